Context: an optimization exercise on an open-source flow, tuned for small area, a short achievable clock period and few clock cycles per item. The choices shown serve that exercise and are no tape-out recipe.
Where RTL was checked, it was by simulation tests only, not by an equivalence proof against the original.
The runs stand in the order in which they began. Some may have run side by side, so a run need not build on the results above it, and the first need not be the original design.
Not every run is shown, and edits may drop behaviour that the tests do not exercise.
Function not checked in runs 1 to 5: the RTL went through the layout flow alone.

## design/flow/design.v

```verilog
module plate_compose (
    input  wire        clk,
    input  wire        rst,           
    input  wire        in_valid,
    output wire        in_ready,
    input  wire        in_first,      
    input  wire        in_last,       
    input  wire [1:0]  in_mode,       
    input  wire [15:0] in_opac,       
    input  wire        in_has_alpha,  
    input  wire [15:0] in_alpha,      
    input  wire [15:0] in_s0,         
    input  wire [15:0] in_s1,         
    input  wire [15:0] in_s2,         
    output wire        out_valid,
    input  wire        out_ready,
    output wire [15:0] out_c0,
    output wire [15:0] out_c1,
    output wire [15:0] out_c2
);
    localparam [2:0] S_WAIT = 3'd0,    
                     S_AL   = 3'd1,    
                     S_SA   = 3'd2,    
                     S_T    = 3'd3,    
                     S_T2   = 3'd4,    
                     S_R    = 3'd5,    
                     S_DONE = 3'd6;
    localparam [1:0] M_OVER = 2'd0, M_ADD = 2'd1, M_MAX = 2'd2, M_MUL = 2'd3;
    reg [2:0]  state;
    reg [15:0] v [0:2];
    reg [1:0]  mode;
    reg [15:0] opac, alpha;
    reg        has_alpha, last;
    reg [15:0] s [0:2];
    reg [15:0] al;                     
    reg [15:0] sa;                     
    reg [15:0] t;                      
    reg [1:0]  ch;                     
    reg  [15:0] lm_a, lm_b;
    wire [32:0] lm_n = {lm_a, 1'b0} * lm_b + 33'd65535;
    wire [32:0] lm_q = lm_n / 33'd131070;
    wire [15:0] lm   = lm_q[15:0];
    wire [15:0] u  = v[ch];
    wire [15:0] sc = s[ch];
    always @(*) begin
        lm_a = sc;
        lm_b = al;
        case (state)
            S_AL: begin lm_a = alpha; lm_b = opac; end
            S_SA: begin lm_a = sc;    lm_b = al;   end
            S_T:  if (mode == M_OVER) begin lm_a = u;            lm_b = 16'hFFFF - al; end
                  else                begin lm_a = 16'hFFFF - sc; lm_b = al;          end
            S_T2: begin lm_a = u;     lm_b = 16'hFFFF - t; end
            default: ;
        endcase
    end
    wire [16:0] sum_over = {1'b0, sa} + {1'b0, t};
    wire [16:0] sum_add  = {1'b0, u} + {1'b0, sa};
    assign in_ready  = (state == S_WAIT);
    assign out_valid = (state == S_DONE);
    assign out_c0 = v[0];
    assign out_c1 = v[1];
    assign out_c2 = v[2];
    always @(posedge clk) begin
        if (rst) begin
            state <= S_WAIT;
        end else begin
            case (state)
            S_WAIT: if (in_valid) begin
                if (in_first) begin
                    v[0] <= in_s0;  v[1] <= in_s1;  v[2] <= in_s2;
                    if (in_last) state <= S_DONE;
                end else begin
                    mode <= in_mode;  opac <= in_opac;
                    has_alpha <= in_has_alpha;  alpha <= in_alpha;
                    s[0] <= in_s0;  s[1] <= in_s1;  s[2] <= in_s2;
                    last  <= in_last;
                    state <= S_AL;
                end
            end
            S_AL: begin
                al    <= has_alpha ? lm : opac;
                ch    <= 2'd0;
                state <= S_SA;
            end
            S_SA: begin
                sa    <= lm;
                state <= (mode == M_OVER || mode == M_MUL) ? S_T : S_R;
            end
            S_T: begin
                t     <= lm;
                state <= (mode == M_MUL) ? S_T2 : S_R;
            end
            S_T2: begin
                t     <= lm;
                state <= S_R;
            end
            S_R: begin
                case (mode)
                    M_OVER: v[ch] <= sum_over[16] ? 16'hFFFF : sum_over[15:0];
                    M_ADD:  v[ch] <= sum_add[16]  ? 16'hFFFF : sum_add[15:0];
                    M_MAX:  v[ch] <= (u > sa) ? u : sa;
                    M_MUL:  v[ch] <= t;
                endcase
                if (ch == 2'd2) begin
                    state <= last ? S_DONE : S_WAIT;
                end else begin
                    ch    <= ch + 2'd1;
                    state <= S_SA;
                end
            end
            S_DONE: if (out_ready) state <= S_WAIT;
            default: state <= S_WAIT;
            endcase
        end
    end
endmodule
```

## design/flow/config.mk

```make
export PLATFORM = sky130hd
export DESIGN_NAME = plate_compose
export DESIGN_NICKNAME = plate_compose
export VERILOG_FILES = /design/flow/design.v
export SDC_FILE = /design/flow/constraint.sdc
export NUM_CORES = 4
export LEC_CHECK = 0
export CAP_MARGIN = 20
export CORE_MARGIN = 2
export CORE_UTILIZATION = 40
export PLACE_DENSITY = 0.6
export SLEW_MARGIN = 20
```

## design/flow/run.sh

```bash
#!/bin/bash
# synth_recipe.tcl (not shown) runs the flow's synth.tcl, then flattens the netlist and writes it again
# the make line also repeats each setting of config.mk as NAME=value (left out here)
make -C /OpenROAD-flow-scripts/flow DESIGN_CONFIG=/design/flow/config.mk WORK_HOME=/design/flow/orfs CLKGATE_MAP_FILE= SYNTH_SCRIPT=/design/flow/synth_recipe.tcl finish
```

## design/flow/constraint.sdc

```tcl
create_clock -name core_clock -period 40.0 [get_ports {clk}]
set_input_delay 8.0000 -clock core_clock [delete_from_list [all_inputs] [get_ports {clk}]]
set_output_delay 8.0000 -clock core_clock [all_outputs]
set_load 0.01 [all_outputs]
```

==> summary.md, run 1 <==
| Metric | Value |
|---|---|
| FMAX | `0.02993 GHz` |
| Mapped Cells | `4247` |
| Worst Setup Path Type | `flop to flop` |
| DRT Pass-1 Iters | `6` |
| Cell Rows | `107` |
| Outcome | `no timing/DRC/antenna violations` |
| Tot GR Track Use | `26.68%` |
| Post-synth cell types | `140` |
| Gpl congestion | `0.9506` |
| Global-route wire length before repair | `187.1 mm` |
| Share of synthesized registers carrying an async set or reset | `0%` |
| Die W | `296.3 µm` |
| Antenna violations before repair | `1` |
| Post-synthesis mux area share | `3.328%` |
| IO Port Bufs | `138` |
| Final setup vio count | `0` |
| Final hold violation count | `0` |
| Crit path launch type | `flop` |
| Setup Skew | `11.92 ps` |
| Worst-Margin Slew | `1096 ps` |
| Initial cell density of the core | `40.27%` |
| Critical path's slowest cell | `nor4_2` |
| Adder and majority gate portion of the synthesized area | `17.81%` |
| Synth area leaders | `edfxtp_1, fa_1, ha_1` |
| Antenna diodes | `0` |
| Synth top area share | `17.40%` |
| Post-synth EDFFs | `198` |
| WL final | `119.8 mm` |
| RSZ-0062 raised after global routing | `false` |
| Post-synthesis compound-gate area fraction | `23.68%` |
| Setup TNS | `0 ps` |
| DR vias | `33940` |
| Fillers | `8602` |
| Post-DR wirelength/cell | `22.03 µm` |
| Insertion delay to the later sink of the worst-skew pair | `530 ps` |
| CP max stage delay | `920 ps` |
| Postcts setup bufs | `0` |
| CORE AREA | `84880 µm²` |
| Vias in the first global route | `31850` |
| DRC violation count after routing | `0` |
| Synthesized area | `34180 µm²` |
| DRT antenna net count | `0` |
| #FFs+latches synth | `203` |
| Num Clock Sinks | `203` |
| Crit path arrival time | `33800 ps` |
| Initial drt markers | `3211` |
| CTS tree | `built` |
| Num CTS Buffers | `22` |
| Die area | `87800 µm²` |
| Vias/cell | `6.240` |
| H-tree levels | `1` |
| Post-DP HPWL | `96.53 mm` |
| Period utilisation layout | `83.53%` |
| Hold-fix buffers, CTS | `0` |
| Top FF cell, synth | `edfxtp_1` |
| Fraction of layout cells with a size suffix above 1 | `7.497%` |
| Crit path capture type | `flop` |
| Area Overhead vs Synth | `9.295%` |
| WP data required | `40390 ps` |
| Post-synthesis simple-gate area fraction | `26.38%` |
| Max cap viols | `0` |
| Cts repair resizes | `0` |
| Worst relative slew slack | `26.59%` |
| Slew Viols, Final | `0` |
| Xor and xnor fraction of the mapped netlist area | `5.217%` |
| Min-delay worst type | `flop to flop` |
| Chip height | `296.3 µm` |
| Largest net degree at the start of global routing | `56` |
| Sequential area share after synthesis | `17.69%` |
| Ys Warns | `2` |
| Grt ovf | `0` |
| I/O pins | `139` |
| Root Driver | `clkbuf_16` |
| Clock buffer depth | `3` |
| Clock slew seen by the registers of the worst setup and hold paths | `70 ps` |
| Min Tclk post-route | `33410 ps` |
| Syn Area/Cell | `8.048 µm²` |
| Yosys top cell by area | `edfxtp_1` |
| Worst Path Max Fanout | `23` |
| Nets@finish | `4738` |
| Main combinational cell family by area after synthesis | `simple AND/OR/NAND/NOR gates` |
## synthesized netlist by cell type, types with 61 or more instances
| library cell | count |
|---|---|
| ha_1 | 173 |
| or3_1 | 66 |
| nand2_1 | 452 |
| fa_1 | 196 |
| inv_1 | 313 |
| nand3_1 | 121 |
| and2_1 | 72 |
| clkbuf_1 | 117 |
| a21oi_1 | 249 |
| o211ai_1 | 61 |
| nor4_1 | 73 |
| xnor2_1 | 147 |
| edfxtp_1 | 198 |
| o21ai_0 | 174 |
| nand4_1 | 69 |
| nor2_1 | 421 |
| nor3_1 | 123 |
## layout by cell type, fill, tap and decap left out, drive strengths merged, types with 19 or more instances in the layout
master         count
nand2            452
nor2             428
inv              320
a21oi            259
o21ai            217
edfxtp           198
fa               196
ha               173
xnor2            149
nor3             139
clkdlybuf4s50    138
nand3            125
nor4              84
nand4             74
and2              72
o211ai            68
or3               67
a211oi            59
buf               56
o31ai             54
xor2              52
or4               47
a31oi             45
or2               43
and3              42
nor2b             41
mux2i             40
nand2b            38
a21o              37
o21a              35
mux2              30
a211o             29
a22oi             28
clkbuf            28
o31a              23
and4              20
o41ai             20
o22ai             19
o211a             19
## state kept, by name, indices dropped and copies added (netlist names), named ones only
| name | flops |
|---|---|
| al | 16 |
| last | 1 |
| v | 64 |
| t | 16 |
| opac | 16 |
| mode | 2 |
| state | 3 |
| has_alpha | 1 |
| sa | 16 |
| alpha | 16 |
| s | 48 |
| ch | 2 |
## metrics by stage
step | hold slack, ps | instances | worst slack [ps] | util (%) | cell area (µm²)
after floorplan | 532.8 | 4247 | 13660 | - | 34180
after global placement | 553.7 | 5396 | 7511 | 43.15 | 36630
after detailed placement | 596.7 | 5399 | 7519 | 43.20 | 36670
after CTS | 603.5 | 5438 | 7413 | 43.99 | 37340
after global routing | 632.2 | 5439 | 4734 | 44.01 | 37350
final | 604.5 | 5439 | 6589 | 44.01 | 37350
## area by class of cell
class | count | area, µm² | area share [%]
clock buffers | 27 | 569.3 | 1.524
clock inverters | 12 | 101.3 | 0.2713
inverters | 321 | 1205 | 3.226
multi-input cells | 3537 | 26190 | 70.10
flip-flops and latches | 203 | 6046 | 16.18
well taps | 1144 | 1431 | 3.832
repair buffers | 195 | 1817 | 4.863
## metal layers
layer  global-route usage (%)  share of wire, %  vias to the layer above
met2                    43.70                46                     1425
met3                    1.965               6.5                      180
met1                    38.30                46                    16570
li1                         -                 -                    15760
met5                        0                 0                        -
met4                    6.085               2.2                        0
## worst max-delay path, delay by kind of cell, from the launching register on
kind            cells  cell delay, ps
compound gates     22            9120
xor+xnor            4            1480
fa+ha+maj           7            3520
buf+inv             5             890
flops               1             830
mux                 4            1910
simple gates       36           15490
## kinds of logic after synthesis
| family | count (synthesis) |
|---|---|
| adder cells (fa/ha/maj) | 369 |
| buffers and inverters | 507 |
| multiplexers | 87 |
| XOR/XNOR | 201 |
| AND/OR/NAND/NOR | 1739 |
| AO/OA/AOI/OAI | 1141 |
| flip-flops | 203 |
## path summary, 6_finish.rpt
check	start	slack [ps]	depth (start not counted)	end
worst min-delay path	ch[1]	600	1	flop
worst max-delay path	state[1]	6590	78	al[0]
worst min register to register	ch[1]	600	1	flop
worst max register to register	state[1]	6590	78	al[0]
Power of run 1 is left out: the tool's default activity adds up to more than one toggle a clock period on the data nets, which glitch-free logic cannot reach.
==> run 2, diff against run 1 <==
==> design/flow/design.v (replaced) <==
module plate_compose (
    input  wire        clk,
    input  wire        rst,           
    input  wire        in_valid,
    output wire        in_ready,
    input  wire        in_first,      
    input  wire        in_last,       
    input  wire [1:0]  in_mode,       
    input  wire [15:0] in_opac,       
    input  wire        in_has_alpha,  
    input  wire [15:0] in_alpha,      
    input  wire [15:0] in_s0,         
    input  wire [15:0] in_s1,         
    input  wire [15:0] in_s2,         
    output wire        out_valid,
    input  wire        out_ready,
    output wire [15:0] out_c0,
    output wire [15:0] out_c1,
    output wire [15:0] out_c2
);
    localparam [1:0] M_OVER = 2'd0, M_ADD = 2'd1, M_MAX = 2'd2, M_MUL = 2'd3;
    reg        rdy;                    
    reg        park;                   
    reg        o_v;                    
    reg [47:0] o;                      
    reg        r0_v, r0_first, r0_last, r0_ha;
    reg [1:0]  r0_mode;
    reg [15:0] r0_opac, r0_alpha;
    reg [47:0] r0_s;
    reg        s1_v, s1_first, s1_last;
    reg [1:0]  s1_mode;
    reg [15:0] s1_al;
    reg [47:0] s1_s;
    reg        s2_v, s2_last, s2_first;
    reg        s2_over, s2_add, s2_max, s2_mul;
    reg [15:0] s2_al;
    reg [47:0] s2_pre;
    reg [47:0] v;
    wire acc  = in_valid & rdy;
    wire hold = park;
    wire [15:0] al_m;
    plate_lmul u_al (.a(r0_alpha), .b(r0_opac), .q(al_m));
    wire [15:0] al_n = r0_first ? 16'hFFFF : (r0_ha ? al_m : r0_opac);
    wire        inv_s = (s1_mode == M_MUL) & ~s1_first;
    wire [47:0] s_x   = inv_s ? ~s1_s : s1_s;
    wire [47:0] pre_n;
    plate_lmul u_p0 (.a(s_x[15:0]),  .b(s1_al), .q(pre_n[15:0]));
    plate_lmul u_p1 (.a(s_x[31:16]), .b(s1_al), .q(pre_n[31:16]));
    plate_lmul u_p2 (.a(s_x[47:32]), .b(s1_al), .q(pre_n[47:32]));
    wire [47:0] res;
    genvar c;
    generate for (c = 0; c < 3; c = c + 1) begin : ch
        wire [15:0] u   = v[16*c +: 16];
        wire [15:0] pre = s2_pre[16*c +: 16];
        wire [15:0] k   = ({16{s2_over}} & ~s2_al) |
                          ({16{s2_mul}}  & ~pre)   |
                          {16{s2_add}};
        wire [15:0] b   = s2_mul ? 16'd0 : pre;
        wire [31:0] t   = u * k + 32'd32768;
        wire [16:0] cy  = {1'b0, t[15:0]} + {1'b0, t[31:16]};
        wire [16:0] sum = {1'b0, t[31:16]} + {1'b0, b} + {16'd0, cy[16]};
        wire [15:0] bl  = sum[16] ? 16'hFFFF : sum[15:0];
        assign res[16*c +: 16] = (s2_max && u > pre) ? u : (s2_max ? pre : bl);
    end endgenerate
    wire fin    = s2_v & s2_last & ~hold;      
    wire o_free = ~o_v | out_ready;
    assign in_ready  = rdy;
    assign out_valid = o_v;
    assign out_c0 = o[15:0];
    assign out_c1 = o[31:16];
    assign out_c2 = o[47:32];
    always @(posedge clk) begin
        if (!hold) begin
            r0_first <= in_first;  r0_last <= in_last;  r0_mode <= in_mode;
            r0_ha <= in_has_alpha;  r0_opac <= in_opac;  r0_alpha <= in_alpha;
            r0_s <= {in_s2, in_s1, in_s0};
            s1_first <= r0_first;  s1_last <= r0_last;  s1_mode <= r0_mode;
            s1_al <= al_n;  s1_s <= r0_s;
            s2_first <= s1_first;  s2_last <= s1_last;
            s2_over <= ~s1_first & (s1_mode == M_OVER);
            s2_add  <= ~s1_first & (s1_mode == M_ADD);
            s2_max  <= ~s1_first & (s1_mode == M_MAX);
            s2_mul  <= ~s1_first & (s1_mode == M_MUL);
            s2_al <= s1_al;  s2_pre <= pre_n;
            if (s2_v) v <= res;
        end
        if (hold ? out_ready : (fin & o_free))
            o <= hold ? v : res;
        if (rst) begin
            rdy <= 1'b1;  park <= 1'b0;  o_v <= 1'b0;
            r0_v <= 1'b0;  s1_v <= 1'b0;  s2_v <= 1'b0;
        end else begin
            if (!hold) begin
                r0_v <= acc;  s1_v <= r0_v;  s2_v <= s1_v;
            end
            if (hold) begin
                park <= ~out_ready;
                rdy  <= out_ready;
            end else begin
                park <= fin & ~o_free;
                rdy  <= ~(fin & ~o_free);
                if (fin) o_v <= 1'b1;
                else if (out_ready) o_v <= 1'b0;
            end
        end
    end
endmodule
module plate_lmul (
    input  wire [15:0] a,
    input  wire [15:0] b,
    output wire [15:0] q
);
    wire [31:0] t  = a * b + 32'd32768;
    wire [16:0] cy = {1'b0, t[15:0]} + {1'b0, t[31:16]};
    assign q = t[31:16] + {15'd0, cy[16]};
endmodule
==> run 2 against run 1 <==
Net effect: highest routed layer is now met5; critical path depth fell by 33; critical endpoint is now v[40]; first-iteration DRC count up 6.9%; flip-flop and latch count grew 121; count of clock-buffer cells in the layout increased by 20; core utilization decreased by 0.72 points; still clean on timing, DRC and antenna.
==> summary.md, run 2 <==
| Metric | Value |
|---|---|
| Most frequent cells in the layout | `inv_1, fa_1, nand2_1` |
| WHS Path Cells | `0 (-1)` |
| WP data required | `40380 ps (about the same)` |
| Syn Area/Cell | `9.139 µm² (+14%)` |
| Postcts setup bufs | `0 (unchanged)` |
| Ys Warns | `1 (-1)` |
| FMAX | `0.07738 GHz (+160%)` |
| Clock buffer depth | `3 (unchanged)` |
| CP max stage delay | `860 ps (-60 ps)` |
| Insertion delay to the later sink of the worst-skew pair | `660 ps (+130 ps)` |
| Chip height | `448.6 µm (+51%)` |
| Slew Viols, Final | `0 (unchanged)` |
| Sequential area share after synthesis | `12.23% (-5.5 points)` |
| Area Overhead vs Synth | `7.726%` |
| Cell Rows | `163 (+52%)` |
| Setup Skew | `45.14 ps (+33.21 ps)` |
| Yosys top cell by area | `fa_1` |
| Num Clock Sinks | `324 (+60%)` |
| Worst-Margin Slew | `1152 ps (+55.84 ps)` |
| CORE AREA | `196800 µm² (+130%)` |
| Post-synth EDFFs | `318 (+61%)` |
| Tot GR Track Use | `21.88% (-4.8 points)` |
| Period utilisation layout | `32.31% (-51 points)` |
| Vias/cell | `5.166 (-17%)` |
| DRT Pass-1 Iters | `5 (-1)` |
| Min-delay worst type | `flop to flop` |
| Initial drt markers | `3433 (+6.9%)` |
| Antenna violations before repair | `7 (+6)` |
| Vias in the first global route | `63770 (+100%)` |
| Crit path arrival time | `13300 ps (-20500 ps)` |
| Cts repair resizes | `0 (unchanged)` |
| Initial cell density of the core | `40.18% (-0.086 points)` |
| DRC violation count after routing | `0 (unchanged)` |
| Max cap viols | `0 (unchanged)` |
| #FFs+latches synth | `324 (+60%)` |
| Gpl congestion | `0.9469 (-0.39%)` |
| Crit path launch type | `flop` |
| Critical path's slowest cell | `o31ai_2` |
| Commonest non-fill, non-tap cell in the layout | `inv_1` |
| I/O pins | `139 (unchanged)` |
| Grt ovf | `0 (unchanged)` |
| DR vias | `58490 (+72%)` |
| Top FF cell, synth | `edfxtp_1` |
| Min Tclk post-route | `12920 ps (-20490 ps)` |
| Num CTS Buffers | `43 (+95%)` |
| Reg2Reg Depth | `45 (-42%)` |
| Synth area leaders | `fa_1, ha_1, edfxtp_1` |
| Post-DP HPWL | `168.7 mm (+75%)` |
| CTS tree | `built` |
| Synth top area share | `34.53% (+17 points)` |
| Cell with the most instances after synthesis | `inv_1` |
| RSZ-0062 raised after global routing | `false` |
| Crit path capture type | `flop` |
| Root Driver | `clkbuf_16` |
| Post-DR wirelength/cell | `19.06 µm (-13%)` |
| Final Hold Slack | `404.6 ps (-199.8 ps)` |
| Die area | `201300 µm² (+130%)` |
| Nets@finish | `11120 (+130%)` |
| IO Port Bufs | `138 (unchanged)` |
| H-tree levels | `2 (+1)` |
| Worst path most repeated cell | `fa_1` |
| Clock slew seen by the registers of the worst setup and hold paths | `70 ps (about the same)` |
| Synthesized area | `79080 µm² (+130%)` |
| Final hold violation count | `0 (unchanged)` |
| Final setup vio count | `0 (unchanged)` |
| Setup TNS | `0 ps (unchanged)` |
| Global-route wire length before repair | `351.5 mm (+88%)` |
| Post-synth cell types | `94 (-33%)` |
| Hold-fix buffers, CTS | `0 (unchanged)` |
| Largest net degree at the start of global routing | `89 (+59%)` |
| Fraction of layout cells with a size suffix above 1 | `3.848% (-3.6 points)` |
| Top cells by count, synth | `inv_1, fa_1, nand2_1, ha_1, and2_1` |
| Worst relative slew slack | `22.81% (-3.8 points)` |
| DRT antenna net count | `0 (unchanged)` |
| Worst Setup Path Type | `flop to flop` |
| Outcome | `no timing/DRC/antenna violations` |
| Share of synthesized registers carrying an async set or reset | `0% (unchanged)` |
| WL final | `215.8 mm (+80%)` |
| Worst Path Max Fanout | `28 (+22%)` |
| Mapped Cells | `8653 (+100%)` |
| Die W | `448.6 µm (+51%)` |
==> run 2: cell type report <==
class | count | area, µm²
Fill cell | 19220 | 111600
Multi-Input combinational cell | 6156 | 61420
Sequential cell | 324 | 9669
Inverter | 1845 | 6933
Tap cell | 2640 | 3303
Timing Repair Buffer | 276 | 2425
Clock buffer | 47 | 1091
Clock inverter | 32 | 341.6
Antenna cell | 3 | 7.507
==> run 2: worst max-delay path: cells and delay by family (launching register included) <==
kind | cells | cell delay [ps]
AO/OA/AOI/OAI | 21 | 5440
XOR/XNOR | 1 | 290
adder cells (fa/ha/maj) | 10 | 4430
buffers and inverters | 7 | 1190
flip-flops | 1 | 320
multiplexers | 1 | 340
AND/OR/NAND/NOR | 5 | 580
==> run 2: per-layer routing <==
metal  share of wire [%]  global-route usage [%]  wire length (µm)  vias up
li1                    -                       -                 -    26820
met1                  44                   29.45             94890    29720
met2                  47                   36.90            102200     1558
met3                 5.2                   2.478             11310      385
met4                 3.4                   6.751              7402        2
met5              0.0051                       0                11        -
==> run 2: path summary, 6_finish.rpt <==
path | from | end | slack [ps]
worst max-delay path | s2_mul | v[40] | 27080
worst min-delay path | r0_s[27] | s1_s[27] | 400
worst max register to register | s2_mul | v[40] | 27080
worst min register to register | r0_s[27] | s1_s[27] | 400
==> run 2: logic make-up (layout without fill, tap and decap cells) <==
family / count (synthesis) / count (layout) / share of synthesized area (%)
compound gates: 901 / 901 / 7.452
xor+xnor: 322 / 322 / 3.604
fa+ha+maj: 2382 / 2382 / 50.64
buf+inv: 2173 / 2200 / 10.32
flops: 324 / 324 / 12.23
mux: 47 / 47 / 0.6440
other cells: 0 / 3 / 0
simple gates: 2504 / 2504 / 15.12
==> run 2: stage by stage <==
stage               instance area, µm²  std cells  utilization (%)  setup WS, ps
floorplan                        79080       8653                -         28660
global placement                 83690      11240            42.52         27160
detailed placement               83730      11240            42.54         27100
CTS                              85160      11320            43.27         27090
global route                     85180      11320            43.28         26440
finish                           85190      11320            43.28         27080
Power of run 2 is left out for the same reason.
==> run 3, diff against run 2 <==
==> design/flow/design.v (replaced) <==
module plate_compose (
    input  wire        clk,
    input  wire        rst,           
    input  wire        in_valid,
    output wire        in_ready,
    input  wire        in_first,      
    input  wire        in_last,       
    input  wire [1:0]  in_mode,       
    input  wire [15:0] in_opac,       
    input  wire        in_has_alpha,  
    input  wire [15:0] in_alpha,      
    input  wire [15:0] in_s0,         
    input  wire [15:0] in_s1,         
    input  wire [15:0] in_s2,         
    output wire        out_valid,
    input  wire        out_ready,
    output wire [15:0] out_c0,
    output wire [15:0] out_c1,
    output wire [15:0] out_c2
);
    localparam [1:0] M_OVER = 2'd0, M_ADD = 2'd1, M_MAX = 2'd2, M_MUL = 2'd3;
    reg        rdy;                    
    reg        park;                   
    reg        o_v;                    
    reg [47:0] o;                      
    reg        r0_v, r0_first, r0_last, r0_ha;
    reg [1:0]  r0_mode;
    reg [15:0] r0_opac, r0_alpha;
    reg [47:0] r0_s;
    reg        s1_v, s1_first, s1_last;
    reg [1:0]  s1_mode;
    reg [15:0] s1_al;
    reg [47:0] s1_s;
    reg        s2_v, s2_last, s2_first;
    reg        s2_max, s2_mul;
    reg [15:0] s2_k;                   
    reg [47:0] s2_pre;
    reg [47:0] v;
    wire acc  = in_valid & rdy;
    wire hold = park;
    wire [15:0] al_m;
    plate_lmul u_al (.a(r0_alpha), .b(r0_opac), .r(al_m));
    wire [15:0] al_n = r0_first ? 16'hFFFF : (r0_ha ? al_m : r0_opac);
    wire        inv_s = (s1_mode == M_MUL) & ~s1_first;
    wire [47:0] s_x   = inv_s ? ~s1_s : s1_s;
    wire [47:0] pre_n;
    plate_lmul u_p0 (.a(s_x[15:0]),  .b(s1_al), .r(pre_n[15:0]));
    plate_lmul u_p1 (.a(s_x[31:16]), .b(s1_al), .r(pre_n[31:16]));
    plate_lmul u_p2 (.a(s_x[47:32]), .b(s1_al), .r(pre_n[47:32]));
    wire [47:0] res;
    genvar c;
    generate for (c = 0; c < 3; c = c + 1) begin : ch
        wire [15:0] u   = v[16*c +: 16];
        wire [15:0] pre = s2_pre[16*c +: 16];
        wire [15:0] k   = s2_mul ? ~pre : s2_k;
        wire [15:0] bn  = s2_mul ? 16'hFFFF : ~pre;
        wire [16:0] sum;
        plate_lmul_acc u_acc (.a(u), .b(k), .bn(bn), .r(sum));
        wire [15:0] bl  = sum[16] ? 16'hFFFF : sum[15:0];
        assign res[16*c +: 16] = s2_max ? ((u > pre) ? u : pre) : bl;
    end endgenerate
    wire fin    = s2_v & s2_last & ~hold;      
    wire o_free = ~o_v | out_ready;
    assign in_ready  = rdy;
    assign out_valid = o_v;
    assign out_c0 = o[15:0];
    assign out_c1 = o[31:16];
    assign out_c2 = o[47:32];
    always @(posedge clk) begin
        if (!hold) begin
            r0_first <= in_first;  r0_last <= in_last;  r0_mode <= in_mode;
            r0_ha <= in_has_alpha;  r0_opac <= in_opac;  r0_alpha <= in_alpha;
            r0_s <= {in_s2, in_s1, in_s0};
            s1_first <= r0_first;  s1_last <= r0_last;  s1_mode <= r0_mode;
            s1_al <= al_n;  s1_s <= r0_s;
            s2_first <= s1_first;  s2_last <= s1_last;
            s2_max  <= ~s1_first & (s1_mode == M_MAX);
            s2_mul  <= ~s1_first & (s1_mode == M_MUL);
            s2_k    <= s1_first ? 16'h0000 :
                       (s1_mode == M_OVER) ? ~s1_al : 16'hFFFF;
            s2_pre  <= pre_n;
            if (s2_v) v <= res;
        end
        if (hold ? out_ready : (fin & o_free))
            o <= hold ? v : res;
        if (rst) begin
            rdy <= 1'b1;  park <= 1'b0;  o_v <= 1'b0;
            r0_v <= 1'b0;  s1_v <= 1'b0;  s2_v <= 1'b0;
        end else begin
            if (!hold) begin
                r0_v <= acc;  s1_v <= r0_v;  s2_v <= s1_v;
            end
            if (hold) begin
                park <= ~out_ready;
                rdy  <= out_ready;
            end else begin
                park <= fin & ~o_free;
                rdy  <= ~(fin & ~o_free);
                if (fin) o_v <= 1'b1;
                else if (out_ready) o_v <= 1'b0;
            end
        end
    end
endmodule
module plate_fa (
    input  wire a,
    input  wire b,
    input  wire c,
    output wire s,
    output wire co
);
    assign s  = a ^ b ^ c;
    assign co = (a & b) | (a & c) | (b & c);
endmodule
module plate_lmul (
    input  wire [15:0] a,
    input  wire [15:0] b,
    output wire [15:0] r
);
    wire pn_0_0 = ~(a[0] & b[0]);
    wire pn_0_1 = ~(a[0] & b[1]);
    wire pn_0_2 = ~(a[0] & b[2]);
    wire pn_0_3 = ~(a[0] & b[3]);
    wire pn_0_4 = ~(a[0] & b[4]);
    wire pn_0_5 = ~(a[0] & b[5]);
    wire pn_0_6 = ~(a[0] & b[6]);
    wire pn_0_7 = ~(a[0] & b[7]);
    wire pn_0_8 = ~(a[0] & b[8]);
    wire pn_0_9 = ~(a[0] & b[9]);
    wire pn_0_10 = ~(a[0] & b[10]);
    wire pn_0_11 = ~(a[0] & b[11]);
    wire pn_0_12 = ~(a[0] & b[12]);
    wire pn_0_13 = ~(a[0] & b[13]);
    wire pn_0_14 = ~(a[0] & b[14]);
    wire pn_0_15 = ~(a[0] & b[15]);
    wire pn_1_0 = ~(a[1] & b[0]);
    wire pn_1_1 = ~(a[1] & b[1]);
    wire pn_1_2 = ~(a[1] & b[2]);
    wire pn_1_3 = ~(a[1] & b[3]);
    wire pn_1_4 = ~(a[1] & b[4]);
    wire pn_1_5 = ~(a[1] & b[5]);
    wire pn_1_6 = ~(a[1] & b[6]);
    wire pn_1_7 = ~(a[1] & b[7]);
    wire pn_1_8 = ~(a[1] & b[8]);
    wire pn_1_9 = ~(a[1] & b[9]);
    wire pn_1_10 = ~(a[1] & b[10]);
    wire pn_1_11 = ~(a[1] & b[11]);
    wire pn_1_12 = ~(a[1] & b[12]);
    wire pn_1_13 = ~(a[1] & b[13]);
    wire pn_1_14 = ~(a[1] & b[14]);
    wire pn_1_15 = ~(a[1] & b[15]);
    wire pn_2_0 = ~(a[2] & b[0]);
    wire pn_2_1 = ~(a[2] & b[1]);
    wire pn_2_2 = ~(a[2] & b[2]);
    wire pn_2_3 = ~(a[2] & b[3]);
    wire pn_2_4 = ~(a[2] & b[4]);
    wire pn_2_5 = ~(a[2] & b[5]);
    wire pn_2_6 = ~(a[2] & b[6]);
    wire pn_2_7 = ~(a[2] & b[7]);
    wire pn_2_8 = ~(a[2] & b[8]);
    wire pn_2_9 = ~(a[2] & b[9]);
    wire pn_2_10 = ~(a[2] & b[10]);
    wire pn_2_11 = ~(a[2] & b[11]);
    wire pn_2_12 = ~(a[2] & b[12]);
    wire pn_2_13 = ~(a[2] & b[13]);
    wire pn_2_14 = ~(a[2] & b[14]);
    wire pn_2_15 = ~(a[2] & b[15]);
    wire pn_3_0 = ~(a[3] & b[0]);
    wire pn_3_1 = ~(a[3] & b[1]);
    wire pn_3_2 = ~(a[3] & b[2]);
    wire pn_3_3 = ~(a[3] & b[3]);
    wire pn_3_4 = ~(a[3] & b[4]);
    wire pn_3_5 = ~(a[3] & b[5]);
    wire pn_3_6 = ~(a[3] & b[6]);
    wire pn_3_7 = ~(a[3] & b[7]);
    wire pn_3_8 = ~(a[3] & b[8]);
    wire pn_3_9 = ~(a[3] & b[9]);
    wire pn_3_10 = ~(a[3] & b[10]);
    wire pn_3_11 = ~(a[3] & b[11]);
    wire pn_3_12 = ~(a[3] & b[12]);
    wire pn_3_13 = ~(a[3] & b[13]);
    wire pn_3_14 = ~(a[3] & b[14]);
    wire pn_3_15 = ~(a[3] & b[15]);
    wire pn_4_0 = ~(a[4] & b[0]);
    wire pn_4_1 = ~(a[4] & b[1]);
    wire pn_4_2 = ~(a[4] & b[2]);
    wire pn_4_3 = ~(a[4] & b[3]);
    wire pn_4_4 = ~(a[4] & b[4]);
    wire pn_4_5 = ~(a[4] & b[5]);
    wire pn_4_6 = ~(a[4] & b[6]);
    wire pn_4_7 = ~(a[4] & b[7]);
    wire pn_4_8 = ~(a[4] & b[8]);
    wire pn_4_9 = ~(a[4] & b[9]);
    wire pn_4_10 = ~(a[4] & b[10]);
    wire pn_4_11 = ~(a[4] & b[11]);
    wire pn_4_12 = ~(a[4] & b[12]);
    wire pn_4_13 = ~(a[4] & b[13]);
    wire pn_4_14 = ~(a[4] & b[14]);
    wire pn_4_15 = ~(a[4] & b[15]);
    wire pn_5_0 = ~(a[5] & b[0]);
    wire pn_5_1 = ~(a[5] & b[1]);
    wire pn_5_2 = ~(a[5] & b[2]);
    wire pn_5_3 = ~(a[5] & b[3]);
    wire pn_5_4 = ~(a[5] & b[4]);
    wire pn_5_5 = ~(a[5] & b[5]);
    wire pn_5_6 = ~(a[5] & b[6]);
    wire pn_5_7 = ~(a[5] & b[7]);
    wire pn_5_8 = ~(a[5] & b[8]);
    wire pn_5_9 = ~(a[5] & b[9]);
    wire pn_5_10 = ~(a[5] & b[10]);
    wire pn_5_11 = ~(a[5] & b[11]);
    wire pn_5_12 = ~(a[5] & b[12]);
    wire pn_5_13 = ~(a[5] & b[13]);
    wire pn_5_14 = ~(a[5] & b[14]);
    wire pn_5_15 = ~(a[5] & b[15]);
    wire pn_6_0 = ~(a[6] & b[0]);
    wire pn_6_1 = ~(a[6] & b[1]);
    wire pn_6_2 = ~(a[6] & b[2]);
    wire pn_6_3 = ~(a[6] & b[3]);
    wire pn_6_4 = ~(a[6] & b[4]);
    wire pn_6_5 = ~(a[6] & b[5]);
    wire pn_6_6 = ~(a[6] & b[6]);
    wire pn_6_7 = ~(a[6] & b[7]);
    wire pn_6_8 = ~(a[6] & b[8]);
    wire pn_6_9 = ~(a[6] & b[9]);
    wire pn_6_10 = ~(a[6] & b[10]);
    wire pn_6_11 = ~(a[6] & b[11]);
    wire pn_6_12 = ~(a[6] & b[12]);
    wire pn_6_13 = ~(a[6] & b[13]);
    wire pn_6_14 = ~(a[6] & b[14]);
    wire pn_6_15 = ~(a[6] & b[15]);
    wire pn_7_0 = ~(a[7] & b[0]);
    wire pn_7_1 = ~(a[7] & b[1]);
    wire pn_7_2 = ~(a[7] & b[2]);
    wire pn_7_3 = ~(a[7] & b[3]);
    wire pn_7_4 = ~(a[7] & b[4]);
    wire pn_7_5 = ~(a[7] & b[5]);
    wire pn_7_6 = ~(a[7] & b[6]);
    wire pn_7_7 = ~(a[7] & b[7]);
    wire pn_7_8 = ~(a[7] & b[8]);
    wire pn_7_9 = ~(a[7] & b[9]);
    wire pn_7_10 = ~(a[7] & b[10]);
    wire pn_7_11 = ~(a[7] & b[11]);
    wire pn_7_12 = ~(a[7] & b[12]);
    wire pn_7_13 = ~(a[7] & b[13]);
    wire pn_7_14 = ~(a[7] & b[14]);
    wire pn_7_15 = ~(a[7] & b[15]);
    wire pn_8_0 = ~(a[8] & b[0]);
    wire pn_8_1 = ~(a[8] & b[1]);
    wire pn_8_2 = ~(a[8] & b[2]);
    wire pn_8_3 = ~(a[8] & b[3]);
    wire pn_8_4 = ~(a[8] & b[4]);
    wire pn_8_5 = ~(a[8] & b[5]);
    wire pn_8_6 = ~(a[8] & b[6]);
    wire pn_8_7 = ~(a[8] & b[7]);
    wire pn_8_8 = ~(a[8] & b[8]);
    wire pn_8_9 = ~(a[8] & b[9]);
    wire pn_8_10 = ~(a[8] & b[10]);
    wire pn_8_11 = ~(a[8] & b[11]);
    wire pn_8_12 = ~(a[8] & b[12]);
    wire pn_8_13 = ~(a[8] & b[13]);
    wire pn_8_14 = ~(a[8] & b[14]);
    wire pn_8_15 = ~(a[8] & b[15]);
    wire pn_9_0 = ~(a[9] & b[0]);
    wire pn_9_1 = ~(a[9] & b[1]);
    wire pn_9_2 = ~(a[9] & b[2]);
    wire pn_9_3 = ~(a[9] & b[3]);
    wire pn_9_4 = ~(a[9] & b[4]);
    wire pn_9_5 = ~(a[9] & b[5]);
    wire pn_9_6 = ~(a[9] & b[6]);
    wire pn_9_7 = ~(a[9] & b[7]);
    wire pn_9_8 = ~(a[9] & b[8]);
    wire pn_9_9 = ~(a[9] & b[9]);
    wire pn_9_10 = ~(a[9] & b[10]);
    wire pn_9_11 = ~(a[9] & b[11]);
    wire pn_9_12 = ~(a[9] & b[12]);
    wire pn_9_13 = ~(a[9] & b[13]);
    wire pn_9_14 = ~(a[9] & b[14]);
    wire pn_9_15 = ~(a[9] & b[15]);
    wire pn_10_0 = ~(a[10] & b[0]);
    wire pn_10_1 = ~(a[10] & b[1]);
    wire pn_10_2 = ~(a[10] & b[2]);
    wire pn_10_3 = ~(a[10] & b[3]);
    wire pn_10_4 = ~(a[10] & b[4]);
    wire pn_10_5 = ~(a[10] & b[5]);
    wire pn_10_6 = ~(a[10] & b[6]);
    wire pn_10_7 = ~(a[10] & b[7]);
    wire pn_10_8 = ~(a[10] & b[8]);
    wire pn_10_9 = ~(a[10] & b[9]);
    wire pn_10_10 = ~(a[10] & b[10]);
    wire pn_10_11 = ~(a[10] & b[11]);
    wire pn_10_12 = ~(a[10] & b[12]);
    wire pn_10_13 = ~(a[10] & b[13]);
    wire pn_10_14 = ~(a[10] & b[14]);
    wire pn_10_15 = ~(a[10] & b[15]);
    wire pn_11_0 = ~(a[11] & b[0]);
    wire pn_11_1 = ~(a[11] & b[1]);
    wire pn_11_2 = ~(a[11] & b[2]);
    wire pn_11_3 = ~(a[11] & b[3]);
    wire pn_11_4 = ~(a[11] & b[4]);
    wire pn_11_5 = ~(a[11] & b[5]);
    wire pn_11_6 = ~(a[11] & b[6]);
    wire pn_11_7 = ~(a[11] & b[7]);
    wire pn_11_8 = ~(a[11] & b[8]);
    wire pn_11_9 = ~(a[11] & b[9]);
    wire pn_11_10 = ~(a[11] & b[10]);
    wire pn_11_11 = ~(a[11] & b[11]);
    wire pn_11_12 = ~(a[11] & b[12]);
    wire pn_11_13 = ~(a[11] & b[13]);
    wire pn_11_14 = ~(a[11] & b[14]);
    wire pn_11_15 = ~(a[11] & b[15]);
    wire pn_12_0 = ~(a[12] & b[0]);
    wire pn_12_1 = ~(a[12] & b[1]);
    wire pn_12_2 = ~(a[12] & b[2]);
    wire pn_12_3 = ~(a[12] & b[3]);
    wire pn_12_4 = ~(a[12] & b[4]);
    wire pn_12_5 = ~(a[12] & b[5]);
    wire pn_12_6 = ~(a[12] & b[6]);
    wire pn_12_7 = ~(a[12] & b[7]);
    wire pn_12_8 = ~(a[12] & b[8]);
    wire pn_12_9 = ~(a[12] & b[9]);
    wire pn_12_10 = ~(a[12] & b[10]);
    wire pn_12_11 = ~(a[12] & b[11]);
    wire pn_12_12 = ~(a[12] & b[12]);
    wire pn_12_13 = ~(a[12] & b[13]);
    wire pn_12_14 = ~(a[12] & b[14]);
    wire pn_12_15 = ~(a[12] & b[15]);
    wire pn_13_0 = ~(a[13] & b[0]);
    wire pn_13_1 = ~(a[13] & b[1]);
    wire pn_13_2 = ~(a[13] & b[2]);
    wire pn_13_3 = ~(a[13] & b[3]);
    wire pn_13_4 = ~(a[13] & b[4]);
    wire pn_13_5 = ~(a[13] & b[5]);
    wire pn_13_6 = ~(a[13] & b[6]);
    wire pn_13_7 = ~(a[13] & b[7]);
    wire pn_13_8 = ~(a[13] & b[8]);
    wire pn_13_9 = ~(a[13] & b[9]);
    wire pn_13_10 = ~(a[13] & b[10]);
    wire pn_13_11 = ~(a[13] & b[11]);
    wire pn_13_12 = ~(a[13] & b[12]);
    wire pn_13_13 = ~(a[13] & b[13]);
    wire pn_13_14 = ~(a[13] & b[14]);
    wire pn_13_15 = ~(a[13] & b[15]);
    wire pn_14_0 = ~(a[14] & b[0]);
    wire pn_14_1 = ~(a[14] & b[1]);
    wire pn_14_2 = ~(a[14] & b[2]);
    wire pn_14_3 = ~(a[14] & b[3]);
    wire pn_14_4 = ~(a[14] & b[4]);
    wire pn_14_5 = ~(a[14] & b[5]);
    wire pn_14_6 = ~(a[14] & b[6]);
    wire pn_14_7 = ~(a[14] & b[7]);
    wire pn_14_8 = ~(a[14] & b[8]);
    wire pn_14_9 = ~(a[14] & b[9]);
    wire pn_14_10 = ~(a[14] & b[10]);
    wire pn_14_11 = ~(a[14] & b[11]);
    wire pn_14_12 = ~(a[14] & b[12]);
    wire pn_14_13 = ~(a[14] & b[13]);
    wire pn_14_14 = ~(a[14] & b[14]);
    wire pn_14_15 = ~(a[14] & b[15]);
    wire pn_15_0 = ~(a[15] & b[0]);
    wire pn_15_1 = ~(a[15] & b[1]);
    wire pn_15_2 = ~(a[15] & b[2]);
    wire pn_15_3 = ~(a[15] & b[3]);
    wire pn_15_4 = ~(a[15] & b[4]);
    wire pn_15_5 = ~(a[15] & b[5]);
    wire pn_15_6 = ~(a[15] & b[6]);
    wire pn_15_7 = ~(a[15] & b[7]);
    wire pn_15_8 = ~(a[15] & b[8]);
    wire pn_15_9 = ~(a[15] & b[9]);
    wire pn_15_10 = ~(a[15] & b[10]);
    wire pn_15_11 = ~(a[15] & b[11]);
    wire pn_15_12 = ~(a[15] & b[12]);
    wire pn_15_13 = ~(a[15] & b[13]);
    wire pn_15_14 = ~(a[15] & b[14]);
    wire pn_15_15 = ~(a[15] & b[15]);
    wire w1, w2;
    plate_fa f0 (.a(pn_0_2), .b(pn_1_1), .c(pn_2_0), .s(w1), .co(w2));
    wire w3, w4;
    plate_fa f1 (.a(pn_0_3), .b(pn_1_2), .c(pn_2_1), .s(w3), .co(w4));
    wire w5, w6;
    plate_fa f2 (.a(pn_3_0), .b(w2), .c(w3), .s(w5), .co(w6));
    wire w7, w8;
    plate_fa f3 (.a(pn_0_4), .b(pn_1_3), .c(pn_2_2), .s(w7), .co(w8));
    wire w9, w10;
    plate_fa f4 (.a(pn_3_1), .b(pn_4_0), .c(w4), .s(w9), .co(w10));
    wire w11, w12;
    plate_fa f5 (.a(w7), .b(w6), .c(w9), .s(w11), .co(w12));
    wire w13, w14;
    plate_fa f6 (.a(pn_0_5), .b(pn_1_4), .c(pn_2_3), .s(w13), .co(w14));
    wire w15, w16;
    plate_fa f7 (.a(pn_3_2), .b(pn_4_1), .c(pn_5_0), .s(w15), .co(w16));
    wire w17, w18;
    plate_fa f8 (.a(w8), .b(w13), .c(w15), .s(w17), .co(w18));
    wire w19, w20;
    plate_fa f9 (.a(w10), .b(w17), .c(w12), .s(w19), .co(w20));
    wire w21, w22;
    plate_fa f10 (.a(pn_0_6), .b(pn_1_5), .c(pn_2_4), .s(w21), .co(w22));
    wire w23, w24;
    plate_fa f11 (.a(pn_3_3), .b(pn_4_2), .c(pn_5_1), .s(w23), .co(w24));
    wire w25, w26;
    plate_fa f12 (.a(pn_6_0), .b(w14), .c(w16), .s(w25), .co(w26));
    wire w27, w28;
    plate_fa f13 (.a(w21), .b(w23), .c(w18), .s(w27), .co(w28));
    wire w29, w30;
    plate_fa f14 (.a(w25), .b(w27), .c(w20), .s(w29), .co(w30));
    wire w31, w32;
    plate_fa f15 (.a(pn_0_7), .b(pn_1_6), .c(pn_2_5), .s(w31), .co(w32));
    wire w33, w34;
    plate_fa f16 (.a(pn_3_4), .b(pn_4_3), .c(pn_5_2), .s(w33), .co(w34));
    wire w35, w36;
    plate_fa f17 (.a(pn_6_1), .b(pn_7_0), .c(w22), .s(w35), .co(w36));
    wire w37, w38;
    plate_fa f18 (.a(w24), .b(w31), .c(w33), .s(w37), .co(w38));
    wire w39, w40;
    plate_fa f19 (.a(w26), .b(w35), .c(w37), .s(w39), .co(w40));
    wire w41, w42;
    plate_fa f20 (.a(w28), .b(w39), .c(w30), .s(w41), .co(w42));
    wire w43, w44;
    plate_fa f21 (.a(pn_0_8), .b(pn_1_7), .c(pn_2_6), .s(w43), .co(w44));
    wire w45, w46;
    plate_fa f22 (.a(pn_3_5), .b(pn_4_4), .c(pn_5_3), .s(w45), .co(w46));
    wire w47, w48;
    plate_fa f23 (.a(pn_6_2), .b(pn_7_1), .c(pn_8_0), .s(w47), .co(w48));
    wire w49, w50;
    plate_fa f24 (.a(w32), .b(w34), .c(w43), .s(w49), .co(w50));
    wire w51, w52;
    plate_fa f25 (.a(w45), .b(w47), .c(w36), .s(w51), .co(w52));
    wire w53, w54;
    plate_fa f26 (.a(w38), .b(w49), .c(w51), .s(w53), .co(w54));
    wire w55, w56;
    plate_fa f27 (.a(w40), .b(w53), .c(w42), .s(w55), .co(w56));
    wire w57, w58;
    plate_fa f28 (.a(pn_0_9), .b(pn_1_8), .c(pn_2_7), .s(w57), .co(w58));
    wire w59, w60;
    plate_fa f29 (.a(pn_3_6), .b(pn_4_5), .c(pn_5_4), .s(w59), .co(w60));
    wire w61, w62;
    plate_fa f30 (.a(pn_6_3), .b(pn_7_2), .c(pn_8_1), .s(w61), .co(w62));
    wire w63, w64;
    plate_fa f31 (.a(pn_9_0), .b(w44), .c(w46), .s(w63), .co(w64));
    wire w65, w66;
    plate_fa f32 (.a(w48), .b(w57), .c(w59), .s(w65), .co(w66));
    wire w67, w68;
    plate_fa f33 (.a(w61), .b(w50), .c(w63), .s(w67), .co(w68));
    wire w69, w70;
    plate_fa f34 (.a(w65), .b(w52), .c(w67), .s(w69), .co(w70));
    wire w71, w72;
    plate_fa f35 (.a(w54), .b(w69), .c(w56), .s(w71), .co(w72));
    wire w73, w74;
    plate_fa f36 (.a(pn_0_10), .b(pn_1_9), .c(pn_2_8), .s(w73), .co(w74));
    wire w75, w76;
    plate_fa f37 (.a(pn_3_7), .b(pn_4_6), .c(pn_5_5), .s(w75), .co(w76));
    wire w77, w78;
    plate_fa f38 (.a(pn_6_4), .b(pn_7_3), .c(pn_8_2), .s(w77), .co(w78));
    wire w79, w80;
    plate_fa f39 (.a(pn_9_1), .b(pn_10_0), .c(w58), .s(w79), .co(w80));
    wire w81, w82;
    plate_fa f40 (.a(w60), .b(w62), .c(w73), .s(w81), .co(w82));
    wire w83, w84;
    plate_fa f41 (.a(w75), .b(w77), .c(w64), .s(w83), .co(w84));
    wire w85, w86;
    plate_fa f42 (.a(w66), .b(w79), .c(w81), .s(w85), .co(w86));
    wire w87, w88;
    plate_fa f43 (.a(w68), .b(w83), .c(w85), .s(w87), .co(w88));
    wire w89, w90;
    plate_fa f44 (.a(w70), .b(w87), .c(w72), .s(w89), .co(w90));
    wire w91, w92;
    plate_fa f45 (.a(pn_0_11), .b(pn_1_10), .c(pn_2_9), .s(w91), .co(w92));
    wire w93, w94;
    plate_fa f46 (.a(pn_3_8), .b(pn_4_7), .c(pn_5_6), .s(w93), .co(w94));
    wire w95, w96;
    plate_fa f47 (.a(pn_6_5), .b(pn_7_4), .c(pn_8_3), .s(w95), .co(w96));
    wire w97, w98;
    plate_fa f48 (.a(pn_9_2), .b(pn_10_1), .c(pn_11_0), .s(w97), .co(w98));
    wire w99, w100;
    plate_fa f49 (.a(w74), .b(w76), .c(w78), .s(w99), .co(w100));
    wire w101, w102;
    plate_fa f50 (.a(w91), .b(w93), .c(w95), .s(w101), .co(w102));
    wire w103, w104;
    plate_fa f51 (.a(w97), .b(w80), .c(w82), .s(w103), .co(w104));
    wire w105, w106;
    plate_fa f52 (.a(w99), .b(w101), .c(w84), .s(w105), .co(w106));
    wire w107, w108;
    plate_fa f53 (.a(w86), .b(w103), .c(w105), .s(w107), .co(w108));
    wire w109, w110;
    plate_fa f54 (.a(w88), .b(w107), .c(w90), .s(w109), .co(w110));
    wire w111, w112;
    plate_fa f55 (.a(pn_0_12), .b(pn_1_11), .c(pn_2_10), .s(w111), .co(w112));
    wire w113, w114;
    plate_fa f56 (.a(pn_3_9), .b(pn_4_8), .c(pn_5_7), .s(w113), .co(w114));
    wire w115, w116;
    plate_fa f57 (.a(pn_6_6), .b(pn_7_5), .c(pn_8_4), .s(w115), .co(w116));
    wire w117, w118;
    plate_fa f58 (.a(pn_9_3), .b(pn_10_2), .c(pn_11_1), .s(w117), .co(w118));
    wire w119, w120;
    plate_fa f59 (.a(pn_12_0), .b(w92), .c(w94), .s(w119), .co(w120));
    wire w121, w122;
    plate_fa f60 (.a(w96), .b(w98), .c(w111), .s(w121), .co(w122));
    wire w123, w124;
    plate_fa f61 (.a(w113), .b(w115), .c(w117), .s(w123), .co(w124));
    wire w125, w126;
    plate_fa f62 (.a(w100), .b(w102), .c(w119), .s(w125), .co(w126));
    wire w127, w128;
    plate_fa f63 (.a(w121), .b(w123), .c(w104), .s(w127), .co(w128));
    wire w129, w130;
    plate_fa f64 (.a(w125), .b(w106), .c(w127), .s(w129), .co(w130));
    wire w131, w132;
    plate_fa f65 (.a(w108), .b(w129), .c(w110), .s(w131), .co(w132));
    wire w133, w134;
    plate_fa f66 (.a(pn_0_13), .b(pn_1_12), .c(pn_2_11), .s(w133), .co(w134));
    wire w135, w136;
    plate_fa f67 (.a(pn_3_10), .b(pn_4_9), .c(pn_5_8), .s(w135), .co(w136));
    wire w137, w138;
    plate_fa f68 (.a(pn_6_7), .b(pn_7_6), .c(pn_8_5), .s(w137), .co(w138));
    wire w139, w140;
    plate_fa f69 (.a(pn_9_4), .b(pn_10_3), .c(pn_11_2), .s(w139), .co(w140));
    wire w141, w142;
    plate_fa f70 (.a(pn_12_1), .b(pn_13_0), .c(w112), .s(w141), .co(w142));
    wire w143, w144;
    plate_fa f71 (.a(w114), .b(w116), .c(w118), .s(w143), .co(w144));
    wire w145, w146;
    plate_fa f72 (.a(w133), .b(w135), .c(w137), .s(w145), .co(w146));
    wire w147, w148;
    plate_fa f73 (.a(w139), .b(w120), .c(w122), .s(w147), .co(w148));
    wire w149, w150;
    plate_fa f74 (.a(w124), .b(w141), .c(w143), .s(w149), .co(w150));
    wire w151, w152;
    plate_fa f75 (.a(w145), .b(w126), .c(w147), .s(w151), .co(w152));
    wire w153, w154;
    plate_fa f76 (.a(w149), .b(w128), .c(w151), .s(w153), .co(w154));
    wire w155, w156;
    plate_fa f77 (.a(w130), .b(w153), .c(w132), .s(w155), .co(w156));
    wire w157, w158;
    plate_fa f78 (.a(pn_0_14), .b(pn_1_13), .c(pn_2_12), .s(w157), .co(w158));
    wire w159, w160;
    plate_fa f79 (.a(pn_3_11), .b(pn_4_10), .c(pn_5_9), .s(w159), .co(w160));
    wire w161, w162;
    plate_fa f80 (.a(pn_6_8), .b(pn_7_7), .c(pn_8_6), .s(w161), .co(w162));
    wire w163, w164;
    plate_fa f81 (.a(pn_9_5), .b(pn_10_4), .c(pn_11_3), .s(w163), .co(w164));
    wire w165, w166;
    plate_fa f82 (.a(pn_12_2), .b(pn_13_1), .c(pn_14_0), .s(w165), .co(w166));
    wire w167, w168;
    plate_fa f83 (.a(w134), .b(w136), .c(w138), .s(w167), .co(w168));
    wire w169, w170;
    plate_fa f84 (.a(w140), .b(w157), .c(w159), .s(w169), .co(w170));
    wire w171, w172;
    plate_fa f85 (.a(w161), .b(w163), .c(w165), .s(w171), .co(w172));
    wire w173, w174;
    plate_fa f86 (.a(w142), .b(w144), .c(w146), .s(w173), .co(w174));
    wire w175, w176;
    plate_fa f87 (.a(w167), .b(w169), .c(w171), .s(w175), .co(w176));
    wire w177, w178;
    plate_fa f88 (.a(w148), .b(w150), .c(w173), .s(w177), .co(w178));
    wire w179, w180;
    plate_fa f89 (.a(w175), .b(w152), .c(w177), .s(w179), .co(w180));
    wire w181, w182;
    plate_fa f90 (.a(w154), .b(w179), .c(w156), .s(w181), .co(w182));
    wire w183, w184;
    plate_fa f91 (.a(1'b0), .b(pn_0_15), .c(pn_1_14), .s(w183), .co(w184));
    wire w185, w186;
    plate_fa f92 (.a(pn_2_13), .b(pn_3_12), .c(pn_4_11), .s(w185), .co(w186));
    wire w187, w188;
    plate_fa f93 (.a(pn_5_10), .b(pn_6_9), .c(pn_7_8), .s(w187), .co(w188));
    wire w189, w190;
    plate_fa f94 (.a(pn_8_7), .b(pn_9_6), .c(pn_10_5), .s(w189), .co(w190));
    wire w191, w192;
    plate_fa f95 (.a(pn_11_4), .b(pn_12_3), .c(pn_13_2), .s(w191), .co(w192));
    wire w193, w194;
    plate_fa f96 (.a(pn_14_1), .b(pn_15_0), .c(w158), .s(w193), .co(w194));
    wire w195, w196;
    plate_fa f97 (.a(w160), .b(w162), .c(w164), .s(w195), .co(w196));
    wire w197, w198;
    plate_fa f98 (.a(w166), .b(w183), .c(w185), .s(w197), .co(w198));
    wire w199, w200;
    plate_fa f99 (.a(w187), .b(w189), .c(w191), .s(w199), .co(w200));
    wire w201, w202;
    plate_fa f100 (.a(w168), .b(w170), .c(w172), .s(w201), .co(w202));
    wire w203, w204;
    plate_fa f101 (.a(w193), .b(w195), .c(w197), .s(w203), .co(w204));
    wire w205, w206;
    plate_fa f102 (.a(w199), .b(w174), .c(w176), .s(w205), .co(w206));
    wire w207, w208;
    plate_fa f103 (.a(w201), .b(w203), .c(w178), .s(w207), .co(w208));
    wire w209, w210;
    plate_fa f104 (.a(w205), .b(w180), .c(w207), .s(w209), .co(w210));
    wire w211, w212;
    plate_fa f105 (.a(pn_1_15), .b(pn_2_14), .c(pn_3_13), .s(w211), .co(w212));
    wire w213, w214;
    plate_fa f106 (.a(pn_4_12), .b(pn_5_11), .c(pn_6_10), .s(w213), .co(w214));
    wire w215, w216;
    plate_fa f107 (.a(pn_7_9), .b(pn_8_8), .c(pn_9_7), .s(w215), .co(w216));
    wire w217, w218;
    plate_fa f108 (.a(pn_10_6), .b(pn_11_5), .c(pn_12_4), .s(w217), .co(w218));
    wire w219, w220;
    plate_fa f109 (.a(pn_13_3), .b(pn_14_2), .c(pn_15_1), .s(w219), .co(w220));
    wire w221, w222;
    plate_fa f110 (.a(w184), .b(w186), .c(w188), .s(w221), .co(w222));
    wire w223, w224;
    plate_fa f111 (.a(w190), .b(w192), .c(w211), .s(w223), .co(w224));
    wire w225, w226;
    plate_fa f112 (.a(w213), .b(w215), .c(w217), .s(w225), .co(w226));
    wire w227, w228;
    plate_fa f113 (.a(w219), .b(w194), .c(w196), .s(w227), .co(w228));
    wire w229, w230;
    plate_fa f114 (.a(w198), .b(w200), .c(w221), .s(w229), .co(w230));
    wire w231, w232;
    plate_fa f115 (.a(w223), .b(w225), .c(w202), .s(w231), .co(w232));
    wire w233, w234;
    plate_fa f116 (.a(w227), .b(w204), .c(w229), .s(w233), .co(w234));
    wire w235, w236;
    plate_fa f117 (.a(w206), .b(w231), .c(w233), .s(w235), .co(w236));
    wire w237, w238;
    plate_fa f118 (.a(w208), .b(w235), .c(w210), .s(w237), .co(w238));
    wire w239, w240;
    plate_fa f119 (.a(pn_2_15), .b(pn_3_14), .c(pn_4_13), .s(w239), .co(w240));
    wire w241, w242;
    plate_fa f120 (.a(pn_5_12), .b(pn_6_11), .c(pn_7_10), .s(w241), .co(w242));
    wire w243, w244;
    plate_fa f121 (.a(pn_8_9), .b(pn_9_8), .c(pn_10_7), .s(w243), .co(w244));
    wire w245, w246;
    plate_fa f122 (.a(pn_11_6), .b(pn_12_5), .c(pn_13_4), .s(w245), .co(w246));
    wire w247, w248;
    plate_fa f123 (.a(pn_14_3), .b(pn_15_2), .c(w212), .s(w247), .co(w248));
    wire w249, w250;
    plate_fa f124 (.a(w214), .b(w216), .c(w218), .s(w249), .co(w250));
    wire w251, w252;
    plate_fa f125 (.a(w220), .b(w239), .c(w241), .s(w251), .co(w252));
    wire w253, w254;
    plate_fa f126 (.a(w243), .b(w245), .c(w222), .s(w253), .co(w254));
    wire w255, w256;
    plate_fa f127 (.a(w224), .b(w226), .c(w247), .s(w255), .co(w256));
    wire w257, w258;
    plate_fa f128 (.a(w249), .b(w251), .c(w228), .s(w257), .co(w258));
    wire w259, w260;
    plate_fa f129 (.a(w230), .b(w253), .c(w255), .s(w259), .co(w260));
    wire w261, w262;
    plate_fa f130 (.a(w232), .b(w257), .c(w234), .s(w261), .co(w262));
    wire w263, w264;
    plate_fa f131 (.a(w259), .b(w236), .c(w261), .s(w263), .co(w264));
    wire w265, w266;
    plate_fa f132 (.a(pn_3_15), .b(pn_4_14), .c(pn_5_13), .s(w265), .co(w266));
    wire w267, w268;
    plate_fa f133 (.a(pn_6_12), .b(pn_7_11), .c(pn_8_10), .s(w267), .co(w268));
    wire w269, w270;
    plate_fa f134 (.a(pn_9_9), .b(pn_10_8), .c(pn_11_7), .s(w269), .co(w270));
    wire w271, w272;
    plate_fa f135 (.a(pn_12_6), .b(pn_13_5), .c(pn_14_4), .s(w271), .co(w272));
    wire w273, w274;
    plate_fa f136 (.a(pn_15_3), .b(w240), .c(w242), .s(w273), .co(w274));
    wire w275, w276;
    plate_fa f137 (.a(w244), .b(w246), .c(w265), .s(w275), .co(w276));
    wire w277, w278;
    plate_fa f138 (.a(w267), .b(w269), .c(w271), .s(w277), .co(w278));
    wire w279, w280;
    plate_fa f139 (.a(w248), .b(w250), .c(w252), .s(w279), .co(w280));
    wire w281, w282;
    plate_fa f140 (.a(w273), .b(w275), .c(w277), .s(w281), .co(w282));
    wire w283, w284;
    plate_fa f141 (.a(w254), .b(w256), .c(w279), .s(w283), .co(w284));
    wire w285, w286;
    plate_fa f142 (.a(w281), .b(w258), .c(w260), .s(w285), .co(w286));
    wire w287, w288;
    plate_fa f143 (.a(w283), .b(w262), .c(w285), .s(w287), .co(w288));
    wire w289, w290;
    plate_fa f144 (.a(pn_4_15), .b(pn_5_14), .c(pn_6_13), .s(w289), .co(w290));
    wire w291, w292;
    plate_fa f145 (.a(pn_7_12), .b(pn_8_11), .c(pn_9_10), .s(w291), .co(w292));
    wire w293, w294;
    plate_fa f146 (.a(pn_10_9), .b(pn_11_8), .c(pn_12_7), .s(w293), .co(w294));
    wire w295, w296;
    plate_fa f147 (.a(pn_13_6), .b(pn_14_5), .c(pn_15_4), .s(w295), .co(w296));
    wire w297, w298;
    plate_fa f148 (.a(w266), .b(w268), .c(w270), .s(w297), .co(w298));
    wire w299, w300;
    plate_fa f149 (.a(w272), .b(w289), .c(w291), .s(w299), .co(w300));
    wire w301, w302;
    plate_fa f150 (.a(w293), .b(w295), .c(w274), .s(w301), .co(w302));
    wire w303, w304;
    plate_fa f151 (.a(w276), .b(w278), .c(w297), .s(w303), .co(w304));
    wire w305, w306;
    plate_fa f152 (.a(w299), .b(w280), .c(w301), .s(w305), .co(w306));
    wire w307, w308;
    plate_fa f153 (.a(w282), .b(w303), .c(w284), .s(w307), .co(w308));
    wire w309, w310;
    plate_fa f154 (.a(w305), .b(w286), .c(w307), .s(w309), .co(w310));
    wire w311, w312;
    plate_fa f155 (.a(pn_5_15), .b(pn_6_14), .c(pn_7_13), .s(w311), .co(w312));
    wire w313, w314;
    plate_fa f156 (.a(pn_8_12), .b(pn_9_11), .c(pn_10_10), .s(w313), .co(w314));
    wire w315, w316;
    plate_fa f157 (.a(pn_11_9), .b(pn_12_8), .c(pn_13_7), .s(w315), .co(w316));
    wire w317, w318;
    plate_fa f158 (.a(pn_14_6), .b(pn_15_5), .c(w290), .s(w317), .co(w318));
    wire w319, w320;
    plate_fa f159 (.a(w292), .b(w294), .c(w296), .s(w319), .co(w320));
    wire w321, w322;
    plate_fa f160 (.a(w311), .b(w313), .c(w315), .s(w321), .co(w322));
    wire w323, w324;
    plate_fa f161 (.a(w298), .b(w300), .c(w317), .s(w323), .co(w324));
    wire w325, w326;
    plate_fa f162 (.a(w319), .b(w321), .c(w302), .s(w325), .co(w326));
    wire w327, w328;
    plate_fa f163 (.a(w304), .b(w323), .c(w306), .s(w327), .co(w328));
    wire w329, w330;
    plate_fa f164 (.a(w325), .b(w308), .c(w327), .s(w329), .co(w330));
    wire w331, w332;
    plate_fa f165 (.a(pn_6_15), .b(pn_7_14), .c(pn_8_13), .s(w331), .co(w332));
    wire w333, w334;
    plate_fa f166 (.a(pn_9_12), .b(pn_10_11), .c(pn_11_10), .s(w333), .co(w334));
    wire w335, w336;
    plate_fa f167 (.a(pn_12_9), .b(pn_13_8), .c(pn_14_7), .s(w335), .co(w336));
    wire w337, w338;
    plate_fa f168 (.a(pn_15_6), .b(w312), .c(w314), .s(w337), .co(w338));
    wire w339, w340;
    plate_fa f169 (.a(w316), .b(w331), .c(w333), .s(w339), .co(w340));
    wire w341, w342;
    plate_fa f170 (.a(w335), .b(w318), .c(w320), .s(w341), .co(w342));
    wire w343, w344;
    plate_fa f171 (.a(w322), .b(w337), .c(w339), .s(w343), .co(w344));
    wire w345, w346;
    plate_fa f172 (.a(w324), .b(w341), .c(w343), .s(w345), .co(w346));
    wire w347, w348;
    plate_fa f173 (.a(w326), .b(w345), .c(w328), .s(w347), .co(w348));
    wire w349, w350;
    plate_fa f174 (.a(pn_7_15), .b(pn_8_14), .c(pn_9_13), .s(w349), .co(w350));
    wire w351, w352;
    plate_fa f175 (.a(pn_10_12), .b(pn_11_11), .c(pn_12_10), .s(w351), .co(w352));
    wire w353, w354;
    plate_fa f176 (.a(pn_13_9), .b(pn_14_8), .c(pn_15_7), .s(w353), .co(w354));
    wire w355, w356;
    plate_fa f177 (.a(w332), .b(w334), .c(w336), .s(w355), .co(w356));
    wire w357, w358;
    plate_fa f178 (.a(w349), .b(w351), .c(w353), .s(w357), .co(w358));
    wire w359, w360;
    plate_fa f179 (.a(w338), .b(w340), .c(w355), .s(w359), .co(w360));
    wire w361, w362;
    plate_fa f180 (.a(w357), .b(w342), .c(w344), .s(w361), .co(w362));
    wire w363, w364;
    plate_fa f181 (.a(w359), .b(w346), .c(w361), .s(w363), .co(w364));
    wire w365, w366;
    plate_fa f182 (.a(pn_8_15), .b(pn_9_14), .c(pn_10_13), .s(w365), .co(w366));
    wire w367, w368;
    plate_fa f183 (.a(pn_11_12), .b(pn_12_11), .c(pn_13_10), .s(w367), .co(w368));
    wire w369, w370;
    plate_fa f184 (.a(pn_14_9), .b(pn_15_8), .c(w350), .s(w369), .co(w370));
    wire w371, w372;
    plate_fa f185 (.a(w352), .b(w354), .c(w365), .s(w371), .co(w372));
    wire w373, w374;
    plate_fa f186 (.a(w367), .b(w356), .c(w358), .s(w373), .co(w374));
    wire w375, w376;
    plate_fa f187 (.a(w369), .b(w371), .c(w360), .s(w375), .co(w376));
    wire w377, w378;
    plate_fa f188 (.a(w373), .b(w362), .c(w375), .s(w377), .co(w378));
    wire w379, w380;
    plate_fa f189 (.a(pn_9_15), .b(pn_10_14), .c(pn_11_13), .s(w379), .co(w380));
    wire w381, w382;
    plate_fa f190 (.a(pn_12_12), .b(pn_13_11), .c(pn_14_10), .s(w381), .co(w382));
    wire w383, w384;
    plate_fa f191 (.a(pn_15_9), .b(w366), .c(w368), .s(w383), .co(w384));
    wire w385, w386;
    plate_fa f192 (.a(w379), .b(w381), .c(w370), .s(w385), .co(w386));
    wire w387, w388;
    plate_fa f193 (.a(w372), .b(w383), .c(w374), .s(w387), .co(w388));
    wire w389, w390;
    plate_fa f194 (.a(w385), .b(w376), .c(w387), .s(w389), .co(w390));
    wire w391, w392;
    plate_fa f195 (.a(pn_10_15), .b(pn_11_14), .c(pn_12_13), .s(w391), .co(w392));
    wire w393, w394;
    plate_fa f196 (.a(pn_13_12), .b(pn_14_11), .c(pn_15_10), .s(w393), .co(w394));
    wire w395, w396;
    plate_fa f197 (.a(w380), .b(w382), .c(w391), .s(w395), .co(w396));
    wire w397, w398;
    plate_fa f198 (.a(w393), .b(w384), .c(w395), .s(w397), .co(w398));
    wire w399, w400;
    plate_fa f199 (.a(w386), .b(w397), .c(w388), .s(w399), .co(w400));
    wire w401, w402;
    plate_fa f200 (.a(pn_11_15), .b(pn_12_14), .c(pn_13_13), .s(w401), .co(w402));
    wire w403, w404;
    plate_fa f201 (.a(pn_14_12), .b(pn_15_11), .c(w392), .s(w403), .co(w404));
    wire w405, w406;
    plate_fa f202 (.a(w394), .b(w401), .c(w396), .s(w405), .co(w406));
    wire w407, w408;
    plate_fa f203 (.a(w403), .b(w398), .c(w405), .s(w407), .co(w408));
    wire w409, w410;
    plate_fa f204 (.a(pn_12_15), .b(pn_13_14), .c(pn_14_13), .s(w409), .co(w410));
    wire w411, w412;
    plate_fa f205 (.a(pn_15_12), .b(w402), .c(w409), .s(w411), .co(w412));
    wire w413, w414;
    plate_fa f206 (.a(w404), .b(w411), .c(w406), .s(w413), .co(w414));
    wire w415, w416;
    plate_fa f207 (.a(pn_13_15), .b(pn_14_14), .c(pn_15_13), .s(w415), .co(w416));
    wire w417, w418;
    plate_fa f208 (.a(w410), .b(w415), .c(w412), .s(w417), .co(w418));
    wire w419, w420;
    plate_fa f209 (.a(pn_14_15), .b(pn_15_14), .c(w416), .s(w419), .co(w420));
    wire w421, w422;
    plate_fa f210 (.a(pn_0_1), .b(pn_1_0), .c(w263), .s(w421), .co(w422));
    wire w423, w424;
    plate_fa f211 (.a(w1), .b(w264), .c(w287), .s(w423), .co(w424));
    wire w425, w426;
    plate_fa f212 (.a(w5), .b(w288), .c(w309), .s(w425), .co(w426));
    wire w427, w428;
    plate_fa f213 (.a(w11), .b(w310), .c(w329), .s(w427), .co(w428));
    wire w429, w430;
    plate_fa f214 (.a(w19), .b(w330), .c(w347), .s(w429), .co(w430));
    wire w431, w432;
    plate_fa f215 (.a(w29), .b(w363), .c(w348), .s(w431), .co(w432));
    wire w433, w434;
    plate_fa f216 (.a(w364), .b(w377), .c(w41), .s(w433), .co(w434));
    wire w435, w436;
    plate_fa f217 (.a(w378), .b(w389), .c(w55), .s(w435), .co(w436));
    wire w437, w438;
    plate_fa f218 (.a(w390), .b(w399), .c(w71), .s(w437), .co(w438));
    wire w439, w440;
    plate_fa f219 (.a(w407), .b(w400), .c(w89), .s(w439), .co(w440));
    wire w441, w442;
    plate_fa f220 (.a(w408), .b(w413), .c(w109), .s(w441), .co(w442));
    wire w443, w444;
    plate_fa f221 (.a(w417), .b(w414), .c(w131), .s(w443), .co(w444));
    wire w445, w446;
    plate_fa f222 (.a(w419), .b(w418), .c(w155), .s(w445), .co(w446));
    wire w447, w448;
    plate_fa f223 (.a(pn_15_15), .b(w420), .c(w181), .s(w447), .co(w448));
    wire w449, w450;
    plate_fa f224 (.a(w209), .b(w182), .c(w448), .s(w449), .co(w450));
    wire [49:0] ra = {1'b0, 1'b0, 1'b0, ~pn_15_15, ~w418, ~w414, ~w408, ~w400, ~w390, ~w378, ~w364, ~w348, ~w330, ~w310, ~w288, ~w264, ~w238, ~w237, ~w449, ~w446, ~w444, ~w442, ~w440, ~w438, ~w436, ~w434, ~w432, ~w430, ~w428, ~w426, ~w424, ~w422, ~w238, ~pn_0_0, ~w182, ~w181, ~w155, ~w131, ~w109, ~w89, ~w71, ~w55, ~w41, ~w29, ~w19, ~w11, ~w5, ~w1, ~pn_0_1, ~pn_0_0};
    wire [49:0] rb = {1'b0, 1'b0, 1'b0, ~w420, ~w419, ~w417, ~w413, ~w407, ~w399, ~w389, ~w377, ~w363, ~w347, ~w329, ~w309, ~w287, ~w263, ~w450, 1'b0, ~w447, ~w445, ~w443, ~w441, ~w439, ~w437, ~w435, ~w433, ~w431, ~w429, ~w427, ~w425, ~w423, ~w421, ~w237, ~w209, 1'b0, 1'b0, 1'b0, 1'b0, 1'b0, 1'b0, 1'b0, 1'b0, 1'b0, 1'b0, 1'b0, 1'b0, 1'b0, ~pn_1_0, 1'b0};
    wire [49:0] sm = ra + rb;
    assign r = sm[47:32];
endmodule
module plate_lmul_acc (
    input  wire [15:0] a,
    input  wire [15:0] b,
    input  wire [15:0] bn,    
    output wire [16:0] r
);
    wire pn_0_0 = ~(a[0] & b[0]);
    wire pn_0_1 = ~(a[0] & b[1]);
    wire pn_0_2 = ~(a[0] & b[2]);
    wire pn_0_3 = ~(a[0] & b[3]);
    wire pn_0_4 = ~(a[0] & b[4]);
    wire pn_0_5 = ~(a[0] & b[5]);
    wire pn_0_6 = ~(a[0] & b[6]);
    wire pn_0_7 = ~(a[0] & b[7]);
    wire pn_0_8 = ~(a[0] & b[8]);
    wire pn_0_9 = ~(a[0] & b[9]);
    wire pn_0_10 = ~(a[0] & b[10]);
    wire pn_0_11 = ~(a[0] & b[11]);
    wire pn_0_12 = ~(a[0] & b[12]);
    wire pn_0_13 = ~(a[0] & b[13]);
    wire pn_0_14 = ~(a[0] & b[14]);
    wire pn_0_15 = ~(a[0] & b[15]);
    wire pn_1_0 = ~(a[1] & b[0]);
    wire pn_1_1 = ~(a[1] & b[1]);
    wire pn_1_2 = ~(a[1] & b[2]);
    wire pn_1_3 = ~(a[1] & b[3]);
    wire pn_1_4 = ~(a[1] & b[4]);
    wire pn_1_5 = ~(a[1] & b[5]);
    wire pn_1_6 = ~(a[1] & b[6]);
    wire pn_1_7 = ~(a[1] & b[7]);
    wire pn_1_8 = ~(a[1] & b[8]);
    wire pn_1_9 = ~(a[1] & b[9]);
    wire pn_1_10 = ~(a[1] & b[10]);
    wire pn_1_11 = ~(a[1] & b[11]);
    wire pn_1_12 = ~(a[1] & b[12]);
    wire pn_1_13 = ~(a[1] & b[13]);
    wire pn_1_14 = ~(a[1] & b[14]);
    wire pn_1_15 = ~(a[1] & b[15]);
    wire pn_2_0 = ~(a[2] & b[0]);
    wire pn_2_1 = ~(a[2] & b[1]);
    wire pn_2_2 = ~(a[2] & b[2]);
    wire pn_2_3 = ~(a[2] & b[3]);
    wire pn_2_4 = ~(a[2] & b[4]);
    wire pn_2_5 = ~(a[2] & b[5]);
    wire pn_2_6 = ~(a[2] & b[6]);
    wire pn_2_7 = ~(a[2] & b[7]);
    wire pn_2_8 = ~(a[2] & b[8]);
    wire pn_2_9 = ~(a[2] & b[9]);
    wire pn_2_10 = ~(a[2] & b[10]);
    wire pn_2_11 = ~(a[2] & b[11]);
    wire pn_2_12 = ~(a[2] & b[12]);
    wire pn_2_13 = ~(a[2] & b[13]);
    wire pn_2_14 = ~(a[2] & b[14]);
    wire pn_2_15 = ~(a[2] & b[15]);
    wire pn_3_0 = ~(a[3] & b[0]);
    wire pn_3_1 = ~(a[3] & b[1]);
    wire pn_3_2 = ~(a[3] & b[2]);
    wire pn_3_3 = ~(a[3] & b[3]);
    wire pn_3_4 = ~(a[3] & b[4]);
    wire pn_3_5 = ~(a[3] & b[5]);
    wire pn_3_6 = ~(a[3] & b[6]);
    wire pn_3_7 = ~(a[3] & b[7]);
    wire pn_3_8 = ~(a[3] & b[8]);
    wire pn_3_9 = ~(a[3] & b[9]);
    wire pn_3_10 = ~(a[3] & b[10]);
    wire pn_3_11 = ~(a[3] & b[11]);
    wire pn_3_12 = ~(a[3] & b[12]);
    wire pn_3_13 = ~(a[3] & b[13]);
    wire pn_3_14 = ~(a[3] & b[14]);
    wire pn_3_15 = ~(a[3] & b[15]);
    wire pn_4_0 = ~(a[4] & b[0]);
    wire pn_4_1 = ~(a[4] & b[1]);
    wire pn_4_2 = ~(a[4] & b[2]);
    wire pn_4_3 = ~(a[4] & b[3]);
    wire pn_4_4 = ~(a[4] & b[4]);
    wire pn_4_5 = ~(a[4] & b[5]);
    wire pn_4_6 = ~(a[4] & b[6]);
    wire pn_4_7 = ~(a[4] & b[7]);
    wire pn_4_8 = ~(a[4] & b[8]);
    wire pn_4_9 = ~(a[4] & b[9]);
    wire pn_4_10 = ~(a[4] & b[10]);
    wire pn_4_11 = ~(a[4] & b[11]);
    wire pn_4_12 = ~(a[4] & b[12]);
    wire pn_4_13 = ~(a[4] & b[13]);
    wire pn_4_14 = ~(a[4] & b[14]);
    wire pn_4_15 = ~(a[4] & b[15]);
    wire pn_5_0 = ~(a[5] & b[0]);
    wire pn_5_1 = ~(a[5] & b[1]);
    wire pn_5_2 = ~(a[5] & b[2]);
    wire pn_5_3 = ~(a[5] & b[3]);
    wire pn_5_4 = ~(a[5] & b[4]);
    wire pn_5_5 = ~(a[5] & b[5]);
    wire pn_5_6 = ~(a[5] & b[6]);
    wire pn_5_7 = ~(a[5] & b[7]);
    wire pn_5_8 = ~(a[5] & b[8]);
    wire pn_5_9 = ~(a[5] & b[9]);
    wire pn_5_10 = ~(a[5] & b[10]);
    wire pn_5_11 = ~(a[5] & b[11]);
    wire pn_5_12 = ~(a[5] & b[12]);
    wire pn_5_13 = ~(a[5] & b[13]);
    wire pn_5_14 = ~(a[5] & b[14]);
    wire pn_5_15 = ~(a[5] & b[15]);
    wire pn_6_0 = ~(a[6] & b[0]);
    wire pn_6_1 = ~(a[6] & b[1]);
    wire pn_6_2 = ~(a[6] & b[2]);
    wire pn_6_3 = ~(a[6] & b[3]);
    wire pn_6_4 = ~(a[6] & b[4]);
    wire pn_6_5 = ~(a[6] & b[5]);
    wire pn_6_6 = ~(a[6] & b[6]);
    wire pn_6_7 = ~(a[6] & b[7]);
    wire pn_6_8 = ~(a[6] & b[8]);
    wire pn_6_9 = ~(a[6] & b[9]);
    wire pn_6_10 = ~(a[6] & b[10]);
    wire pn_6_11 = ~(a[6] & b[11]);
    wire pn_6_12 = ~(a[6] & b[12]);
    wire pn_6_13 = ~(a[6] & b[13]);
    wire pn_6_14 = ~(a[6] & b[14]);
    wire pn_6_15 = ~(a[6] & b[15]);
    wire pn_7_0 = ~(a[7] & b[0]);
    wire pn_7_1 = ~(a[7] & b[1]);
    wire pn_7_2 = ~(a[7] & b[2]);
    wire pn_7_3 = ~(a[7] & b[3]);
    wire pn_7_4 = ~(a[7] & b[4]);
    wire pn_7_5 = ~(a[7] & b[5]);
    wire pn_7_6 = ~(a[7] & b[6]);
    wire pn_7_7 = ~(a[7] & b[7]);
    wire pn_7_8 = ~(a[7] & b[8]);
    wire pn_7_9 = ~(a[7] & b[9]);
    wire pn_7_10 = ~(a[7] & b[10]);
    wire pn_7_11 = ~(a[7] & b[11]);
    wire pn_7_12 = ~(a[7] & b[12]);
    wire pn_7_13 = ~(a[7] & b[13]);
    wire pn_7_14 = ~(a[7] & b[14]);
    wire pn_7_15 = ~(a[7] & b[15]);
    wire pn_8_0 = ~(a[8] & b[0]);
    wire pn_8_1 = ~(a[8] & b[1]);
    wire pn_8_2 = ~(a[8] & b[2]);
    wire pn_8_3 = ~(a[8] & b[3]);
    wire pn_8_4 = ~(a[8] & b[4]);
    wire pn_8_5 = ~(a[8] & b[5]);
    wire pn_8_6 = ~(a[8] & b[6]);
    wire pn_8_7 = ~(a[8] & b[7]);
    wire pn_8_8 = ~(a[8] & b[8]);
    wire pn_8_9 = ~(a[8] & b[9]);
    wire pn_8_10 = ~(a[8] & b[10]);
    wire pn_8_11 = ~(a[8] & b[11]);
    wire pn_8_12 = ~(a[8] & b[12]);
    wire pn_8_13 = ~(a[8] & b[13]);
    wire pn_8_14 = ~(a[8] & b[14]);
    wire pn_8_15 = ~(a[8] & b[15]);
    wire pn_9_0 = ~(a[9] & b[0]);
    wire pn_9_1 = ~(a[9] & b[1]);
    wire pn_9_2 = ~(a[9] & b[2]);
    wire pn_9_3 = ~(a[9] & b[3]);
    wire pn_9_4 = ~(a[9] & b[4]);
    wire pn_9_5 = ~(a[9] & b[5]);
    wire pn_9_6 = ~(a[9] & b[6]);
    wire pn_9_7 = ~(a[9] & b[7]);
    wire pn_9_8 = ~(a[9] & b[8]);
    wire pn_9_9 = ~(a[9] & b[9]);
    wire pn_9_10 = ~(a[9] & b[10]);
    wire pn_9_11 = ~(a[9] & b[11]);
    wire pn_9_12 = ~(a[9] & b[12]);
    wire pn_9_13 = ~(a[9] & b[13]);
    wire pn_9_14 = ~(a[9] & b[14]);
    wire pn_9_15 = ~(a[9] & b[15]);
    wire pn_10_0 = ~(a[10] & b[0]);
    wire pn_10_1 = ~(a[10] & b[1]);
    wire pn_10_2 = ~(a[10] & b[2]);
    wire pn_10_3 = ~(a[10] & b[3]);
    wire pn_10_4 = ~(a[10] & b[4]);
    wire pn_10_5 = ~(a[10] & b[5]);
    wire pn_10_6 = ~(a[10] & b[6]);
    wire pn_10_7 = ~(a[10] & b[7]);
    wire pn_10_8 = ~(a[10] & b[8]);
    wire pn_10_9 = ~(a[10] & b[9]);
    wire pn_10_10 = ~(a[10] & b[10]);
    wire pn_10_11 = ~(a[10] & b[11]);
    wire pn_10_12 = ~(a[10] & b[12]);
    wire pn_10_13 = ~(a[10] & b[13]);
    wire pn_10_14 = ~(a[10] & b[14]);
    wire pn_10_15 = ~(a[10] & b[15]);
    wire pn_11_0 = ~(a[11] & b[0]);
    wire pn_11_1 = ~(a[11] & b[1]);
    wire pn_11_2 = ~(a[11] & b[2]);
    wire pn_11_3 = ~(a[11] & b[3]);
    wire pn_11_4 = ~(a[11] & b[4]);
    wire pn_11_5 = ~(a[11] & b[5]);
    wire pn_11_6 = ~(a[11] & b[6]);
    wire pn_11_7 = ~(a[11] & b[7]);
    wire pn_11_8 = ~(a[11] & b[8]);
    wire pn_11_9 = ~(a[11] & b[9]);
    wire pn_11_10 = ~(a[11] & b[10]);
    wire pn_11_11 = ~(a[11] & b[11]);
    wire pn_11_12 = ~(a[11] & b[12]);
    wire pn_11_13 = ~(a[11] & b[13]);
    wire pn_11_14 = ~(a[11] & b[14]);
    wire pn_11_15 = ~(a[11] & b[15]);
    wire pn_12_0 = ~(a[12] & b[0]);
    wire pn_12_1 = ~(a[12] & b[1]);
    wire pn_12_2 = ~(a[12] & b[2]);
    wire pn_12_3 = ~(a[12] & b[3]);
    wire pn_12_4 = ~(a[12] & b[4]);
    wire pn_12_5 = ~(a[12] & b[5]);
    wire pn_12_6 = ~(a[12] & b[6]);
    wire pn_12_7 = ~(a[12] & b[7]);
    wire pn_12_8 = ~(a[12] & b[8]);
    wire pn_12_9 = ~(a[12] & b[9]);
    wire pn_12_10 = ~(a[12] & b[10]);
    wire pn_12_11 = ~(a[12] & b[11]);
    wire pn_12_12 = ~(a[12] & b[12]);
    wire pn_12_13 = ~(a[12] & b[13]);
    wire pn_12_14 = ~(a[12] & b[14]);
    wire pn_12_15 = ~(a[12] & b[15]);
    wire pn_13_0 = ~(a[13] & b[0]);
    wire pn_13_1 = ~(a[13] & b[1]);
    wire pn_13_2 = ~(a[13] & b[2]);
    wire pn_13_3 = ~(a[13] & b[3]);
    wire pn_13_4 = ~(a[13] & b[4]);
    wire pn_13_5 = ~(a[13] & b[5]);
    wire pn_13_6 = ~(a[13] & b[6]);
    wire pn_13_7 = ~(a[13] & b[7]);
    wire pn_13_8 = ~(a[13] & b[8]);
    wire pn_13_9 = ~(a[13] & b[9]);
    wire pn_13_10 = ~(a[13] & b[10]);
    wire pn_13_11 = ~(a[13] & b[11]);
    wire pn_13_12 = ~(a[13] & b[12]);
    wire pn_13_13 = ~(a[13] & b[13]);
    wire pn_13_14 = ~(a[13] & b[14]);
    wire pn_13_15 = ~(a[13] & b[15]);
    wire pn_14_0 = ~(a[14] & b[0]);
    wire pn_14_1 = ~(a[14] & b[1]);
    wire pn_14_2 = ~(a[14] & b[2]);
    wire pn_14_3 = ~(a[14] & b[3]);
    wire pn_14_4 = ~(a[14] & b[4]);
    wire pn_14_5 = ~(a[14] & b[5]);
    wire pn_14_6 = ~(a[14] & b[6]);
    wire pn_14_7 = ~(a[14] & b[7]);
    wire pn_14_8 = ~(a[14] & b[8]);
    wire pn_14_9 = ~(a[14] & b[9]);
    wire pn_14_10 = ~(a[14] & b[10]);
    wire pn_14_11 = ~(a[14] & b[11]);
    wire pn_14_12 = ~(a[14] & b[12]);
    wire pn_14_13 = ~(a[14] & b[13]);
    wire pn_14_14 = ~(a[14] & b[14]);
    wire pn_14_15 = ~(a[14] & b[15]);
    wire pn_15_0 = ~(a[15] & b[0]);
    wire pn_15_1 = ~(a[15] & b[1]);
    wire pn_15_2 = ~(a[15] & b[2]);
    wire pn_15_3 = ~(a[15] & b[3]);
    wire pn_15_4 = ~(a[15] & b[4]);
    wire pn_15_5 = ~(a[15] & b[5]);
    wire pn_15_6 = ~(a[15] & b[6]);
    wire pn_15_7 = ~(a[15] & b[7]);
    wire pn_15_8 = ~(a[15] & b[8]);
    wire pn_15_9 = ~(a[15] & b[9]);
    wire pn_15_10 = ~(a[15] & b[10]);
    wire pn_15_11 = ~(a[15] & b[11]);
    wire pn_15_12 = ~(a[15] & b[12]);
    wire pn_15_13 = ~(a[15] & b[13]);
    wire pn_15_14 = ~(a[15] & b[14]);
    wire pn_15_15 = ~(a[15] & b[15]);
    wire w1, w2;
    plate_fa f0 (.a(pn_0_2), .b(pn_1_1), .c(pn_2_0), .s(w1), .co(w2));
    wire w3, w4;
    plate_fa f1 (.a(pn_0_3), .b(pn_1_2), .c(pn_2_1), .s(w3), .co(w4));
    wire w5, w6;
    plate_fa f2 (.a(pn_3_0), .b(w2), .c(w3), .s(w5), .co(w6));
    wire w7, w8;
    plate_fa f3 (.a(pn_0_4), .b(pn_1_3), .c(pn_2_2), .s(w7), .co(w8));
    wire w9, w10;
    plate_fa f4 (.a(pn_3_1), .b(pn_4_0), .c(w4), .s(w9), .co(w10));
    wire w11, w12;
    plate_fa f5 (.a(w7), .b(w6), .c(w9), .s(w11), .co(w12));
    wire w13, w14;
    plate_fa f6 (.a(pn_0_5), .b(pn_1_4), .c(pn_2_3), .s(w13), .co(w14));
    wire w15, w16;
    plate_fa f7 (.a(pn_3_2), .b(pn_4_1), .c(pn_5_0), .s(w15), .co(w16));
    wire w17, w18;
    plate_fa f8 (.a(w8), .b(w13), .c(w15), .s(w17), .co(w18));
    wire w19, w20;
    plate_fa f9 (.a(w10), .b(w17), .c(w12), .s(w19), .co(w20));
    wire w21, w22;
    plate_fa f10 (.a(pn_0_6), .b(pn_1_5), .c(pn_2_4), .s(w21), .co(w22));
    wire w23, w24;
    plate_fa f11 (.a(pn_3_3), .b(pn_4_2), .c(pn_5_1), .s(w23), .co(w24));
    wire w25, w26;
    plate_fa f12 (.a(pn_6_0), .b(w14), .c(w16), .s(w25), .co(w26));
    wire w27, w28;
    plate_fa f13 (.a(w21), .b(w23), .c(w18), .s(w27), .co(w28));
    wire w29, w30;
    plate_fa f14 (.a(w25), .b(w27), .c(w20), .s(w29), .co(w30));
    wire w31, w32;
    plate_fa f15 (.a(pn_0_7), .b(pn_1_6), .c(pn_2_5), .s(w31), .co(w32));
    wire w33, w34;
    plate_fa f16 (.a(pn_3_4), .b(pn_4_3), .c(pn_5_2), .s(w33), .co(w34));
    wire w35, w36;
    plate_fa f17 (.a(pn_6_1), .b(pn_7_0), .c(w22), .s(w35), .co(w36));
    wire w37, w38;
    plate_fa f18 (.a(w24), .b(w31), .c(w33), .s(w37), .co(w38));
    wire w39, w40;
    plate_fa f19 (.a(w26), .b(w35), .c(w37), .s(w39), .co(w40));
    wire w41, w42;
    plate_fa f20 (.a(w28), .b(w39), .c(w30), .s(w41), .co(w42));
    wire w43, w44;
    plate_fa f21 (.a(pn_0_8), .b(pn_1_7), .c(pn_2_6), .s(w43), .co(w44));
    wire w45, w46;
    plate_fa f22 (.a(pn_3_5), .b(pn_4_4), .c(pn_5_3), .s(w45), .co(w46));
    wire w47, w48;
    plate_fa f23 (.a(pn_6_2), .b(pn_7_1), .c(pn_8_0), .s(w47), .co(w48));
    wire w49, w50;
    plate_fa f24 (.a(w32), .b(w34), .c(w43), .s(w49), .co(w50));
    wire w51, w52;
    plate_fa f25 (.a(w45), .b(w47), .c(w36), .s(w51), .co(w52));
    wire w53, w54;
    plate_fa f26 (.a(w38), .b(w49), .c(w51), .s(w53), .co(w54));
    wire w55, w56;
    plate_fa f27 (.a(w40), .b(w53), .c(w42), .s(w55), .co(w56));
    wire w57, w58;
    plate_fa f28 (.a(pn_0_9), .b(pn_1_8), .c(pn_2_7), .s(w57), .co(w58));
    wire w59, w60;
    plate_fa f29 (.a(pn_3_6), .b(pn_4_5), .c(pn_5_4), .s(w59), .co(w60));
    wire w61, w62;
    plate_fa f30 (.a(pn_6_3), .b(pn_7_2), .c(pn_8_1), .s(w61), .co(w62));
    wire w63, w64;
    plate_fa f31 (.a(pn_9_0), .b(w44), .c(w46), .s(w63), .co(w64));
    wire w65, w66;
    plate_fa f32 (.a(w48), .b(w57), .c(w59), .s(w65), .co(w66));
    wire w67, w68;
    plate_fa f33 (.a(w61), .b(w50), .c(w63), .s(w67), .co(w68));
    wire w69, w70;
    plate_fa f34 (.a(w65), .b(w52), .c(w67), .s(w69), .co(w70));
    wire w71, w72;
    plate_fa f35 (.a(w54), .b(w69), .c(w56), .s(w71), .co(w72));
    wire w73, w74;
    plate_fa f36 (.a(pn_0_10), .b(pn_1_9), .c(pn_2_8), .s(w73), .co(w74));
    wire w75, w76;
    plate_fa f37 (.a(pn_3_7), .b(pn_4_6), .c(pn_5_5), .s(w75), .co(w76));
    wire w77, w78;
    plate_fa f38 (.a(pn_6_4), .b(pn_7_3), .c(pn_8_2), .s(w77), .co(w78));
    wire w79, w80;
    plate_fa f39 (.a(pn_9_1), .b(pn_10_0), .c(w58), .s(w79), .co(w80));
    wire w81, w82;
    plate_fa f40 (.a(w60), .b(w62), .c(w73), .s(w81), .co(w82));
    wire w83, w84;
    plate_fa f41 (.a(w75), .b(w77), .c(w64), .s(w83), .co(w84));
    wire w85, w86;
    plate_fa f42 (.a(w66), .b(w79), .c(w81), .s(w85), .co(w86));
    wire w87, w88;
    plate_fa f43 (.a(w68), .b(w83), .c(w85), .s(w87), .co(w88));
    wire w89, w90;
    plate_fa f44 (.a(w70), .b(w87), .c(w72), .s(w89), .co(w90));
    wire w91, w92;
    plate_fa f45 (.a(pn_0_11), .b(pn_1_10), .c(pn_2_9), .s(w91), .co(w92));
    wire w93, w94;
    plate_fa f46 (.a(pn_3_8), .b(pn_4_7), .c(pn_5_6), .s(w93), .co(w94));
    wire w95, w96;
    plate_fa f47 (.a(pn_6_5), .b(pn_7_4), .c(pn_8_3), .s(w95), .co(w96));
    wire w97, w98;
    plate_fa f48 (.a(pn_9_2), .b(pn_10_1), .c(pn_11_0), .s(w97), .co(w98));
    wire w99, w100;
    plate_fa f49 (.a(w74), .b(w76), .c(w78), .s(w99), .co(w100));
    wire w101, w102;
    plate_fa f50 (.a(w91), .b(w93), .c(w95), .s(w101), .co(w102));
    wire w103, w104;
    plate_fa f51 (.a(w97), .b(w80), .c(w82), .s(w103), .co(w104));
    wire w105, w106;
    plate_fa f52 (.a(w99), .b(w101), .c(w84), .s(w105), .co(w106));
    wire w107, w108;
    plate_fa f53 (.a(w86), .b(w103), .c(w105), .s(w107), .co(w108));
    wire w109, w110;
    plate_fa f54 (.a(w88), .b(w107), .c(w90), .s(w109), .co(w110));
    wire w111, w112;
    plate_fa f55 (.a(pn_0_12), .b(pn_1_11), .c(pn_2_10), .s(w111), .co(w112));
    wire w113, w114;
    plate_fa f56 (.a(pn_3_9), .b(pn_4_8), .c(pn_5_7), .s(w113), .co(w114));
    wire w115, w116;
    plate_fa f57 (.a(pn_6_6), .b(pn_7_5), .c(pn_8_4), .s(w115), .co(w116));
    wire w117, w118;
    plate_fa f58 (.a(pn_9_3), .b(pn_10_2), .c(pn_11_1), .s(w117), .co(w118));
    wire w119, w120;
    plate_fa f59 (.a(pn_12_0), .b(w92), .c(w94), .s(w119), .co(w120));
    wire w121, w122;
    plate_fa f60 (.a(w96), .b(w98), .c(w111), .s(w121), .co(w122));
    wire w123, w124;
    plate_fa f61 (.a(w113), .b(w115), .c(w117), .s(w123), .co(w124));
    wire w125, w126;
    plate_fa f62 (.a(w100), .b(w102), .c(w119), .s(w125), .co(w126));
    wire w127, w128;
    plate_fa f63 (.a(w121), .b(w123), .c(w104), .s(w127), .co(w128));
    wire w129, w130;
    plate_fa f64 (.a(w125), .b(w106), .c(w127), .s(w129), .co(w130));
    wire w131, w132;
    plate_fa f65 (.a(w108), .b(w129), .c(w110), .s(w131), .co(w132));
    wire w133, w134;
    plate_fa f66 (.a(pn_0_13), .b(pn_1_12), .c(pn_2_11), .s(w133), .co(w134));
    wire w135, w136;
    plate_fa f67 (.a(pn_3_10), .b(pn_4_9), .c(pn_5_8), .s(w135), .co(w136));
    wire w137, w138;
    plate_fa f68 (.a(pn_6_7), .b(pn_7_6), .c(pn_8_5), .s(w137), .co(w138));
    wire w139, w140;
    plate_fa f69 (.a(pn_9_4), .b(pn_10_3), .c(pn_11_2), .s(w139), .co(w140));
    wire w141, w142;
    plate_fa f70 (.a(pn_12_1), .b(pn_13_0), .c(w112), .s(w141), .co(w142));
    wire w143, w144;
    plate_fa f71 (.a(w114), .b(w116), .c(w118), .s(w143), .co(w144));
    wire w145, w146;
    plate_fa f72 (.a(w133), .b(w135), .c(w137), .s(w145), .co(w146));
    wire w147, w148;
    plate_fa f73 (.a(w139), .b(w120), .c(w122), .s(w147), .co(w148));
    wire w149, w150;
    plate_fa f74 (.a(w124), .b(w141), .c(w143), .s(w149), .co(w150));
    wire w151, w152;
    plate_fa f75 (.a(w145), .b(w126), .c(w147), .s(w151), .co(w152));
    wire w153, w154;
    plate_fa f76 (.a(w149), .b(w128), .c(w151), .s(w153), .co(w154));
    wire w155, w156;
    plate_fa f77 (.a(w130), .b(w153), .c(w132), .s(w155), .co(w156));
    wire w157, w158;
    plate_fa f78 (.a(pn_0_14), .b(pn_1_13), .c(pn_2_12), .s(w157), .co(w158));
    wire w159, w160;
    plate_fa f79 (.a(pn_3_11), .b(pn_4_10), .c(pn_5_9), .s(w159), .co(w160));
    wire w161, w162;
    plate_fa f80 (.a(pn_6_8), .b(pn_7_7), .c(pn_8_6), .s(w161), .co(w162));
    wire w163, w164;
    plate_fa f81 (.a(pn_9_5), .b(pn_10_4), .c(pn_11_3), .s(w163), .co(w164));
    wire w165, w166;
    plate_fa f82 (.a(pn_12_2), .b(pn_13_1), .c(pn_14_0), .s(w165), .co(w166));
    wire w167, w168;
    plate_fa f83 (.a(w134), .b(w136), .c(w138), .s(w167), .co(w168));
    wire w169, w170;
    plate_fa f84 (.a(w140), .b(w157), .c(w159), .s(w169), .co(w170));
    wire w171, w172;
    plate_fa f85 (.a(w161), .b(w163), .c(w165), .s(w171), .co(w172));
    wire w173, w174;
    plate_fa f86 (.a(w142), .b(w144), .c(w146), .s(w173), .co(w174));
    wire w175, w176;
    plate_fa f87 (.a(w167), .b(w169), .c(w171), .s(w175), .co(w176));
    wire w177, w178;
    plate_fa f88 (.a(w148), .b(w150), .c(w173), .s(w177), .co(w178));
    wire w179, w180;
    plate_fa f89 (.a(w175), .b(w152), .c(w177), .s(w179), .co(w180));
    wire w181, w182;
    plate_fa f90 (.a(w154), .b(w179), .c(w156), .s(w181), .co(w182));
    wire w183, w184;
    plate_fa f91 (.a(1'b0), .b(pn_0_15), .c(pn_1_14), .s(w183), .co(w184));
    wire w185, w186;
    plate_fa f92 (.a(pn_2_13), .b(pn_3_12), .c(pn_4_11), .s(w185), .co(w186));
    wire w187, w188;
    plate_fa f93 (.a(pn_5_10), .b(pn_6_9), .c(pn_7_8), .s(w187), .co(w188));
    wire w189, w190;
    plate_fa f94 (.a(pn_8_7), .b(pn_9_6), .c(pn_10_5), .s(w189), .co(w190));
    wire w191, w192;
    plate_fa f95 (.a(pn_11_4), .b(pn_12_3), .c(pn_13_2), .s(w191), .co(w192));
    wire w193, w194;
    plate_fa f96 (.a(pn_14_1), .b(pn_15_0), .c(w158), .s(w193), .co(w194));
    wire w195, w196;
    plate_fa f97 (.a(w160), .b(w162), .c(w164), .s(w195), .co(w196));
    wire w197, w198;
    plate_fa f98 (.a(w166), .b(w183), .c(w185), .s(w197), .co(w198));
    wire w199, w200;
    plate_fa f99 (.a(w187), .b(w189), .c(w191), .s(w199), .co(w200));
    wire w201, w202;
    plate_fa f100 (.a(w168), .b(w170), .c(w172), .s(w201), .co(w202));
    wire w203, w204;
    plate_fa f101 (.a(w193), .b(w195), .c(w197), .s(w203), .co(w204));
    wire w205, w206;
    plate_fa f102 (.a(w199), .b(w174), .c(w176), .s(w205), .co(w206));
    wire w207, w208;
    plate_fa f103 (.a(w201), .b(w203), .c(w178), .s(w207), .co(w208));
    wire w209, w210;
    plate_fa f104 (.a(w205), .b(w180), .c(w207), .s(w209), .co(w210));
    wire w211, w212;
    plate_fa f105 (.a(pn_1_15), .b(pn_2_14), .c(pn_3_13), .s(w211), .co(w212));
    wire w213, w214;
    plate_fa f106 (.a(pn_4_12), .b(pn_5_11), .c(pn_6_10), .s(w213), .co(w214));
    wire w215, w216;
    plate_fa f107 (.a(pn_7_9), .b(pn_8_8), .c(pn_9_7), .s(w215), .co(w216));
    wire w217, w218;
    plate_fa f108 (.a(pn_10_6), .b(pn_11_5), .c(pn_12_4), .s(w217), .co(w218));
    wire w219, w220;
    plate_fa f109 (.a(pn_13_3), .b(pn_14_2), .c(pn_15_1), .s(w219), .co(w220));
    wire w221, w222;
    plate_fa f110 (.a(w184), .b(w186), .c(w188), .s(w221), .co(w222));
    wire w223, w224;
    plate_fa f111 (.a(w190), .b(w192), .c(w211), .s(w223), .co(w224));
    wire w225, w226;
    plate_fa f112 (.a(w213), .b(w215), .c(w217), .s(w225), .co(w226));
    wire w227, w228;
    plate_fa f113 (.a(w219), .b(w194), .c(w196), .s(w227), .co(w228));
    wire w229, w230;
    plate_fa f114 (.a(w198), .b(w200), .c(w221), .s(w229), .co(w230));
    wire w231, w232;
    plate_fa f115 (.a(w223), .b(w225), .c(w202), .s(w231), .co(w232));
    wire w233, w234;
    plate_fa f116 (.a(w227), .b(w204), .c(w229), .s(w233), .co(w234));
    wire w235, w236;
    plate_fa f117 (.a(w206), .b(w231), .c(w233), .s(w235), .co(w236));
    wire w237, w238;
    plate_fa f118 (.a(w208), .b(w235), .c(w210), .s(w237), .co(w238));
    wire w239, w240;
    plate_fa f119 (.a(pn_2_15), .b(pn_3_14), .c(pn_4_13), .s(w239), .co(w240));
    wire w241, w242;
    plate_fa f120 (.a(pn_5_12), .b(pn_6_11), .c(pn_7_10), .s(w241), .co(w242));
    wire w243, w244;
    plate_fa f121 (.a(pn_8_9), .b(pn_9_8), .c(pn_10_7), .s(w243), .co(w244));
    wire w245, w246;
    plate_fa f122 (.a(pn_11_6), .b(pn_12_5), .c(pn_13_4), .s(w245), .co(w246));
    wire w247, w248;
    plate_fa f123 (.a(pn_14_3), .b(pn_15_2), .c(w212), .s(w247), .co(w248));
    wire w249, w250;
    plate_fa f124 (.a(w214), .b(w216), .c(w218), .s(w249), .co(w250));
    wire w251, w252;
    plate_fa f125 (.a(w220), .b(w239), .c(w241), .s(w251), .co(w252));
    wire w253, w254;
    plate_fa f126 (.a(w243), .b(w245), .c(w222), .s(w253), .co(w254));
    wire w255, w256;
    plate_fa f127 (.a(w224), .b(w226), .c(w247), .s(w255), .co(w256));
    wire w257, w258;
    plate_fa f128 (.a(w249), .b(w251), .c(w228), .s(w257), .co(w258));
    wire w259, w260;
    plate_fa f129 (.a(w230), .b(w253), .c(w255), .s(w259), .co(w260));
    wire w261, w262;
    plate_fa f130 (.a(w232), .b(w257), .c(w234), .s(w261), .co(w262));
    wire w263, w264;
    plate_fa f131 (.a(w259), .b(w236), .c(w261), .s(w263), .co(w264));
    wire w265, w266;
    plate_fa f132 (.a(pn_3_15), .b(pn_4_14), .c(pn_5_13), .s(w265), .co(w266));
    wire w267, w268;
    plate_fa f133 (.a(pn_6_12), .b(pn_7_11), .c(pn_8_10), .s(w267), .co(w268));
    wire w269, w270;
    plate_fa f134 (.a(pn_9_9), .b(pn_10_8), .c(pn_11_7), .s(w269), .co(w270));
    wire w271, w272;
    plate_fa f135 (.a(pn_12_6), .b(pn_13_5), .c(pn_14_4), .s(w271), .co(w272));
    wire w273, w274;
    plate_fa f136 (.a(pn_15_3), .b(w240), .c(w242), .s(w273), .co(w274));
    wire w275, w276;
    plate_fa f137 (.a(w244), .b(w246), .c(w265), .s(w275), .co(w276));
    wire w277, w278;
    plate_fa f138 (.a(w267), .b(w269), .c(w271), .s(w277), .co(w278));
    wire w279, w280;
    plate_fa f139 (.a(w248), .b(w250), .c(w252), .s(w279), .co(w280));
    wire w281, w282;
    plate_fa f140 (.a(w273), .b(w275), .c(w277), .s(w281), .co(w282));
    wire w283, w284;
    plate_fa f141 (.a(w254), .b(w256), .c(w279), .s(w283), .co(w284));
    wire w285, w286;
    plate_fa f142 (.a(w281), .b(w258), .c(w260), .s(w285), .co(w286));
    wire w287, w288;
    plate_fa f143 (.a(w283), .b(w262), .c(w285), .s(w287), .co(w288));
    wire w289, w290;
    plate_fa f144 (.a(pn_4_15), .b(pn_5_14), .c(pn_6_13), .s(w289), .co(w290));
    wire w291, w292;
    plate_fa f145 (.a(pn_7_12), .b(pn_8_11), .c(pn_9_10), .s(w291), .co(w292));
    wire w293, w294;
    plate_fa f146 (.a(pn_10_9), .b(pn_11_8), .c(pn_12_7), .s(w293), .co(w294));
    wire w295, w296;
    plate_fa f147 (.a(pn_13_6), .b(pn_14_5), .c(pn_15_4), .s(w295), .co(w296));
    wire w297, w298;
    plate_fa f148 (.a(w266), .b(w268), .c(w270), .s(w297), .co(w298));
    wire w299, w300;
    plate_fa f149 (.a(w272), .b(w289), .c(w291), .s(w299), .co(w300));
    wire w301, w302;
    plate_fa f150 (.a(w293), .b(w295), .c(w274), .s(w301), .co(w302));
    wire w303, w304;
    plate_fa f151 (.a(w276), .b(w278), .c(w297), .s(w303), .co(w304));
    wire w305, w306;
    plate_fa f152 (.a(w299), .b(w280), .c(w301), .s(w305), .co(w306));
    wire w307, w308;
    plate_fa f153 (.a(w282), .b(w303), .c(w284), .s(w307), .co(w308));
    wire w309, w310;
    plate_fa f154 (.a(w305), .b(w286), .c(w307), .s(w309), .co(w310));
    wire w311, w312;
    plate_fa f155 (.a(pn_5_15), .b(pn_6_14), .c(pn_7_13), .s(w311), .co(w312));
    wire w313, w314;
    plate_fa f156 (.a(pn_8_12), .b(pn_9_11), .c(pn_10_10), .s(w313), .co(w314));
    wire w315, w316;
    plate_fa f157 (.a(pn_11_9), .b(pn_12_8), .c(pn_13_7), .s(w315), .co(w316));
    wire w317, w318;
    plate_fa f158 (.a(pn_14_6), .b(pn_15_5), .c(w290), .s(w317), .co(w318));
    wire w319, w320;
    plate_fa f159 (.a(w292), .b(w294), .c(w296), .s(w319), .co(w320));
    wire w321, w322;
    plate_fa f160 (.a(w311), .b(w313), .c(w315), .s(w321), .co(w322));
    wire w323, w324;
    plate_fa f161 (.a(w298), .b(w300), .c(w317), .s(w323), .co(w324));
    wire w325, w326;
    plate_fa f162 (.a(w319), .b(w321), .c(w302), .s(w325), .co(w326));
    wire w327, w328;
    plate_fa f163 (.a(w304), .b(w323), .c(w306), .s(w327), .co(w328));
    wire w329, w330;
    plate_fa f164 (.a(w325), .b(w308), .c(w327), .s(w329), .co(w330));
    wire w331, w332;
    plate_fa f165 (.a(pn_6_15), .b(pn_7_14), .c(pn_8_13), .s(w331), .co(w332));
    wire w333, w334;
    plate_fa f166 (.a(pn_9_12), .b(pn_10_11), .c(pn_11_10), .s(w333), .co(w334));
    wire w335, w336;
    plate_fa f167 (.a(pn_12_9), .b(pn_13_8), .c(pn_14_7), .s(w335), .co(w336));
    wire w337, w338;
    plate_fa f168 (.a(pn_15_6), .b(w312), .c(w314), .s(w337), .co(w338));
    wire w339, w340;
    plate_fa f169 (.a(w316), .b(w331), .c(w333), .s(w339), .co(w340));
    wire w341, w342;
    plate_fa f170 (.a(w335), .b(w318), .c(w320), .s(w341), .co(w342));
    wire w343, w344;
    plate_fa f171 (.a(w322), .b(w337), .c(w339), .s(w343), .co(w344));
    wire w345, w346;
    plate_fa f172 (.a(w324), .b(w341), .c(w343), .s(w345), .co(w346));
    wire w347, w348;
    plate_fa f173 (.a(w326), .b(w345), .c(w328), .s(w347), .co(w348));
    wire w349, w350;
    plate_fa f174 (.a(pn_7_15), .b(pn_8_14), .c(pn_9_13), .s(w349), .co(w350));
    wire w351, w352;
    plate_fa f175 (.a(pn_10_12), .b(pn_11_11), .c(pn_12_10), .s(w351), .co(w352));
    wire w353, w354;
    plate_fa f176 (.a(pn_13_9), .b(pn_14_8), .c(pn_15_7), .s(w353), .co(w354));
    wire w355, w356;
    plate_fa f177 (.a(w332), .b(w334), .c(w336), .s(w355), .co(w356));
    wire w357, w358;
    plate_fa f178 (.a(w349), .b(w351), .c(w353), .s(w357), .co(w358));
    wire w359, w360;
    plate_fa f179 (.a(w338), .b(w340), .c(w355), .s(w359), .co(w360));
    wire w361, w362;
    plate_fa f180 (.a(w357), .b(w342), .c(w344), .s(w361), .co(w362));
    wire w363, w364;
    plate_fa f181 (.a(w359), .b(w346), .c(w361), .s(w363), .co(w364));
    wire w365, w366;
    plate_fa f182 (.a(pn_8_15), .b(pn_9_14), .c(pn_10_13), .s(w365), .co(w366));
    wire w367, w368;
    plate_fa f183 (.a(pn_11_12), .b(pn_12_11), .c(pn_13_10), .s(w367), .co(w368));
    wire w369, w370;
    plate_fa f184 (.a(pn_14_9), .b(pn_15_8), .c(w350), .s(w369), .co(w370));
    wire w371, w372;
    plate_fa f185 (.a(w352), .b(w354), .c(w365), .s(w371), .co(w372));
    wire w373, w374;
    plate_fa f186 (.a(w367), .b(w356), .c(w358), .s(w373), .co(w374));
    wire w375, w376;
    plate_fa f187 (.a(w369), .b(w371), .c(w360), .s(w375), .co(w376));
    wire w377, w378;
    plate_fa f188 (.a(w373), .b(w362), .c(w375), .s(w377), .co(w378));
    wire w379, w380;
    plate_fa f189 (.a(pn_9_15), .b(pn_10_14), .c(pn_11_13), .s(w379), .co(w380));
    wire w381, w382;
    plate_fa f190 (.a(pn_12_12), .b(pn_13_11), .c(pn_14_10), .s(w381), .co(w382));
    wire w383, w384;
    plate_fa f191 (.a(pn_15_9), .b(w366), .c(w368), .s(w383), .co(w384));
    wire w385, w386;
    plate_fa f192 (.a(w379), .b(w381), .c(w370), .s(w385), .co(w386));
    wire w387, w388;
    plate_fa f193 (.a(w372), .b(w383), .c(w374), .s(w387), .co(w388));
    wire w389, w390;
    plate_fa f194 (.a(w385), .b(w376), .c(w387), .s(w389), .co(w390));
    wire w391, w392;
    plate_fa f195 (.a(pn_10_15), .b(pn_11_14), .c(pn_12_13), .s(w391), .co(w392));
    wire w393, w394;
    plate_fa f196 (.a(pn_13_12), .b(pn_14_11), .c(pn_15_10), .s(w393), .co(w394));
    wire w395, w396;
    plate_fa f197 (.a(w380), .b(w382), .c(w391), .s(w395), .co(w396));
    wire w397, w398;
    plate_fa f198 (.a(w393), .b(w384), .c(w395), .s(w397), .co(w398));
    wire w399, w400;
    plate_fa f199 (.a(w386), .b(w397), .c(w388), .s(w399), .co(w400));
    wire w401, w402;
    plate_fa f200 (.a(pn_11_15), .b(pn_12_14), .c(pn_13_13), .s(w401), .co(w402));
    wire w403, w404;
    plate_fa f201 (.a(pn_14_12), .b(pn_15_11), .c(w392), .s(w403), .co(w404));
    wire w405, w406;
    plate_fa f202 (.a(w394), .b(w401), .c(w396), .s(w405), .co(w406));
    wire w407, w408;
    plate_fa f203 (.a(w403), .b(w398), .c(w405), .s(w407), .co(w408));
    wire w409, w410;
    plate_fa f204 (.a(pn_12_15), .b(pn_13_14), .c(pn_14_13), .s(w409), .co(w410));
    wire w411, w412;
    plate_fa f205 (.a(pn_15_12), .b(w402), .c(w409), .s(w411), .co(w412));
    wire w413, w414;
    plate_fa f206 (.a(w404), .b(w411), .c(w406), .s(w413), .co(w414));
    wire w415, w416;
    plate_fa f207 (.a(pn_13_15), .b(pn_14_14), .c(pn_15_13), .s(w415), .co(w416));
    wire w417, w418;
    plate_fa f208 (.a(w410), .b(w415), .c(w412), .s(w417), .co(w418));
    wire w419, w420;
    plate_fa f209 (.a(pn_14_15), .b(pn_15_14), .c(w416), .s(w419), .co(w420));
    wire w421, w422;
    plate_fa f210 (.a(pn_0_1), .b(pn_1_0), .c(w263), .s(w421), .co(w422));
    wire w423, w424;
    plate_fa f211 (.a(w1), .b(w264), .c(w287), .s(w423), .co(w424));
    wire w425, w426;
    plate_fa f212 (.a(w5), .b(w288), .c(w309), .s(w425), .co(w426));
    wire w427, w428;
    plate_fa f213 (.a(w11), .b(w310), .c(w329), .s(w427), .co(w428));
    wire w429, w430;
    plate_fa f214 (.a(w19), .b(w330), .c(w347), .s(w429), .co(w430));
    wire w431, w432;
    plate_fa f215 (.a(w29), .b(w363), .c(w348), .s(w431), .co(w432));
    wire w433, w434;
    plate_fa f216 (.a(w364), .b(w377), .c(w41), .s(w433), .co(w434));
    wire w435, w436;
    plate_fa f217 (.a(w378), .b(w389), .c(w55), .s(w435), .co(w436));
    wire w437, w438;
    plate_fa f218 (.a(w390), .b(w399), .c(w71), .s(w437), .co(w438));
    wire w439, w440;
    plate_fa f219 (.a(w407), .b(w400), .c(w89), .s(w439), .co(w440));
    wire w441, w442;
    plate_fa f220 (.a(w408), .b(w413), .c(w440), .s(w441), .co(w442));
    wire w443, w444;
    plate_fa f221 (.a(w417), .b(w414), .c(w442), .s(w443), .co(w444));
    wire w445, w446;
    plate_fa f222 (.a(w419), .b(w418), .c(w444), .s(w445), .co(w446));
    wire w447, w448;
    plate_fa f223 (.a(pn_15_15), .b(w420), .c(w446), .s(w447), .co(w448));
    wire w449, w450;
    plate_fa f224 (.a(w209), .b(w182), .c(w448), .s(w449), .co(w450));
    wire w451, w452;
    plate_fa f225 (.a(bn[0]), .b(w237), .c(w450), .s(w451), .co(w452));
    wire w453, w454;
    plate_fa f226 (.a(bn[1]), .b(w263), .c(w238), .s(w453), .co(w454));
    wire w455, w456;
    plate_fa f227 (.a(bn[2]), .b(w264), .c(w287), .s(w455), .co(w456));
    wire w457, w458;
    plate_fa f228 (.a(bn[3]), .b(w288), .c(w309), .s(w457), .co(w458));
    wire w459, w460;
    plate_fa f229 (.a(bn[4]), .b(w310), .c(w329), .s(w459), .co(w460));
    wire w461, w462;
    plate_fa f230 (.a(bn[5]), .b(w330), .c(w347), .s(w461), .co(w462));
    wire w463, w464;
    plate_fa f231 (.a(bn[6]), .b(w363), .c(w348), .s(w463), .co(w464));
    wire w465, w466;
    plate_fa f232 (.a(bn[7]), .b(w364), .c(w377), .s(w465), .co(w466));
    wire w467, w468;
    plate_fa f233 (.a(bn[8]), .b(w378), .c(w389), .s(w467), .co(w468));
    wire w469, w470;
    plate_fa f234 (.a(bn[9]), .b(w390), .c(w399), .s(w469), .co(w470));
    wire w471, w472;
    plate_fa f235 (.a(bn[10]), .b(w407), .c(w400), .s(w471), .co(w472));
    wire w473, w474;
    plate_fa f236 (.a(bn[11]), .b(w408), .c(w413), .s(w473), .co(w474));
    wire w475, w476;
    plate_fa f237 (.a(bn[12]), .b(w417), .c(w414), .s(w475), .co(w476));
    wire w477, w478;
    plate_fa f238 (.a(bn[13]), .b(w419), .c(w418), .s(w477), .co(w478));
    wire w479, w480;
    plate_fa f239 (.a(bn[14]), .b(pn_15_15), .c(w420), .s(w479), .co(w480));
    wire [49:0] ra = {1'b0, 1'b0, ~bn[15], ~w478, ~w476, ~w474, ~w472, ~w470, ~w468, ~w466, ~w464, ~w462, ~w460, ~w458, ~w456, ~w454, ~w452, ~w451, ~w449, ~w181, ~w155, ~w131, ~w109, ~w438, ~w436, ~w434, ~w432, ~w430, ~w428, ~w426, ~w424, ~w422, ~w238, ~pn_0_0, ~w182, ~w181, ~w155, ~w131, ~w109, ~w89, ~w71, ~w55, ~w41, ~w29, ~w19, ~w11, ~w5, ~w1, ~pn_0_1, ~pn_0_0};
    wire [49:0] rb = {1'b0, 1'b0, ~w480, ~w479, ~w477, ~w475, ~w473, ~w471, ~w469, ~w467, ~w465, ~w463, ~w461, ~w459, ~w457, ~w455, ~w453, 1'b0, 1'b0, ~w447, ~w445, ~w443, ~w441, ~w439, ~w437, ~w435, ~w433, ~w431, ~w429, ~w427, ~w425, ~w423, ~w421, ~w237, ~w209, 1'b0, 1'b0, 1'b0, 1'b0, 1'b0, 1'b0, 1'b0, 1'b0, 1'b0, 1'b0, 1'b0, 1'b0, 1'b0, ~pn_1_0, 1'b0};
    wire [49:0] sm = ra + rb;
    assign r = sm[48:32];
endmodule
--- a/design/flow/config.mk
+++ b/design/flow/config.mk
@@ -12 +12,3 @@
 export SLEW_MARGIN = 20
+export SYNTH_HIERARCHICAL = 1
+export SYNTH_MINIMUM_KEEP_SIZE = 0
==> run 3 against run 2 <==
Net effect: clock skew fell by 14 ps; wire length is 1.6% higher; register-to-register slack improved by 1300 ps; critical path depth fell by 13; die area is 13% lower; critical endpoint is now o[46]; largest cell class unchanged.
==> summary.md, run 3 <==
| Metric | Value |
|---|---|
| Adder and majority gate portion of the synthesized area | `52.22% (+1.6 points)` |
| Yosys top cell by area | `fa_1` |
| Commonest non-fill, non-tap cell in the layout | `nand2_1` |
| Final Non-Filler Cells | `9038 (-20%)` |
| Worst relative slew slack | `33.76% (+11 points)` |
| Period utilisation layout | `29.00% (-3.3 points)` |
| Sequential area share after synthesis | `14.04% (+1.8 points)` |
| Gpl congestion | `0.9692 (+2.4%)` |
| Cts repair resizes | `0 (unchanged)` |
| Placed cells | `8963 (-20%)` |
| Xor and xnor fraction of the mapped netlist area | `1.830% (-1.8 points)` |
| Nets@finish | `8762 (-21%)` |
| FMAX | `0.08622 GHz (+11%)` |
| Antenna diodes | `0 (-3)` |
| Crit path arrival time | `12070 ps (-1230 ps)` |
| Mapped Cells | `6968 (-19%)` |
| DR vias | `52670 (-10%)` |
| Synth top area share | `47.38% (+13 points)` |
| IO Port Bufs | `138 (unchanged)` |
| Grt ovf | `0 (unchanged)` |
| Final hold violation count | `0 (unchanged)` |
| Worst Path Max Fanout | `38 (+36%)` |
| Synth area leaders | `fa_1, edfxtp_1, nand2_1` |
| Clock buffer depth | `3 (unchanged)` |
| Outcome | `no timing/DRC/antenna violations` |
| Top cells by count, synth | `nand2_1, fa_1, inv_1, clkbuf_1, edfxtp_1` |
| Clock slew seen by the registers of the worst setup and hold paths | `60 ps (about the same)` |
| Root Driver | `clkbuf_16` |
| DRT antenna net count | `0 (unchanged)` |
| RSZ-0062 raised after global routing | `false` |
| Reg2Reg Depth | `32 (-29%)` |
| Cell Rows | `151 (-7.4%)` |
| Tot GR Track Use | `25.41% (+3.5 points)` |
| Post-synthesis simple-gate area fraction | `16.40% (+1.3 points)` |
| CTS tree | `built` |
| Crit path capture type | `flop` |
| Num Clock Sinks | `322 (-0.62%)` |
| #FFs+latches synth | `322 (-0.62%)` |
| Fraction of layout cells with a size suffix above 1 | `5.073% (+1.2 points)` |
| Initial cell density of the core | `40.35% (+0.17 points)` |
| Top FF cell, synth | `edfxtp_1` |
| Post-synthesis compound-gate area fraction | `8.335% (+0.88 points)` |
| Die area | `174500 µm² (-13%)` |
| Worst Setup Path Type | `flop to flop` |
| Post-synth EDFFs | `316 (-0.63%)` |
| Min-delay worst type | `flop to flop` |
| Critical path's slowest cell | `edfxtp_1` |
| Main combinational cell family by area after synthesis | `adder cells` |
| Vias/cell | `5.828 (+13%)` |
| Share of synthesized registers carrying an async set or reset | `0% (unchanged)` |
| Num CTS Buffers | `41 (-4.7%)` |
| Placed instance area | `71900 µm² (-14%)` |
| Setup Skew | `30.66 ps (-14.48 ps)` |
| Slew Viols, Final | `0 (unchanged)` |
| Worst-Margin Slew | `981.1 ps (-171.1 ps)` |
| Post-route cell area | `73300 µm² (-14%)` |
| HP Start | `r0_s[43]` |
| Post-DR wirelength/cell | `24.25 µm (+27%)` |
| Worst path most repeated cell | `fa_1` |
| DRT Pass-1 Iters | `6 (+1)` |
| Ys Warns | `7 (+6)` |
| Global-route wire length before repair | `341.5 mm (-2.9%)` |
| Post-DP HPWL | `165.9 mm (-1.6%)` |
| Area Overhead vs Synth | `7.083%` |
| Largest net degree at the start of global routing | `80 (-10%)` |
| Antenna violations before repair | `2 (-5)` |
| Reg-to-reg startpoint | `s2_mul` |
| Postcts setup bufs | `0 (unchanged)` |
| Syn Area/Cell | `9.824 µm² (+7.5%)` |
| Max cap viols | `0 (unchanged)` |
| Core utilization of the finished layout | `43.21% (-0.078 points)` |
| WL final | `219.2 mm (+1.6%)` |
| Initial drt markers | `4778 (+39%)` |
| Min Tclk post-route | `11600 ps (-1325 ps)` |
| H-tree levels | `2 (unchanged)` |
| Vias in the first global route | `57390 (-10%)` |
| Post-synth cell types | `85 (-9.6%)` |
| Post-synthesis mux area share | `1.073% (+0.43 points)` |
| Fillers | `16170 (-16%)` |
| Die W | `417.7 µm (-6.9%)` |
| Insertion delay to the later sink of the worst-skew pair | `630 ps (-30 ps)` |
| Crit path launch type | `flop` |
| CORE AREA | `169700 µm² (-14%)` |
| CP max stage delay | `940 ps (+80 ps)` |
| DRC violation count after routing | `0 (unchanged)` |
| WP data required | `40470 ps (+90 ps)` |
| Most frequent cells in the layout | `nand2_1, fa_1, inv_1` |
| Chip height | `417.7 µm (-6.9%)` |
| Hold-fix buffers, CTS | `0 (unchanged)` |
| Cell with the most instances after synthesis | `nand2_1` |
| I/O pins | `139 (unchanged)` |
| WHS Path Cells | `0 (unchanged)` |
| Worst setup startpoint | `s2_mul` |
| Synthesized area | `68460 µm² (-13%)` |
| Final setup vio count | `0 (unchanged)` |
| Setup TNS | `0 ps (unchanged)` |
## run 3: changes by cell type in the layout (fill, tap and decap cells not counted), sizes merged, moves of 41 or more
cell / change
inv: -1328
nand2: +779
ha: -753
and2: -567
fa: +256
xnor2: -144
nor2: -119
nor2b: -79
o21ai: -60
buf: +58
mux2i: +45
nand2b: -42
or3: +41
## run 3: kinds of logic after synthesis
family / count (synthesis)
xor+xnor: 143
compound gates: 840
flops: 322
simple gates: 2628
buf+inv: 1071
fa+ha+maj: 1885
other cells: 7
mux: 72
## run 3: routing by layer
| metal | GRT usage [%] | wire (µm) | up-vias |
|---|---|---|---|
| met1 | 34.01 | 88190 | 27400 |
| li1 | - | - | 22040 |
| met2 | 41.68 | 104000 | 2755 |
| met5 | 0 | 0 | - |
| met3 | 4.823 | 19520 | 479 |
| met4 | 8.138 | 7479 | 0 |
## run 3: layout make-up
cell class	count	area, µm²	share of cell area [%]
inverters	514	1937	2.642
well taps	2218	2775	3.786
repair buffers	334	2853	3.892
clock inverters	27	305.3	0.4165
multi-input cells	5575	54730	74.66
clock buffers	48	1095	1.494
flip-flops and latches	322	9609	13.11
## run 3: worst paths after layout
kind / to / slack (ps)
worst max-delay path: o[46] / 28400
worst max register to register: o[46] / 28400
worst min register to register: s1_s[43] / 420
worst min-delay path: s1_s[43] / 420
## run 3: worst max-delay path: cells and delay by family (launching register included)
family                   cells  cell delay (ps)
AND/OR/NAND/NOR              6             1170
adder cells (fa/ha/maj)     16             6510
buffers and inverters        4             1030
AO/OA/AOI/OAI                5             1200
flip-flops                   1              940
multiplexers                 1              560
## run 3: per-module statistics from Yosys, one instance, submodules excluded
module          times used  cell area (µm²)  cells inside
plate_compose            1            14370          1059
plate_lmul_acc           3             3048           611
plate_lmul               4             3127           614
plate_fa              1620            20.02             1
## run 3: stage by stage
step	hold WS [ps]	setup slack, ps
after floorplan	400.3	29490
after global placement	402.1	28820
after detailed placement	404.5	28530
after CTS	417.9	28480
after global routing	421.3	27870
final	417.6	28400
Power of run 3 is left out for the same reason.
--- run 4: outline of the changes from run 3 ---
design/flow/design.v: 1577 -> 2177 lines; modules unchanged: 2
  plate_ha: new, 9 lines
  plate_lmul: edited, 716 -> 1026 lines, not shown
  plate_lmul_acc: edited, 747 -> 1028 lines, shown in part
==> module plate_ha as of run 4 <==
module plate_ha (
    input  wire a,
    input  wire b,
    output wire s,
    output wire co
);
    assign s  = a ^ b;
    assign co = a & b;
endmodule
==> module plate_lmul_acc, changes in run 4, first 33 of 1009 lines <==
@@ -263,484 +263,765 @@
     wire w1, w2;
-    plate_fa f0 (.a(pn_0_2), .b(pn_1_1), .c(pn_2_0), .s(w1), .co(w2));
+    plate_fa f0 (.a(pn_0_13), .b(pn_1_12), .c(pn_2_11), .s(w1), .co(w2));
     wire w3, w4;
-    plate_fa f1 (.a(pn_0_3), .b(pn_1_2), .c(pn_2_1), .s(w3), .co(w4));
+    plate_fa f1 (.a(pn_0_14), .b(pn_1_13), .c(pn_2_12), .s(w3), .co(w4));
     wire w5, w6;
-    plate_fa f2 (.a(pn_3_0), .b(w2), .c(w3), .s(w5), .co(w6));
+    plate_fa f2 (.a(pn_3_11), .b(pn_4_10), .c(pn_5_9), .s(w5), .co(w6));
     wire w7, w8;
-    plate_fa f3 (.a(pn_0_4), .b(pn_1_3), .c(pn_2_2), .s(w7), .co(w8));
+    plate_ha h0 (.a(pn_0_15), .b(pn_1_14), .s(w7), .co(w8));
     wire w9, w10;
-    plate_fa f4 (.a(pn_3_1), .b(pn_4_0), .c(w4), .s(w9), .co(w10));
+    plate_fa f3 (.a(pn_2_13), .b(pn_3_12), .c(pn_4_11), .s(w9), .co(w10));
     wire w11, w12;
-    plate_fa f5 (.a(w7), .b(w6), .c(w9), .s(w11), .co(w12));
+    plate_fa f4 (.a(pn_5_10), .b(pn_6_9), .c(pn_7_8), .s(w11), .co(w12));
     wire w13, w14;
-    plate_fa f6 (.a(pn_0_5), .b(pn_1_4), .c(pn_2_3), .s(w13), .co(w14));
+    plate_fa f5 (.a(pn_1_15), .b(pn_2_14), .c(pn_3_13), .s(w13), .co(w14));
     wire w15, w16;
-    plate_fa f7 (.a(pn_3_2), .b(pn_4_1), .c(pn_5_0), .s(w15), .co(w16));
+    plate_fa f6 (.a(pn_4_12), .b(pn_5_11), .c(pn_6_10), .s(w15), .co(w16));
     wire w17, w18;
-    plate_fa f8 (.a(w8), .b(w13), .c(w15), .s(w17), .co(w18));
+    plate_fa f7 (.a(pn_7_9), .b(pn_8_8), .c(pn_9_7), .s(w17), .co(w18));
     wire w19, w20;
-    plate_fa f9 (.a(w10), .b(w17), .c(w12), .s(w19), .co(w20));
+    plate_fa f8 (.a(pn_2_15), .b(pn_3_14), .c(pn_4_13), .s(w19), .co(w20));
     wire w21, w22;
-    plate_fa f10 (.a(pn_0_6), .b(pn_1_5), .c(pn_2_4), .s(w21), .co(w22));
==> run 4 against run 3 <==
Net effect: first-iteration DRC count fell by 10%; fmax rose by 16%; count of clock-buffer cells in the layout did not move; cell count fell by 2.3%; critical path type unchanged.
==> summary.md, run 4 <==
| Metric | Value |
|---|---|
| Setup Skew | `37.68 ps (+7.023 ps)` |
| Synthesized area | `69610 µm² (+1.7%)` |
| Root Driver | `clkbuf_16` |
| Sequential area share after synthesis | `13.81% (-0.23 points)` |
| CP max stage delay | `1010 ps (+70 ps)` |
| Max Used Layer | `met4` |
| Gpl congestion | `0.9103 (-6.1%)` |
| Top cells by count, synth | `nand2_1, fa_1, clkbuf_1, ha_1, edfxtp_1` |
| Min Tclk post-route | `9970 ps (-1628 ps)` |
| Num CTS Buffers | `43 (+4.9%)` |
| Hold-fix buffers, CTS | `0 (unchanged)` |
| Cell Rows | `153 (+1.3%)` |
| Reg2reg end | `v[20]` |
| Crit path capture type | `flop` |
| Largest net degree at the start of global routing | `90 (+13%)` |
| Die W | `421.2 µm (+0.83%)` |
| Top FF cell, synth | `edfxtp_1` |
| Mapped Cells | `6464 (-7.2%)` |
| Die area | `177400 µm² (+1.7%)` |
| DRT antenna net count | `0 (unchanged)` |
| Fillers | `16530 (+2.2%)` |
| Grt ovf | `0 (unchanged)` |
| Initial drt markers | `4281 (-10%)` |
| Final hold violation count | `0 (unchanged)` |
| Critical path's slowest cell | `edfxtp_1` |
| Final setup vio count | `0 (unchanged)` |
| Worst-Margin Slew | `1205 ps (+223.9 ps)` |
| FMAX | `0.1003 GHz (+16%)` |
| Clock slew seen by the registers of the worst setup and hold paths | `80 ps (+20 ps)` |
| Area Overhead vs Synth | `8.166%` |
| I/O pins | `139 (unchanged)` |
| Vias in the first global route | `55240 (-3.8%)` |
| Global-route wire length before repair | `326.3 mm (-4.4%)` |
| Worst relative slew slack | `19.67% (-14 points)` |
| Post-synth cell types | `84 (-1.2%)` |
| #FFs+latches synth | `322 (unchanged)` |
| Cell with the most instances after synthesis | `nand2_1` |
| Reg-to-reg startpoint | `s2_mul` |
| Worst path most repeated cell | `fa_1` |
| Commonest non-fill, non-tap cell in the layout | `nand2_1` |
| Reg2Reg Depth | `25 (-22%)` |
| WL final | `209.0 mm (-4.7%)` |
| Worst path depth | `25 (-22%)` |
| IO Port Bufs | `138 (unchanged)` |
| Worst setup path end | `v[20]` |
| Worst Path Max Fanout | `67 (+76%)` |
| Cts repair resizes | `0 (unchanged)` |
| Worst path bufs/invs | `3 (-1)` |
| Share of synthesized registers carrying an async set or reset | `0% (unchanged)` |
| Syn Area/Cell | `10.77 µm² (+9.6%)` |
| Outcome | `no timing/DRC/antenna violations` |
| Setup TNS | `0 ps (unchanged)` |
| WP data required | `40350 ps (-120 ps)` |
| Met2 Wirelength | `96.53 mm (-7.2%)` |
| Worst reg-to-reg setup slack | `30030 ps (+1630 ps)` |
| Initial cell density of the core | `40.13% (-0.22 points)` |
| Post-DR wirelength/cell | `23.66 µm (-2.4%)` |
| Postcts setup bufs | `0 (unchanged)` |
| Crit path arrival time | `10320 ps (-1750 ps)` |
| Clock buffer depth | `3 (unchanged)` |
| Critical path's top delay family | `adder cells` |
| DRT met1 WL | `84.40 mm (-4.3%)` |
| DRT Pass-1 Iters | `8 (+2)` |
| Vias/cell | `5.664 (-2.8%)` |
| Worst setup startpoint | `s2_mul` |
| Worst Setup Path Type | `flop to flop` |
| Synth top area share | `51.14% (+3.8 points)` |
| Ys Warns | `7 (unchanged)` |
| DR vias | `50030 (-5.0%)` |
| H-tree levels | `2 (unchanged)` |
| Post-synth EDFFs | `316 (unchanged)` |
| Synth area leaders | `fa_1, edfxtp_1, nand2_1` |
| Post-DP HPWL | `158.7 mm (-4.4%)` |
| DRC violation count after routing | `0 (unchanged)` |
| Yosys top cell by area | `fa_1` |
| Min-delay worst type | `flop to flop` |
| CORE AREA | `173400 µm² (+2.2%)` |
| Max cap viols | `0 (unchanged)` |
| Num Clock Sinks | `322 (unchanged)` |
| Crit path launch type | `flop` |
| Insertion delay to the later sink of the worst-skew pair | `640 ps (about the same)` |
| Most frequent cells in the layout | `nand2_1, fa_1, ha_1` |
| Period utilisation layout | `24.92% (-4.1 points)` |
| RSZ-0062 raised after global routing | `false` |
| Routed wl met3 | `18.42 mm (-5.6%)` |
| Fraction of layout cells with a size suffix above 1 | `5.318% (+0.24 points)` |
| Chip height | `421.2 µm (+0.83%)` |
| Antenna violations before repair | `2 (unchanged)` |
| Nets@finish | `8732 (-0.34%)` |
| CTS tree | `built` |
| Tot GR Track Use | `23.80% (-1.6 points)` |
| Slew Viols, Final | `0 (unchanged)` |
==> run 4: metrics by stage <==
step | hold WS [ps] | setup slack (ps) | area (µm²) | util, % | cells
final | 400.7 | 30030 | 75290 | 43.41 | 8832
after global routing | 416.5 | 29500 | 75290 | 43.41 | 8832
after CTS | 404.6 | 30170 | 75270 | 43.40 | 8830
after detailed placement | 404.5 | 30170 | 73840 | 42.57 | 8750
after global placement | 401.2 | 30270 | 73830 | 42.57 | 8749
after floorplan | 400.3 | 29490 | 70310 | - | 6653
==> run 4: layout make-up <==
cell class / count / area, µm² / area share (%)
diodes: 1 / 2.502 / 0.003324
flip-flops and latches: 322 / 9609 / 12.76
clock inverters: 32 / 336.6 / 0.4470
clock buffers: 48 / 1095 / 1.454
inverters: 138 / 525.5 / 0.6980
repair buffers: 287 / 2511 / 3.335
well taps: 2325 / 2909 / 3.864
multi-input cells: 5679 / 58300 / 77.44
==> run 4: metal layers <==
layer	up-vias	track usage, %
li1	20850	-
met1	26080	32.12
met2	2585	38.01
met3	510	4.434
met4	0	9.516
met5	-	0
==> run 4: logic make-up (layout without fill, tap and decap cells) <==
family | Yosys count | after routing | share of synthesized area [%]
other cells | 7 | 197 | 0.03776
xor+xnor | 153 | 153 | 1.925
mux | 76 | 76 | 1.136
buf+inv | 652 | 505 | 3.584
fa+ha+maj | 2172 | 2172 | 58.22
compound gates | 595 | 595 | 6.261
simple gates | 2487 | 2487 | 15.03
flops | 322 | 322 | 13.81
==> run 4: worst min path at each step <==
stage              from  slack [ps]  cells after the start        to
6_report        r0_s[4]         400                      0   s1_s[4]
5_1_grt         r0_s[4]         420                      0   s1_s[4]
4_1_cts         r0_s[4]         400                      0   s1_s[4]
3_5_place_dp   r0_s[14]         400                      0  s1_s[14]
3_3_place_gp    s1_last         400                      0   s2_last
2_1_floorplan   r0_last         400                      0   s1_last
==> run 4: per-module statistics from Yosys, one instance, submodules excluded <==
module          cells inside  cell area, µm²  flops+latches
plate_compose           1059           14370            322
plate_lmul_acc           483            2263              0
plate_lmul               458            2130              0
plate_fa                   1           20.02              0
plate_ha                   1           12.51              0
Power of run 4 is left out for the same reason.
==> run 5, diff against run 4 <==
--- a/design/flow/design.v
+++ b/design/flow/design.v
@@ -34,5 +34,5 @@
     reg        s2_v, s2_last, s2_first;
-    reg        s2_max, s2_mul;
-    reg [15:0] s2_k;                   
-    reg [47:0] s2_pre;
+    reg        s2_max;
+    reg [47:0] s2_k;                   
+    reg [47:0] s2_bn;                  
     reg [47:0] v;
@@ -43,8 +43,11 @@
     wire [15:0] al_n = r0_first ? 16'hFFFF : (r0_ha ? al_m : r0_opac);
-    wire        inv_s = (s1_mode == M_MUL) & ~s1_first;
-    wire [47:0] s_x   = inv_s ? ~s1_s : s1_s;
     wire [47:0] pre_n;
-    plate_lmul u_p0 (.a(s_x[15:0]),  .b(s1_al), .r(pre_n[15:0]));
-    plate_lmul u_p1 (.a(s_x[31:16]), .b(s1_al), .r(pre_n[31:16]));
-    plate_lmul u_p2 (.a(s_x[47:32]), .b(s1_al), .r(pre_n[47:32]));
+    plate_lmul u_p0 (.a(s1_s[15:0]),  .b(s1_al), .r(pre_n[15:0]));
+    plate_lmul u_p1 (.a(s1_s[31:16]), .b(s1_al), .r(pre_n[31:16]));
+    plate_lmul u_p2 (.a(s1_s[47:32]), .b(s1_al), .r(pre_n[47:32]));
+    wire        s1_mul = (s1_mode == M_MUL) & ~s1_first;
+    wire [15:0] k_com  = s1_first ? 16'h0000 :
+                         (s1_mode == M_OVER) ? ~s1_al : 16'hFFFF;
+    wire [47:0] k_n    = s1_mul ? ~pre_n : {3{k_com}};
+    wire [47:0] bn_n   = s1_mul ? 48'hFFFF_FFFF_FFFF : ~pre_n;
     wire [47:0] res;
@@ -53,5 +56,5 @@
         wire [15:0] u   = v[16*c +: 16];
-        wire [15:0] pre = s2_pre[16*c +: 16];
-        wire [15:0] k   = s2_mul ? ~pre : s2_k;
-        wire [15:0] bn  = s2_mul ? 16'hFFFF : ~pre;
+        wire [15:0] k   = s2_k[16*c +: 16];
+        wire [15:0] bn  = s2_bn[16*c +: 16];
+        wire [15:0] pre = ~bn;
         wire [16:0] sum;
@@ -74,9 +77,8 @@
             s1_first <= r0_first;  s1_last <= r0_last;  s1_mode <= r0_mode;
-            s1_al <= al_n;  s1_s <= r0_s;
+            s1_al <= al_n;
+            s1_s  <= (r0_mode == M_MUL && !r0_first) ? ~r0_s : r0_s;
             s2_first <= s1_first;  s2_last <= s1_last;
             s2_max  <= ~s1_first & (s1_mode == M_MAX);
-            s2_mul  <= ~s1_first & (s1_mode == M_MUL);
-            s2_k    <= s1_first ? 16'h0000 :
-                       (s1_mode == M_OVER) ? ~s1_al : 16'hFFFF;
-            s2_pre  <= pre_n;
+            s2_k    <= k_n;
+            s2_bn   <= bn_n;
             if (s2_v) v <= res;
==> run 5 against run 4 <==
Net effect: critical path depth is 24 lower; via count is 0.96% lower; setup slack better by 260 ps; cell area is 0.60% higher; largest cell class unchanged.
==> summary.md, run 5 <==
| Metric | Value |
|---|---|
| Initial drt markers | `4367 (+2.0%)` |
| Top FF cell, synth | `edfxtp_1` |
| I/O pins | `139 (unchanged)` |
| #FFs+latches synth | `353 (+9.6%)` |
| Vias in the first global route | `54280 (-1.7%)` |
| Share of synthesized registers carrying an async set or reset | `0% (unchanged)` |
| Critical path's slowest cell | `clkdlybuf4s50_1` |
| Reg2reg end | `o[30]` |
| Worst Path Max Fanout | `1 (-99%)` |
| FMAX | `0.1030 GHz (+2.7%)` |
| Area Overhead vs Synth | `7.338%` |
| Worst path cell trace | `clkdlybuf4s50_1` |
| Worst reg-to-reg setup slack | `31420 ps (+1390 ps)` |
| Worst hold endpoint | `s2_last` |
| Gpl congestion | `0.9206 (+1.1%)` |
| Hold-fix buffers, CTS | `0 (unchanged)` |
| Cell Rows | `154 (+0.65%)` |
| Clock slew seen by the registers of the worst setup and hold paths | `80 ps (about the same)` |
| Num Clock Sinks | `353 (+9.6%)` |
| Clock buffer depth | `3 (unchanged)` |
| Crit path arrival time | `1710 ps (-8610 ps)` |
| Period utilisation layout | `24.27% (-0.65 points)` |
| Num CTS Buffers | `48 (+12%)` |
| Final setup vio count | `0 (unchanged)` |
| Post-synth cell types | `91 (+8.3%)` |
| Sequential area share after synthesis | `14.94% (+1.1 points)` |
| Die area | `179800 µm² (+1.4%)` |
| Setup Skew | `55.35 ps (+17.67 ps)` |
| Insertion delay to the later sink of the worst-skew pair | `710 ps (+70 ps)` |
| WL final | `206.2 mm (-1.3%)` |
| Outcome | `no timing/DRC/antenna violations` |
| Min Tclk post-route | `9709 ps (-260.8 ps)` |
| Initial cell density of the core | `40.15% (about the same)` |
| Die W | `424.0 µm (+0.68%)` |
| Mapped Cells | `6459 (-0.077%)` |
| Crit path launch type | `flop` |
| Worst path bufs/invs | `1 (-2)` |
| WHS Path Cells | `0 (unchanged)` |
| Synthesized area | `70560 µm² (+1.4%)` |
| Synth area leaders | `fa_1, edfxtp_1, nand2_1` |
| Reg2Reg Depth | `21 (-16%)` |
| Cts repair resizes | `0 (unchanged)` |
| Final hold violation count | `0 (unchanged)` |
| Cell with the most instances after synthesis | `nand2_1` |
| DRC violation count after routing | `0 (unchanged)` |
| Syn Area/Cell | `10.92 µm² (+1.5%)` |
| Setup TNS | `0 ps (unchanged)` |
| Postcts setup bufs | `0 (unchanged)` |
| Root Driver | `clkbuf_16` |
| DRT antenna net count | `0 (unchanged)` |
| IO Port Bufs | `138 (unchanged)` |
| Nets@finish | `8650 (-0.94%)` |
| Reg-to-reg startpoint | `v[24]` |
| H-tree levels | `2 (unchanged)` |
| Worst relative slew slack | `28.38% (+8.7 points)` |
| Worst-Margin Slew | `1074 ps (-130.7 ps)` |
| Antenna violations before repair | `3 (+1)` |
| Largest net degree at the start of global routing | `88 (-2.2%)` |
| DRT Pass-1 Iters | `6 (-2)` |
| Commonest non-fill, non-tap cell in the layout | `nand2_1` |
| Final Hold Slack | `474.0 ps (+73.29 ps)` |
| Top cells by count, synth | `nand2_1, fa_1, clkbuf_1, ha_1, edfxtp_1` |
| Post-DP HPWL | `155.7 mm (-1.9%)` |
| Crit path capture type | `primary output` |
| Critical path's top delay family | `buffers and inverters` |
| DR vias | `49550 (-0.96%)` |
| Chip height | `424.0 µm (+0.68%)` |
| Post-DR wirelength/cell | `23.52 µm (-0.59%)` |
| Yosys top cell by area | `fa_1` |
| Tot GR Track Use | `23.39% (-0.41 points)` |
| Fillers | `16500 (-0.17%)` |
| CORE AREA | `175700 µm² (+1.3%)` |
| CP max stage delay | `570 ps (-440 ps)` |
| HP Start | `s1_last` |
| Final Non-Filler Cells | `8767 (-0.74%)` |
| Max cap viols | `0 (unchanged)` |
| CTS tree | `built` |
| Post-synth EDFFs | `347 (+9.8%)` |
| Ys Warns | `7 (unchanged)` |
| Synth top area share | `50.44% (-0.69 points)` |
| Placed cells | `8678 (-0.82%)` |
| Slew Viols, Final | `0 (unchanged)` |
| Fraction of layout cells with a size suffix above 1 | `4.528% (-0.79 points)` |
| WP data required | `32000 ps (-8350 ps)` |
| Min-delay worst type | `flop to flop` |
| RSZ-0062 raised after global routing | `false` |
| Most frequent cells in the layout | `nand2_1, fa_1, ha_1` |
| Global-route wire length before repair | `322.6 mm (-1.1%)` |
| Worst Setup Path Type | `flop to primary output` |
| Grt ovf | `0 (unchanged)` |
| Vias/cell | `5.651 (-0.23%)` |
run 5: logic make-up after synthesis:
kind of cell               after synthesis  share of synthesized area, %
AOI/OAI and AO/OA                      649                         6.853
xor gates and xnor gates               153                         1.899
adders and majority gates             2172                         57.43
buffers and inverters                  641                         3.555
DFF                                    353                         14.94
muxes                                   52                        0.8192
other                                    7                       0.03724
and+or+nand+nor                       2432                         14.47
run 5: worst max-delay path by stage:
stage,startpoint,endpoint,cells past startpoint
2_1_floorplan,out_ready,o[0],2
3_5_place_dp,out_ready,o[12],4
4_1_cts,o[42],out_c2[10],1
3_3_place_gp,out_ready,o[12],4
5_1_grt,o[42],out_c2[10],1
6_report,o[42],out_c2[10],1
run 5: layer usage:
metal | vias to the layer above | GRT usage (%) | share of wire (%)
li1 | 20760 | - | -
met1 | 26160 | 32.25 | 42
met2 | 2288 | 37.31 | 47
met3 | 335 | 4.272 | 8.3
met4 | 4 | 7.728 | 3.4
met5 | - | 0 | 0.019
run 5: metrics by stage:
step | area [µm²] | worst slack, ps | utilization, %
CTS | 75730 | 30220 | 43.09
finish | 75740 | 30290 | 43.10
detailed placement | 74100 | 30270 | 42.17
floorplan | 71270 | 29490 | -
global route | 75740 | 30270 | 43.10
global placement | 74100 | 30270 | 42.17
run 5: final cells by class:
type / count / area, µm² / share of cell area, %
antenna: 1 / 2.502 / 0.003304
clock buffer: 57 / 1245 / 1.644
clock inverter: 30 / 376.6 / 0.4972
inverter: 124 / 473.0 / 0.6245
multi-input combinational: 5654 / 58260 / 76.93
sequential: 353 / 10540 / 13.92
tap: 2340 / 2928 / 3.866
timing repair buffer: 208 / 1911 / 2.523
run 5: modules after synthesis (local to each module, per instance):
module	flip-flops and latches	times used
plate_compose	353	1
plate_fa	0	1778
plate_ha	0	346
plate_lmul	0	4
plate_lmul_acc	0	3
Power of run 5 is left out for the same reason.
==> run 6, diff against run 5 <==
--- a/design/flow/design.v
+++ b/design/flow/design.v
@@ -116,2 +116,16 @@
 endmodule
+module plate_xn (
+    input  wire a,
+    input  wire b,
+    output wire y
+);
+    assign y = ~(a ^ b);
+endmodule
+module plate_or (
+    input  wire a,
+    input  wire b,
+    output wire y
+);
+    assign y = a | b;
+endmodule
 module plate_ha (
@@ -515,3 +529,4 @@
     wire w129, w130;
-    plate_fa h1 (.a(pn_9_0), .b(w25), .c(1'b1), .s(w129), .co(w130));
+    plate_xn hx1 (.a(pn_9_0), .b(w25), .y(w129));
+    plate_or ho1 (.a(pn_9_0), .b(w25), .y(w130));
     wire w131, w132;
@@ -521,3 +536,4 @@
     wire w135, w136;
-    plate_fa h2 (.a(w27), .b(w29), .c(1'b1), .s(w135), .co(w136));
+    plate_xn hx2 (.a(w27), .b(w29), .y(w135));
+    plate_or ho2 (.a(w27), .b(w29), .y(w136));
     wire w137, w138;
@@ -527,3 +543,4 @@
     wire w141, w142;
-    plate_fa h3 (.a(w33), .b(w35), .c(1'b1), .s(w141), .co(w142));
+    plate_xn hx3 (.a(w33), .b(w35), .y(w141));
+    plate_or ho3 (.a(w33), .b(w35), .y(w142));
     wire w143, w144;
@@ -533,3 +550,4 @@
     wire w147, w148;
-    plate_fa h4 (.a(w41), .b(w43), .c(1'b1), .s(w147), .co(w148));
+    plate_xn hx4 (.a(w41), .b(w43), .y(w147));
+    plate_or ho4 (.a(w41), .b(w43), .y(w148));
     wire w149, w150;
@@ -539,3 +557,4 @@
     wire w153, w154;
-    plate_fa h5 (.a(w49), .b(w51), .c(1'b1), .s(w153), .co(w154));
+    plate_xn hx5 (.a(w49), .b(w51), .y(w153));
+    plate_or ho5 (.a(w49), .b(w51), .y(w154));
     wire w155, w156;
@@ -545,3 +564,4 @@
     wire w159, w160;
-    plate_fa h6 (.a(w52), .b(w59), .c(1'b1), .s(w159), .co(w160));
+    plate_xn hx6 (.a(w52), .b(w59), .y(w159));
+    plate_or ho6 (.a(w52), .b(w59), .y(w160));
     wire w161, w162;
@@ -557,3 +577,4 @@
     wire w171, w172;
-    plate_fa h7 (.a(w73), .b(w75), .c(1'b1), .s(w171), .co(w172));
+    plate_xn hx7 (.a(w73), .b(w75), .y(w171));
+    plate_or ho7 (.a(w73), .b(w75), .y(w172));
     wire w173, w174;
@@ -615,3 +636,4 @@
     wire w229, w230;
-    plate_fa h8 (.a(pn_6_0), .b(w113), .c(1'b1), .s(w229), .co(w230));
+    plate_xn hx8 (.a(pn_6_0), .b(w113), .y(w229));
+    plate_or ho8 (.a(pn_6_0), .b(w113), .y(w230));
     wire w231, w232;
@@ -619,3 +641,4 @@
     wire w233, w234;
-    plate_fa h9 (.a(w115), .b(w117), .c(1'b1), .s(w233), .co(w234));
+    plate_xn hx9 (.a(w115), .b(w117), .y(w233));
+    plate_or ho9 (.a(w115), .b(w117), .y(w234));
     wire w235, w236;
@@ -623,3 +646,4 @@
     wire w237, w238;
-    plate_fa h10 (.a(w121), .b(w123), .c(1'b1), .s(w237), .co(w238));
+    plate_xn hx10 (.a(w121), .b(w123), .y(w237));
+    plate_or ho10 (.a(w121), .b(w123), .y(w238));
     wire w239, w240;
@@ -753,7 +777,10 @@
     wire w367, w368;
-    plate_fa h11 (.a(pn_3_0), .b(w313), .c(1'b1), .s(w367), .co(w368));
+    plate_xn hx11 (.a(pn_3_0), .b(w313), .y(w367));
+    plate_or ho11 (.a(pn_3_0), .b(w313), .y(w368));
     wire w369, w370;
-    plate_fa h12 (.a(w314), .b(w315), .c(1'b1), .s(w369), .co(w370));
+    plate_xn hx12 (.a(w314), .b(w315), .y(w369));
+    plate_or ho12 (.a(w314), .b(w315), .y(w370));
     wire w371, w372;
-    plate_fa h13 (.a(w316), .b(w317), .c(1'b1), .s(w371), .co(w372));
+    plate_xn hx13 (.a(w316), .b(w317), .y(w371));
+    plate_or ho13 (.a(w316), .b(w317), .y(w372));
     wire w373, w374;
@@ -837,5 +864,7 @@
     wire w451, w452;
-    plate_fa h14 (.a(w395), .b(w421), .c(1'b1), .s(w451), .co(w452));
+    plate_xn hx14 (.a(w395), .b(w421), .y(w451));
+    plate_or ho14 (.a(w395), .b(w421), .y(w452));
     wire w453, w454;
-    plate_fa h15 (.a(w422), .b(w423), .c(1'b1), .s(w453), .co(w454));
+    plate_xn hx15 (.a(w422), .b(w423), .y(w453));
+    plate_or ho15 (.a(w422), .b(w423), .y(w454));
     wire w455, w456;
@@ -867,31 +896,46 @@
     wire w481, w482;
-    plate_fa h16 (.a(w392), .b(w393), .c(1'b1), .s(w481), .co(w482));
+    plate_xn hx16 (.a(w392), .b(w393), .y(w481));
+    plate_or ho16 (.a(w392), .b(w393), .y(w482));
     wire w483, w484;
-    plate_fa h17 (.a(w394), .b(w395), .c(1'b1), .s(w483), .co(w484));
+    plate_xn hx17 (.a(w394), .b(w395), .y(w483));
+    plate_or ho17 (.a(w394), .b(w395), .y(w484));
     wire w485, w486;
-    plate_fa h18 (.a(w396), .b(w397), .c(1'b1), .s(w485), .co(w486));
+    plate_xn hx18 (.a(w396), .b(w397), .y(w485));
+    plate_or ho18 (.a(w396), .b(w397), .y(w486));
     wire w487, w488;
-    plate_fa h19 (.a(w398), .b(w399), .c(1'b1), .s(w487), .co(w488));
+    plate_xn hx19 (.a(w398), .b(w399), .y(w487));
+    plate_or ho19 (.a(w398), .b(w399), .y(w488));
     wire w489, w490;
-    plate_fa h20 (.a(w400), .b(w401), .c(1'b1), .s(w489), .co(w490));
+    plate_xn hx20 (.a(w400), .b(w401), .y(w489));
+    plate_or ho20 (.a(w400), .b(w401), .y(w490));
     wire w491, w492;
-    plate_fa h21 (.a(w402), .b(w403), .c(1'b1), .s(w491), .co(w492));
+    plate_xn hx21 (.a(w402), .b(w403), .y(w491));
+    plate_or ho21 (.a(w402), .b(w403), .y(w492));
     wire w493, w494;
-    plate_fa h22 (.a(w405), .b(w404), .c(1'b1), .s(w493), .co(w494));
+    plate_xn hx22 (.a(w405), .b(w404), .y(w493));
+    plate_or ho22 (.a(w405), .b(w404), .y(w494));
     wire w495, w496;
-    plate_fa h23 (.a(w406), .b(w407), .c(1'b1), .s(w495), .co(w496));
+    plate_xn hx23 (.a(w406), .b(w407), .y(w495));
+    plate_or ho23 (.a(w406), .b(w407), .y(w496));
     wire w497, w498;
-    plate_fa h24 (.a(w408), .b(w409), .c(1'b1), .s(w497), .co(w498));
+    plate_xn hx24 (.a(w408), .b(w409), .y(w497));
+    plate_or ho24 (.a(w408), .b(w409), .y(w498));
     wire w499, w500;
-    plate_fa h25 (.a(w410), .b(w411), .c(1'b1), .s(w499), .co(w500));
+    plate_xn hx25 (.a(w410), .b(w411), .y(w499));
+    plate_or ho25 (.a(w410), .b(w411), .y(w500));
     wire w501, w502;
-    plate_fa h26 (.a(w413), .b(w412), .c(1'b1), .s(w501), .co(w502));
+    plate_xn hx26 (.a(w413), .b(w412), .y(w501));
+    plate_or ho26 (.a(w413), .b(w412), .y(w502));
     wire w503, w504;
-    plate_fa h27 (.a(w414), .b(w415), .c(1'b1), .s(w503), .co(w504));
+    plate_xn hx27 (.a(w414), .b(w415), .y(w503));
+    plate_or ho27 (.a(w414), .b(w415), .y(w504));
     wire w505, w506;
-    plate_fa h28 (.a(w417), .b(w416), .c(1'b1), .s(w505), .co(w506));
+    plate_xn hx28 (.a(w417), .b(w416), .y(w505));
+    plate_or ho28 (.a(w417), .b(w416), .y(w506));
     wire w507, w508;
-    plate_fa h29 (.a(w419), .b(w418), .c(1'b1), .s(w507), .co(w508));
+    plate_xn hx29 (.a(w419), .b(w418), .y(w507));
+    plate_or ho29 (.a(w419), .b(w418), .y(w508));
     wire w509, w510;
-    plate_fa h30 (.a(pn_15_15), .b(w420), .c(1'b1), .s(w509), .co(w510));
+    plate_xn hx30 (.a(pn_15_15), .b(w420), .y(w509));
+    plate_or ho30 (.a(pn_15_15), .b(w420), .y(w510));
     wire [49:0] ra = {1'b1, 1'b1, w510, w508, w506, w504, w502, w500, w498, w496, w494, w492, w490, w488, w486, w484, w482, w480, w478, w476, w474, w472, w470, w468, w466, w464, w462, w460, w458, w456, w454, w452, w450, w449, w390, w388, w386, w384, w382, w380, w378, w376, w374, w372, w370, w368, w366, w365, pn_0_1, pn_0_0};
@@ -899,5 +943,7 @@
     wire [49:0] kk, pp;
-    plate_ha hb0 (.a(ra[0]), .b(rb[0]), .s(pp[0]), .co(kk[0]));
+    assign kk[0] = ra[0];
+    assign pp[0] = ~ra[0];
     plate_ha hb1 (.a(ra[1]), .b(rb[1]), .s(pp[1]), .co(kk[1]));
-    plate_ha hb2 (.a(ra[2]), .b(rb[2]), .s(pp[2]), .co(kk[2]));
+    assign kk[2] = ra[2];
+    assign pp[2] = ~ra[2];
     plate_ha hb3 (.a(ra[3]), .b(rb[3]), .s(pp[3]), .co(kk[3]));
@@ -915,3 +961,4 @@
     plate_ha hb15 (.a(ra[15]), .b(rb[15]), .s(pp[15]), .co(kk[15]));
-    plate_ha hb16 (.a(ra[16]), .b(rb[16]), .s(pp[16]), .co(kk[16]));
+    assign kk[16] = ra[16];
+    assign pp[16] = ~ra[16];
     plate_ha hb17 (.a(ra[17]), .b(rb[17]), .s(pp[17]), .co(kk[17]));
@@ -946,5 +993,8 @@
     plate_ha hb46 (.a(ra[46]), .b(rb[46]), .s(pp[46]), .co(kk[46]));
-    plate_ha hb47 (.a(ra[47]), .b(rb[47]), .s(pp[47]), .co(kk[47]));
-    plate_ha hb48 (.a(ra[48]), .b(rb[48]), .s(pp[48]), .co(kk[48]));
-    plate_ha hb49 (.a(ra[49]), .b(rb[49]), .s(pp[49]), .co(kk[49]));
+    assign kk[47] = ra[47];
+    assign pp[47] = ~ra[47];
+    assign kk[48] = 1'b1;
+    assign pp[48] = 1'b0;
+    assign kk[49] = 1'b1;
+    assign pp[49] = 1'b0;
     wire [49:0] gg = ~(kk | pp);
@@ -1542,3 +1592,4 @@
     wire w129, w130;
-    plate_fa h1 (.a(pn_9_0), .b(w25), .c(1'b1), .s(w129), .co(w130));
+    plate_xn hx1 (.a(pn_9_0), .b(w25), .y(w129));
+    plate_or ho1 (.a(pn_9_0), .b(w25), .y(w130));
     wire w131, w132;
@@ -1548,3 +1599,4 @@
     wire w135, w136;
-    plate_fa h2 (.a(w27), .b(w29), .c(1'b1), .s(w135), .co(w136));
+    plate_xn hx2 (.a(w27), .b(w29), .y(w135));
+    plate_or ho2 (.a(w27), .b(w29), .y(w136));
     wire w137, w138;
@@ -1554,3 +1606,4 @@
     wire w141, w142;
-    plate_fa h3 (.a(w33), .b(w35), .c(1'b1), .s(w141), .co(w142));
+    plate_xn hx3 (.a(w33), .b(w35), .y(w141));
+    plate_or ho3 (.a(w33), .b(w35), .y(w142));
     wire w143, w144;
@@ -1560,3 +1613,4 @@
     wire w147, w148;
-    plate_fa h4 (.a(w41), .b(w43), .c(1'b1), .s(w147), .co(w148));
+    plate_xn hx4 (.a(w41), .b(w43), .y(w147));
+    plate_or ho4 (.a(w41), .b(w43), .y(w148));
     wire w149, w150;
@@ -1566,3 +1620,4 @@
     wire w153, w154;
-    plate_fa h5 (.a(w49), .b(w51), .c(1'b1), .s(w153), .co(w154));
+    plate_xn hx5 (.a(w49), .b(w51), .y(w153));
+    plate_or ho5 (.a(w49), .b(w51), .y(w154));
     wire w155, w156;
@@ -1572,3 +1627,4 @@
     wire w159, w160;
-    plate_fa h6 (.a(w52), .b(w59), .c(1'b1), .s(w159), .co(w160));
+    plate_xn hx6 (.a(w52), .b(w59), .y(w159));
+    plate_or ho6 (.a(w52), .b(w59), .y(w160));
     wire w161, w162;
@@ -1584,3 +1640,4 @@
     wire w171, w172;
-    plate_fa h7 (.a(w73), .b(w75), .c(1'b1), .s(w171), .co(w172));
+    plate_xn hx7 (.a(w73), .b(w75), .y(w171));
+    plate_or ho7 (.a(w73), .b(w75), .y(w172));
     wire w173, w174;
@@ -1642,3 +1699,4 @@
     wire w229, w230;
-    plate_fa h8 (.a(pn_6_0), .b(w113), .c(1'b1), .s(w229), .co(w230));
+    plate_xn hx8 (.a(pn_6_0), .b(w113), .y(w229));
+    plate_or ho8 (.a(pn_6_0), .b(w113), .y(w230));
     wire w231, w232;
@@ -1646,3 +1704,4 @@
     wire w233, w234;
-    plate_fa h9 (.a(w115), .b(w117), .c(1'b1), .s(w233), .co(w234));
+    plate_xn hx9 (.a(w115), .b(w117), .y(w233));
+    plate_or ho9 (.a(w115), .b(w117), .y(w234));
     wire w235, w236;
@@ -1650,3 +1709,4 @@
     wire w237, w238;
-    plate_fa h10 (.a(w121), .b(w123), .c(1'b1), .s(w237), .co(w238));
+    plate_xn hx10 (.a(w121), .b(w123), .y(w237));
+    plate_or ho10 (.a(w121), .b(w123), .y(w238));
     wire w239, w240;
@@ -1780,7 +1840,10 @@
     wire w367, w368;
-    plate_fa h11 (.a(pn_3_0), .b(w313), .c(1'b1), .s(w367), .co(w368));
+    plate_xn hx11 (.a(pn_3_0), .b(w313), .y(w367));
+    plate_or ho11 (.a(pn_3_0), .b(w313), .y(w368));
     wire w369, w370;
-    plate_fa h12 (.a(w314), .b(w315), .c(1'b1), .s(w369), .co(w370));
+    plate_xn hx12 (.a(w314), .b(w315), .y(w369));
+    plate_or ho12 (.a(w314), .b(w315), .y(w370));
     wire w371, w372;
-    plate_fa h13 (.a(w316), .b(w317), .c(1'b1), .s(w371), .co(w372));
+    plate_xn hx13 (.a(w316), .b(w317), .y(w371));
+    plate_or ho13 (.a(w316), .b(w317), .y(w372));
     wire w373, w374;
@@ -1864,5 +1927,7 @@
     wire w451, w452;
-    plate_fa h14 (.a(w395), .b(w421), .c(1'b1), .s(w451), .co(w452));
+    plate_xn hx14 (.a(w395), .b(w421), .y(w451));
+    plate_or ho14 (.a(w395), .b(w421), .y(w452));
     wire w453, w454;
-    plate_fa h15 (.a(w422), .b(w423), .c(1'b1), .s(w453), .co(w454));
+    plate_xn hx15 (.a(w422), .b(w423), .y(w453));
+    plate_or ho15 (.a(w422), .b(w423), .y(w454));
     wire w455, w456;
@@ -1926,5 +1991,7 @@
     wire [49:0] kk, pp;
-    plate_ha hb0 (.a(ra[0]), .b(rb[0]), .s(pp[0]), .co(kk[0]));
+    assign kk[0] = ra[0];
+    assign pp[0] = ~ra[0];
     plate_ha hb1 (.a(ra[1]), .b(rb[1]), .s(pp[1]), .co(kk[1]));
-    plate_ha hb2 (.a(ra[2]), .b(rb[2]), .s(pp[2]), .co(kk[2]));
+    assign kk[2] = ra[2];
+    assign pp[2] = ~ra[2];
     plate_ha hb3 (.a(ra[3]), .b(rb[3]), .s(pp[3]), .co(kk[3]));
@@ -1942,3 +2009,4 @@
     plate_ha hb15 (.a(ra[15]), .b(rb[15]), .s(pp[15]), .co(kk[15]));
-    plate_ha hb16 (.a(ra[16]), .b(rb[16]), .s(pp[16]), .co(kk[16]));
+    assign kk[16] = ra[16];
+    assign pp[16] = ~ra[16];
     plate_ha hb17 (.a(ra[17]), .b(rb[17]), .s(pp[17]), .co(kk[17]));
@@ -1974,4 +2042,6 @@
     plate_ha hb47 (.a(ra[47]), .b(rb[47]), .s(pp[47]), .co(kk[47]));
-    plate_ha hb48 (.a(ra[48]), .b(rb[48]), .s(pp[48]), .co(kk[48]));
-    plate_ha hb49 (.a(ra[49]), .b(rb[49]), .s(pp[49]), .co(kk[49]));
+    assign kk[48] = 1'b1;
+    assign pp[48] = 1'b0;
+    assign kk[49] = 1'b1;
+    assign pp[49] = 1'b0;
     wire [49:0] gg = ~(kk | pp);
==> run 6 against run 5 <==
Net effect: still clean; cell count decreased by 1.5%; non-clock buffer count decreased by 5; global-route usage increased by 0.30 points; wire length decreased by 0.34%; fmax increased by 1.6%; count of clock-buffer cells in the layout decreased by 3; clock skew decreased by 7.0 ps; flip-flop and latch count unchanged; worst hold slack got worse by 51 ps; synthesized cell count increased by 1.7%; synthesized area decreased by 1.7%; cell area decreased by 2.8%.
==> summary.md, run 6 <==
| Metric | Value |
|---|---|
| Sequential area share after synthesis | `15.20% (+0.26 points)` |
| Syn Area/Cell | `10.56 µm² (-3.3%)` |
| Post-DR wirelength/cell | `23.79 µm (+1.2%)` |
| DRC violation count after routing | `0 (unchanged)` |
| Core utilization of the finished layout | `42.81% (-0.29 points)` |
| GR Layer Usage met3 | `4.825% (+0.55 points)` |
| Post-synth cell types | `91 (unchanged)` |
| Fillers | `16370 (-0.78%)` |
| Num Clock Sinks | `353 (unchanged)` |
| Synthesized area | `69360 µm² (-1.7%)` |
| Global-route wire length before repair | `318.7 mm (-1.2%)` |
| I/O pins | `139 (unchanged)` |
| Most frequent cells in the layout | `nand2_1, fa_1, ha_1` |
| Clock slew seen by the registers of the worst setup and hold paths | `60 ps (-20 ps)` |
| Antenna diodes | `0 (-1)` |
| Fraction of layout cells with a size suffix above 1 | `4.788% (+0.26 points)` |
| Nets@finish | `8363 (-3.3%)` |
| RSZ-0062 raised after global routing | `false` |
| Reg2Reg Depth | `24 (+14%)` |
| Post-DP HPWL | `153.0 mm (-1.8%)` |
| FMAX | `0.1046 GHz (+1.6%)` |
| Crit path capture type | `primary output` |
| CORE AREA | `171900 µm² (-2.2%)` |
| Dpl ws | `30210 ps (-53.60 ps)` |
| WL final | `205.5 mm (-0.34%)` |
| Area Overhead vs Synth | `6.115%` |
| Die area | `176700 µm² (-1.7%)` |
| Crit path arrival time | `1560 ps (-150 ps)` |
| Worst reg-to-reg setup slack | `31330 ps (-90 ps)` |
| WHS Path Cells | `0 (unchanged)` |
| Final setup margin | `30440 ps (+149.6 ps)` |
| Commonest non-fill, non-tap cell in the layout | `nand2_1` |
| DR vias | `49320 (-0.46%)` |
| Critical path's slowest cell | `clkdlybuf4s50_1` |
| Min Tclk post-route | `9560 ps (-149.6 ps)` |
| Worst-Margin Slew | `1124 ps (+50.12 ps)` |
| DRT Pass-1 Iters | `8 (+2)` |
| Ys Warns | `7 (unchanged)` |
| Register area | `10540 µm² (unchanged)` |
| Cts repair resizes | `0 (unchanged)` |
| Worst path cell trace | `clkdlybuf4s50_1` |
| Postcts setup bufs | `0 (unchanged)` |
| Insertion delay to the later sink of the worst-skew pair | `680 ps (-30 ps)` |
| Top FF cell, synth | `edfxtp_1` |
| Cell Rows | `152 (-1.3%)` |
| Critical path's top delay family | `buffers and inverters` |
| Post-synth EDFFs | `347 (unchanged)` |
| Worst relative slew slack | `25.04% (-3.3 points)` |
| Reg-to-reg startpoint | `v[7]` |
| Worst hold endpoint | `s1_last` |
| IO Port Bufs | `138 (unchanged)` |
| Period utilisation layout | `23.90% (-0.37 points)` |
| Slew Viols, Final | `0 (unchanged)` |
| CTS tree | `built` |
| Worst Setup Path Type | `flop to primary output` |
| Setup Skew | `48.34 ps (-7.004 ps)` |
| Initial cell density of the core | `40.34% (+0.19 points)` |
| Tot GR Track Use | `23.68% (+0.30 points)` |
| Final setup vio count | `0 (unchanged)` |
| Placed cells | `8556 (-1.4%)` |
| Initial drt markers | `4612 (+5.6%)` |
| Grt ovf | `0 (unchanged)` |
| Met2 Track Usage GR | `37.20% (-0.11 points)` |
| GR Util met1 | `32.22% (-0.034 points)` |
| Hold-fix buffers, CTS | `0 (unchanged)` |
| Yosys top cell by area | `fa_1` |
| #FFs+latches synth | `353 (unchanged)` |
| Cell with the most instances after synthesis | `nand2_1` |
| Reg2reg end | `o[0]` |
| Synth top area share | `46.56% (-3.9 points)` |
| Final Non-Filler Cells | `8638 (-1.5%)` |
| Worst Path Max Fanout | `4 (+3)` |
| Mapped Cells | `6567 (+1.7%)` |
| Die W | `420.4 µm (-0.85%)` |
| Vias/cell | `5.709 (+1.0%)` |
| DRT antenna net count | `0 (unchanged)` |
| CP max stage delay | `550 ps (-20 ps)` |
| Largest net degree at the start of global routing | `71 (-19%)` |
| WP data required | `32000 ps (about the same)` |
| Setup TNS | `0 ps (unchanged)` |
| Min-delay worst type | `flop to flop` |
| Vias in the first global route | `53780 (-0.92%)` |
| Num CTS Buffers | `47 (-2.1%)` |
| HP Start | `r0_last` |
| Worst path bufs/invs | `1 (unchanged)` |
| Synth area leaders | `fa_1, edfxtp_1, nand2_1` |
| Crit path launch type | `flop` |
| Top Usage Layer GRT | `met2` |
| Root Driver | `clkbuf_16` |
| Gpl congestion | `0.9149 (-0.62%)` |
| H-tree levels | `2 (unchanged)` |
| Antenna violations before repair | `1 (-2)` |
| Share of synthesized registers carrying an async set or reset | `0% (unchanged)` |
| Clock buffer depth | `3 (unchanged)` |
| Multi-input gate area | `56300 µm² (-3.4%)` |
| Top cells by count, synth | `nand2_1, fa_1, clkbuf_1, ha_1, edfxtp_1` |
| Max cap viols | `0 (unchanged)` |
| Outcome | `no timing/DRC/antenna violations` |
| Chip height | `420.4 µm (-0.85%)` |
| Final hold violation count | `0 (unchanged)` |
run 6: worst max-delay path by stage:
stage / start / end / cells after the start
2_1_floorplan: out_ready / o[0] / 2
3_3_place_gp: out_ready / o[10] / 4
3_5_place_dp: out_ready / o[14] / 4
4_1_cts: o_v / out_valid / 1
5_1_grt: o_v / out_valid / 1
6_report: o_v / out_valid / 1
run 6: Yosys stat by module (local to each module, per instance):
module          area [µm²]  copies in the design
plate_ha             12.51                   318
plate_xn             8.758                   165
plate_lmul            2175                     4
plate_or             6.256                   165
plate_compose        15330                     1
plate_lmul_acc        2195                     3
plate_fa             20.02                  1613
run 6: cell type report:
cell class	count	share of cell area [%]
clock buffer	54	1.634
clock inverter	28	0.4505
multi-input combinational	5568	76.50
tap	2310	3.927
timing repair buffer	203	2.540
inverter	122	0.6324
sequential	353	14.32
run 6: cell families (layout without fill, tap and decap cells):
logic type	Yosys count	count (layout)	synth area share (%)
buffers and inverters	646	407	3.666
adders and majority gates	1979	1979	53.16
AOI/OAI and AO/OA	650	650	7.077
xor gates and xnor gates	314	314	3.965
DFF	353	353	15.20
muxes	55	55	0.8605
and+or+nand+nor	2570	2570	16.08
run 6: layer usage:
layer / wire (µm) / up-vias / part of all wire [%]
met4: 8080 / 0 / 3.9
met5: 0 / - / 0
li1: - / 20810 / -
met1: 85270 / 25620 / 41
met2: 94010 / 2465 / 46
met3: 18130 / 421 / 8.8
run 6: metrics by stage:
step	area (µm²)	hold slack [ps]
4_1_cts	73600	428.0
3_3_place_gp	72070	410.6
5_1_grt	73600	443.3
6_report	73600	422.8
2_1_floorplan	69360	400.3
3_5_place_dp	72070	412.0
Testbench counts for the RTL of run 6, summed over its fixed seeds: cycles 9,606, pixels 2,400.
Power of run 6 is left out for the same reason.
==> run 7, diff against run 6 <==
==> design/flow/flow/run.sh (new file) <==
#!/bin/bash
# The standard layout (standard.sh: the standard flow's own ORFS flow with its synthesis),
# with the port buffers placed as buf_2 cells instead of the default
# delay-buffer cells. Each tool's output goes to standard.log here.
set -euo pipefail
bash standard.sh "BUFFER_PORTS_ARGS=-buffer_cell sky130_fd_sc_hd__buf_2" finish > standard.log 2>&1
==> design/flow/standard.sh (new file) <==
#!/bin/bash
# synth_recipe.tcl (not shown) runs the flow's synth.tcl, then flattens the netlist and writes it again
# the make line also repeats each setting of config.mk as NAME=value (left out here)
make -C /OpenROAD-flow-scripts/flow DESIGN_CONFIG=/design/flow/config.mk WORK_HOME=/design/flow/orfs CLKGATE_MAP_FILE= SYNTH_SCRIPT=/design/flow/synth_recipe.tcl "${@:-finish}"
removed: design/flow/run.sh
==> run 7 against run 6 <==
Net effect: critical endpoint is now out_c1[10]; critical path depth did not move; first-iteration DRC count down 0.52%; synthesized area stayed put; still clean on timing, DRC and antenna; clock skew grew 12 ps; cell count increased by 0.13%; non-clock buffer count is 1 lower; sequential share of layout area rose by 0.11 points; count of clock-buffer cells in the layout is 8 higher; synthesized cell count unchanged.
==> summary.md, run 7 <==
| Metric | Value |
|---|---|
| Hold-fix buffers, CTS | `0 (unchanged)` |
| Post-synth EDFFs | `347 (unchanged)` |
| DRT antenna net count | `0 (unchanged)` |
| Top cells by count, synth | `nand2_1, fa_1, clkbuf_1, ha_1, edfxtp_1` |
| Initial cell density of the core | `40.34% (unchanged)` |
| Min-delay worst type | `flop to flop` |
| Fillers | `16370 (-0.043%)` |
| Cell Rows | `152 (unchanged)` |
| H-tree levels | `2 (unchanged)` |
| Critical path's slowest cell | `edfxtp_1` |
| Final Non-Filler Cells | `8649 (+0.13%)` |
| Share of synthesized registers carrying an async set or reset | `0% (unchanged)` |
| Worst relative slew slack | `24.80% (-0.24 points)` |
| Crit path capture type | `primary output` |
| I/O pins | `139 (unchanged)` |
| Num Clock Sinks | `353 (unchanged)` |
| Cell with the most instances after synthesis | `nand2_1` |
| Worst path cell trace | `buf_2` |
| Global-route wire length before repair | `319.5 mm (+0.23%)` |
| Initial drt markers | `4588 (-0.52%)` |
| Min Tclk post-route | `9219 ps (-340.9 ps)` |
| Post-route cell area | `73060 µm² (-0.74%)` |
| Worst-Margin Slew | `1128 ps (+3.593 ps)` |
| Crit path launch type | `flop` |
| Insertion delay to the later sink of the worst-skew pair | `700 ps (+20 ps)` |
| Grt ovf | `0 (unchanged)` |
| Die area | `176700 µm² (unchanged)` |
| Clock buffer depth | `3 (unchanged)` |
| Worst Setup Path Type | `flop to primary output` |
| Period utilisation layout | `23.05% (-0.85 points)` |
| Synth area leaders | `fa_1, edfxtp_1, nand2_1` |
| DR vias | `49520 (+0.42%)` |
| WP data required | `32000 ps (about the same)` |
| Area Overhead vs Synth | `5.329%` |
| Antenna violations before repair | `2 (+1)` |
| Syn Area/Cell | `10.56 µm² (unchanged)` |
| DRT Pass-1 Iters | `6 (-2)` |
| RSZ-0062 raised after global routing | `false` |
| Crit path arrival time | `1220 ps (-340 ps)` |
| Setup Skew | `60.60 ps (+12.26 ps)` |
| Postcts setup bufs | `0 (unchanged)` |
| Multi-input gate area | `56300 µm² (unchanged)` |
| Worst path bufs/invs | `1 (unchanged)` |
| CORE AREA | `171900 µm² (unchanged)` |
| Outcome | `no timing/DRC/antenna violations` |
| Ys Warns | `7 (unchanged)` |
| Worst Path Max Fanout | `1 (-3)` |
| Slew Viols, Final | `0 (unchanged)` |
| Vias/cell | `5.726 (+0.29%)` |
| Cts repair resizes | `0 (unchanged)` |
| FMAX | `0.1085 GHz (+3.7%)` |
| Num CTS Buffers | `51 (+8.5%)` |
| Placed cells | `8555 (-0.012%)` |
| Gpl congestion | `0.8999 (-1.6%)` |
| Top FF cell, synth | `edfxtp_1` |
| Max cap viols | `0 (unchanged)` |
| CP max stage delay | `380 ps (-170 ps)` |
| #FFs+latches synth | `353 (unchanged)` |
| IO Port Bufs | `138 (unchanged)` |
| Tot GR Track Use | `23.68% (about the same)` |
| Critical path's top delay family | `flip-flops` |
| Mapped Cells | `6567 (unchanged)` |
| Register area | `10540 µm² (unchanged)` |
| CTS tree | `built` |
| Chip height | `420.4 µm (unchanged)` |
| Yosys top cell by area | `fa_1` |
| Placed instance area | `71380 µm² (-0.95%)` |
| Synth top area share | `46.56% (unchanged)` |
| WL final | `205.1 mm (-0.19%)` |
| Antenna diodes | `0 (unchanged)` |
| Vias in the first global route | `54200 (+0.78%)` |
| Final setup margin | `30780 ps (+340.9 ps)` |
| Largest net degree at the start of global routing | `153 (+120%)` |
| Clock slew seen by the registers of the worst setup and hold paths | `60 ps (about the same)` |
| Dpl ws | `30590 ps (+380.6 ps)` |
| Nets@finish | `8366 (+0.036%)` |
| Commonest non-fill, non-tap cell in the layout | `nand2_1` |
| Fraction of layout cells with a size suffix above 1 | `7.178% (+2.4 points)` |
| Die W | `420.4 µm (unchanged)` |
| DRC violation count after routing | `0 (unchanged)` |
| Synthesized area | `69360 µm² (unchanged)` |
| Root Driver | `clkbuf_16` |
| Final setup vio count | `0 (unchanged)` |
| Sequential area share after synthesis | `15.20% (unchanged)` |
| Post-DR wirelength/cell | `23.71 µm (-0.32%)` |
| Post-synth cell types | `91 (unchanged)` |
| Setup TNS | `0 ps (unchanged)` |
| Final hold violation count | `0 (unchanged)` |
| Post-DP HPWL | `151.5 mm (-0.96%)` |
| Most frequent cells in the layout | `nand2_1, fa_1, ha_1` |
run 7: path summary, 6_finish.rpt:
| kind | from | end | slack, ps | depth (start not counted) |
|---|---|---|---|---|
| worst max-delay path | o[26] | out_c1[10] | 30780 | 1 |
| worst min-delay path | r0_last | s1_last | 420 | 0 |
| worst max register to register | v[22] | o[23] | 31420 | 21 |
| worst min register to register | r0_last | s1_last | 420 | 0 |
run 7: final cells by class:
class | instances | area share [%]
clock buffer | 62 | 1.860
tap | 2310 | 3.956
sequential | 353 | 14.43
inverter | 122 | 0.6371
timing repair buffer | 202 | 1.620
multi-input combinational | 5568 | 77.07
clock inverter | 32 | 0.4316
run 7: modules after synthesis, one instance, submodules excluded:
| module | area, µm² | cells inside | copies in the design |
|---|---|---|---|
| plate_ha | 12.51 | 1 | 318 |
| plate_lmul_acc | 2195 | 464 | 3 |
| plate_fa | 20.02 | 1 | 1613 |
| plate_xn | 8.758 | 1 | 165 |
| plate_lmul | 2175 | 465 | 4 |
| plate_compose | 15330 | 1054 | 1 |
| plate_or | 6.256 | 1 | 165 |
run 7: metal layers:
metal  track usage [%]  vias up  wire (µm)  share of wire [%]
met1             32.32    25750      84820                 41
li1                  -    20830          -                  -
met4             8.323        2       7714                3.8
met3             5.137      416      19580                9.5
met2             37.27     2520      92970                 45
met5                 0        -         13             0.0063
run 7: cells by family after synthesis:
logic type,synth area share (%)
and+or+nand+nor,16.08
muxes,0.8605
adders and majority gates,53.16
AOI/OAI and AO/OA,7.077
DFF,15.20
xor gates and xnor gates,3.965
buffers and inverters,3.666
run 7: metrics by stage:
stage | utilization, % | hold slack (ps)
floorplan | - | 400.3
global placement | 41.52 | 409.7
detailed placement | 41.52 | 404.5
CTS | 42.49 | 420.4
global route | 42.49 | 443.1
finish | 42.49 | 418.3
Power of run 7 is left out for the same reason.
==> run 8, diff against run 7 <==
--- a/design/flow/config.mk
+++ b/design/flow/config.mk
@@ -9,4 +9,5 @@
 export CORE_MARGIN = 2
-export CORE_UTILIZATION = 40
-export PLACE_DENSITY = 0.6
+export CORE_UTILIZATION = 60
+export CTS_BUF_LIST = sky130_fd_sc_hd__clkbuf_8
+export PLACE_DENSITY = 0.72
 export SLEW_MARGIN = 20
==> run 8 against run 7 <==
Net effect: count of clock-buffer cells in the layout increased by 7; sequential share of layout area increased by 0.28 points; core utilization increased by 20 points; fmax decreased by 0.66%; wire length decreased by 5.9%; flip-flop and latch count unchanged; highest routed layer is now met4; largest cell class unchanged; first-iteration DRC count increased by 12%.
==> summary.md, run 8 <==
| Metric | Value |
|---|---|
| Max cap viols | `0 (unchanged)` |
| Min Tclk post-route | `9279 ps (+60.90 ps)` |
| FMAX | `0.1078 GHz (-0.66%)` |
| HP Start | `s1_last` |
| Final Non-Filler Cells | `7865 (-9.1%)` |
| Most frequent cells in the layout | `nand2_1, fa_1, ha_1` |
| Worst-Margin Slew | `1110 ps (-18.10 ps)` |
| Gpl congestion | `0.9615 (+6.8%)` |
| Multi-input gate area | `56310 µm² (about the same)` |
| H-tree levels | `3 (+1)` |
| Num Clock Sinks | `353 (unchanged)` |
| Post-DP HPWL | `142.7 mm (-5.9%)` |
| Commonest non-fill, non-tap cell in the layout | `nand2_1` |
| Top cells by count, synth | `nand2_1, fa_1, clkbuf_1, ha_1, edfxtp_1` |
| Top FF cell, synth | `edfxtp_1` |
| Sequential area share after synthesis | `15.20% (unchanged)` |
| Fillers | `9161 (-44%)` |
| Worst Path Max Fanout | `1 (unchanged)` |
| CTS tree | `built` |
| WP data required | `32000 ps (about the same)` |
| Initial drt markers | `5117 (+12%)` |
| DRT Pass-1 Iters | `7 (+1)` |
| Reg-to-reg startpoint | `v[21]` |
| Min-delay worst type | `flop to flop` |
| Critical path's slowest cell | `edfxtp_1` |
| Root Driver | `clkbuf_8` |
| DRT antenna net count | `0 (unchanged)` |
| IO Port Bufs | `138 (unchanged)` |
| Insertion delay to the later sink of the worst-skew pair | `750 ps (+50 ps)` |
| Die area | `118300 µm² (-33%)` |
| Setup TNS | `0 ps (unchanged)` |
| DRC violation count after routing | `0 (unchanged)` |
| I/O pins | `139 (unchanged)` |
| Final setup vio count | `0 (unchanged)` |
| Ys Warns | `7 (unchanged)` |
| Num CTS Buffers | `69 (+35%)` |
| Placed instance area | `70250 µm² (-1.6%)` |
| Cts repair resizes | `0 (unchanged)` |
| Crit path launch type | `flop` |
| Met2 Track Usage GR | `53.71% (+16 points)` |
| Critical path's top delay family | `flip-flops` |
| Worst path bufs/invs | `1 (unchanged)` |
| Hold-fix buffers, CTS | `0 (unchanged)` |
| Worst reg-to-reg setup slack | `31490 ps (+70 ps)` |
| Post-synth EDFFs | `347 (unchanged)` |
| Synthesized area | `69360 µm² (unchanged)` |
| Postcts setup bufs | `0 (unchanged)` |
| Share of synthesized registers carrying an async set or reset | `0% (unchanged)` |
| Placed cells | `7739 (-9.5%)` |
| Crit path arrival time | `1280 ps (+60 ps)` |
| Worst setup startpoint | `o[42]` |
| Global-route wire length before repair | `302.6 mm (-5.3%)` |
| Area Overhead vs Synth | `3.332%` |
| Post-DR wirelength/cell | `24.53 µm (+3.4%)` |
| Mapped Cells | `6567 (unchanged)` |
| Synth area leaders | `fa_1, edfxtp_1, nand2_1` |
| Post-synth cell types | `91 (unchanged)` |
| Crit path capture type | `primary output` |
| Fraction of layout cells with a size suffix above 1 | `7.210% (+0.033 points)` |
| DR vias | `50110 (+1.2%)` |
| Worst path cell trace | `buf_2` |
| Worst relative slew slack | `25.32% (+0.52 points)` |
| Top Usage Layer GRT | `met2` |
| Synth top area share | `46.56% (unchanged)` |
| Worst Setup Path Type | `flop to primary output` |
| Syn Area/Cell | `10.56 µm² (unchanged)` |
| Final hold violation count | `0 (unchanged)` |
| Vias/cell | `6.372 (+11%)` |
| #FFs+latches synth | `353 (unchanged)` |
| Post-route cell area | `71670 µm² (-1.9%)` |
| GR Layer Usage met3 | `7.534% (+2.4 points)` |
| WL final | `192.9 mm (-5.9%)` |
| Register area | `10540 µm² (unchanged)` |
| Clock slew seen by the registers of the worst setup and hold paths | `60 ps (about the same)` |
| Nets@finish | `8366 (unchanged)` |
| RSZ-0062 raised after global routing | `false` |
| Cell Rows | `124 (-18%)` |
| Grt ovf | `0 (unchanged)` |
| Yosys top cell by area | `fa_1` |
| Clock buffer depth | `3 (unchanged)` |
| GR Util met1 | `44.76% (+12 points)` |
| Outcome | `no timing/DRC/antenna violations` |
| Period utilisation layout | `23.20% (+0.15 points)` |
| Largest net degree at the start of global routing | `158 (+3.3%)` |
| Initial cell density of the core | `60.58% (+20 points)` |
| Chip height | `344.0 µm (-18%)` |
| Vias in the first global route | `54080 (-0.23%)` |
| Die W | `344.0 µm (-18%)` |
| Setup Skew | `70.07 ps (+9.469 ps)` |
| Antenna violations before repair | `1 (-1)` |
| Cell with the most instances after synthesis | `nand2_1` |
| CORE AREA | `114500 µm² (-33%)` |
| CP max stage delay | `390 ps (about the same)` |
| Slew Viols, Final | `0 (unchanged)` |
| Tot GR Track Use | `33.53% (+9.8 points)` |
-- run 8: cell counts after synthesis --
Identical to the previous run, type by type.
-- run 8: Yosys stat by module (local to each module, per instance) --
module | times used | cells inside
plate_ha | 318 | 1
plate_compose | 1 | 1054
plate_lmul | 4 | 465
plate_or | 165 | 1
plate_xn | 165 | 1
plate_fa | 1613 | 1
plate_lmul_acc | 3 | 464
-- run 8: cell families (layout without fill, tap and decap cells) --
kind of cell | count (synthesis) | after routing | share of synthesized area, %
and+or+nand+nor | 2570 | 2570 | 16.08
adders and majority gates | 1979 | 1979 | 53.16
AOI/OAI and AO/OA | 650 | 650 | 7.077
buffers and inverters | 646 | 431 | 3.666
DFF | 353 | 353 | 15.20
xor gates and xnor gates | 314 | 314 | 3.965
muxes | 55 | 55 | 0.8605
other | 0 | 1 | 0
-- run 8: path summary, 6_finish.rpt --
path | to | cells after the start
setup / recovery | out_c2[10] | 1
hold / removal | s2_last | 0
hold reg to reg | s2_last | 0
setup reg to reg | o[16] | 21
-- run 8: metal layers --
layer / up-vias / share of wire (%) / wire (µm)
met4: 0 / 4.2 / 8098
met2: 3053 / 47 / 90630
met5: - / 0 / 0
met3: 506 / 11 / 21420
li1: 20810 / - / -
met1: 25750 / 38 / 72770
-- run 8: through the flow --
step                      setup slack (ps)  utilization, %  hold slack [ps]
after floorplan                      29490               -            400.3
after global placement               30370           61.35            404.0
after detailed placement             30330           61.35            414.2
after CTS                            30660           62.59            434.8
after global routing                 30660           62.59            443.2
final                                30720           62.59            433.4
-- run 8: worst register-to-register path: stages, from the launching register on --
cell      delay, ps
edfxtp_1       1020
nand2_1         190
fa_1            540
fa_1            450
fa_1            460
fa_1            420
fa_1            400
fa_1            520
fa_1            540
fa_1            410
ha_1            310
and4_2          270
o211ai_1        130
a21boi_0        250
nor4_4          530
a21bo_2         300
a211oi_4        100
o31ai_2         290
mux2i_1         130
or3_1           670
nor2_1          190
a221oi_1         90
-- run 8: layout make-up --
class / count / area share (%)
Sequential cell: 353 / 14.71
Clock buffer: 69 / 1.325
Inverter: 122 / 0.6494
Multi-Input combinational cell: 5568 / 78.57
Antenna cell: 1 / 0.003492
Clock inverter: 56 / 0.6459
Tap cell: 1512 / 2.640
Timing Repair Buffer: 184 / 1.463
Power of run 8 is left out for the same reason.
==> run 9, diff against run 8 <==
--- a/design/flow/config.mk
+++ b/design/flow/config.mk
@@ -10,3 +10,3 @@
 export CORE_UTILIZATION = 60
-export CTS_BUF_LIST = sky130_fd_sc_hd__clkbuf_8
+export CTS_BUF_LIST = sky130_fd_sc_hd__clkbuf_4 sky130_fd_sc_hd__clkbuf_8
 export PLACE_DENSITY = 0.72
==> run 9 against run 8 <==
Net effect: non-clock buffer count is the same; count of clock-buffer cells in the layout grew 9; setup slack gained 4.8 ps; wire length is essentially flat; via count is essentially flat; sequential share of layout area is essentially flat; cell count is the same; highest routed layer unchanged.
==> summary.md, run 9 <==
| Metric | Value |
|---|---|
| Antenna violations before repair | `1 (unchanged)` |
| Vias/cell | `6.366 (about the same)` |
| I/O pins | `139 (unchanged)` |
| Min Tclk post-route | `9275 ps (-4.800 ps)` |
| RSZ-0062 raised after global routing | `false` |
| Share of synthesized registers carrying an async set or reset | `0% (unchanged)` |
| DRT antenna net count | `0 (unchanged)` |
| CTS tree | `built` |
| Mapped Cells | `6567 (unchanged)` |
| Worst Path Max Fanout | `1 (unchanged)` |
| Crit path launch type | `flop` |
| Crit path capture type | `primary output` |
| Syn Area/Cell | `10.56 µm² (unchanged)` |
| Synth top area share | `46.56% (unchanged)` |
| DR vias | `50070 (-0.090%)` |
| Clock slew seen by the registers of the worst setup and hold paths | `70 ps (about the same)` |
| Max cap viols | `0 (unchanged)` |
| Setup Skew | `70.91 ps (+0.8406 ps)` |
| Placed instance area | `70250 µm² (unchanged)` |
| Global-route wire length before repair | `302.7 mm (about the same)` |
| Die area | `118300 µm² (unchanged)` |
| Post-synth EDFFs | `347 (unchanged)` |
| CORE AREA | `114500 µm² (unchanged)` |
| Final hold violation count | `0 (unchanged)` |
| Tot GR Track Use | `33.53% (about the same)` |
| Initial cell density of the core | `60.58% (unchanged)` |
| Synthesized area | `69360 µm² (unchanged)` |
| Final setup vio count | `0 (unchanged)` |
| Worst path cell trace | `buf_2` |
| WP data required | `32000 ps (about the same)` |
| Worst relative slew slack | `28.59% (+3.3 points)` |
| Post-DP HPWL | `142.7 mm (unchanged)` |
| Outcome | `no timing/DRC/antenna violations` |
| Grt ovf | `0 (unchanged)` |
| WL final | `192.9 mm (about the same)` |
| H-tree levels | `3 (unchanged)` |
| Min-delay worst type | `flop to flop` |
| Post-synth cell types | `91 (unchanged)` |
| Vias in the first global route | `54100 (+0.035%)` |
| Cell Rows | `124 (unchanged)` |
| CP max stage delay | `390 ps (about the same)` |
| Setup TNS | `0 ps (unchanged)` |
| Critical path's top delay family | `flip-flops` |
| Cts repair resizes | `0 (unchanged)` |
| Ys Warns | `7 (unchanged)` |
| DRT Pass-1 Iters | `8 (+1)` |
| Worst reg-to-reg setup slack | `31490 ps (about the same)` |
| Area Overhead vs Synth | `3.381% (about the same)` |
| Cell with the most instances after synthesis | `nand2_1` |
| Largest net degree at the start of global routing | `158 (unchanged)` |
| Top cells by count, synth | `nand2_1, fa_1, clkbuf_1, ha_1, edfxtp_1` |
| Post-route cell area | `71700 µm² (about the same)` |
| FMAX | `0.1078 GHz (about the same)` |
| Slew Viols, Final | `0 (unchanged)` |
| Fraction of layout cells with a size suffix above 1 | `7.352% (+0.14 points)` |
| Multi-input gate area | `56310 µm² (unchanged)` |
| Chip height | `344.0 µm (unchanged)` |
| #FFs+latches synth | `353 (unchanged)` |
| Insertion delay to the later sink of the worst-skew pair | `750 ps (about the same)` |
| DRC violation count after routing | `0 (unchanged)` |
| Top FF cell, synth | `edfxtp_1` |
| Worst Setup Path Type | `flop to primary output` |
| Hold-fix buffers, CTS | `0 (unchanged)` |
| Period utilisation layout | `23.19% (about the same)` |
| Yosys top cell by area | `fa_1` |
| Fillers | `9151 (-0.11%)` |
| Worst-Margin Slew | `1061 ps (-48.58 ps)` |
| Die W | `344.0 µm (unchanged)` |
| Num Clock Sinks | `353 (unchanged)` |
| Gpl congestion | `0.9615 (unchanged)` |
| Worst path bufs/invs | `1 (unchanged)` |
| Nets@finish | `8366 (unchanged)` |
| Sequential area share after synthesis | `15.20% (unchanged)` |
| Commonest non-fill, non-tap cell in the layout | `nand2_1` |
| Crit path arrival time | `1270 ps (about the same)` |
| Root Driver | `clkbuf_8` |
| IO Port Bufs | `138 (unchanged)` |
| Initial drt markers | `4980 (-2.7%)` |
| Post-DR wirelength/cell | `24.53 µm (about the same)` |
| Synth area leaders | `fa_1, edfxtp_1, nand2_1` |
| Clock buffer depth | `3 (unchanged)` |
| Most frequent cells in the layout | `nand2_1, fa_1, ha_1` |
| Postcts setup bufs | `0 (unchanged)` |
| Critical path's slowest cell | `edfxtp_1` |
| Register area | `10540 µm² (unchanged)` |
| Num CTS Buffers | `69 (unchanged)` |
## run 9: logic make-up after synthesis
family	Yosys count	share of synthesized area, %
AND/OR/NAND/NOR	2570	16.08
adder cells (fa/ha/maj)	1979	53.16
AO/OA/AOI/OAI	650	7.077
buffers and inverters	646	3.666
flip-flops	353	15.20
XOR/XNOR	314	3.965
multiplexers	55	0.8605
## run 9: area by class of cell
cell class	instances	share of cell area [%]
Antenna cell	1	0.003490
Clock buffer	78	1.419
Clock inverter	47	0.5985
Tap cell	1512	2.638
Timing Repair Buffer	184	1.462
Sequential cell	353	14.70
Multi-Input combinational cell	5568	78.53
Inverter	122	0.6491
## run 9: final timing paths
kind | start | cells past startpoint | endpoint
max | o[42] | 1 | out_c2[10]
min | s1_last | 0 | s2_last
max reg2reg | v[24] | 21 | o[16]
min reg2reg | s1_last | 0 | s2_last
## run 9: routing by layer
metal | routed length, µm | part of all wire [%] | vias up | track usage [%]
met5 | 0 | 0 | - | 0
met4 | 8216 | 4.3 | 0 | 13.58
met3 | 21190 | 11 | 491 | 7.485
met2 | 90490 | 47 | 3018 | 53.67
met1 | 73030 | 38 | 25750 | 44.79
li1 | - | - | 20810 | -
## run 9: per-module statistics from Yosys, one instance, submodules excluded
module	copies in the design	area (µm²)
plate_ha	318	12.51
plate_xn	165	8.758
plate_lmul_acc	3	2195
plate_fa	1613	20.02
plate_or	165	6.256
plate_compose	1	15330
plate_lmul	4	2175
## run 9: metrics by stage
| step | setup WS [ps] | hold WS [ps] | util [%] | cells |
|---|---|---|---|---|
| after global placement | 30370 | 404.0 | 61.35 | 7739 |
| after floorplan | 29490 | 400.3 | - | 6567 |
| after detailed placement | 30330 | 414.2 | 61.35 | 7739 |
| after CTS | 30660 | 435.7 | 62.61 | 7864 |
| final | 30730 | 439.8 | 62.62 | 7865 |
| after global routing | 30660 | 446.3 | 62.62 | 7865 |
Power of run 9 is left out for the same reason.
==> run 10, diff against run 9 <==
--- a/design/flow/config.mk
+++ b/design/flow/config.mk
@@ -10,3 +10,2 @@
 export CORE_UTILIZATION = 60
-export CTS_BUF_LIST = sky130_fd_sc_hd__clkbuf_4 sky130_fd_sc_hd__clkbuf_8
 export PLACE_DENSITY = 0.72
==> run 10 against run 9 <==
Net effect: still clean on timing, DRC and antenna; worst hold slack lost 13 ps; flip-flop and latch count is the same; via count is essentially flat; fmax grew 0.92%; first-iteration DRC count grew 1.3%; critical endpoint unchanged; wire length is essentially flat.
==> summary.md, run 10 <==
| Metric | Value |
|---|---|
| Antenna diodes | `0 (-1)` |
| Vias in the first global route | `53970 (-0.23%)` |
| Worst relative slew slack | `24.16% (-4.4 points)` |
| Setup TNS | `0 ps (unchanged)` |
| FMAX | `0.1088 GHz (+0.92%)` |
| IO Port Bufs | `138 (unchanged)` |
| Crit path capture type | `primary output` |
| #FFs+latches synth | `353 (unchanged)` |
| WHS Path Cells | `0 (unchanged)` |
| Largest net degree at the start of global routing | `158 (unchanged)` |
| Cell Rows | `124 (unchanged)` |
| Hold-fix buffers, CTS | `0 (unchanged)` |
| Antenna violations before repair | `1 (unchanged)` |
| CTS tree | `built` |
| WL final | `192.8 mm (about the same)` |
| RSZ-0062 raised after global routing | `false` |
| Max cap viols | `0 (unchanged)` |
| Clock buffer depth | `3 (unchanged)` |
| Die W | `344.0 µm (unchanged)` |
| Setup Skew | `35.99 ps (-34.92 ps)` |
| Worst reg-to-reg setup slack | `31440 ps (-50 ps)` |
| Num Clock Sinks | `353 (unchanged)` |
| Crit path arrival time | `1190 ps (-80 ps)` |
| Share of synthesized registers carrying an async set or reset | `0% (unchanged)` |
| Worst Path Max Fanout | `1 (unchanged)` |
| I/O pins | `139 (unchanged)` |
| DRT Pass-1 Iters | `6 (-2)` |
| Worst path cell trace | `buf_2` |
| Area Overhead vs Synth | `3.685%` |
| Postcts setup bufs | `0 (unchanged)` |
| Min Tclk post-route | `9190 ps (-84.70 ps)` |
| Cts repair resizes | `0 (unchanged)` |
| Mapped Cells | `6567 (unchanged)` |
| DR vias | `50030 (-0.082%)` |
| Initial drt markers | `5044 (+1.3%)` |
| Reg2reg end | `s2_k[46]` |
| Syn Area/Cell | `10.56 µm² (unchanged)` |
| Reg2Reg Depth | `20 (-4.8%)` |
| CP max stage delay | `390 ps (about the same)` |
| Num CTS Buffers | `46 (-33%)` |
| Worst-Margin Slew | `1138 ps (+76.35 ps)` |
| Root Driver | `clkbuf_16` |
| Yosys top cell by area | `fa_1` |
| DRT antenna net count | `0 (unchanged)` |
| Min-delay worst type | `flop to flop` |
| Tot GR Track Use | `33.50% (about the same)` |
| Chip height | `344.0 µm (unchanged)` |
| Slew Viols, Final | `0 (unchanged)` |
| Insertion delay to the later sink of the worst-skew pair | `650 ps (-100 ps)` |
| Sequential area share after synthesis | `15.20% (unchanged)` |
| Critical path's slowest cell | `edfxtp_1` |
| Top cells by count, synth | `nand2_1, fa_1, clkbuf_1, ha_1, edfxtp_1` |
| Cell with the most instances after synthesis | `nand2_1` |
| Vias/cell | `6.397 (+0.49%)` |
| Final Non-Filler Cells | `7820 (-0.57%)` |
| Grt ovf | `0 (unchanged)` |
| Commonest non-fill, non-tap cell in the layout | `nand2_1` |
| Top FF cell, synth | `edfxtp_1` |
| DRC violation count after routing | `0 (unchanged)` |
| Initial cell density of the core | `60.58% (unchanged)` |
| Global-route wire length before repair | `302.9 mm (about the same)` |
| CORE AREA | `114500 µm² (unchanged)` |
| Ys Warns | `7 (unchanged)` |
| Critical path's top delay family | `flip-flops` |
| Worst path bufs/invs | `1 (unchanged)` |
| Fraction of layout cells with a size suffix above 1 | `6.785% (-0.57 points)` |
| Worst hold endpoint | `s2_last` |
| H-tree levels | `2 (-1)` |
| Final hold violation count | `0 (unchanged)` |
| Die area | `118300 µm² (unchanged)` |
| Final setup vio count | `0 (unchanged)` |
| Post-DP HPWL | `142.7 mm (unchanged)` |
| Nets@finish | `8343 (-0.27%)` |
| Most frequent cells in the layout | `nand2_1, fa_1, ha_1` |
| Post-DR wirelength/cell | `24.66 µm (+0.52%)` |
| Post-synth EDFFs | `347 (unchanged)` |
| WP data required | `32000 ps (about the same)` |
| Reg-to-reg startpoint | `s1_al[9]` |
| Worst Setup Path Type | `flop to primary output` |
| Synthesized area | `69360 µm² (unchanged)` |
| Crit path launch type | `flop` |
| Fillers | `9098 (-0.58%)` |
| Period utilisation layout | `22.98% (-0.21 points)` |
| Placed cells | `7739 (unchanged)` |
| Synth top area share | `46.56% (unchanged)` |
| Clock slew seen by the registers of the worst setup and hold paths | `60 ps (about the same)` |
| Post-synth cell types | `91 (unchanged)` |
| Gpl congestion | `0.9615 (unchanged)` |
| Synth area leaders | `fa_1, edfxtp_1, nand2_1` |
| HP Start | `s1_last` |
| Outcome | `no timing/DRC/antenna violations` |
-- run 10: cell counts after synthesis --
Identical to the previous run, type by type.
-- run 10: per-layer routing --
| layer | vias up | GRT usage [%] | wire (µm) |
|---|---|---|---|
| met5 | - | 0 | 20 |
| met4 | 2 | 13.21 | 8222 |
| met3 | 492 | 7.148 | 21110 |
| met2 | 2984 | 53.85 | 90630 |
| met1 | 25810 | 44.92 | 72830 |
| li1 | 20740 | - | - |
-- run 10: modules after synthesis (local to each module, per instance), excerpt --
module	flip-flops and latches	times used	area [µm²]	cells inside
plate_compose	353	1	15330	1054
plate_fa	0	1613	20.02	1
plate_ha	0	318	12.51	1
plate_lmul	0	4	2175	465
plate_lmul_acc	0	3	2195	464
plate_xn	0	165	8.758	1
-- run 10: layout make-up --
type | count | area [µm²] | share of cell area, %
inverter | 122 | 465.4 | 0.6472
multi-input combinational | 5568 | 56310 | 78.30
clock inverter | 32 | 499.2 | 0.6942
sequential | 353 | 10540 | 14.66
tap | 1512 | 1892 | 2.631
clock buffer | 49 | 1162 | 1.616
timing repair buffer | 184 | 1049 | 1.458
-- run 10: metrics by stage --
stage | area (µm²) | setup WS (ps) | hold WS, ps | utilization [%]
2_1_floorplan | 69360 | 29490 | 400.3 | -
3_3_place_gp | 70250 | 30370 | 404.0 | 61.35
3_5_place_dp | 70250 | 30330 | 414.2 | 61.35
4_1_cts | 71910 | 30770 | 428.0 | 62.80
5_1_grt | 71920 | 30760 | 437.7 | 62.81
6_report | 71920 | 30810 | 426.3 | 62.81
-- run 10: kinds of logic after synthesis --
family	synth area share, %
AOI/OAI and AO/OA	7.077
DFF	15.20
xor gates and xnor gates	3.965
and+or+nand+nor	16.08
buffers and inverters	3.666
adders and majority gates	53.16
muxes	0.8605
-- run 10: worst max path at each step --
stage | from | to | slack [ps] | depth (start not counted)
after floorplan | out_ready | o[0] | 29490 | 2
final | o[42] | out_c2[10] | 30810 | 1
after global placement | out_ready | o[27] | 30370 | 4
after detailed placement | out_ready | o[27] | 30330 | 4
after CTS | o[42] | out_c2[10] | 30770 | 1
after global routing | o[43] | out_c2[11] | 30760 | 1
Power of run 10 is left out for the same reason.
==> run 11, diff against run 10 <==
--- a/design/flow/config.mk
+++ b/design/flow/config.mk
@@ -10,2 +10,4 @@
 export CORE_UTILIZATION = 60
+export CTS_CLUSTER_DIAMETER = 80
+export CTS_CLUSTER_SIZE = 25
 export PLACE_DENSITY = 0.72
==> run 11 against run 10 <==
Net effect: still clean; global-route usage down 0.24 points; wire length is 0.34% lower; cell area shrank 0.56%; non-clock buffer count unchanged; synthesized cell count unchanged; critical path depth unchanged; synthesized area unchanged; setup slack worse by 51 ps; die area unchanged; core utilization fell by 0.35 points; fmax fell by 0.55%; critical path type unchanged; highest routed layer is now met4.
==> summary.md, run 11 <==
| Metric | Value |
|---|---|
| Outcome | `no timing/DRC/antenna violations` |
| Synth area leaders | `fa_1, edfxtp_1, nand2_1` |
| Max cap viols | `0 (unchanged)` |
| Vias/cell | `6.407 (+0.15%)` |
| FMAX | `0.1082 GHz (-0.55%)` |
| DRT antenna net count | `0 (unchanged)` |
| Num Clock Sinks | `353 (unchanged)` |
| H-tree levels | `1 (-1)` |
| Cts repair resizes | `0 (unchanged)` |
| Largest net degree at the start of global routing | `158 (unchanged)` |
| Critical path's top delay family | `flip-flops` |
| WL final | `192.2 mm (-0.34%)` |
| Nets@finish | `8328 (-0.18%)` |
| Cell Rows | `124 (unchanged)` |
| Die area | `118300 µm² (unchanged)` |
| Top FF cell, synth | `edfxtp_1` |
| Share of synthesized registers carrying an async set or reset | `0% (unchanged)` |
| Yosys top cell by area | `fa_1` |
| Worst path bufs/invs | `1 (unchanged)` |
| Postcts setup bufs | `0 (unchanged)` |
| RSZ-0062 raised after global routing | `false` |
| Hold-fix buffers, CTS | `0 (unchanged)` |
| Syn Area/Cell | `10.56 µm² (unchanged)` |
| Setup Skew | `59.95 ps (+23.95 ps)` |
| Worst-Margin Slew | `1233 ps (+95.78 ps)` |
| Worst Path Max Fanout | `1 (unchanged)` |
| Chip height | `344.0 µm (unchanged)` |
| Gpl congestion | `0.9615 (unchanged)` |
| Most frequent cells in the layout | `nand2_1, fa_1, ha_1` |
| Vias in the first global route | `53800 (-0.31%)` |
| Worst path cell trace | `buf_2` |
| Crit path launch type | `flop` |
| Setup TNS | `0 ps (unchanged)` |
| Fraction of layout cells with a size suffix above 1 | `6.509% (-0.28 points)` |
| Clock slew seen by the registers of the worst setup and hold paths | `90 ps (+30 ps)` |
| Root Driver | `clkbuf_16` |
| DRC violation count after routing | `0 (unchanged)` |
| Antenna violations before repair | `0 (-1)` |
| I/O pins | `139 (unchanged)` |
| Top cells by count, synth | `nand2_1, fa_1, clkbuf_1, ha_1, edfxtp_1` |
| Synth top area share | `46.56% (unchanged)` |
| Worst relative slew slack | `17.01% (-7.1 points)` |
| Area Overhead vs Synth | `3.103%` |
| Final setup vio count | `0 (unchanged)` |
| Final hold violation count | `0 (unchanged)` |
| Min Tclk post-route | `9241 ps (+51.00 ps)` |
| DRT Pass-1 Iters | `8 (+2)` |
| Period utilisation layout | `23.10% (+0.13 points)` |
| Post-DP HPWL | `142.7 mm (unchanged)` |
| Global-route wire length before repair | `301.8 mm (-0.38%)` |
| Initial cell density of the core | `60.58% (unchanged)` |
| Die W | `344.0 µm (unchanged)` |
| WP data required | `32000 ps (about the same)` |
| Min-delay worst type | `flop to flop` |
| Synthesized area | `69360 µm² (unchanged)` |
| IO Port Bufs | `138 (unchanged)` |
| Post-DR wirelength/cell | `24.64 µm (about the same)` |
| Tot GR Track Use | `33.26% (-0.24 points)` |
| Initial drt markers | `5094 (+0.99%)` |
| Clock buffer depth | `3 (unchanged)` |
| Commonest non-fill, non-tap cell in the layout | `nand2_1` |
| Sequential area share after synthesis | `15.20% (unchanged)` |
| Cell with the most instances after synthesis | `nand2_1` |
| Worst Setup Path Type | `flop to primary output` |
| CP max stage delay | `400 ps (about the same)` |
| Fillers | `9124 (+0.29%)` |
| Mapped Cells | `6567 (unchanged)` |
| Crit path arrival time | `1240 ps (+50 ps)` |
| Critical path's slowest cell | `edfxtp_1` |
| Insertion delay to the later sink of the worst-skew pair | `690 ps (+40 ps)` |
| Grt ovf | `0 (unchanged)` |
| Post-synth EDFFs | `347 (unchanged)` |
| Post-synth cell types | `91 (unchanged)` |
| Crit path capture type | `primary output` |
| CTS tree | `built` |
| #FFs+latches synth | `353 (unchanged)` |
| Num CTS Buffers | `31 (-33%)` |
| CORE AREA | `114500 µm² (unchanged)` |
| DR vias | `49960 (-0.13%)` |
| Ys Warns | `7 (unchanged)` |
| Slew Viols, Final | `0 (unchanged)` |
## run 11: changes by cell type in the layout (fill, tap and decap cells not counted), moves of 3 or more
| cell | delta |
|---|---|
| clkinv_8 | +3 |
| inv_6 | -5 |
| clkinv_16 | +4 |
| clkinv_2 | -3 |
| clkinv_1 | -4 |
| inv_16 | +7 |
| bufinv_16 | -9 |
| clkbuf_16 | -15 |
## run 11: final cells by class
cell class                 instances  area [µm²]  share of cell area (%)
inverter                         122       465.4                  0.6509
antenna                            2       5.005                0.006999
clock inverter                    22       450.4                  0.6299
multi-input combinational       5568       56310                   78.74
timing repair buffer             184        1049                   1.466
tap                             1512        1892                   2.645
clock buffer                      35       800.8                   1.120
sequential                       353       10540                   14.74
## run 11: path summary, 6_finish.rpt
| check | startpoint | end | slack (ps) | cells past startpoint |
|---|---|---|---|---|
| max | o[46] | out_c2[14] | 30760 | 1 |
| min | s1_last | s2_last | 430 | 0 |
| max reg2reg | s1_al[9] | s2_k[46] | 31480 | 20 |
| min reg2reg | s1_last | s2_last | 430 | 0 |
## run 11: cells by family after synthesis
family | after synthesis | synth area share (%)
buffers and inverters | 646 | 3.666
flip-flops | 353 | 15.20
XOR/XNOR | 314 | 3.965
AND/OR/NAND/NOR | 2570 | 16.08
multiplexers | 55 | 0.8605
adder cells (fa/ha/maj) | 1979 | 53.16
AO/OA/AOI/OAI | 650 | 7.077
## run 11: modules after synthesis, one instance, submodules excluded
module / area (µm²) / times used / flops+latches
plate_lmul_acc: 2195 / 3 / 0
plate_compose: 15330 / 1 / 353
plate_or: 6.256 / 165 / 0
plate_fa: 20.02 / 1613 / 0
plate_xn: 8.758 / 165 / 0
plate_lmul: 2175 / 4 / 0
plate_ha: 12.51 / 318 / 0
## run 11: metal layers
metal / vias to the layer above / GRT usage, % / share of wire, %
li1: 20700 / - / -
met1: 25700 / 44.80 / 38
met2: 3072 / 53.87 / 47
met3: 485 / 7.082 / 11
met4: 0 / 11.79 / 4.0
met5: - / 0 / 0
## run 11: metrics by stage
step,std cells,hold WS (ps),instance area (µm²),utilization [%],setup slack [ps]
6_report,7798,434.8,71510,62.46,30760
5_1_grt,7796,448.2,71510,62.45,30720
4_1_cts,7796,437.4,71500,62.44,30720
3_5_place_dp,7739,414.2,70250,61.35,30330
3_3_place_gp,7739,404.0,70250,61.35,30370
2_1_floorplan,6567,400.3,69360,-,29490
Power of run 11 is left out for the same reason.

==> port drivers added, routing unchanged <==
The flow's constraints put no driver on any port. The routed layouts listed below were extracted and timed again, unchanged, in two steps.
Step 1 (the two cells are an assumption about what drives the block):
set clk [get_ports {clk}]
set_driving_cell -lib_cell sky130_fd_sc_hd__clkbuf_16 $clk
set_driving_cell -lib_cell sky130_fd_sc_hd__buf_2 [delete_from_list [all_inputs] $clk]
Step 2 adds t to the input delays and takes it off the output delays; t is the mean of the earliest and latest rising clock arrival at the registers after step 1. Input paths then give back, and output paths get back, about the clock's delay inside the block.
Slacks: ideal / step 1 / step 2; pairs: ideal / step 1.
run | t (ns) | setup WS [ns] | worst setup path at the end | cell pins on the clock port's net
run 1 | 0.571 | 6.589 / 6.589 / 6.589 | register to register | 1
run 2 | 0.713 | 27.077 / 27.077 / 27.077 | register to register | 1
run 3 | 0.682 | 28.402 / 28.402 / 28.402 | register to register | 1
run 4 | 0.692 | 30.030 / 30.030 / 30.030 | register to register | 1
run 5 | 0.756 | 30.291 / 30.216 / 30.270 | input to register | 1
run 6 | 0.729 | 30.440 / 30.366 / 30.250 | input to register | 1
run 7 | 0.746 | 30.781 / 30.706 / 30.642 | input to register | 1
run 8 | 0.787 | 30.721 / 30.652 / 30.331 | input to register | 1
run 9 | 0.781 | 30.725 / 30.656 / 30.337 | input to register | 1
run 10 | 0.709 | 30.810 / 30.733 / 30.336 | input to register | 1
run 11 | 0.734 | 30.759 / 30.683 / 30.379 | input to register | 1
After both steps setup and hold are still met in every run listed. The setup slack of run 10, which loses most, moves by -0.077 ns with the drivers and by -0.474 ns with both steps.
